What follows belongs to an exercise in optimizing a design on an open flow for small area, a short achievable clock period and few clock cycles per item; a production flow would make more cautious choices. The RTL was checked by simulation tests, not by an equivalence proof against the original design. The runs stand in the order in which they began. Some may have run side by side, so a run need not build on the results above it, and the first need not be the original design. Some runs may be left out. An edit can pass the tests and still lose a function that they never use.

### flow/constraint.sdc
create_clock -name core_clock -period 20.0 [get_ports {clk}]
set_input_delay 4.0000 -clock core_clock [delete_from_list [all_inputs] [get_ports {clk}]]
set_output_delay 4.0000 -clock core_clock [all_outputs]
set_load 0.01 [all_outputs]
### flow/design.v
module rs136_dec (
    input  wire       clk,
    input  wire       rst,
    input  wire       in_valid,
    input  wire [9:0] in_sym,
    output wire       in_ready,
    output reg        out_valid,
    output reg  [9:0] out_sym,
    output reg        out_last,
    output reg        out_fail,
    output reg  [2:0] out_nerr
);
    localparam N = 136;
    localparam T = 4;
    localparam [1:0] S_RECV  = 2'd0;
    localparam [1:0] S_BM    = 2'd1;
    localparam [1:0] S_OMEGA = 2'd2;
    localparam [1:0] S_OUT   = 2'd3;
    function automatic [9:0] gf_mul(input [9:0] a, input [9:0] b);
        reg [18:0] p;
        integer i;
        begin
            p = 19'd0;
            for (i = 0; i < 10; i = i + 1)
                if (b[i]) p = p ^ ({9'd0, a} << i);
            for (i = 18; i >= 10; i = i - 1)
                if (p[i]) p = p ^ (19'h409 << (i - 10));
            gf_mul = p[9:0];
        end
    endfunction
    function automatic [9:0] gf_sq(input [9:0] a);
        gf_sq = gf_mul(a, a);
    endfunction
    function automatic [9:0] gf_inv(input [9:0] a);
        reg [9:0] p, r;
        integer i;
        begin
            p = a;
            r = 10'd1;
            for (i = 1; i < 10; i = i + 1) begin
                p = gf_sq(p);
                r = gf_mul(r, p);
            end
            gf_inv = r;
        end
    endfunction
    function automatic [9:0] alpha_pow(input integer i);
        case (i)
            0: alpha_pow = 10'h001;
            1: alpha_pow = 10'h002;
            2: alpha_pow = 10'h004;
            3: alpha_pow = 10'h008;
            4: alpha_pow = 10'h010;
            5: alpha_pow = 10'h020;
            6: alpha_pow = 10'h040;
            default: alpha_pow = 10'h080;
        endcase
    endfunction
    function automatic [9:0] chien_init(input integer j);
        case (j)
            0: chien_init = 10'h001;
            1: chien_init = 10'h20e;
            2: chien_init = 10'h146;
            3: chien_init = 10'h00d;
            default: chien_init = 10'h270;
        endcase
    endfunction
    reg [1:0] state;
    reg [7:0] cnt;                   
    reg [2:0] iter;                  
    reg [9:0] buffer [0:N-1];        
    reg [9:0] syn    [0:2*T-1];      
    reg [9:0] lambda [0:T];          
    reg [9:0] bpoly  [0:T];          
    reg [9:0] gamma;                 
    reg [3:0] len;                   
    reg [9:0] lam_c  [0:T];          
    reg [9:0] om_c   [0:T-1];        
    reg [7:0] nroots;
    assign in_ready = (state == S_RECV);
    wire accept = in_valid && in_ready;
    integer i, j, k;
    reg [9:0] disc;
    reg [9:0] lambda_nxt [0:T];
    always @* begin
        disc = 10'd0;
        for (i = 0; i <= T; i = i + 1)
            if (i <= iter)
                disc = disc ^ gf_mul(lambda[i], syn[iter - i]);
        for (i = 0; i <= T; i = i + 1) begin
            if (i == 0)
                lambda_nxt[i] = gf_mul(gamma, lambda[i]);
            else
                lambda_nxt[i] = gf_mul(gamma, lambda[i]) ^ gf_mul(disc, bpoly[i-1]);
        end
    end
    reg [9:0] omega [0:T-1];
    always @* begin
        for (k = 0; k < T; k = k + 1) begin
            omega[k] = 10'd0;
            for (i = 0; i <= k; i = i + 1)
                omega[k] = omega[k] ^ gf_mul(lambda[i], syn[k - i]);
        end
    end
    reg [9:0] lam_sum, lam_odd, om_sum, err_val;
    reg       is_root;
    always @* begin
        lam_sum = 10'd0;
        lam_odd = 10'd0;
        for (j = 0; j <= T; j = j + 1) begin
            lam_sum = lam_sum ^ lam_c[j];
            if (j % 2 == 1) lam_odd = lam_odd ^ lam_c[j];
        end
        om_sum = 10'd0;
        for (k = 0; k < T; k = k + 1)
            om_sum = om_sum ^ om_c[k];
        is_root = (lam_sum == 10'd0);
        err_val = gf_mul(om_sum, gf_inv(lam_odd));
    end
    wire [7:0] nroots_total = nroots + {7'd0, is_root};
    always @(posedge clk) begin
        if (rst) begin
            state     <= S_RECV;
            cnt       <= 8'd0;
            iter      <= 3'd0;
            out_valid <= 1'b0;
            out_last  <= 1'b0;
            out_fail  <= 1'b0;
            out_nerr  <= 3'd0;
            out_sym   <= 10'd0;
        end else begin
            out_valid <= 1'b0;
            out_last  <= 1'b0;
            out_fail  <= 1'b0;
            out_nerr  <= 3'd0;
            case (state)
                S_RECV: begin
                    if (accept) begin
                        for (i = 0; i < N - 1; i = i + 1)
                            buffer[i] <= buffer[i+1];
                        buffer[N-1] <= in_sym;
                        for (i = 0; i < 2*T; i = i + 1)
                            syn[i] <= (cnt == 8'd0) ? in_sym
                                                    : gf_mul(syn[i], alpha_pow(i)) ^ in_sym;
                        if (cnt == N - 1) begin
                            cnt   <= 8'd0;
                            state <= S_BM;
                            iter  <= 3'd0;
                            for (i = 0; i <= T; i = i + 1) begin
                                lambda[i] <= (i == 0) ? 10'd1 : 10'd0;
                                bpoly[i]  <= (i == 0) ? 10'd1 : 10'd0;
                            end
                            gamma <= 10'd1;
                            len   <= 4'd0;
                        end else begin
                            cnt <= cnt + 8'd1;
                        end
                    end
                end
                S_BM: begin
                    for (i = 0; i <= T; i = i + 1)
                        lambda[i] <= lambda_nxt[i];
                    if (disc != 10'd0 && {len, 1'b0} <= {2'd0, iter}) begin
                        for (i = 0; i <= T; i = i + 1)
                            bpoly[i] <= lambda[i];
                        len   <= {1'b0, iter} + 4'd1 - len;
                        gamma <= disc;
                    end else begin
                        bpoly[0] <= 10'd0;
                        for (i = 1; i <= T; i = i + 1)
                            bpoly[i] <= bpoly[i-1];
                    end
                    iter <= iter + 3'd1;
                    if (iter == 3'd7)
                        state <= S_OMEGA;
                end
                S_OMEGA: begin
                    for (j = 0; j <= T; j = j + 1)
                        lam_c[j] <= gf_mul(lambda[j], chien_init(j));
                    for (k = 0; k < T; k = k + 1)
                        om_c[k] <= gf_mul(omega[k], chien_init(k));
                    nroots <= 8'd0;
                    cnt    <= 8'd0;
                    state  <= S_OUT;
                end
                S_OUT: begin
                    for (j = 0; j <= T; j = j + 1)
                        lam_c[j] <= gf_mul(lam_c[j], alpha_pow(j));
                    for (k = 0; k < T; k = k + 1)
                        om_c[k] <= gf_mul(om_c[k], alpha_pow(k));
                    for (i = 0; i < N - 1; i = i + 1)
                        buffer[i] <= buffer[i+1];
                    nroots    <= nroots_total;
                    out_valid <= 1'b1;
                    out_sym   <= is_root ? (buffer[0] ^ err_val) : buffer[0];
                    if (cnt == N - 1) begin
                        out_last <= 1'b1;
                        out_fail <= (len > T) || (nroots_total != {4'd0, len});
                        out_nerr <= len[2:0];
                        cnt      <= 8'd0;
                        state    <= S_RECV;
                    end else begin
                        cnt <= cnt + 8'd1;
                    end
                end
            endcase
        end
    end
endmodule
### flow/run.sh
#!/bin/bash
# synth_recipe.tcl (not shown) runs the flow's synth.tcl, then flattens the netlist and writes it again
# the make line also repeats each setting of config.mk as NAME=value (left out here)
make -C /OpenROAD-flow-scripts/flow DESIGN_CONFIG=/design/flow/config.mk WORK_HOME=/design/flow/orfs CLKGATE_MAP_FILE= SYNTH_SCRIPT=/design/flow/synth_recipe.tcl finish
### flow/config.mk
export PLATFORM = sky130hd
export DESIGN_NAME = rs136_dec
export DESIGN_NICKNAME = rs136_dec
export VERILOG_FILES = /design/flow/design.v
export SDC_FILE = /design/flow/constraint.sdc
export NUM_CORES = 4
export LEC_CHECK = 0
export CAP_MARGIN = 20
export CORE_MARGIN = 2
export CORE_UTILIZATION = 40
export SLEW_MARGIN = 20
==> summary.txt, run 1 <==
# hold bufs at CTS: 0
I/O pin cnt: 30
Synth Net Count: 10700
Drt wl/cell: 21.7 um
Non-filler cells, final: 14000
Most frequent CP cell: xnor3_1
Post-route cell area: 118000 sq um
Total number of vias: 74900
Tcrit/Tclk final: 88.1%
Type of the worst setup path: flip-flop to flip-flop
Status: timing/DRC/antenna clean
Largest net degree at the start of global routing: 230
Register-to-Register Setup Slack: 2370 ps
First-pass GRT wire length: 462000 um
Pre-Repair DR Iteration Count: 10
DRT iter0 DRCs: 9131
Overflow after GRT: 0
CP Launch Type: flip-flop
Slew headroom: 23.8%
CTS H-tree lvls: 4
Layout Utilization: 44.0%
CTS max path bufs: 3
Post-synth top cells: nand2_1 (2769), xnor2_1 (2621), edfxtp_1 (1642), nor2_1 (803), xor2_1 (639)
EDFF count, synth: 1642
Vias per cell: 5.35
Final hold viol count: 0
# setup viols final: 0
Row count: 190
Die area: 274000 sq um
Max-cap violations: 0
Nets@finish: 10300
Share of layout cells above drive strength 1: 7.11%
Root Driver: clkbuf_16
Cell with the most instances after synthesis: nand2_1
I/O Buffers: 29
Post-synth ARST share: 0%
Peak per-stage delay on the critical path: 900 ps
Detail Route Antenna Nets: 0
GPL Wtd Cong: 0.896
DRC viols: 0
Die width: 523 um
Cell Area, Synth: 108000 sq um
Clock Skew: 71.0 ps
Initial core utilization: 40.3%
Post-DP HPWL: 180000 um
Max Slew Vio Count: 0
Synth warn: 9
Initial antenna violation count: 2
Gr usage total: 21.8%
Seq/Total Area, Yosys: 46.2%
Layout area overhead: 9.26%
Post_cts resized: 0
Post-synth top flop: edfxtp_1
Slowest CP cell: xor3_1
WP data arrival: 18360 ps
Cell accounting for the most synthesized area: edfxtp_1
Mapped Cells: 10700
Routed wire length: 303000 um
RSZ-0062 raised after global routing: false
Die height: 523 um
Netlist cell types: 86
Clock transition at path regs: 70 ps
Syn Area/Cell: 10.1 sq um
Placed Cells: 13700
Hold WC Path Type: flip-flop to flip-flop
CP endpoint kind: flip-flop
Core area: 268000 sq um
Skew-Pair Late Insertion Delay: 850 ps
Post-DP Area: 112000 sq um
Final hold slack: 371 ps
Clock sink count: 1671
Vias in the first global route: 74300
Slew at the pin with the worst max-slew slack: 1140 ps
CTS tree: done
Flops & latches, synth: 1671
Top cell type's share of synthesized area: 45.7%
Min Tclk post-route: 17630 ps
CTS buffer count: 170
Post-CTS Setup Bufs: 0
Required time worst endpoint: 20740 ps
Synth top area cells: edfxtp_1 (46%), xnor2_1 (21%), nand2_1 (9.6%)
Max frequency: 56.7 MHz
Worst Path Max Fanout: 18
-- kinds of logic (layout without fill, tap and decap cells) --
logic type / after synthesis / after routing / synth area share [%]
compound gates: 618 / 618 / 3.95
xor+xnor: 3487 / 3487 / 31.0
fa+ha+maj: 30 / 30 / 0.350
buf+inv: 854 / 649 / 3.06
flops: 1671 / 1671 / 46.2
mux: 161 / 161 / 1.58
other cells: 0 / 2 / 0
simple gates: 3832 / 3832 / 13.8
-- state kept, by name (all words and copies together) (netlist names), 2 cells and up --
| name | cells |
|---|---|
| out_sym | 10 |
| iter | 3 |
| nroots | 8 |
| syn | 80 |
| cnt | 8 |
| lam_c | 50 |
| gamma | 10 |
| om_c | 40 |
| lambda | 50 |
| len | 4 |
| buffer | 1360 |
| state | 2 |
| out_nerr | 3 |
| bpoly | 40 |
-- cell usage in the layout, fill, tap and decap left out, drive strengths merged, types with 50 or more instances in the layout --
| master | Yosys | layout |
|---|---|---|
| xor2 | 648 | 648 |
| xnor3 | 160 | 160 |
| clkinv | 1 | 85 |
| mux2i | 91 | 91 |
| mux2 | 69 | 69 |
| a22oi | 61 | 61 |
| nand2 | 2769 | 2769 |
| a21oi | 95 | 95 |
| xnor2 | 2664 | 2664 |
| o21ai | 156 | 156 |
| clkbuf | 597 | 201 |
| edfxtp | 1642 | 1642 |
| nor3 | 67 | 67 |
| a222oi | 50 | 50 |
| nor2 | 812 | 812 |
| buf | 225 | 270 |
-- critical path: cells and delay by family, from the launching register on --
kind,cells,cell delay (ps)
simple gates,11,1410
fa+ha+maj,1,670
buf+inv,2,520
xor+xnor,32,13460
compound gates,4,930
flops,1,450
-- layout make-up --
class,count,area [sq um]
timing repair buffer,299,2440
multi-input combinational,8128,55200
fill,24900,150000
inverter,32,120
tap,3552,4440
clock inverter,118,1400
antenna,2,5.00
clock buffer,200,4430
sequential,1671,49900
-- through the flow --
step	worst slack (ps)	setup TNS [ps]
final	2370	0
after CTS	2210	0
after global placement	2500	0
after detailed placement	2240	0
after global routing	1080	0
after floorplan	-4570	-6164680
-- per-layer routing --
layer | up-vias | track usage [%] | part of all wire, % | wire [um]
li1 | 34100 | - | - | -
met1 | 36600 | 29.9 | 43 | 130000
met2 | 3503 | 34.3 | 45 | 136000
met3 | 780 | 3.40 | 8.1 | 24600
met4 | 0 | 8.88 | 4.2 | 12700
met5 | - | 0 | 0 | 0
-- worst paths after layout --
kind,depth (start not counted),endpoint,from
max,50,out_sym[4],lam_c[3][0]
min,0,buffer[85][2],buffer[86][2]
max reg2reg,50,out_sym[4],lam_c[3][0]
min reg2reg,0,buffer[85][2],buffer[86][2]
Testbench counts, summed over its fixed seeds: cycles 53,960, items 192.
Power of run 1 is not shown: default switching activity piles up to over one toggle a cycle in this logic, so the estimate is an artifact.
==> run 2: changes to the inputs <==
==> flow/design.v (replaced) <==
module rs136_dec (
    input  wire       clk,
    input  wire       rst,
    input  wire       in_valid,
    input  wire [9:0] in_sym,
    output wire       in_ready,
    output reg        out_valid,
    output reg  [9:0] out_sym,
    output reg        out_last,
    output reg        out_fail,
    output reg  [2:0] out_nerr
);
    localparam N   = 136;
    localparam PL  = 5;              
    localparam RL  = 179;            
    function automatic [9:0] gf_mul(input [9:0] a, input [9:0] b);
        reg [18:0] p;
        integer i;
        begin
            p = 19'd0;
            for (i = 0; i < 10; i = i + 1)
                if (b[i]) p = p ^ ({9'd0, a} << i);
            for (i = 18; i >= 10; i = i - 1)
                if (p[i]) p = p ^ (19'h409 << (i - 10));
            gf_mul = p[9:0];
        end
    endfunction
    function automatic [9:0] gf_sq(input [9:0] a);
        reg [18:0] p;
        integer i;
        begin
            p = 19'd0;
            for (i = 0; i < 10; i = i + 1)
                p[2*i] = a[i];
            for (i = 18; i >= 10; i = i - 1)
                if (p[i]) p = p ^ (19'h409 << (i - 10));
            gf_sq = p[9:0];
        end
    endfunction
    function automatic [9:0] gf_sqn(input [9:0] a, input integer n);
        integer i;
        begin
            gf_sqn = a;
            for (i = 0; i < n; i = i + 1)
                gf_sqn = gf_sq(gf_sqn);
        end
    endfunction
    function automatic [9:0] alpha_pow(input integer i);
        case (i)
            0: alpha_pow = 10'h001;
            1: alpha_pow = 10'h002;
            2: alpha_pow = 10'h004;
            3: alpha_pow = 10'h008;
            4: alpha_pow = 10'h010;
            5: alpha_pow = 10'h020;
            6: alpha_pow = 10'h040;
            default: alpha_pow = 10'h080;
        endcase
    endfunction
    function automatic [9:0] chien_init(input integer j);
        case (j)
            0: chien_init = 10'h001;
            1: chien_init = 10'h20e;
            2: chien_init = 10'h146;
            3: chien_init = 10'h00d;
            default: chien_init = 10'h270;
        endcase
    endfunction
    integer i, j, k;
    reg        in_ready_r;
    reg        ins;                  
    reg  [9:0] sym_q;
    reg  [10*RL-1:0] ring;
    assign in_ready = in_ready_r;
    wire [9:0] ring_out = ring[10*RL-1 -: 10];
    always @(posedge clk) begin
        sym_q <= in_sym;
        ring  <= {ring[10*RL-11:0], ins ? sym_q : ring_out};
    end
    reg [7:0] cnt;
    reg [7:0] dins;
    reg [7:0] dcs;
    reg [7:0] incnt;                
    reg       rdy;                  
    wire      cstart = rdy && (dcs == 8'd0);
    reg [4:0] v;
    reg [4:0] lst;
    wire      outnow = v[4];
    wire [7:0] cnt1 = cnt + {7'd0, ins} - {7'd0, outnow};
    wire       acc  = in_valid && in_ready_r;
    wire [7:0] cnt2a = cnt1 + 8'd1 - {7'd0, v[3]};
    wire [7:0] cnt2n = cnt1 - {7'd0, v[3]};
    wire       rdy_a = (cnt2a < RL) || v[2];
    wire       rdy_n = (cnt2n == 8'd0) ||
                       (!ins && dins == 8'd2 && ((cnt2n < RL) || v[2]));
    always @(posedge clk) begin
        if (rst) begin
            in_ready_r <= 1'b1;
            ins        <= 1'b0;
            cnt        <= 8'd0;
            incnt      <= 8'd0;
        end else begin
            in_ready_r <= acc ? rdy_a : rdy_n;
            ins        <= acc;
            cnt        <= cnt1;
            if (ins)
                incnt <= (incnt == N - 1) ? 8'd0 : incnt + 8'd1;
        end
        if (ins)
            dins <= 8'd0;
        else
            dins <= (dins == 8'd0) ? RL - 1 : dins - 8'd1;
        if (ins && cnt == 8'd0)
            dcs <= RL - PL - 1;
        else if (cstart)
            dcs <= N - 1;
        else
            dcs <= (dcs == 8'd0) ? RL - 1 : dcs - 8'd1;
    end
    reg  [9:0] syn [0:7];
    reg  [9:0] synf [0:7];
    wire       last_in = ins && (incnt == N - 1);
    always @* begin
        for (i = 0; i < 8; i = i + 1)
            synf[i] = ((incnt == 8'd0) ? 10'd0 : gf_mul(syn[i], alpha_pow(i))) ^ sym_q;
    end
    always @(posedge clk) begin
        if (ins)
            for (i = 0; i < 8; i = i + 1)
                syn[i] <= synf[i];
    end
    reg  [9:0] S   [0:7];
    reg  [9:0] lam [0:4];           
    reg  [9:0] bp  [0:4];           
    reg  [9:0] bprev;               
    reg  [9:0] gam, dlt, accu;
    reg  [9:0] om0, om1, om3;
    reg  [3:0] len;
    reg  [2:0] r;
    reg  [2:0] st;
    reg        bm_run, om_run;
    wire       cond = (dlt != 10'd0) && ({len, 1'b0} <= {1'b0, r});
    reg  [3:0] sidx;
    reg  [9:0] ssel;
    always @* begin
        if (om_run)
            sidx = 4'd2 - {1'b0, st};
        else if (r == 3'd7)
            sidx = 4'd3 - {1'b0, st};
        else
            sidx = {1'b0, r} + 4'd1 - {1'b0, st};
        ssel = sidx[3] ? 10'd0 : S[sidx[2:0]];
    end
    wire [9:0] ma_a = om_run ? ((st == 3'd0) ? S[1] : (st == 3'd1) ? S[0] : 10'd0) : gam;
    wire [9:0] ma   = gf_mul(ma_a, lam[0]);
    wire [9:0] mb   = gf_mul(om_run ? S[0] : dlt, om_run ? lam[0] : bprev);
    wire [9:0] lnew = om_run ? lam[0] : (ma ^ mb);
    wire [9:0] mc   = gf_mul(lnew, ssel);
    wire [9:0] accn = ((st == 3'd0) ? 10'd0 : accu) ^ mc;
    always @(posedge clk) begin
        if (rst) begin
            bm_run <= 1'b0;
            om_run <= 1'b0;
            rdy    <= 1'b0;
        end else begin
            if (cstart)
                rdy <= 1'b0;
            if (last_in) begin
                bm_run <= 1'b1;
                om_run <= 1'b0;
                r      <= 3'd1;
                st     <= 3'd0;
            end else if (bm_run) begin
                if (st == 3'd4) begin
                    st <= 3'd0;
                    r  <= r + 3'd1;
                    if (r == 3'd7) begin
                        bm_run <= 1'b0;
                        om_run <= 1'b1;
                    end
                end else
                    st <= st + 3'd1;
            end else if (om_run) begin
                if (st == 3'd2) begin
                    om_run <= 1'b0;
                    rdy    <= 1'b1;
                end
                st <= st + 3'd1;
            end
        end
        if (last_in) begin
            for (i = 0; i < 8; i = i + 1)
                S[i] <= synf[i];
            lam[0] <= 10'd1;
            lam[1] <= synf[0];
            lam[2] <= 10'd0;
            lam[3] <= 10'd0;
            lam[4] <= 10'd0;
            bp[0]  <= (synf[0] != 10'd0) ? 10'd1 : 10'd0;
            bp[1]  <= (synf[0] != 10'd0) ? 10'd0 : 10'd1;
            bp[2]  <= 10'd0;
            bp[3]  <= 10'd0;
            bp[4]  <= 10'd0;
            bprev  <= 10'd0;
            gam    <= (synf[0] != 10'd0) ? synf[0] : 10'd1;
            len    <= (synf[0] != 10'd0) ? 4'd1 : 4'd0;
            dlt    <= synf[1] ^ gf_sq(synf[0]);
        end else if (bm_run || om_run) begin
            for (i = 0; i < 4; i = i + 1)
                lam[i] <= lam[i+1];
            lam[4] <= lnew;
            accu   <= accn;
            if (bm_run) begin
                for (i = 0; i < 4; i = i + 1)
                    bp[i] <= bp[i+1];
                bp[4] <= cond ? lam[0] : bprev;
                bprev <= (st == 3'd4) ? 10'd0 : bp[0];
                if (st == 3'd4) begin
                    dlt <= accn;
                    if (cond) begin
                        gam <= dlt;
                        len <= {1'b0, r} + 4'd1 - len;
                    end
                    if (r == 3'd7)
                        om3 <= accn;
                end
            end else begin
                if (st == 3'd0)
                    om0 <= mb;
                om1 <= ((st == 3'd0) ? 10'd0 : om1) ^ ma;
            end
        end
    end
    wire [9:0] lamf [0:4];
    assign lamf[0] = lam[2];
    assign lamf[1] = lam[3];
    assign lamf[2] = lam[4];
    assign lamf[3] = lam[0];
    assign lamf[4] = lam[1];
    reg [9:0] lam_c [0:4];
    reg [9:0] om_c  [0:3];
    reg [7:0] ccnt;
    reg [3:0] clen, clen_l;
    always @(posedge clk) begin
        if (cstart) begin
            for (j = 0; j < 5; j = j + 1)
                lam_c[j] <= gf_mul(lamf[j], chien_init(j));
            om_c[0] <= om0;
            om_c[1] <= gf_mul(om1, chien_init(1));
            om_c[2] <= gf_mul(accu, chien_init(2));
            om_c[3] <= gf_mul(om3, chien_init(3));
            clen    <= len;
        end else begin
            for (j = 0; j < 5; j = j + 1)
                lam_c[j] <= gf_mul(lam_c[j], alpha_pow(j));
            for (k = 0; k < 4; k = k + 1)
                om_c[k] <= gf_mul(om_c[k], alpha_pow(k));
        end
    end
    wire [9:0] lam_sum = lam_c[0] ^ lam_c[1] ^ lam_c[2] ^ lam_c[3] ^ lam_c[4];
    wire [9:0] lam_odd = lam_c[1] ^ lam_c[3];
    wire [9:0] om_sum  = om_c[0] ^ om_c[1] ^ om_c[2] ^ om_c[3];
    reg        rt1;
    reg  [9:0] den1, num1;
    reg        rt2;
    reg  [9:0] a2, a15_2, num2;
    reg        rt3;
    reg  [9:0] inv3, num3;
    reg        rt4;
    reg  [9:0] e4;
    reg  [2:0] nroots;
    wire [9:0] a3_1   = gf_mul(gf_sq(den1), den1);
    wire [9:0] a15_1  = gf_mul(gf_sqn(a3_1, 2), a3_1);
    wire [9:0] a255_2 = gf_mul(gf_sqn(a15_2, 4), a15_2);
    wire [9:0] a511_2 = gf_mul(gf_sq(a255_2), a2);
    wire [2:0] nroots_tot = nroots + {2'd0, rt4};
    always @(posedge clk) begin
        rt1   <= (lam_sum == 10'd0);
        den1  <= lam_odd;
        num1  <= om_sum;
        rt2   <= rt1;
        a2    <= den1;
        a15_2 <= a15_1;
        num2  <= num1;
        rt3   <= rt2;
        inv3  <= gf_sq(a511_2);
        num3  <= num2;
        rt4   <= rt3;
        e4    <= gf_mul(num3, inv3);
        if (rst) begin
            v   <= 5'd0;
            lst <= 5'd0;
            ccnt <= 8'd0;
        end else begin
            if (cstart) begin
                v[0]   <= 1'b1;
                lst[0] <= 1'b0;
                ccnt   <= 8'd1;
            end else begin
                if (ccnt == N)
                    v[0] <= 1'b0;
                lst[0] <= (ccnt == N - 1);
                ccnt   <= ccnt + 8'd1;
            end
            v[4:1]   <= v[3:0];
            lst[4:1] <= lst[3:0];
        end
        if (v[0] && lst[0])
            clen_l <= clen;
        if (v[4]) begin
            nroots <= lst[4] ? 3'd0 : nroots_tot;
        end else if (cstart)
            nroots <= 3'd0;
    end
    always @(posedge clk) begin
        out_sym  <= ring_out ^ (rt4 ? e4 : 10'd0);
        out_last <= v[4] && lst[4];
        out_fail <= (clen_l > 4'd4) || ({1'b0, nroots_tot} != clen_l);
        out_nerr <= clen_l[2:0];
        if (rst)
            out_valid <= 1'b0;
        else
            out_valid <= outnow;
    end
endmodule
==> run 2 against run 1 <==
Final area fell by 27%. Still clean on timing, DRC and antenna. Register-to-register slack improved by 11000 ps. Global-route usage fell by 6.4 points.
==> summary.txt, run 2 <==
Post-synthesis xor/xnor area fraction: 15.0% (-16 points)
Seq/Total Area, Yosys: 67.2% (+21 points)
Gr usage total: 15.4% (-6.4 points)
Post-synth top flop: dfxtp_1
Max frequency: 154 MHz (+170%)
Final hold slack: 273 ps (-98.5 ps)
Clock Skew: 76.9 ps (+5.90 ps)
Post-route cell area: 86400 sq um (-27%)
Clock sink count: 2396 (+43%)
CTS H-tree lvls: 4 (unchanged)
Routed wire length: 149000 um (-51%)
Initial core utilization: 40.3% (about the same)
Root Driver: clkbuf_16
Cell Area, Synth: 75700 sq um (-30%)
EDFF count, synth: 291 (-82%)
I/O Buffers: 29 (unchanged)
Tcrit/Tclk final: 32.6% (-56 points)
Post-synth top cells: dfxtp_1 (2105), xnor2_1 (750), nand2_1 (666), xor2_1 (292), edfxtp_1 (291)
Type of the worst setup path: flip-flop to flip-flop
Fill cells: 16700 (-33%)
Worst flop-to-flop path endpoint: dlt[0]
CP startpoint: om_run
DRC viols: 0 (unchanged)
Row count: 159 (-16%)
Post-CTS Setup Bufs: 0 (unchanged)
Die width: 439 um (-16%)
CTS max path bufs: 3 (unchanged)
Biggest register: ring
Share of layout cells above drive strength 1: 8.81% (+1.7 points)
Slew at the pin with the worst max-slew slack: 1070 ps (-72.3 ps)
Post-DP HPWL: 93400 um (-48%)
DRT iter0 DRCs: 3035 (-67%)
Max-cap violations: 0 (unchanged)
First-pass GRT wire length: 235000 um (-49%)
Post-DP Area: 78400 sq um (-30%)
Initial antenna violation count: 2 (unchanged)
Top cell type's share of synthesized area: 55.6% (+10 points)
Simple-gate share of the synthesized area: 7.18% (-6.7 points)
Cell accounting for the most synthesized area: dfxtp_1
Most frequent cells in the layout: dfxtp_1 (2102), xnor2_1 (748), nand2_1 (665)
Worst path cell trace: buf_4 -> and2b_1 -> o22a_1 -> nand2_1 -> xnor3_1 -> xnor3_1 -> xnor3_1 -> xor2_1 -> mux2i_1 -> nor2_1 -> xnor3_1 -> xnor3_1 -> xnor2_2 -> xnor2_1 -> mux2_2
# setup viols final: 0 (unchanged)
Core area: 188000 sq um (-30%)
# hold bufs at CTS: 0 (unchanged)
Die height: 439 um (-16%)
CTS tree: done
Cell with the most instances after synthesis: dfxtp_1
Nets@finish: 6091 (-41%)
Largest registers: ring: 1790 flops, S: 80 flops, syn: 80 flops
Hold WC Path Type: flip-flop to flip-flop
Clock transition at path regs: 60 ps (about the same)
Flops & latches, synth: 2396 (+43%)
Multiplexer area fraction after synthesis: 1.51% (-0.071 points)
Largest net degree at the start of global routing: 112 (-51%)
Flip-flop count of the largest register after layout: 1790 (+32%)
Synth top area cells: dfxtp_1 (56%), edfxtp_1 (12%), xnor2_1 (8.7%)
CP endpoint kind: flip-flop
I/O pin cnt: 30 (unchanged)
Synth warn: 8 (-1)
Synth Net Count: 6075 (-43%)
Vias in the first global route: 40500 (-45%)
Most common cell after layout, fill and taps aside: dfxtp_1
Most frequent CP cell: xnor3_1
Syn Area/Cell: 12.6 sq um (+25%)
WP data arrival: 7080 ps (-11280 ps)
Vias per cell: 4.66 (-13%)
Largest family of logic cells by synthesized area: XOR/XNOR gates
CP Launch Type: flip-flop
R2r worst-path depth: 15 (-70%)
Min Tclk post-route: 6510 ps (-11110 ps)
Pre-Repair DR Iteration Count: 6 (-4)
Post_cts resized: 0 (unchanged)
Critical R2R Launch: om_run
Slew headroom: 28.4% (+4.7 points)
Complex-gate fraction of the synthesized area: 5.88% (+1.9 points)
Die area: 193000 sq um (-30%)
Final hold viol count: 0 (unchanged)
Total number of vias: 40600 (-46%)
Slowest CP cell: and2b_1
Status: timing/DRC/antenna clean
Post-synth ARST share: 0% (unchanged)
Skew-Pair Late Insertion Delay: 850 ps (about the same)
Max Slew Vio Count: 0 (unchanged)
Detail Route Antenna Nets: 0 (unchanged)
Worst Setup EP: dlt[0]
Post-synthesis adder-cell area fraction: 1.05% (+0.70 points)
Mapped Cells: 6000 (-44%)
GPL Wtd Cong: 0.892 (-0.45%)
Peak per-stage delay on the critical path: 880 ps (-20 ps)
RSZ-0062 raised after global routing: false
Worst Path Max Fanout: 85 (+67)
Required time worst endpoint: 20570 ps (-170 ps)
CTS buffer count: 224 (+32%)
Netlist cell types: 98 (+14%)
Overflow after GRT: 0 (unchanged)
Register-to-Register Setup Slack: 13490 ps (+11110 ps)
Setup TNS: 0 ps (unchanged)
Drt wl/cell: 17.1 um (-21%)
Layout area overhead: 14.2%
run 2: worst min path at each step:
stage          depth (start not counted)  slack [ps]         end        from
3_5_place_dp                           0         310  ring[1341]  ring[1331]
3_3_place_gp                           0         310   ring[201]   ring[191]
6_report                               0         270   ring[129]   ring[119]
5_1_grt                                0         270   ring[129]   ring[119]
4_1_cts                                0         270   ring[129]   ring[119]
2_1_floorplan                          0         310     num2[0]     num1[0]
run 2: cell families after synthesis:
family,after synthesis
AOI/OAI and AO/OA,649
xor gates and xnor gates,1146
adders and majority gates,62
buffers and inverters,396
DFF,2396
muxes,104
and+or+nand+nor,1247
run 2: metrics by stage:
| step | std cells | utilization, % | setup WS (ps) |
|---|---|---|---|
| after floorplan | 6000 | - | 13250 |
| after global placement | 8282 | 41.7 | 13430 |
| after detailed placement | 8284 | 41.7 | 13510 |
| after CTS | 8703 | 46.0 | 13520 |
| after global routing | 8705 | 46.0 | 13110 |
| final | 8706 | 46.0 | 13490 |
run 2: final cells by class:
| cell class | instances | area (sq um) | share of cell area, % |
|---|---|---|---|
| Timing Repair Buffer | 100 | 843 | 0.975 |
| Inverter | 86 | 325 | 0.376 |
| Sequential cell | 2396 | 50900 | 58.9 |
| Multi-Input combinational cell | 3208 | 23300 | 26.9 |
| Tap cell | 2495 | 3120 | 3.61 |
| Antenna cell | 2 | 5.00 | 0.00579 |
| Clock buffer | 305 | 6340 | 7.34 |
| Clock inverter | 114 | 1640 | 1.89 |
run 2: routing by layer:
metal	track usage, %	part of all wire (%)
met1	21.5	47
met2	23.5	44
met3	3.34	5.8
met4	5.44	2.9
met5	0	0
run 2: critical path: cells and delay by family, from the launching register on:
family                 cells  cell delay, ps
multiplexers               2            1090
AO/OA/AOI/OAI              1             510
AND/OR/NAND/NOR            3            1130
flip-flops                 1             310
XOR/XNOR                   8            2500
buffers and inverters      1             700
Testbench counts for the RTL of run 2, summed over its fixed seeds: cycles 27,560, items 192.
Power of run 2 is not shown: the default activity estimate is doubtful for this run.
==> run 3: changes to the inputs <==
--- a/flow/design.v
+++ b/flow/design.v
@@ -11,8 +11,8 @@
     output reg  [2:0] out_nerr
 );
     localparam N   = 136;
-    localparam PL  = 5;              
-    localparam RL  = 179;            
+    localparam PL  = 3;              
+    localparam RL  = 172;            
     function automatic [9:0] gf_mul(input [9:0] a, input [9:0] b);
         reg [18:0] p;
         integer i;
@@ -57,6 +57,83 @@
             default: alpha_pow = 10'h080;
         endcase
     endfunction
+    function automatic [4:0] g5_mul(input [4:0] a, input [4:0] b);
+        reg [8:0] p;
+        integer i;
+        begin
+            p = 9'd0;
+            for (i = 0; i < 5; i = i + 1)
+                if (b[i]) p = p ^ ({4'd0, a} << i);
+            for (i = 8; i >= 5; i = i - 1)
+                if (p[i]) p = p ^ (9'h029 << (i - 5));
+            g5_mul = p[4:0];
+        end
+    endfunction
+    function automatic [9:0] to_comp(input [9:0] a);
+        begin
+            to_comp[0] = a[0] ^ a[1] ^ a[2] ^ a[4] ^ a[5] ^ a[8] ^ a[9];
+            to_comp[1] = a[3] ^ a[4] ^ a[5] ^ a[6] ^ a[7] ^ a[9];
+            to_comp[2] = a[3] ^ a[6];
+            to_comp[3] = a[1] ^ a[5] ^ a[6];
+            to_comp[4] = a[1] ^ a[4] ^ a[9];
+            to_comp[5] = a[7];
+            to_comp[6] = a[4] ^ a[6] ^ a[7] ^ a[8] ^ a[9];
+            to_comp[7] = a[5] ^ a[7] ^ a[8] ^ a[9];
+            to_comp[8] = a[1] ^ a[2] ^ a[6] ^ a[8];
+            to_comp[9] = a[1] ^ a[3] ^ a[4] ^ a[6] ^ a[8];
+        end
+    endfunction
+    function automatic [9:0] from_comp(input [9:0] a);
+        begin
+            from_comp[0] = a[0] ^ a[3] ^ a[4] ^ a[8];
+            from_comp[1] = a[1] ^ a[7] ^ a[9];
+            from_comp[2] = a[4] ^ a[5] ^ a[6] ^ a[8];
+            from_comp[3] = a[1] ^ a[3] ^ a[4] ^ a[5];
+            from_comp[4] = a[1] ^ a[3] ^ a[6] ^ a[9];
+            from_comp[5] = a[2] ^ a[4] ^ a[5] ^ a[7] ^ a[9];
+            from_comp[6] = a[1] ^ a[2] ^ a[3] ^ a[4] ^ a[5];
+            from_comp[7] = a[5];
+            from_comp[8] = a[2] ^ a[3] ^ a[6] ^ a[7] ^ a[9];
+            from_comp[9] = a[3] ^ a[4] ^ a[6] ^ a[7];
+        end
+    endfunction
+    function automatic [4:0] g5_inv(input [4:0] a);
+        case (a)
+            5'd0: g5_inv = 5'd0;
+            5'd1: g5_inv = 5'd1;
+            5'd2: g5_inv = 5'd20;
+            5'd3: g5_inv = 5'd24;
+            5'd4: g5_inv = 5'd10;
+            5'd5: g5_inv = 5'd8;
+            5'd6: g5_inv = 5'd12;
+            5'd7: g5_inv = 5'd29;
+            5'd8: g5_inv = 5'd5;
+            5'd9: g5_inv = 5'd11;
+            5'd10: g5_inv = 5'd4;
+            5'd11: g5_inv = 5'd9;
+            5'd12: g5_inv = 5'd6;
+            5'd13: g5_inv = 5'd28;
+            5'd14: g5_inv = 5'd26;
+            5'd15: g5_inv = 5'd31;
+            5'd16: g5_inv = 5'd22;
+            5'd17: g5_inv = 5'd18;
+            5'd18: g5_inv = 5'd17;
+            5'd19: g5_inv = 5'd23;
+            5'd20: g5_inv = 5'd2;
+            5'd21: g5_inv = 5'd25;
+            5'd22: g5_inv = 5'd16;
+            5'd23: g5_inv = 5'd19;
+            5'd24: g5_inv = 5'd3;
+            5'd25: g5_inv = 5'd21;
+            5'd26: g5_inv = 5'd14;
+            5'd27: g5_inv = 5'd30;
+            5'd28: g5_inv = 5'd13;
+            5'd29: g5_inv = 5'd7;
+            5'd30: g5_inv = 5'd27;
+            5'd31: g5_inv = 5'd15;
+            default: g5_inv = 5'd0;
+        endcase
+    endfunction
     function automatic [9:0] chien_init(input integer j);
         case (j)
             0: chien_init = 10'h001;
@@ -83,16 +160,16 @@
     reg [7:0] incnt;                
     reg       rdy;                  
     wire      cstart = rdy && (dcs == 8'd0);
-    reg [4:0] v;
-    reg [4:0] lst;
-    wire      outnow = v[4];
+    reg [2:0] v;
+    reg [2:0] lst;
+    wire      outnow = v[2];
     wire [7:0] cnt1 = cnt + {7'd0, ins} - {7'd0, outnow};
     wire       acc  = in_valid && in_ready_r;
-    wire [7:0] cnt2a = cnt1 + 8'd1 - {7'd0, v[3]};
-    wire [7:0] cnt2n = cnt1 - {7'd0, v[3]};
-    wire       rdy_a = (cnt2a < RL) || v[2];
+    wire [7:0] cnt2a = cnt1 + 8'd1 - {7'd0, v[1]};
+    wire [7:0] cnt2n = cnt1 - {7'd0, v[1]};
+    wire       rdy_a = (cnt2a < RL) || v[0];
     wire       rdy_n = (cnt2n == 8'd0) ||
-                       (!ins && dins == 8'd2 && ((cnt2n < RL) || v[2]));
+                       (!ins && dins == 8'd2 && ((cnt2n < RL) || v[0]));
     always @(posedge clk) begin
         if (rst) begin
             in_ready_r <= 1'b1;
@@ -155,7 +232,7 @@
     wire [9:0] ma   = gf_mul(ma_a, lam[0]);
     wire [9:0] mb   = gf_mul(om_run ? S[0] : dlt, om_run ? lam[0] : bprev);
     wire [9:0] lnew = om_run ? lam[0] : (ma ^ mb);
-    wire [9:0] mc   = gf_mul(lnew, ssel);
+    wire [9:0] mc   = gf_mul(last_in ? synf[0] : lnew, last_in ? synf[2] : ssel);
     wire [9:0] accn = ((st == 3'd0) ? 10'd0 : accu) ^ mc;
     always @(posedge clk) begin
         if (rst) begin
@@ -168,7 +245,7 @@
             if (last_in) begin
                 bm_run <= 1'b1;
                 om_run <= 1'b0;
-                r      <= 3'd1;
+                r      <= 3'd2;
                 st     <= 3'd0;
             end else if (bm_run) begin
                 if (st == 3'd4) begin
@@ -191,20 +268,32 @@
         if (last_in) begin
             for (i = 0; i < 8; i = i + 1)
                 S[i] <= synf[i];
-            lam[0] <= 10'd1;
-            lam[1] <= synf[0];
-            lam[2] <= 10'd0;
             lam[3] <= 10'd0;
             lam[4] <= 10'd0;
-            bp[0]  <= (synf[0] != 10'd0) ? 10'd1 : 10'd0;
-            bp[1]  <= (synf[0] != 10'd0) ? 10'd0 : 10'd1;
             bp[2]  <= 10'd0;
             bp[3]  <= 10'd0;
             bp[4]  <= 10'd0;
             bprev  <= 10'd0;
-            gam    <= (synf[0] != 10'd0) ? synf[0] : 10'd1;
-            len    <= (synf[0] != 10'd0) ? 4'd1 : 4'd0;
-            dlt    <= synf[1] ^ gf_sq(synf[0]);
+            if (synf[0] != 10'd0) begin
+                lam[0] <= synf[0];
+                lam[1] <= synf[1];
+                lam[2] <= 10'd0;
+                bp[0]  <= 10'd0;
+                bp[1]  <= 10'd1;
+                gam    <= synf[0];
+                len    <= 4'd1;
+                dlt    <= mc ^ gf_sq(synf[1]);
+            end else begin
+                lam[0] <= 10'd1;
+                lam[1] <= 10'd0;
+                lam[2] <= synf[1];
+                bp[0]  <= (synf[1] != 10'd0) ? 10'd1 : 10'd0;
+                bp[1]  <= 10'd0;
+                bp[2]  <= (synf[1] != 10'd0) ? 10'd0 : 10'd1;
+                gam    <= (synf[1] != 10'd0) ? synf[1] : 10'd1;
+                len    <= (synf[1] != 10'd0) ? 4'd2 : 4'd0;
+                dlt    <= synf[2];
+            end
         end else if (bm_run || om_run) begin
             for (i = 0; i < 4; i = i + 1)
                 lam[i] <= lam[i+1];
@@ -261,35 +350,28 @@
     wire [9:0] lam_odd = lam_c[1] ^ lam_c[3];
     wire [9:0] om_sum  = om_c[0] ^ om_c[1] ^ om_c[2] ^ om_c[3];
     reg        rt1;
-    reg  [9:0] den1, num1;
+    reg  [9:0] d1, n1;
     reg        rt2;
-    reg  [9:0] a2, a15_2, num2;
-    reg        rt3;
-    reg  [9:0] inv3, num3;
-    reg        rt4;
-    reg  [9:0] e4;
+    reg  [4:0] hi2, lo2, ni2;
     reg  [2:0] nroots;
-    wire [9:0] a3_1   = gf_mul(gf_sq(den1), den1);
-    wire [9:0] a15_1  = gf_mul(gf_sqn(a3_1, 2), a3_1);
-    wire [9:0] a255_2 = gf_mul(gf_sqn(a15_2, 4), a15_2);
-    wire [9:0] a511_2 = gf_mul(gf_sq(a255_2), a2);
-    wire [2:0] nroots_tot = nroots + {2'd0, rt4};
+    wire [4:0] nrm = g5_mul(d1[4:0], d1[4:0]) ^ g5_mul(d1[4:0], d1[9:5]) ^
+                     g5_mul(d1[9:5], d1[9:5]);
+    wire [4:0] t0  = g5_mul(n1[4:0], d1[4:0] ^ d1[9:5]);
+    wire [4:0] t1  = g5_mul(n1[9:5], d1[9:5]);
+    wire [4:0] t2  = g5_mul(n1[4:0] ^ n1[9:5], d1[4:0]);
+    wire [9:0] err = from_comp({g5_mul(hi2, ni2), g5_mul(lo2, ni2)});
+    wire [2:0] nroots_tot = nroots + {2'd0, rt2};
     always @(posedge clk) begin
-        rt1   <= (lam_sum == 10'd0);
-        den1  <= lam_odd;
-        num1  <= om_sum;
-        rt2   <= rt1;
-        a2    <= den1;
-        a15_2 <= a15_1;
-        num2  <= num1;
-        rt3   <= rt2;
-        inv3  <= gf_sq(a511_2);
-        num3  <= num2;
-        rt4   <= rt3;
-        e4    <= gf_mul(num3, inv3);
+        rt1 <= (lam_sum == 10'd0);
+        d1  <= to_comp(lam_odd);
+        n1  <= to_comp(om_sum);
+        rt2 <= rt1;
+        hi2 <= t2 ^ t0;
+        lo2 <= t0 ^ t1;
+        ni2 <= g5_inv(nrm);
         if (rst) begin
-            v   <= 5'd0;
-            lst <= 5'd0;
+            v   <= 3'd0;
+            lst <= 3'd0;
             ccnt <= 8'd0;
         end else begin
             if (cstart) begin
@@ -302,19 +384,19 @@
                 lst[0] <= (ccnt == N - 1);
                 ccnt   <= ccnt + 8'd1;
             end
-            v[4:1]   <= v[3:0];
-            lst[4:1] <= lst[3:0];
+            v[2:1]   <= v[1:0];
+            lst[2:1] <= lst[1:0];
         end
         if (v[0] && lst[0])
             clen_l <= clen;
-        if (v[4]) begin
-            nroots <= lst[4] ? 3'd0 : nroots_tot;
+        if (v[2]) begin
+            nroots <= lst[2] ? 3'd0 : nroots_tot;
         end else if (cstart)
             nroots <= 3'd0;
     end
     always @(posedge clk) begin
-        out_sym  <= ring_out ^ (rt4 ? e4 : 10'd0);
-        out_last <= v[4] && lst[4];
+        out_sym  <= ring_out ^ (rt2 ? err : 10'd0);
+        out_last <= v[2] && lst[2];
         out_fail <= (clen_l > 4'd4) || ({1'b0, nroots_tot} != clen_l);
         out_nerr <= clen_l[2:0];
         if (rst)
==> run 3 against run 2 <==
Still clean. Largest cell class unchanged. Global-route usage grew 0.12 points. Worst setup slack lost 1.1 ps. Register-to-register slack is essentially flat. Die area shrank 9.6%. Critical path type unchanged. Final area shrank 9.2%.
==> summary.txt, run 3 <==
Status: timing/DRC/antenna clean
Syn Area/Cell: 13.4 sq um (+6.1%)
Synth top area cells: dfxtp_1 (57%), edfxtp_1 (14%), xnor2_1 (7.6%)
Most frequent cells in the layout: dfxtp_1 (1951), xnor2_1 (592), nand2_1 (490)
Gr usage total: 15.5% (+0.12 points)
CTS tree: done
CTS H-tree lvls: 4 (unchanged)
Die width: 418 um (-4.9%)
EDFF count, synth: 321 (+10%)
Vias in the first global route: 35000 (-14%)
Top cell type's share of synthesized area: 57.2% (+1.5 points)
RSZ-0062 raised after global routing: false
Biggest register: ring
Max Slew Vio Count: 0 (unchanged)
Vias per cell: 4.65 (-0.13%)
CP Launch Type: flip-flop
Slew headroom: 21.0% (-7.4 points)
Cell Area, Synth: 68400 sq um (-9.7%)
# hold bufs at CTS: 0 (unchanged)
Clock Skew: 84.1 ps (+7.24 ps)
Worst path cell trace: inv_1 -> ha_1 -> and3b_1 -> o221ai_1 -> xnor2_1 -> xnor3_1 -> xnor3_1 -> xnor2_4 -> xor3_1 -> o21ai_1 -> a21oi_1 -> xnor3_1 -> xnor3_1 -> xnor2_1 -> xor2_1 -> nand2_1 -> o21ai_0
Setup TNS: 0 ps (unchanged)
Core area: 170000 sq um (-9.8%)
WP data arrival: 7110 ps (+30 ps)
Type of the worst setup path: flip-flop to flip-flop
Largest net degree at the start of global routing: 90 (-20%)
Total number of vias: 35300 (-13%)
Max frequency: 154 MHz (about the same)
Worst hold stages: 0 (unchanged)
Synth Net Count: 5182 (-15%)
CTS buffer count: 210 (-6.3%)
CP endpoint kind: flip-flop
Post-synth ARST share: 0% (unchanged)
Most common cell after layout, fill and taps aside: dfxtp_1
Initial core utilization: 40.3% (about the same)
Top sig layer: met5
R2r worst-path depth: 17 (+2)
Drt wl/cell: 17.8 um (+4.4%)
Slew at the pin with the worst max-slew slack: 1180 ps (+114 ps)
Max-cap violations: 0 (unchanged)
Clock sink count: 2275 (-5.1%)
Synth warn: 8 (unchanged)
Slowest CP cell: ha_1
DRT iter0 DRCs: 2729 (-10%)
Worst Path Buf+Inv: 1 (unchanged)
Largest registers: ring: 1720 flops, S: 80 flops, syn: 80 flops
Peak per-stage delay on the critical path: 830 ps (-50 ps)
Post-synth top cells: dfxtp_1 (1954), xnor2_1 (592), nand2_1 (492), edfxtp_1 (321), xor2_1 (247)
Post_cts resized: 0 (unchanged)
Cell with the most instances after synthesis: dfxtp_1
Netlist cell types: 93 (-5.1%)
Share of layout cells above drive strength 1: 9.01% (+0.20 points)
CP top delay family: XOR/XNOR gates
Required time worst endpoint: 20600 ps (+30 ps)
Overflow after GRT: 0 (unchanged)
Layout area overhead: 14.8%
Area occupied by registers: 48800 sq um (-4.2%)
Worst Slack Setup Final: 13490 ps (-1.10 ps)
Root Driver: clkbuf_16
Die area: 174000 sq um (-9.6%)
Row count: 151 (-5.0%)
I/O pin cnt: 30 (unchanged)
Routed wire length: 135000 um (-9.0%)
CTS max path bufs: 3 (unchanged)
Setup WS pre-CTS: 13470 ps (-43.4 ps)
DRC viols: 0 (unchanged)
# setup viols final: 0 (unchanged)
Clock transition at path regs: 60 ps (about the same)
Post-synth top flop: dfxtp_1
Flip-flop count of the largest register after layout: 1720 (-3.9%)
Pre-Repair DR Iteration Count: 5 (-1)
Footprint of the multi-input gates: 18500 sq um (-21%)
Most frequent CP cell: xnor3_1
Tcrit/Tclk final: 32.6% (about the same)
I/O Buffers: 29 (unchanged)
Detail Route Antenna Nets: 0 (unchanged)
First-pass GRT wire length: 211000 um (-10%)
Final hold viol count: 0 (unchanged)
Fill cells: 15000 (-11%)
Worst Path Max Fanout: 28 (-67%)
Post-DP HPWL: 88400 um (-5.4%)
Min Tclk post-route: 6510 ps (+1.10 ps)
Seq/Total Area, Yosys: 71.3% (+4.1 points)
Hold WC Path Type: flip-flop to flip-flop
Levels on crit path: 17 (+2)
Routed wire length on met3: 8160 um (-5.8%)
Met2 wire len: 58000 um (-12%)
Flops & latches, synth: 2275 (-5.1%)
Nets@finish: 5262 (-14%)
Initial antenna violation count: 4 (+2)
GPL Wtd Cong: 0.886 (-0.68%)
Met1 WL: 64800 um (-7.7%)
Final hold slack: 288 ps (+15.4 ps)
Mapped Cells: 5107 (-15%)
Cell accounting for the most synthesized area: dfxtp_1
Skew-Pair Late Insertion Delay: 840 ps (about the same)
Die height: 418 um (-4.9%)
Post-CTS Setup Bufs: 0 (unchanged)
[run 3: changes by cell type after synthesis, moves of 26 or more]
cell	delta
xnor2_1	-158
o21ai_0	-43
nor2b_1	-30
xor2_1	-45
nand2_1	-174
nand3_1	-30
nand2b_1	-26
dfxtp_1	-151
nor2_1	-34
buf_2	-27
clkbuf_1	-63
edfxtp_1	+30
[run 3: cells by family after synthesis]
kind of cell	count (synthesis)	share of synthesized area, %
and+or+nand+nor	961	6.20
xor gates and xnor gates	909	13.1
adders and majority gates	62	1.17
muxes	71	1.14
buffers and inverters	285	1.78
AOI/OAI and AO/OA	544	5.39
DFF	2275	71.3
[run 3: cell type report]
type | instances | share of cell area (%)
Antenna cell | 2 | 0.00638
Inverter | 72 | 0.351
Multi-Input combinational cell | 2547 | 23.5
Tap cell | 2218 | 3.54
Clock buffer | 287 | 7.61
Clock inverter | 112 | 1.94
Timing Repair Buffer | 81 | 0.883
Sequential cell | 2275 | 62.1
[run 3: final timing paths]
path	start	to	slack, ps
setup / recovery	st[1]	dlt[1]	13490
setup reg to reg	st[1]	dlt[1]	13490
hold reg to reg	ring[524]	ring[534]	290
hold / removal	ring[524]	ring[534]	290
[run 3: per-stage QoR]
stage,cells,util [%],area (sq um)
after CTS,7591,46.2,78500
after floorplan,5107,-,68400
after global routing,7592,46.3,78500
after global placement,7192,41.8,71000
final,7594,46.3,78500
after detailed placement,7192,41.8,71000
[run 3: worst reg2reg max path, delay by kind of cell, from the launching register on]
family	cells	cell delay [ps]
compound gates	4	1220
xor+xnor	9	3070
fa+ha+maj	1	830
buf+inv	1	170
flops	1	510
simple gates	2	480
[run 3: routing by layer]
metal	global-route usage [%]	up-vias
met1	22.4	17000
li1	-	17100
met3	3.04	268
met2	22.9	1021
met5	0	-
met4	5.94	2
Testbench counts for the RTL of run 3, summed over its fixed seeds: cycles 27,504, items 192.
Power of run 3 is not shown: the default activity estimate is doubtful for this run.
==> run 4: changes to the inputs <==
--- a/flow/design.v
+++ b/flow/design.v
@@ -12,7 +12,7 @@
 );
     localparam N   = 136;
     localparam PL  = 3;              
-    localparam RL  = 172;            
+    localparam RL  = 173;            
     function automatic [9:0] gf_mul(input [9:0] a, input [9:0] b);
         reg [18:0] p;
         integer i;
@@ -210,7 +210,7 @@
     reg  [9:0] lam [0:4];           
     reg  [9:0] bp  [0:4];           
     reg  [9:0] bprev;               
-    reg  [9:0] gam, dlt, accu;
+    reg  [9:0] gam, dlt, accu, lreg, sreg;
     reg  [9:0] om0, om1, om3;
     reg  [3:0] len;
     reg  [2:0] r;
@@ -228,12 +228,12 @@
             sidx = {1'b0, r} + 4'd1 - {1'b0, st};
         ssel = sidx[3] ? 10'd0 : S[sidx[2:0]];
     end
-    wire [9:0] ma_a = om_run ? ((st == 3'd0) ? S[1] : (st == 3'd1) ? S[0] : 10'd0) : gam;
-    wire [9:0] ma   = gf_mul(ma_a, lam[0]);
-    wire [9:0] mb   = gf_mul(om_run ? S[0] : dlt, om_run ? lam[0] : bprev);
-    wire [9:0] lnew = om_run ? lam[0] : (ma ^ mb);
-    wire [9:0] mc   = gf_mul(last_in ? synf[0] : lnew, last_in ? synf[2] : ssel);
-    wire [9:0] accn = ((st == 3'd0) ? 10'd0 : accu) ^ mc;
+    wire [9:0] ma   = gf_mul(gam, lam[0]);
+    wire [9:0] mb   = gf_mul(dlt, bprev);
+    wire [9:0] lnew = ma ^ mb;
+    wire [9:0] mc   = gf_mul(lreg, sreg);
+    wire [9:0] accn = accu ^ mc;
+    wire       bm_end = bm_run && (r == 3'd7) && (st == 3'd4);
     always @(posedge clk) begin
         if (rst) begin
             bm_run <= 1'b0;
@@ -258,13 +258,20 @@
                 end else
                     st <= st + 3'd1;
             end else if (om_run) begin
-                if (st == 3'd2) begin
+                if (st == 3'd3) begin
                     om_run <= 1'b0;
                     rdy    <= 1'b1;
                 end
                 st <= st + 3'd1;
             end
         end
+        if (!last_in) begin
+            for (i = 0; i < 3; i = i + 1)
+                bp[i] <= bp[i+1];
+            bp[3] <= (st == 3'd1 && !cond) ? 10'd0 : bp[4];
+            bp[4] <= (st == 3'd0 || cond) ? lam[0] : bprev;
+            bprev <= bm_end ? lam[1] : (st == 3'd4) ? 10'd0 : bp[0];
+        end
         if (last_in) begin
             for (i = 0; i < 8; i = i + 1)
                 S[i] <= synf[i];
@@ -274,6 +281,7 @@
             bp[3]  <= 10'd0;
             bp[4]  <= 10'd0;
             bprev  <= 10'd0;
+            sreg   <= synf[2];
             if (synf[0] != 10'd0) begin
                 lam[0] <= synf[0];
                 lam[1] <= synf[1];
@@ -282,7 +290,8 @@
                 bp[1]  <= 10'd1;
                 gam    <= synf[0];
                 len    <= 4'd1;
-                dlt    <= mc ^ gf_sq(synf[1]);
+                lreg   <= synf[0];
+                accu   <= gf_sq(synf[1]);
             end else begin
                 lam[0] <= 10'd1;
                 lam[1] <= 10'd0;
@@ -292,40 +301,46 @@
                 bp[2]  <= (synf[1] != 10'd0) ? 10'd0 : 10'd1;
                 gam    <= (synf[1] != 10'd0) ? synf[1] : 10'd1;
                 len    <= (synf[1] != 10'd0) ? 4'd2 : 4'd0;
-                dlt    <= synf[2];
+                lreg   <= 10'd0;
+                accu   <= synf[2];
             end
         end else if (bm_run || om_run) begin
             for (i = 0; i < 4; i = i + 1)
                 lam[i] <= lam[i+1];
-            lam[4] <= lnew;
-            accu   <= accn;
+            lam[4] <= om_run ? lam[0] : lnew;
+            lreg   <= om_run ? lam[0] : lnew;
+            sreg   <= ssel;
+            accu   <= (st == (om_run ? 3'd0 : 3'd1)) ? mc : accn;
             if (bm_run) begin
-                for (i = 0; i < 4; i = i + 1)
-                    bp[i] <= bp[i+1];
-                bp[4] <= cond ? lam[0] : bprev;
-                bprev <= (st == 3'd4) ? 10'd0 : bp[0];
-                if (st == 3'd4) begin
+                if (st == 3'd0)
                     dlt <= accn;
+                if (st == 3'd4) begin
                     if (cond) begin
                         gam <= dlt;
                         len <= {1'b0, r} + 4'd1 - len;
                     end
-                    if (r == 3'd7)
+                    if (r == 3'd7) begin
                         om3 <= accn;
+                        gam <= S[1];
+                        dlt <= S[0];
+                    end
                 end
             end else begin
-                if (st == 3'd0)
+                if (st == 3'd0) begin
                     om0 <= mb;
-                om1 <= ((st == 3'd0) ? 10'd0 : om1) ^ ma;
+                    gam <= S[0];
+                end
+                if (st[2:1] == 2'd0)
+                    om1 <= ((st == 3'd0) ? 10'd0 : om1) ^ ma;
             end
         end
     end
     wire [9:0] lamf [0:4];
-    assign lamf[0] = lam[2];
-    assign lamf[1] = lam[3];
-    assign lamf[2] = lam[4];
-    assign lamf[3] = lam[0];
-    assign lamf[4] = lam[1];
+    assign lamf[0] = lam[1];
+    assign lamf[1] = lam[2];
+    assign lamf[2] = lam[3];
+    assign lamf[3] = lam[4];
+    assign lamf[4] = lam[0];
     reg [9:0] lam_c [0:4];
     reg [9:0] om_c  [0:3];
     reg [7:0] ccnt;
==> run 4 against run 3 <==
Die area shrank 1.0%. Count of clock-buffer cells in the layout grew 9. Critical path depth shrank 16. Largest cell class unchanged.
==> summary.txt, run 4 <==
Hold Startpoint: ring[27]
Slew headroom: 21.2% (+0.18 points)
Row count: 151 (unchanged)
Most frequent cells in the layout: dfxtp_1 (1993), nand2_1 (755), xnor2_1 (616)
Root Driver: clkbuf_16
Initial antenna violation count: 2 (-2)
Post-DP HPWL: 77100 um (-13%)
WP data arrival: 1720 ps (-5390 ps)
Routed wire length: 122000 um (-10%)
Layout area overhead: 15.1%
Post-synth top flop: dfxtp_1
Worst hold stages: 0 (unchanged)
Die height: 415 um (-0.50%)
R2r worst-path depth: 14 (-3)
GPL Wtd Cong: 0.847 (-4.4%)
RSZ-0062 raised after global routing: false
Cell accounting for the most synthesized area: dfxtp_1
Biggest register: ring
Skew-Pair Late Insertion Delay: 830 ps (about the same)
Clock sink count: 2305 (+1.3%)
Most common cell after layout, fill and taps aside: dfxtp_1
# hold bufs at CTS: 0 (unchanged)
CP Launch Type: flip-flop
Core area: 169000 sq um (-0.56%)
Critical R2R Launch: ins
Top cell type's share of synthesized area: 59.0% (+1.8 points)
Die width: 415 um (-0.50%)
Required time worst endpoint: 16000 ps (-4600 ps)
Largest net degree at the start of global routing: 103 (+14%)
Die area: 173000 sq um (-1.0%)
Netlist cell types: 70 (-25%)
Hold Path End: ring[37]
I/O Buffers: 29 (unchanged)
Post-CTS Setup Bufs: 0 (unchanged)
Worst Path Buf+Inv: 1 (unchanged)
Hold WC Path Type: flip-flop to flip-flop
CP top delay family: buffers and inverters
CTS H-tree lvls: 4 (unchanged)
Worst flop-to-flop path endpoint: in_ready_r
Detail Route Antenna Nets: 0 (unchanged)
Cell with the most instances after synthesis: dfxtp_1
Worst Path Max Fanout: 4 (-86%)
Register-to-Register Setup Slack: 16020 ps (+2530 ps)
Overflow after GRT: 0 (unchanged)
Synth warn: 8 (unchanged)
Initial core utilization: 40.1% (-0.18 points)
Largest family of logic cells by synthesized area: XOR/XNOR gates
CTS buffer count: 214 (+1.9%)
Type of the worst setup path: flip-flop to primary output
Share of layout cells above drive strength 1: 8.56% (-0.44 points)
Max frequency: 175 MHz (+14%)
# setup viols final: 0 (unchanged)
Flip-flop count of the largest register after layout: 1730 (+0.58%)
CP endpoint kind: primary output
Min Tclk post-route: 5720 ps (-793 ps)
Seq/Total Area, Yosys: 72.7% (+1.5 points)
Vias per cell: 4.47 (-3.9%)
Largest registers: ring: 1730 flops, S: 80 flops, syn: 80 flops
Post-route cell area: 77900 sq um (-0.70%)
Slowest CP cell: clkdlybuf4s50_1
I/O pin cnt: 30 (unchanged)
Gr usage total: 14.2% (-1.4 points)
Post-synthesis adder-cell area fraction: 1.20% (+0.030 points)
Pre-Repair DR Iteration Count: 6 (+1)
Peak per-stage delay on the critical path: 560 ps (-270 ps)
Multiplexer area fraction after synthesis: 1.40% (+0.26 points)
Post-synth top cells: dfxtp_1 (1994), nand2_1 (758), xnor2_1 (616), edfxtp_1 (311), xor2_1 (248)
Synth top area cells: dfxtp_1 (59%), edfxtp_1 (14%), xnor2_1 (8.0%)
Clock Skew: 48.2 ps (-35.9 ps)
Post_cts resized: 0 (unchanged)
Post-synthesis xor/xnor area fraction: 13.2% (+0.13 points)
Synth Net Count: 5168 (-0.27%)
Flops & latches, synth: 2305 (+1.3%)
DRC viols: 0 (unchanged)
CTS max path bufs: 3 (unchanged)
Cell Area, Synth: 67700 sq um (-1.0%)
Slew at the pin with the worst max-slew slack: 1180 ps (-2.66 ps)
Setup TNS: 0 ps (unchanged)
CTS tree: done
Simple-gate share of the synthesized area: 6.77% (+0.57 points)
Clock transition at path regs: 60 ps (about the same)
Drt wl/cell: 16.1 um (-9.7%)
Complex-gate fraction of the synthesized area: 3.09% (-2.3 points)
Total number of vias: 33900 (-4.2%)
Nets@finish: 5240 (-0.42%)
Final hold viol count: 0 (unchanged)
First-pass GRT wire length: 193000 um (-8.5%)
Post-DP Area: 70200 sq um (-1.1%)
Worst path cell trace: clkdlybuf4s50_1
Mapped Cells: 5092 (-0.29%)
Max-cap violations: 0 (unchanged)
Status: timing/DRC/antenna clean
Syn Area/Cell: 13.3 sq um (-0.72%)
Max Slew Vio Count: 0 (unchanged)
DRT iter0 DRCs: 2456 (-10%)
Non-filler cells, final: 7569 (-0.33%)
EDFF count, synth: 311 (-3.1%)
Post-synth ARST share: 0% (unchanged)
Placed Cells: 7166 (-0.36%)
Tcrit/Tclk final: 28.6% (-4.0 points)
Vias in the first global route: 33400 (-4.3%)
## run 4: kinds of logic after synthesis
family / Yosys count
simple gates: 1097
xor+xnor: 927
flops: 2305
fa+ha+maj: 63
mux: 85
compound gates: 347
buf+inv: 268
## run 4: layout make-up
cell class / count / area (sq um)
fillers: 14800 / 90800
flip-flops and latches: 2305 / 49300
multi-input cells: 2519 / 17400
clock buffers: 296 / 6260
well taps: 2218 / 2780
clock inverters: 104 / 1470
repair buffers: 61 / 531
inverters: 63 / 239
diodes: 3 / 7.51
## run 4: per-layer routing
metal	up-vias	track usage (%)	routed length (um)	share of wire, %
li1	16600	-	-	-
met1	16200	19.6	57200	47
met3	253	2.79	6470	5.3
met5	-	0	0	0
met2	844	21.8	54200	44
met4	0	5.48	4020	3.3
## run 4: per-stage QoR
step	util [%]	hold slack [ps]	setup WS, ps
finish	46.2	288	14280
global route	46.2	294	14200
CTS	46.2	294	14200
detailed placement	41.6	312	14400
global placement	41.6	310	14370
floorplan	-	310	13380
## run 4: worst max path at each step
| stage | start | endpoint | slack [ps] | cells after the start |
|---|---|---|---|---|
| after global routing | in_ready_r | in_ready | 14200 | 1 |
| after floorplan | ins | dlt[0] | 13380 | 6 |
| after global placement | rst | in_ready_r | 14370 | 5 |
| after CTS | in_ready_r | in_ready | 14200 | 1 |
| after detailed placement | rst | in_ready_r | 14400 | 5 |
| final | in_ready_r | in_ready | 14280 | 1 |
Testbench counts for the RTL of run 4, summed over its fixed seeds: cycles 27,512, items 192.
Power of run 4 is not shown: the default activity estimate is doubtful for this run.
==> run 5: changes to the inputs <==
--- a/flow/design.v
+++ b/flow/design.v
@@ -11,8 +11,8 @@
     output reg  [2:0] out_nerr
 );
     localparam N   = 136;
-    localparam PL  = 3;              
-    localparam RL  = 173;            
+    localparam PL  = 2;              
+    localparam RL  = 172;            
     function automatic [9:0] gf_mul(input [9:0] a, input [9:0] b);
         reg [18:0] p;
         integer i;
@@ -160,16 +160,18 @@
     reg [7:0] incnt;                
     reg       rdy;                  
     wire      cstart = rdy && (dcs == 8'd0);
-    reg [2:0] v;
-    reg [2:0] lst;
-    wire      outnow = v[2];
+    reg [1:0] v;
+    reg [1:0] lst;
+    reg [7:0] ccnt;
+    wire      outnow = v[1];
+    wire      v0n    = cstart || (v[0] && ccnt != N);    
     wire [7:0] cnt1 = cnt + {7'd0, ins} - {7'd0, outnow};
     wire       acc  = in_valid && in_ready_r;
-    wire [7:0] cnt2a = cnt1 + 8'd1 - {7'd0, v[1]};
-    wire [7:0] cnt2n = cnt1 - {7'd0, v[1]};
-    wire       rdy_a = (cnt2a < RL) || v[0];
+    wire [7:0] cnt2a = cnt1 + 8'd1 - {7'd0, v[0]};
+    wire [7:0] cnt2n = cnt1 - {7'd0, v[0]};
+    wire       rdy_a = (cnt2a < RL) || v0n;
     wire       rdy_n = (cnt2n == 8'd0) ||
-                       (!ins && dins == 8'd2 && ((cnt2n < RL) || v[0]));
+                       (!ins && dins == 8'd2 && ((cnt2n < RL) || v0n));
     always @(posedge clk) begin
         if (rst) begin
             in_ready_r <= 1'b1;
@@ -343,7 +345,6 @@
     assign lamf[4] = lam[0];
     reg [9:0] lam_c [0:4];
     reg [9:0] om_c  [0:3];
-    reg [7:0] ccnt;
     reg [3:0] clen, clen_l;
     always @(posedge clk) begin
         if (cstart) begin
@@ -364,8 +365,9 @@
     wire [9:0] lam_sum = lam_c[0] ^ lam_c[1] ^ lam_c[2] ^ lam_c[3] ^ lam_c[4];
     wire [9:0] lam_odd = lam_c[1] ^ lam_c[3];
     wire [9:0] om_sum  = om_c[0] ^ om_c[1] ^ om_c[2] ^ om_c[3];
-    reg        rt1;
-    reg  [9:0] d1, n1;
+    wire       rt1 = (lam_sum == 10'd0);
+    wire [9:0] d1  = to_comp(lam_odd);
+    wire [9:0] n1  = to_comp(om_sum);
     reg        rt2;
     reg  [4:0] hi2, lo2, ni2;
     reg  [2:0] nroots;
@@ -377,41 +379,36 @@
     wire [9:0] err = from_comp({g5_mul(hi2, ni2), g5_mul(lo2, ni2)});
     wire [2:0] nroots_tot = nroots + {2'd0, rt2};
     always @(posedge clk) begin
-        rt1 <= (lam_sum == 10'd0);
-        d1  <= to_comp(lam_odd);
-        n1  <= to_comp(om_sum);
         rt2 <= rt1;
         hi2 <= t2 ^ t0;
         lo2 <= t0 ^ t1;
         ni2 <= g5_inv(nrm);
         if (rst) begin
-            v   <= 3'd0;
-            lst <= 3'd0;
+            v   <= 2'd0;
+            lst <= 2'd0;
             ccnt <= 8'd0;
         end else begin
+            v[0] <= v0n;
             if (cstart) begin
-                v[0]   <= 1'b1;
                 lst[0] <= 1'b0;
                 ccnt   <= 8'd1;
             end else begin
-                if (ccnt == N)
-                    v[0] <= 1'b0;
                 lst[0] <= (ccnt == N - 1);
                 ccnt   <= ccnt + 8'd1;
             end
-            v[2:1]   <= v[1:0];
-            lst[2:1] <= lst[1:0];
+            v[1]   <= v[0];
+            lst[1] <= lst[0];
         end
         if (v[0] && lst[0])
             clen_l <= clen;
-        if (v[2]) begin
-            nroots <= lst[2] ? 3'd0 : nroots_tot;
+        if (v[1]) begin
+            nroots <= lst[1] ? 3'd0 : nroots_tot;
         end else if (cstart)
             nroots <= 3'd0;
     end
     always @(posedge clk) begin
         out_sym  <= ring_out ^ (rt2 ? err : 10'd0);
-        out_last <= v[2] && lst[2];
+        out_last <= v[1] && lst[1];
         out_fail <= (clen_l > 4'd4) || ({1'b0, nroots_tot} != clen_l);
         out_nerr <= clen_l[2:0];
         if (rst)
--- a/flow/config.mk
+++ b/flow/config.mk
@@ -8,4 +8,7 @@
 export CAP_MARGIN = 20
 export CORE_MARGIN = 2
 export CORE_UTILIZATION = 40
+export CTS_BUF_LIST = sky130_fd_sc_hd__clkbuf_8
+export CTS_CLUSTER_DIAMETER = 60
+export CTS_CLUSTER_SIZE = 20
 export SLEW_MARGIN = 20
==> run 5 against run 4 <==
Still clean on timing, DRC and antenna. Worst setup slack got worse by 160 ps. Count of clock-buffer cells in the layout fell by 136. Via count fell by 0.87%. Sequential share of layout area rose by 3.5 points. Critical endpoint unchanged. Largest cell class unchanged. Highest routed layer is now met5.
==> summary.txt, run 5 <==
Most frequent cells in the layout: dfxtp_1 (1960), nand2_1 (725), xnor2_1 (697)
Nets@finish: 5270 (+0.57%)
Cell accounting for the most synthesized area: dfxtp_1
Clock transition at path regs: 110 ps (+50 ps)
CP Launch Type: flip-flop
CTS tree: done
# hold bufs at CTS: 0 (unchanged)
I/O pin cnt: 30 (unchanged)
Type of the worst setup path: flip-flop to primary output
Row count: 150 (-0.66%)
Synth Net Count: 5236 (+1.3%)
Tcrit/Tclk final: 29.4% (+0.81 points)
Detail Route Antenna Nets: 0 (unchanged)
CTS H-tree lvls: 4 (unchanged)
DRC viols: 0 (unchanged)
Post_cts resized: 0 (unchanged)
Routed wire length: 121000 um (-0.30%)
Top cell type's share of synthesized area: 58.6% (-0.37 points)
Biggest register: ring
Overflow after GRT: 0 (unchanged)
Max Slew Vio Count: 0 (unchanged)
CP endpoint kind: primary output
Die width: 413 um (-0.52%)
Initial core utilization: 40.2% (about the same)
Post-synth ARST share: 0% (unchanged)
Seq/Total Area, Yosys: 72.5% (-0.22 points)
Post-synth top flop: dfxtp_1
CTS max path bufs: 3 (unchanged)
Flip-flop count of the largest register after layout: 1720 (-0.58%)
Vias in the first global route: 32500 (-2.7%)
Hold Path End: ring[1238]
CTS buffer count: 157 (-27%)
Slew headroom: 26.7% (+5.5 points)
Netlist cell types: 76 (+8.6%)
Status: timing/DRC/antenna clean
Core area: 167000 sq um (-1.1%)
Post-CTS Setup Bufs: 0 (unchanged)
Mapped Cells: 5158 (+1.3%)
DRT iter0 DRCs: 2623 (+6.8%)
Initial antenna violation count: 5 (+3)
Cell Area, Synth: 67000 sq um (-1.0%)
Vias per cell: 4.49 (+0.41%)
Max frequency: 170 MHz (-2.7%)
EDFF count, synth: 311 (unchanged)
Largest registers: ring: 1720 flops, S: 80 flops, syn: 80 flops
Peak per-stage delay on the critical path: 580 ps (+20 ps)
Die height: 413 um (-0.52%)
Synth warn: 8 (unchanged)
Cell with the most instances after synthesis: dfxtp_1
Worst path cell trace: clkdlybuf4s50_1
Worst Path Buf+Inv: 1 (unchanged)
I/O Buffers: 29 (unchanged)
First-pass GRT wire length: 190000 um (-1.3%)
Hold WC Path Type: flip-flop to flip-flop
WP data arrival: 1880 ps (+160 ps)
Worst Path Max Fanout: 3 (-1)
CP top delay family: buffers and inverters
Critical R2R Launch: lam_c[3][1]
RSZ-0062 raised after global routing: false
Hold Startpoint: ring[1228]
Register-to-Register Setup Slack: 14560 ps (-1460 ps)
Required time worst endpoint: 16000 ps (about the same)
Setup TNS: 0 ps (unchanged)
R2r worst-path depth: 16 (+2)
Largest net degree at the start of global routing: 101 (-1.9%)
Root Driver: clkbuf_8
Layout area overhead: 8.72%
Most common cell after layout, fill and taps aside: dfxtp_1
Clock sink count: 2272 (-1.4%)
# setup viols final: 0 (unchanged)
Min Tclk post-route: 5880 ps (+161 ps)
Gr usage total: 14.3% (+0.14 points)
Syn Area/Cell: 13.0 sq um (-2.3%)
Slew at the pin with the worst max-slew slack: 1100 ps (-84.6 ps)
Worst hold stages: 0 (unchanged)
Worst flop-to-flop path endpoint: ni2[1]
Die area: 171000 sq um (-1.0%)
Synth top area cells: dfxtp_1 (59%), edfxtp_1 (14%), xnor2_1 (9.1%)
Post-DP HPWL: 78900 um (+2.4%)
Final hold viol count: 0 (unchanged)
Flops & latches, synth: 2272 (-1.4%)
Post-synth top cells: dfxtp_1 (1961), nand2_1 (727), xnor2_1 (697), edfxtp_1 (311), xor2_1 (243)
Pre-Repair DR Iteration Count: 6 (unchanged)
Share of layout cells above drive strength 1: 6.14% (-2.4 points)
Slowest CP cell: clkdlybuf4s50_1
Clock Skew: 78.4 ps (+30.1 ps)
Skew-Pair Late Insertion Delay: 940 ps (+110 ps)
Total number of vias: 33600 (-0.87%)
Drt wl/cell: 16.3 um (+0.99%)
Max-cap violations: 0 (unchanged)
GPL Wtd Cong: 0.853 (+0.71%)
-- run 5: cell types whose count changed in the layout (fill, tap and decap cells not counted), moves of 34 or more --
cell       change
nor2_1        +68
xnor3_1       -41
clkinv_2      -36
clkbuf_8     +119
a21oi_1       +34
xnor2_1       +81
clkbuf_16    -223
-- run 5: routing by layer --
layer / wire (um) / global-route usage, %
met4: 3470 / 4.83
met1: 58600 / 20.6
met2: 52300 / 21.4
met3: 7000 / 2.88
met5: 20 / 0
-- run 5: cell families after synthesis --
family / synth area share, %
AOI/OAI and AO/OA: 3.55
xor gates and xnor gates: 13.1
adders and majority gates: 1.28
buffers and inverters: 1.55
DFF: 72.5
muxes: 1.10
and+or+nand+nor: 6.89
-- run 5: worst max path at each step --
stage               startpoint          to  slack [ps]  cells after the start
floorplan                  ins     S[0][0]       13830                      7
global placement           rst  in_ready_r       14430                      6
detailed placement         rst  in_ready_r       14460                      6
CTS                 in_ready_r    in_ready       13950                      1
global route        in_ready_r    in_ready       13950                      1
finish              in_ready_r    in_ready       14120                      1
-- run 5: area by class of cell --
cell class                      count  area [sq um]
Fill cell                       15000         94000
Sequential cell                  2272         48600
Multi-Input combinational cell   2613         17400
Tap cell                         2204          2760
Clock buffer                      160          2200
Clock inverter                     70           975
Timing Repair Buffer               71           606
Inverter                           77           297
Antenna cell                        5          12.5
-- run 5: per-stage QoR --
stage               util (%)  hold WS (ps)  cells  area (sq um)  worst slack (ps)
finish                  43.7           293   7472         72900             14120
floorplan                  -           310   5158         67000             13830
CTS                     43.7           274   7467         72800             13950
global placement        41.8           310   7237         69700             14430
global route            43.7           278   7468         72800             13950
detailed placement      41.8           312   7237         69700             14460
Testbench counts for the RTL of run 5, summed over its fixed seeds: cycles 27,504, items 192.
Power of run 5 is not shown: the default activity estimate is doubtful for this run.
==> run 6: changes to the inputs <==
--- a/flow/config.mk
+++ b/flow/config.mk
@@ -8,7 +8,7 @@
 export CAP_MARGIN = 20
 export CORE_MARGIN = 2
 export CORE_UTILIZATION = 40
-export CTS_BUF_LIST = sky130_fd_sc_hd__clkbuf_8
+export CTS_BUF_LIST = sky130_fd_sc_hd__clkbuf_8 sky130_fd_sc_hd__clkbuf_16
 export CTS_CLUSTER_DIAMETER = 60
-export CTS_CLUSTER_SIZE = 20
+export CTS_CLUSTER_SIZE = 30
 export SLEW_MARGIN = 20
==> run 6 against run 5 <==
Still clean. Global-route usage about the same. First-iteration DRC count down 1.8%. Core utilization rose by 0.98 points. Maximum frequency grew 2.0%. Via count shrank 0.47%. Non-clock buffer count is the same. Sequential share of layout area fell by 1.5 points. Final area grew 2.2%.
==> summary.txt, run 6 <==
Clock transition at path regs: 90 ps (-20 ps)
Overflow after GRT: 0 (unchanged)
Largest registers: ring: 1720 flops, S: 80 flops, syn: 80 flops
CTS tree: done
Mapped Cells: 5158 (unchanged)
WP data arrival: 1760 ps (-120 ps)
Row count: 150 (unchanged)
Hold Path End: ring[731]
Slowest CP cell: clkdlybuf4s50_1
Synth top area cells: dfxtp_1 (59%), edfxtp_1 (14%), xnor2_1 (9.1%)
Drt wl/cell: 16.3 um (about the same)
Top cell type's share of synthesized area: 58.6% (unchanged)
Initial antenna violation count: 5 (unchanged)
Biggest register: ring
Post-synth top cells: dfxtp_1 (1961), nand2_1 (727), xnor2_1 (697), edfxtp_1 (311), xor2_1 (243)
Worst hold stages: 0 (unchanged)
DRT iter0 DRCs: 2576 (-1.8%)
Most common cell after layout, fill and taps aside: dfxtp_1
Vias in the first global route: 32500 (-0.29%)
Syn Area/Cell: 13.0 sq um (unchanged)
R2r worst-path depth: 16 (unchanged)
Total number of vias: 33400 (-0.47%)
Setup TNS: 0 ps (unchanged)
Worst Path Max Fanout: 3 (unchanged)
Routed wire length: 121000 um (about the same)
Peak per-stage delay on the critical path: 580 ps (about the same)
Die area: 171000 sq um (unchanged)
Most frequent cells in the layout: dfxtp_1 (1960), nand2_1 (725), xnor2_1 (697)
EDFF count, synth: 311 (unchanged)
Post-synth ARST share: 0% (unchanged)
Cell with the most instances after synthesis: dfxtp_1
Hold WC Path Type: flip-flop to flip-flop
Flops & latches, synth: 2272 (unchanged)
Vias per cell: 4.47 (-0.39%)
Min Tclk post-route: 5760 ps (-117 ps)
# setup viols final: 0 (unchanged)
RSZ-0062 raised after global routing: false
Initial core utilization: 40.2% (unchanged)
Slew headroom: 28.1% (+1.5 points)
Status: timing/DRC/antenna clean
Worst Path Buf+Inv: 1 (unchanged)
DRC viols: 0 (unchanged)
CP Launch Type: flip-flop
Cell accounting for the most synthesized area: dfxtp_1
Slew at the pin with the worst max-slew slack: 1080 ps (-21.9 ps)
# hold bufs at CTS: 0 (unchanged)
CP top delay family: buffers and inverters
Detail Route Antenna Nets: 0 (unchanged)
First-pass GRT wire length: 190000 um (about the same)
Post-synth top flop: dfxtp_1
Layout area overhead: 11.2%
Post_cts resized: 0 (unchanged)
GPL Wtd Cong: 0.853 (unchanged)
Synth warn: 8 (unchanged)
Clock Skew: 64.5 ps (-13.8 ps)
Die height: 413 um (unchanged)
I/O pin cnt: 30 (unchanged)
Fill cells: 14900 (-1.1%)
Worst flop-to-flop path endpoint: ni2[1]
Clock sink count: 2272 (unchanged)
Max-cap violations: 0 (unchanged)
Final hold viol count: 0 (unchanged)
Max frequency: 173 MHz (+2.0%)
CTS buffer count: 132 (-16%)
Flip-flop count of the largest register after layout: 1720 (unchanged)
Core area: 167000 sq um (unchanged)
Nets@finish: 5245 (-0.47%)
CP endpoint kind: primary output
CTS max path bufs: 3 (unchanged)
Largest net degree at the start of global routing: 101 (unchanged)
I/O Buffers: 29 (unchanged)
Register-to-Register Setup Slack: 14580 ps (+20 ps)
CP startpoint: in_ready_r
Tcrit/Tclk final: 28.8% (-0.59 points)
Synth Net Count: 5236 (unchanged)
Max Slew Vio Count: 0 (unchanged)
Post-DP HPWL: 78900 um (unchanged)
Share of layout cells above drive strength 1: 6.01% (-0.13 points)
Required time worst endpoint: 16000 ps (about the same)
Post-CTS Setup Bufs: 0 (unchanged)
Skew-Pair Late Insertion Delay: 820 ps (-120 ps)
CTS H-tree lvls: 4 (unchanged)
Worst path cell trace: clkdlybuf4s50_1
Pre-Repair DR Iteration Count: 6 (unchanged)
Cell Area, Synth: 67000 sq um (unchanged)
Die width: 413 um (unchanged)
Critical R2R Launch: lam_c[3][1]
Hold Startpoint: ring[721]
Type of the worst setup path: flip-flop to primary output
Root Driver: clkbuf_16
Seq/Total Area, Yosys: 72.5% (unchanged)
Gr usage total: 14.3% (about the same)
Netlist cell types: 76 (unchanged)
==> run 6: changes by cell type in the layout (fill, tap and decap cells not counted), sizes merged <==
cell,delta
inv,+3
diode,-2
clkbuf,-23
clkinvlp,-1
clkinv,+20
bufinv,-3
==> run 6: metrics by stage <==
step	util [%]	worst slack, ps	hold slack [ps]	cells	area (sq um)
2_1_floorplan	-	13830	310	5158	67000
3_3_place_gp	41.8	14430	310	7237	69700
3_5_place_dp	41.8	14460	312	7237	69700
4_1_cts	44.6	14160	283	7463	74500
5_1_grt	44.6	13990	281	7463	74500
6_report	44.6	14240	286	7466	74500
==> run 6: how the worst max path moves through the flow <==
stage	to	slack, ps	depth (start not counted)
2_1_floorplan	S[0][0]	13830	7
3_3_place_gp	in_ready_r	14430	6
3_5_place_dp	in_ready_r	14460	6
4_1_cts	in_ready	14160	1
5_1_grt	ni2[1]	13990	16
6_report	in_ready	14240	1
==> run 6: logic make-up after synthesis <==
group           after synthesis  share of synthesized area [%]
mux                          69                           1.10
buf+inv                     273                           1.55
xor+xnor                    966                           13.1
flops                      2272                           72.5
compound gates              396                           3.55
fa+ha+maj                    67                           1.28
simple gates               1115                           6.89
==> run 6: metal layers <==
| layer | part of all wire (%) | up-vias | track usage, % |
|---|---|---|---|
| li1 | - | 16600 | - |
| met1 | 49 | 15900 | 20.6 |
| met4 | 3.1 | 0 | 5.18 |
| met5 | 0 | - | 0 |
| met2 | 43 | 786 | 21.4 |
| met3 | 5.5 | 214 | 2.65 |
==> run 6: layout make-up <==
cell class,instances,area [sq um],area share [%]
Clock buffer,137,3390,4.56
Timing Repair Buffer,71,606,0.813
Clock inverter,89,1420,1.90
Inverter,77,297,0.398
Multi-Input combinational cell,2613,17400,23.4
Tap cell,2204,2760,3.70
Antenna cell,3,7.51,0.0101
Sequential cell,2272,48600,65.2
==> run 6: worst reg2reg max path, delay by kind of cell, from the launching register on <==
kind                     cells  cell delay [ps]
buffers and inverters        2              450
AO/OA/AOI/OAI                4              710
adder cells (fa/ha/maj)      2              610
XOR/XNOR                     8             3150
flip-flops                   1              400
Power of run 6 is not shown: the default activity estimate is doubtful for this run.
==> run 7: changes to the inputs <==
--- a/flow/design.v
+++ b/flow/design.v
@@ -12,7 +12,7 @@
 );
     localparam N   = 136;
     localparam PL  = 2;              
-    localparam RL  = 172;            
+    localparam RL  = 171;            
     function automatic [9:0] gf_mul(input [9:0] a, input [9:0] b);
         reg [18:0] p;
         integer i;
@@ -260,7 +260,7 @@
                 end else
                     st <= st + 3'd1;
             end else if (om_run) begin
-                if (st == 3'd3) begin
+                if (st == 3'd2) begin
                     om_run <= 1'b0;
                     rdy    <= 1'b1;
                 end
@@ -272,7 +272,8 @@
                 bp[i] <= bp[i+1];
             bp[3] <= (st == 3'd1 && !cond) ? 10'd0 : bp[4];
             bp[4] <= (st == 3'd0 || cond) ? lam[0] : bprev;
-            bprev <= bm_end ? lam[1] : (st == 3'd4) ? 10'd0 : bp[0];
+            bprev <= (bm_end || (om_run && st == 3'd1)) ? lam[1] :
+                     (st == 3'd4) ? 10'd0 : bp[0];
         end
         if (last_in) begin
             for (i = 0; i < 8; i = i + 1)
@@ -312,7 +313,8 @@
             lam[4] <= om_run ? lam[0] : lnew;
             lreg   <= om_run ? lam[0] : lnew;
             sreg   <= ssel;
-            accu   <= (st == (om_run ? 3'd0 : 3'd1)) ? mc : accn;
+            accu   <= ((st == (om_run ? 3'd0 : 3'd1)) ? mc : accn) ^
+                      ((om_run && st == 3'd2) ? mb : 10'd0);
             if (bm_run) begin
                 if (st == 3'd0)
                     dlt <= accn;
@@ -338,11 +340,11 @@
         end
     end
     wire [9:0] lamf [0:4];
-    assign lamf[0] = lam[1];
-    assign lamf[1] = lam[2];
-    assign lamf[2] = lam[3];
-    assign lamf[3] = lam[4];
-    assign lamf[4] = lam[0];
+    assign lamf[0] = lam[2];
+    assign lamf[1] = lam[3];
+    assign lamf[2] = lam[4];
+    assign lamf[3] = lam[0];
+    assign lamf[4] = lam[1];
     reg [9:0] lam_c [0:4];
     reg [9:0] om_c  [0:3];
     reg [3:0] clen, clen_l;
==> flow/config.mk (replaced) <==
export PLATFORM = sky130hd
export DESIGN_NAME = rs136_dec
export DESIGN_NICKNAME = rs136_dec
export VERILOG_FILES = /design/flow/design.v
export SDC_FILE = /design/flow/constraint.sdc
export NUM_CORES = 4
export LEC_CHECK = 0
export ABC_AREA = 1
export CAP_MARGIN = 20
export CORE_MARGIN = 2
export CORE_UTILIZATION = 40
export CTS_BUF_LIST = sky130_fd_sc_hd__clkbuf_8
export CTS_CLUSTER_DIAMETER = 60
export CTS_CLUSTER_SIZE = 20
export SLEW_MARGIN = 20
==> run 7 against run 6 <==
Still clean on timing, DRC and antenna. Global-route usage increased by 0.42 points. Sequential share of layout area decreased by 0.11 points. Worst hold slack improved by 21 ps. Register-to-register slack improved by 1300 ps. Maximum frequency decreased by 0.13%. Clock skew decreased by 1.3 ps. Critical path depth unchanged. Non-clock buffer count decreased by 27. Critical endpoint is now out_sym[2]. Largest cell class unchanged.
==> summary.txt, run 7 <==
I/O Buffers: 29 (unchanged)
Tcrit/Tclk final: 28.9% (+0.039 points)
I/O pin cnt: 30 (unchanged)
WP data arrival: 1770 ps (about the same)
Root Driver: clkbuf_8
Worst flop-to-flop path endpoint: gam[5]
Routed wire length: 128000 um (+5.6%)
Top cell type's share of synthesized area: 56.8% (-1.8 points)
CTS max path bufs: 3 (unchanged)
Post-DP HPWL: 87000 um (+10%)
Levels on crit path: 1 (unchanged)
# setup viols final: 0 (unchanged)
Die area: 175000 sq um (+2.6%)
Cell accounting for the most synthesized area: dfxtp_1
Post-CTS Setup Bufs: 0 (unchanged)
Max-cap violations: 0 (unchanged)
Detail Route Antenna Nets: 0 (unchanged)
Hold WC Path Type: flip-flop to flip-flop
Synth Net Count: 6113 (+17%)
Clock Skew: 63.2 ps (-1.34 ps)
DRC viols: 0 (unchanged)
Peak per-stage delay on the critical path: 530 ps (-50 ps)
Netlist cell types: 62 (-18%)
Clock sink count: 2262 (-0.44%)
Type of the worst setup path: flip-flop to primary output
Largest net degree at the start of global routing: 95 (-5.9%)
GPL Wtd Cong: 0.888 (+4.1%)
Register-to-Register Setup Slack: 15850 ps (+1270 ps)
Pre-Repair DR Iteration Count: 6 (unchanged)
Flops & latches, synth: 2262 (-0.44%)
Drt wl/cell: 15.3 um (-5.9%)
Slew headroom: 25.0% (-3.2 points)
Clock transition at path regs: 110 ps (+20 ps)
Flip-flop count of the largest register after layout: 1710 (-0.58%)
# hold bufs at CTS: 0 (unchanged)
Slowest CP cell: clkdlybuf4s50_1
Post_cts resized: 0 (unchanged)
Most common cell after layout, fill and taps aside: dfxtp_1
Worst path cell trace: clkdlybuf4s50_1
Slew at the pin with the worst max-slew slack: 1110 ps (+38.4 ps)
Post-synth top cells: dfxtp_1 (1951), nand2_1 (1404), xnor2_1 (406), xor2_1 (386), inv_1 (375)
Mapped Cells: 6032 (+17%)
Core area: 171000 sq um (+2.6%)
Status: timing/DRC/antenna clean
Layout area overhead: 8.00%
Cell Area, Synth: 68800 sq um (+2.7%)
CP top delay family: buffers and inverters
Syn Area/Cell: 11.4 sq um (-12%)
CP startpoint: out_sym[2]
CP endpoint kind: primary output
Row count: 152 (+1.3%)
Skew-Pair Late Insertion Delay: 940 ps (+120 ps)
Die height: 419 um (+1.3%)
Cell with the most instances after synthesis: dfxtp_1
Seq/Total Area, Yosys: 70.3% (-2.2 points)
Gr usage total: 14.7% (+0.42 points)
Synth top area cells: dfxtp_1 (57%), edfxtp_1 (14%), nand2_1 (7.7%)
Vias per cell: 4.50 (+0.50%)
Vias in the first global route: 36600 (+13%)
Largest registers: ring: 1710 flops, S: 80 flops, syn: 80 flops
Max frequency: 173 MHz (-0.13%)
Required time worst endpoint: 16000 ps (about the same)
Post-synth ARST share: 0% (unchanged)
CTS buffer count: 156 (+18%)
EDFF count, synth: 311 (unchanged)
CP Launch Type: flip-flop
Die width: 419 um (+1.3%)
Biggest register: ring
R2r worst-path depth: 8 (-8)
Max Slew Vio Count: 0 (unchanged)
Initial core utilization: 40.2% (about the same)
Most frequent cells in the layout: dfxtp_1 (1950), nand2_1 (1404), xnor2_1 (406)
First-pass GRT wire length: 202000 um (+6.6%)
Overflow after GRT: 0 (unchanged)
Final hold viol count: 0 (unchanged)
Worst Setup EP: out_sym[2]
Share of layout cells above drive strength 1: 6.14% (+0.13 points)
Post-synth top flop: dfxtp_1
Total number of vias: 37700 (+13%)
Synth warn: 8 (unchanged)
RSZ-0062 raised after global routing: false
Critical R2R Launch: ins
CTS H-tree lvls: 4 (unchanged)
Worst Path Max Fanout: 1 (-2)
Nets@finish: 6150 (+17%)
Setup TNS: 0 ps (unchanged)
Worst Path Buf+Inv: 1 (unchanged)
CTS tree: done
Initial antenna violation count: 4 (-1)
DRT iter0 DRCs: 2805 (+8.9%)
Min Tclk post-route: 5770 ps (+7.70 ps)
[run 7: worst min path at each step]
stage,start,endpoint,slack [ps],cells past startpoint
after floorplan,ring[990],ring[1000],310,0
after global placement,ring[524],ring[534],310,0
after detailed placement,ring[1127],ring[1137],310,0
after CTS,ring[612],ring[622],300,0
after global routing,ring[748],ring[758],290,0
final,ring[400],ring[410],310,0
[run 7: kinds of logic after synthesis]
kind of cell / share of synthesized area (%)
AO/OA/AOI/OAI: 2.68
adder cells (fa/ha/maj): 1.27
buffers and inverters: 3.35
XOR/XNOR: 10.4
AND/OR/NAND/NOR: 11.9
flip-flops: 70.3
[run 7: cell type report]
type | count | area [sq um]
multi-input combinational | 3191 | 18100
fill | 15900 | 96900
sequential | 2262 | 48400
antenna | 3 | 7.51
timing repair buffer | 44 | 423
inverter | 414 | 1560
clock buffer | 159 | 2190
clock inverter | 70 | 817
tap | 2233 | 2790
[run 7: through the flow]
stage	util (%)	cell area, sq um	instances	setup WS, ps	hold slack (ps)
after floorplan	-	68800	6032	13320	310
after global placement	41.6	71300	8143	14570	310
after detailed placement	41.6	71300	8143	14590	312
after CTS	43.4	74300	8372	14080	303
after global routing	43.4	74300	8374	14080	291
final	43.4	74300	8376	14230	307
[run 7: layer usage]
metal	vias up	GRT usage (%)	share of wire, %
li1	18800	-	-
met1	17700	20.2	47
met2	934	23.0	44
met3	253	2.86	5.7
met4	2	5.45	3.2
met5	-	0	0.010
Testbench counts for the RTL of run 7, summed over its fixed seeds: cycles 27,496, items 192.
Power of run 7 is not shown: the default activity estimate is doubtful for this run.
==> run 8: changes to the inputs <==
--- a/flow/config.mk
+++ b/flow/config.mk
@@ -5,10 +5,9 @@
 export SDC_FILE = /design/flow/constraint.sdc
 export NUM_CORES = 4
 export LEC_CHECK = 0
-export ABC_AREA = 1
 export CAP_MARGIN = 20
 export CORE_MARGIN = 2
-export CORE_UTILIZATION = 40
+export CORE_UTILIZATION = 55
 export CTS_BUF_LIST = sky130_fd_sc_hd__clkbuf_8
 export CTS_CLUSTER_DIAMETER = 60
 export CTS_CLUSTER_SIZE = 20
==> run 8 against run 7 <==
Worst hold slack got worse by 7.3 ps. Maximum frequency decreased by 0.38%. Critical path depth did not move. Global-route usage increased by 4.6 points. Sequential cell count stayed put. Count of clock-buffer cells in the layout fell by 2. Via count decreased by 11%. Wire length is 6.7% lower. Final area down 3.0%. Clock skew fell by 2.6 ps. Largest cell class unchanged. Highest routed layer is now met4.
==> summary.txt, run 8 <==
Status: timing/DRC/antenna clean
Slew at the pin with the worst max-slew slack: 1190 ps (+76.4 ps)
Pre-Repair DR Iteration Count: 5 (-1)
Syn Area/Cell: 12.9 sq um (+13%)
Max-cap violations: 0 (unchanged)
Vias per cell: 4.83 (+7.5%)
Core area: 122000 sq um (-29%)
EDFF count, synth: 311 (unchanged)
Overflow after GRT: 0 (unchanged)
# setup viols final: 0 (unchanged)
Share of layout cells above drive strength 1: 6.06% (-0.085 points)
Synth top area cells: dfxtp_1 (58%), edfxtp_1 (14%), xnor2_1 (9.2%)
Root Driver: clkbuf_8
Nets@finish: 5321 (-13%)
Flops & latches, synth: 2262 (unchanged)
CTS H-tree lvls: 4 (unchanged)
Synth Net Count: 5295 (-13%)
# hold bufs at CTS: 0 (unchanged)
I/O pin cnt: 30 (unchanged)
Worst Path Max Fanout: 3 (+2)
WP data arrival: 1790 ps (+20 ps)
Clock Skew: 60.6 ps (-2.65 ps)
Max Slew Vio Count: 0 (unchanged)
Clock sink count: 2262 (unchanged)
Flip-flop count of the largest register after layout: 1710 (unchanged)
Synth warn: 8 (unchanged)
Biggest register: ring
Layout area overhead: 7.07%
Type of the worst setup path: flip-flop to primary output
Hold WC Path Type: flip-flop to flip-flop
Initial antenna violation count: 4 (unchanged)
Largest registers: ring: 1710 flops, S: 80 flops, syn: 80 flops
Slowest CP cell: clkdlybuf4s50_1
Gr usage total: 19.3% (+4.6 points)
CTS buffer count: 151 (-3.2%)
CP Launch Type: flip-flop
Die area: 125000 sq um (-29%)
Peak per-stage delay on the critical path: 550 ps (+20 ps)
Post_cts resized: 0 (unchanged)
I/O Buffers: 29 (unchanged)
Largest net degree at the start of global routing: 101 (+6.3%)
Cell accounting for the most synthesized area: dfxtp_1
Setup TNS: 0 ps (unchanged)
Top cell type's share of synthesized area: 58.0% (+1.3 points)
Post-synth top flop: dfxtp_1
Required time worst endpoint: 16000 ps (about the same)
Cell Area, Synth: 67300 sq um (-2.2%)
Worst Path Buf+Inv: 1 (unchanged)
CP endpoint kind: primary output
Cell with the most instances after synthesis: dfxtp_1
Netlist cell types: 70 (+13%)
Detail Route Antenna Nets: 0 (unchanged)
Post-DP HPWL: 78600 um (-9.7%)
Skew-Pair Late Insertion Delay: 910 ps (-30 ps)
GPL Wtd Cong: 0.891 (+0.33%)
Slew headroom: 20.1% (-4.9 points)
Total number of vias: 33500 (-11%)
Most frequent cells in the layout: dfxtp_1 (1950), nand2_1 (731), xnor2_1 (703)
Vias in the first global route: 32500 (-11%)
CTS max path bufs: 3 (unchanged)
Most common cell after layout, fill and taps aside: dfxtp_1
Die width: 354 um (-15%)
Final hold viol count: 0 (unchanged)
Worst path cell trace: clkdlybuf4s50_1
DRT iter0 DRCs: 2599 (-7.3%)
CTS tree: done
Drt wl/cell: 17.3 um (+13%)
CP top delay family: buffers and inverters
Tcrit/Tclk final: 29.0% (+0.11 points)
Max frequency: 173 MHz (-0.38%)
Initial core utilization: 55.4% (+15 points)
Fill cells: 9902 (-38%)
Clock transition at path regs: 110 ps (about the same)
DRC viols: 0 (unchanged)
Post-synth ARST share: 0% (unchanged)
Routed wire length: 120000 um (-6.7%)
Row count: 128 (-16%)
Min Tclk post-route: 5790 ps (+22.0 ps)
RSZ-0062 raised after global routing: false
Post-synth top cells: dfxtp_1 (1951), nand2_1 (733), xnor2_1 (704), edfxtp_1 (311), xor2_1 (235)
First-pass GRT wire length: 188000 um (-7.1%)
Mapped Cells: 5214 (-14%)
Die height: 354 um (-15%)
Post-CTS Setup Bufs: 0 (unchanged)
Seq/Total Area, Yosys: 71.9% (+1.6 points)
## run 8: cell types whose count changed after synthesis, moves of 63 or more
| cell | before | now |
|---|---|---|
| inv_1 | 375 | 88 |
| clkbuf_1 | 84 | 161 |
| mux2i_1 | 0 | 63 |
| nand3_1 | 179 | 48 |
| nand2_1 | 1404 | 733 |
| xnor2_1 | 406 | 704 |
| xor2_1 | 386 | 235 |
## run 8: cells by family after synthesis
logic type | share of synthesized area [%]
AO/OA/AOI/OAI | 3.46
XOR/XNOR | 13.3
adder cells (fa/ha/maj) | 1.30
buffers and inverters | 1.66
flip-flops | 71.9
multiplexers | 1.36
AND/OR/NAND/NOR | 7.03
## run 8: metrics by stage
stage	utilization (%)	instances	setup slack, ps	hold WS (ps)	instance area (sq um)
6_report	59.3	6930	14210	300	72100
5_1_grt	59.3	6927	14110	306	72100
4_1_cts	59.3	6926	14080	294	72000
3_5_place_dp	57.0	6712	14600	312	69300
3_3_place_gp	57.0	6711	14600	310	69200
2_1_floorplan	-	5214	13930	310	67300
## run 8: final cells by class
class	instances	area (sq um)	area share (%)
Sequential cell	2262	48400	67.2
Multi-Input combinational cell	2661	17900	24.8
Clock buffer	157	2160	3.00
Tap cell	1625	2030	2.82
Clock inverter	57	627	0.870
Timing Repair Buffer	73	624	0.866
Inverter	91	345	0.479
Antenna cell	4	10.0	0.0139
## run 8: worst paths after layout
| path | startpoint | to | slack [ps] | cells past startpoint |
|---|---|---|---|---|
| worst max-delay path | in_ready_r | in_ready | 14210 | 1 |
| worst min-delay path | ring[17] | ring[27] | 300 | 0 |
| worst max register to register | lam_c[3][1] | ni2[1] | 15150 | 16 |
| worst min register to register | ring[17] | ring[27] | 300 | 0 |
## run 8: per-layer routing
| metal | share of wire [%] | vias to the layer above | track usage [%] | routed length (um) |
|---|---|---|---|---|
| met1 | 49 | 15800 | 28.4 | 58200 |
| met4 | 3.3 | 0 | 7.71 | 3910 |
| met3 | 5.2 | 203 | 2.94 | 6250 |
| met5 | 0 | - | 0 | 0 |
| met2 | 43 | 767 | 28.7 | 51200 |
| li1 | - | 16700 | - | - |
Power of run 8 is not shown: the default activity estimate is doubtful for this run.
==> run 9: changes to the inputs <==
--- a/flow/design.v
+++ b/flow/design.v
@@ -12,7 +12,7 @@
 );
     localparam N   = 136;
     localparam PL  = 2;              
-    localparam RL  = 171;            
+    localparam RL  = 170;            
     function automatic [9:0] gf_mul(input [9:0] a, input [9:0] b);
         reg [18:0] p;
         integer i;
@@ -223,9 +223,9 @@
     reg  [9:0] ssel;
     always @* begin
         if (om_run)
-            sidx = 4'd2 - {1'b0, st};
+            sidx = 4'd1 - {1'b0, st};
         else if (r == 3'd7)
-            sidx = 4'd3 - {1'b0, st};
+            sidx = (st == 3'd4) ? 4'd2 : 4'd3 - {1'b0, st};
         else
             sidx = {1'b0, r} + 4'd1 - {1'b0, st};
         ssel = sidx[3] ? 10'd0 : S[sidx[2:0]];
@@ -260,7 +260,7 @@
                 end else
                     st <= st + 3'd1;
             end else if (om_run) begin
-                if (st == 3'd2) begin
+                if (st == 3'd1) begin
                     om_run <= 1'b0;
                     rdy    <= 1'b1;
                 end
@@ -272,7 +272,7 @@
                 bp[i] <= bp[i+1];
             bp[3] <= (st == 3'd1 && !cond) ? 10'd0 : bp[4];
             bp[4] <= (st == 3'd0 || cond) ? lam[0] : bprev;
-            bprev <= (bm_end || (om_run && st == 3'd1)) ? lam[1] :
+            bprev <= bm_end ? lam[1] : (om_run && st == 3'd0) ? lam[2] :
                      (st == 3'd4) ? 10'd0 : bp[0];
         end
         if (last_in) begin
@@ -311,10 +311,10 @@
             for (i = 0; i < 4; i = i + 1)
                 lam[i] <= lam[i+1];
             lam[4] <= om_run ? lam[0] : lnew;
-            lreg   <= om_run ? lam[0] : lnew;
+            lreg   <= (om_run || bm_end) ? lam[1] : lnew;
             sreg   <= ssel;
             accu   <= ((st == (om_run ? 3'd0 : 3'd1)) ? mc : accn) ^
-                      ((om_run && st == 3'd2) ? mb : 10'd0);
+                      ((om_run && st == 3'd1) ? mb : 10'd0);
             if (bm_run) begin
                 if (st == 3'd0)
                     dlt <= accn;
@@ -340,11 +340,11 @@
         end
     end
     wire [9:0] lamf [0:4];
-    assign lamf[0] = lam[2];
-    assign lamf[1] = lam[3];
-    assign lamf[2] = lam[4];
-    assign lamf[3] = lam[0];
-    assign lamf[4] = lam[1];
+    assign lamf[0] = lam[3];
+    assign lamf[1] = lam[4];
+    assign lamf[2] = lam[0];
+    assign lamf[3] = lam[1];
+    assign lamf[4] = lam[2];
     reg [9:0] lam_c [0:4];
     reg [9:0] om_c  [0:3];
     reg [3:0] clen, clen_l;
--- a/flow/config.mk
+++ b/flow/config.mk
@@ -7,7 +7,7 @@
 export LEC_CHECK = 0
 export CAP_MARGIN = 20
 export CORE_MARGIN = 2
-export CORE_UTILIZATION = 55
+export CORE_UTILIZATION = 65
 export CTS_BUF_LIST = sky130_fd_sc_hd__clkbuf_8
 export CTS_CLUSTER_DIAMETER = 60
 export CTS_CLUSTER_SIZE = 20
==> run 9 against run 8 <==
Sequential share of layout area increased by 0.40 points. Maximum frequency is 0.76% higher. Sequential cell count down 10. Count of clock-buffer cells in the layout decreased by 6. Via count decreased by 0.16%. Critical path type unchanged.
==> summary.txt, run 9 <==
EDFF count, synth: 311 (unchanged)
Synth warn: 8 (unchanged)
Peak per-stage delay on the critical path: 540 ps (about the same)
Initial core utilization: 65.8% (+10 points)
Worst flop-to-flop path endpoint: ni2[1]
CTS max path bufs: 3 (unchanged)
Max Slew Vio Count: 0 (unchanged)
Setup TNS: 0 ps (unchanged)
Row count: 117 (-8.6%)
Most common cell after layout, fill and taps aside: dfxtp_1
Register-to-Register Setup Slack: 15400 ps (+250 ps)
Die width: 325 um (-8.1%)
Vias per cell: 5.06 (+4.6%)
Routed wire length: 116000 um (-3.3%)
Post_cts resized: 0 (unchanged)
Gr usage total: 22.0% (+2.7 points)
Root Driver: clkbuf_8
GPL Wtd Cong: 0.855 (-4.0%)
Cell Area, Synth: 67100 sq um (-0.33%)
Netlist cell types: 70 (unchanged)
Mapped Cells: 5179 (-0.67%)
Syn Area/Cell: 13.0 sq um (+0.34%)
CP Launch Type: flip-flop
Fill cells: 7198 (-27%)
Core area: 102000 sq um (-16%)
Hold Path End: ring[399]
Flops & latches, synth: 2252 (-0.44%)
Vias in the first global route: 32000 (-1.6%)
Max frequency: 174 MHz (+0.76%)
Clock sink count: 2252 (-0.44%)
Drt wl/cell: 17.5 um (+1.4%)
Max-cap violations: 0 (unchanged)
Worst Path Max Fanout: 3 (unchanged)
Seq/Total Area, Yosys: 71.8% (about the same)
Hold Startpoint: ring[389]
DRC viols: 0 (unchanged)
Initial antenna violation count: 5 (+1)
Critical R2R Launch: lam_c[3][5]
Detail Route Antenna Nets: 0 (unchanged)
Post-synth top cells: dfxtp_1 (1941), xnor2_1 (688), nand2_1 (686), edfxtp_1 (311), xor2_1 (247)
CP endpoint kind: primary output
Worst hold stages: 0 (unchanged)
Die height: 325 um (-8.1%)
Final hold viol count: 0 (unchanged)
Type of the worst setup path: flip-flop to primary output
RSZ-0062 raised after global routing: false
Post-synth top flop: dfxtp_1
Min Tclk post-route: 5750 ps (-43.5 ps)
Clock transition at path regs: 110 ps (about the same)
I/O Buffers: 29 (unchanged)
Synth top area cells: dfxtp_1 (58%), edfxtp_1 (14%), xnor2_1 (9.0%)
Clock Skew: 47.3 ps (-13.3 ps)
Tcrit/Tclk final: 28.8% (-0.22 points)
Slew headroom: 26.4% (+6.3 points)
Cell accounting for the most synthesized area: dfxtp_1
Largest net degree at the start of global routing: 90 (-11%)
Worst Path Buf+Inv: 1 (unchanged)
CTS buffer count: 149 (-1.3%)
Cell with the most instances after synthesis: dfxtp_1
Final hold slack: 298 ps (-2.28 ps)
Top cell type's share of synthesized area: 57.9% (-0.10 points)
Most frequent cells in the layout: dfxtp_1 (1940), xnor2_1 (687), nand2_1 (684)
Die area: 106000 sq um (-15%)
CTS H-tree lvls: 4 (unchanged)
CP top delay family: buffers and inverters
First-pass GRT wire length: 181000 um (-3.6%)
Synth Net Count: 5258 (-0.70%)
Flip-flop count of the largest register after layout: 1700 (-0.58%)
Biggest register: ring
Post-DP Area: 68600 sq um (-1.0%)
Nets@finish: 5262 (-1.1%)
Slowest CP cell: clkdlybuf4s50_1
R2r worst-path depth: 15 (-1)
Post-route cell area: 71300 sq um (-1.0%)
WP data arrival: 1750 ps (-40 ps)
Post-synth ARST share: 0% (unchanged)
Status: timing/DRC/antenna clean
DRT iter0 DRCs: 2684 (+3.3%)
Post-DP HPWL: 75700 um (-3.7%)
Worst path cell trace: clkdlybuf4s50_1
Overflow after GRT: 0 (unchanged)
I/O pin cnt: 30 (unchanged)
Required time worst endpoint: 16000 ps (about the same)
Layout area overhead: 6.35%
Share of layout cells above drive strength 1: 5.80% (-0.26 points)
Slew at the pin with the worst max-slew slack: 1100 ps (-93.5 ps)
Pre-Repair DR Iteration Count: 6 (+1)
# hold bufs at CTS: 0 (unchanged)
Total number of vias: 33400 (-0.16%)
Post-CTS Setup Bufs: 0 (unchanged)
Largest registers: ring: 1700 flops, S: 80 flops, syn: 80 flops
Skew-Pair Late Insertion Delay: 870 ps (-40 ps)
# setup viols final: 0 (unchanged)
CTS tree: done
Hold WC Path Type: flip-flop to flip-flop
==> run 9: cell types whose count changed after synthesis, sizes merged, moves of 10 or more <==
| cell | delta |
|---|---|
| a21oi | +14 |
| a222oi | +10 |
| a211oi | +17 |
| nand3 | -19 |
| xor2 | +10 |
| dfxtp | -10 |
| xnor3 | +11 |
| nor2 | +28 |
| nand2 | -47 |
| xnor2 | -33 |
==> run 9: stage by stage <==
step | worst slack [ps] | util [%] | instances
finish | 14250 | 69.9 | 6613
global route | 14160 | 69.9 | 6611
CTS | 14140 | 69.9 | 6609
detailed placement | 14460 | 67.2 | 6400
global placement | 14410 | 67.2 | 6400
floorplan | 13880 | - | 5179
==> run 9: worst max path at each step <==
| stage | to | from | cells past startpoint |
|---|---|---|---|
| after floorplan | S[0][0] | ins | 6 |
| after global placement | in_ready_r | rst | 6 |
| after detailed placement | in_ready_r | rst | 6 |
| after CTS | in_ready | in_ready_r | 1 |
| after global routing | in_ready | in_ready_r | 1 |
| final | in_ready | in_ready_r | 1 |
==> run 9: kinds of logic (layout without fill, tap and decap cells) <==
group,after synthesis,in the layout,synth area share [%]
AO/OA/AOI/OAI,410,410,3.61
XOR/XNOR,972,972,13.4
adder cells (fa/ha/maj),66,66,1.26
buffers and inverters,297,359,1.71
flip-flops,2252,2252,71.8
multiplexers,86,86,1.40
other,0,4,0
AND/OR/NAND/NOR,1096,1096,6.77
==> run 9: layout make-up <==
type | count | area [sq um] | area share (%)
inverters | 87 | 329 | 0.461
flip-flops and latches | 2252 | 48200 | 67.6
diodes | 4 | 10.0 | 0.0140
well taps | 1368 | 1710 | 2.40
repair buffers | 63 | 546 | 0.765
clock buffers | 151 | 2080 | 2.91
multi-input cells | 2630 | 17800 | 24.9
clock inverters | 58 | 693 | 0.972
==> run 9: layer usage <==
metal	global-route usage (%)	routed length (um)	vias up
li1	-	-	16600
met1	32.2	55000	15700
met2	32.3	49100	960
met3	4.60	7750	231
met4	8.31	3770	0
met5	0	0	-
Testbench counts for the RTL of run 9, summed over its fixed seeds: cycles 27,488, items 192.
Power of run 9 is not shown: the default activity estimate is doubtful for this run.
==> run 10: changes to the inputs <==
--- a/flow/design.v
+++ b/flow/design.v
@@ -25,6 +25,28 @@
             gf_mul = p[9:0];
         end
     endfunction
+    function automatic [8:0] pmul5(input [4:0] a, input [4:0] b);
+        integer i;
+        begin
+            pmul5 = 9'd0;
+            for (i = 0; i < 5; i = i + 1)
+                if (b[i]) pmul5 = pmul5 ^ ({4'd0, a} << i);
+        end
+    endfunction
+    function automatic [9:0] gf_kmul(input [9:0] a, input [9:0] b);
+        reg [8:0] lo, hi, md;
+        reg [18:0] p;
+        integer i;
+        begin
+            lo = pmul5(a[4:0], b[4:0]);
+            hi = pmul5(a[9:5], b[9:5]);
+            md = pmul5(a[4:0] ^ a[9:5], b[4:0] ^ b[9:5]) ^ lo ^ hi;
+            p  = {hi, 10'd0} ^ ({10'd0, md} << 5) ^ {10'd0, lo};
+            for (i = 18; i >= 10; i = i - 1)
+                if (p[i]) p = p ^ (19'h409 << (i - 10));
+            gf_kmul = p[9:0];
+        end
+    endfunction
     function automatic [9:0] gf_sq(input [9:0] a);
         reg [18:0] p;
         integer i;
@@ -144,7 +166,8 @@
         endcase
     endfunction
     integer i, j, k;
-    reg        in_ready_r;
+    reg        in_ready_r;           
+    reg        nrdy_r;               
     reg        ins;                  
     reg  [9:0] sym_q;
     reg  [10*RL-1:0] ring;
@@ -166,7 +189,7 @@
     wire      outnow = v[1];
     wire      v0n    = cstart || (v[0] && ccnt != N);    
     wire [7:0] cnt1 = cnt + {7'd0, ins} - {7'd0, outnow};
-    wire       acc  = in_valid && in_ready_r;
+    wire       acc  = in_valid && !nrdy_r;
     wire [7:0] cnt2a = cnt1 + 8'd1 - {7'd0, v[0]};
     wire [7:0] cnt2n = cnt1 - {7'd0, v[0]};
     wire       rdy_a = (cnt2a < RL) || v0n;
@@ -175,11 +198,13 @@
     always @(posedge clk) begin
         if (rst) begin
             in_ready_r <= 1'b1;
+            nrdy_r     <= 1'b0;
             ins        <= 1'b0;
             cnt        <= 8'd0;
             incnt      <= 8'd0;
         end else begin
             in_ready_r <= acc ? rdy_a : rdy_n;
+            nrdy_r     <= !(acc ? rdy_a : rdy_n);
             ins        <= acc;
             cnt        <= cnt1;
             if (ins)
@@ -230,10 +255,10 @@
             sidx = {1'b0, r} + 4'd1 - {1'b0, st};
         ssel = sidx[3] ? 10'd0 : S[sidx[2:0]];
     end
-    wire [9:0] ma   = gf_mul(gam, lam[0]);
-    wire [9:0] mb   = gf_mul(dlt, bprev);
+    wire [9:0] ma   = gf_kmul(gam, lam[0]);
+    wire [9:0] mb   = gf_kmul(dlt, bprev);
     wire [9:0] lnew = ma ^ mb;
-    wire [9:0] mc   = gf_mul(lreg, sreg);
+    wire [9:0] mc   = gf_kmul(lreg, sreg);
     wire [9:0] accn = accu ^ mc;
     wire       bm_end = bm_run && (r == 3'd7) && (st == 3'd4);
     always @(posedge clk) begin
@@ -275,6 +300,10 @@
             bprev <= bm_end ? lam[1] : (om_run && st == 3'd0) ? lam[2] :
                      (st == 3'd4) ? 10'd0 : bp[0];
         end
+        if (!last_in) begin
+            lreg <= (om_run || bm_end) ? lam[1] : lnew;
+            sreg <= ssel;
+        end
         if (last_in) begin
             for (i = 0; i < 8; i = i + 1)
                 S[i] <= synf[i];
@@ -311,8 +340,6 @@
             for (i = 0; i < 4; i = i + 1)
                 lam[i] <= lam[i+1];
             lam[4] <= om_run ? lam[0] : lnew;
-            lreg   <= (om_run || bm_end) ? lam[1] : lnew;
-            sreg   <= ssel;
             accu   <= ((st == (om_run ? 3'd0 : 3'd1)) ? mc : accn) ^
                       ((om_run && st == 3'd1) ? mb : 10'd0);
             if (bm_run) begin
--- a/flow/config.mk
+++ b/flow/config.mk
@@ -7,8 +7,8 @@
 export LEC_CHECK = 0
 export CAP_MARGIN = 20
 export CORE_MARGIN = 2
-export CORE_UTILIZATION = 65
+export CORE_UTILIZATION = 70
 export CTS_BUF_LIST = sky130_fd_sc_hd__clkbuf_8
 export CTS_CLUSTER_DIAMETER = 60
-export CTS_CLUSTER_SIZE = 20
+export CTS_CLUSTER_SIZE = 18
 export SLEW_MARGIN = 20
==> run 10 against run 9 <==
Still clean on timing, DRC and antenna. Wire length rose by 5.3%. Cell count fell by 0.83%. Clock skew rose by 3.2 ps. Non-clock buffer count rose by 2. Die area fell by 7.3%. Maximum frequency rose by 0.24%.
==> summary.txt, run 10 <==
Most frequent cells in the layout: dfxtp_1 (1960), xnor2_1 (675), nand2_1 (568)
Hold Startpoint: ring[1350]
Die area: 98000 sq um (-7.3%)
Detail Route Antenna Nets: 0 (unchanged)
Slew at the pin with the worst max-slew slack: 1090 ps (-5.66 ps)
Placed Cells: 6346 (-0.84%)
Register-to-Register Setup Slack: 14910 ps (-490 ps)
Skew-Pair Late Insertion Delay: 880 ps (about the same)
Cell with the most instances after synthesis: dfxtp_1
Mapped Cells: 5219 (+0.77%)
CTS tree: done
Slew headroom: 27.2% (+0.80 points)
Gr usage total: 25.2% (+3.2 points)
Row count: 113 (-3.4%)
Peak per-stage delay on the critical path: 530 ps (about the same)
Synth top area cells: dfxtp_1 (59%), edfxtp_1 (13%), xnor2_1 (8.8%)
Flops & latches, synth: 2253 (+0.044%)
CP endpoint kind: primary output
CTS max path bufs: 3 (unchanged)
Post-synth ARST share: 0% (unchanged)
Largest net degree at the start of global routing: 90 (unchanged)
Flip-flop count of the largest register after layout: 1700 (unchanged)
Max frequency: 174 MHz (+0.24%)
Cell accounting for the most synthesized area: dfxtp_1
Post-DP Area: 68300 sq um (-0.37%)
Die height: 313 um (-3.7%)
Routed wire length: 122000 um (+5.3%)
Clock sink count: 2253 (+0.044%)
Vias per cell: 5.24 (+3.7%)
Top cell type's share of synthesized area: 58.7% (+0.80 points)
Post-synth top cells: dfxtp_1 (1962), xnor2_1 (675), nand2_1 (569), nor2_1 (320), edfxtp_1 (291)
I/O pin cnt: 30 (unchanged)
RSZ-0062 raised after global routing: false
Overflow after GRT: 0 (unchanged)
Max Slew Vio Count: 0 (unchanged)
Required time worst endpoint: 16000 ps (about the same)
Final hold viol count: 0 (unchanged)
WP data arrival: 1740 ps (about the same)
Post-route cell area: 70900 sq um (-0.58%)
Setup WS pre-CTS: 14690 ps (+231 ps)
Tcrit/Tclk final: 28.7% (-0.068 points)
CP top delay family: buffers and inverters
# setup viols final: 0 (unchanged)
Layout area overhead: 6.04%
Post-synth top flop: dfxtp_1
Clock transition at path regs: 100 ps (about the same)
CTS buffer count: 153 (+2.7%)
Cell Area, Synth: 66900 sq um (-0.30%)
Largest registers: ring: 1700 flops, S: 80 flops, syn: 80 flops
Initial antenna violation count: 5 (unchanged)
Slowest CP cell: clkdlybuf4s50_1
Most common cell after layout, fill and taps aside: dfxtp_1
Netlist cell types: 78 (+11%)
# hold bufs at CTS: 0 (unchanged)
Non-filler cells, final: 6558 (-0.83%)
Max-cap violations: 0 (unchanged)
GPL Wtd Cong: 0.948 (+11%)
Clock Skew: 50.5 ps (+3.24 ps)
Post-DP HPWL: 81500 um (+7.7%)
Post-CTS Setup Bufs: 0 (unchanged)
Drt wl/cell: 18.6 um (+6.2%)
Min Tclk post-route: 5740 ps (-13.7 ps)
Biggest register: ring
Pre-Repair DR Iteration Count: 9 (+3)
EDFF count, synth: 291 (-6.4%)
Nets@finish: 5310 (+0.91%)
CTS H-tree lvls: 4 (unchanged)
Worst Slack Setup Final: 14260 ps (+13.7 ps)
Seq/Total Area, Yosys: 71.8% (about the same)
Total number of vias: 34400 (+2.8%)
Type of the worst setup path: flip-flop to primary output
CP startpoint: out_fail
Initial core utilization: 70.5% (+4.8 points)
Share of layout cells above drive strength 1: 5.54% (-0.26 points)
Syn Area/Cell: 12.8 sq um (-1.1%)
DRC viols: 0 (unchanged)
Core area: 94900 sq um (-7.0%)
Die width: 313 um (-3.7%)
Status: timing/DRC/antenna clean
Hold WC Path Type: flip-flop to flip-flop
First-pass GRT wire length: 191000 um (+5.2%)
Synth Net Count: 5293 (+0.67%)
Worst Path Buf+Inv: 1 (unchanged)
Worst Path Max Fanout: 1 (-2)
DRT iter0 DRCs: 2970 (+11%)
I/O Buffers: 29 (unchanged)
Setup TNS: 0 ps (unchanged)
Worst path cell trace: clkdlybuf4s50_1
Root Driver: clkbuf_8
Vias in the first global route: 33600 (+5.1%)
CP Launch Type: flip-flop
Critical R2R Launch: lam_c[3][1]
Synth warn: 8 (unchanged)
Post_cts resized: 0 (unchanged)
[run 10: cell count changes in the layout (fill, tap and decap cells not counted), sizes merged, moves of 11 or more]
cell    before   now
o21ai      151   164
nand3       29    49
dfxtp     1941  1962
inv        112   132
clkinv      22    11
edfxtp     311   291
nand2      686   569
a22oi        4    16
nor2       230   321
[run 10: layer usage]
metal,GRT usage (%),vias to the layer above,share of wire (%)
met3,4.94,313,6.9
met2,38.6,1142,44
met4,9.84,0,3.7
met5,0,-,0
li1,-,16800,-
met1,35.7,16100,45
[run 10: worst paths after layout]
check                     to  cells past startpoint
setup / recovery    out_fail                      1
hold / removal    ring[1360]                      0
setup reg to reg      ni2[3]                     15
hold reg to reg   ring[1360]                      0
[run 10: cell families after synthesis]
group	synth area share, %
AOI/OAI and AO/OA	4.09
and+or+nand+nor	7.15
adders and majority gates	1.19
buffers and inverters	1.72
muxes	1.17
DFF	71.8
xor gates and xnor gates	12.9
[run 10: stage by stage]
stage | hold slack [ps] | utilization, %
after detailed placement | 312 | 72.0
final | 311 | 74.8
after global routing | 310 | 74.8
after floorplan | 310 | -
after CTS | 307 | 74.8
after global placement | 310 | 72.0
[run 10: final cells by class]
class,instances,area [sq um]
multi-input cells,2664,17800
diodes,4,10.0
fillers,5952,23900
clock inverters,52,468
inverters,99,374
well taps,1265,1580
repair buffers,65,564
flip-flops and latches,2253,48000
clock buffers,156,2150
Testbench counts for the RTL of run 10, summed over its fixed seeds: cycles 27,488, items 192.
Power of run 10 is not shown: the default activity estimate is doubtful for this run.
==> run 11: changes to the inputs <==
--- a/flow/config.mk
+++ b/flow/config.mk
@@ -7,8 +7,8 @@
 export LEC_CHECK = 0
 export CAP_MARGIN = 20
 export CORE_MARGIN = 2
-export CORE_UTILIZATION = 70
+export CORE_UTILIZATION = 65
 export CTS_BUF_LIST = sky130_fd_sc_hd__clkbuf_8
-export CTS_CLUSTER_DIAMETER = 60
-export CTS_CLUSTER_SIZE = 18
+export CTS_CLUSTER_DIAMETER = 50
+export CTS_CLUSTER_SIZE = 16
 export SLEW_MARGIN = 20
==> run 11 against run 10 <==
Register-to-register slack got worse by 50 ps. First-iteration DRC count shrank 7.5%. Final area increased by 1.0%. Maximum frequency up 0.38%. Worst setup slack better by 22 ps. Largest cell class unchanged.
==> summary.txt, run 11 <==
CTS H-tree lvls: 4 (unchanged)
CP Launch Type: flip-flop
Synth Net Count: 5293 (unchanged)
I/O pin cnt: 30 (unchanged)
Initial core utilization: 65.7% (-4.9 points)
Status: timing/DRC/antenna clean
Tcrit/Tclk final: 28.6% (-0.11 points)
Mapped Cells: 5219 (unchanged)
Biggest register: ring
Largest registers: ring: 1700 flops, S: 80 flops, syn: 80 flops
Type of the worst setup path: flip-flop to primary output
Die width: 325 um (+3.7%)
Drt wl/cell: 17.7 um (-4.6%)
CTS max path bufs: 3 (unchanged)
Vias in the first global route: 33600 (-0.039%)
Netlist cell types: 78 (unchanged)
Placed Cells: 6449 (+1.6%)
DRC viols: 0 (unchanged)
Required time worst endpoint: 16000 ps (about the same)
CP endpoint kind: primary output
EDFF count, synth: 291 (unchanged)
Root Driver: clkbuf_8
WP data arrival: 1720 ps (-20 ps)
Hold WC Path Type: flip-flop to flip-flop
CTS tree: done
Synth warn: 8 (unchanged)
Largest net degree at the start of global routing: 81 (-10%)
First-pass GRT wire length: 188000 um (-1.4%)
Share of layout cells above drive strength 1: 6.33% (+0.79 points)
Total number of vias: 34400 (+0.067%)
Seq/Total Area, Yosys: 71.8% (unchanged)
Cell Area, Synth: 66900 sq um (unchanged)
Overflow after GRT: 0 (unchanged)
Most common cell after layout, fill and taps aside: dfxtp_1
DRT iter0 DRCs: 2748 (-7.5%)
Routed wire length: 119000 um (-2.5%)
Slew at the pin with the worst max-slew slack: 1120 ps (+33.5 ps)
Slew headroom: 24.5% (-2.7 points)
Gr usage total: 22.8% (-2.4 points)
Post-synth top flop: dfxtp_1
Flops & latches, synth: 2253 (unchanged)
Cell with the most instances after synthesis: dfxtp_1
CP top delay family: buffers and inverters
# setup viols final: 0 (unchanged)
Vias per cell: 5.13 (-2.1%)
Clock transition at path regs: 90 ps (about the same)
Pre-Repair DR Iteration Count: 9 (unchanged)
Clock Skew: 47.1 ps (-3.38 ps)
Top cell type's share of synthesized area: 58.7% (unchanged)
Syn Area/Cell: 12.8 sq um (unchanged)
Setup TNS: 0 ps (unchanged)
Post-synth ARST share: 0% (unchanged)
Nets@finish: 5335 (+0.47%)
Initial antenna violation count: 3 (-2)
Skew-Pair Late Insertion Delay: 880 ps (about the same)
Post_cts resized: 0 (unchanged)
Post-DP HPWL: 78800 um (-3.3%)
GPL Wtd Cong: 0.907 (-4.4%)
Register-to-Register Setup Slack: 14860 ps (-50 ps)
Worst path cell trace: clkdlybuf4s50_1
I/O Buffers: 29 (unchanged)
Max-cap violations: 0 (unchanged)
Most frequent cells in the layout: dfxtp_1 (1960), xnor2_1 (674), nand2_1 (568)
Core area: 102000 sq um (+7.4%)
Final hold viol count: 0 (unchanged)
Layout area overhead: 7.10%
Min Tclk post-route: 5720 ps (-21.6 ps)
# hold bufs at CTS: 0 (unchanged)
Post-synth top cells: dfxtp_1 (1962), xnor2_1 (675), nand2_1 (569), nor2_1 (320), edfxtp_1 (291)
Peak per-stage delay on the critical path: 530 ps (about the same)
Max frequency: 175 MHz (+0.38%)
Synth top area cells: dfxtp_1 (59%), edfxtp_1 (13%), xnor2_1 (8.8%)
Post-CTS Setup Bufs: 0 (unchanged)
Worst Path Max Fanout: 1 (unchanged)
Detail Route Antenna Nets: 0 (unchanged)
Flip-flop count of the largest register after layout: 1700 (unchanged)
CTS buffer count: 178 (+16%)
Non-filler cells, final: 6702 (+2.2%)
RSZ-0062 raised after global routing: false
Die area: 105000 sq um (+7.6%)
Row count: 117 (+3.5%)
Die height: 325 um (+3.7%)
Clock sink count: 2253 (unchanged)
Slowest CP cell: clkdlybuf4s50_1
Worst Path Buf+Inv: 1 (unchanged)
Max Slew Vio Count: 0 (unchanged)
Cell accounting for the most synthesized area: dfxtp_1
[run 11: cell counts after synthesis]
No cell type changed its count.
[run 11: final timing paths]
kind	start	to	depth (start not counted)
setup / recovery	out_nerr[1]	out_nerr[1]	1
hold / removal	ring[804]	ring[814]	0
setup reg to reg	ins	in_ready_r	19
hold reg to reg	ring[804]	ring[814]	0
[run 11: cell families after synthesis]
group / Yosys count / share of synthesized area, %
DFF: 2253 / 71.8
muxes: 74 / 1.17
buffers and inverters: 302 / 1.72
AOI/OAI and AO/OA: 454 / 4.09
and+or+nand+nor: 1123 / 7.15
xor gates and xnor gates: 951 / 12.9
adders and majority gates: 62 / 1.19
[run 11: final cells by class]
type,count,area [sq um]
tap,1368,1710
antenna,6,15.0
sequential,2253,48000
inverter,99,374
fill,7296,30200
multi-input combinational,2664,17800
clock buffer,181,2490
timing repair buffer,65,561
clock inverter,66,691
[run 11: per-stage QoR]
| stage | area [sq um] | worst slack, ps | hold WS [ps] | utilization (%) |
|---|---|---|---|---|
| after CTS | 71600 | 14150 | 282 | 70.3 |
| final | 71600 | 14280 | 298 | 70.3 |
| after detailed placement | 68400 | 14690 | 312 | 67.2 |
| after global routing | 71600 | 14180 | 286 | 70.3 |
| after floorplan | 66900 | 13880 | 310 | - |
| after global placement | 68400 | 14730 | 310 | 67.2 |
[run 11: layer usage]
metal  wire, um  vias to the layer above  GRT usage, %
met3       7230                      286          4.20
li1           -                    16900             -
met4       4650                        0          10.1
met1      55600                    16200          32.6
met2      51400                     1010          34.0
met5          0                        -             0
Power of run 11 is not shown: the default activity estimate is doubtful for this run.
==> run 12: changes to the inputs <==
--- a/flow/design.v
+++ b/flow/design.v
@@ -184,10 +184,10 @@
     reg       rdy;                  
     wire      cstart = rdy && (dcs == 8'd0);
     reg [1:0] v;
-    reg [1:0] lst;
-    reg [7:0] ccnt;
+    reg       lst1;                  
+    wire      lst0   = (dcs == 8'd0);
     wire      outnow = v[1];
-    wire      v0n    = cstart || (v[0] && ccnt != N);    
+    wire      v0n    = cstart || (v[0] && !lst0);        
     wire [7:0] cnt1 = cnt + {7'd0, ins} - {7'd0, outnow};
     wire       acc  = in_valid && !nrdy_r;
     wire [7:0] cnt2a = cnt1 + 8'd1 - {7'd0, v[0]};
@@ -414,30 +414,22 @@
         ni2 <= g5_inv(nrm);
         if (rst) begin
             v   <= 2'd0;
-            lst <= 2'd0;
-            ccnt <= 8'd0;
+            lst1 <= 1'b0;
         end else begin
             v[0] <= v0n;
-            if (cstart) begin
-                lst[0] <= 1'b0;
-                ccnt   <= 8'd1;
-            end else begin
-                lst[0] <= (ccnt == N - 1);
-                ccnt   <= ccnt + 8'd1;
-            end
-            v[1]   <= v[0];
-            lst[1] <= lst[0];
+            v[1] <= v[0];
+            lst1 <= v[0] && lst0;
         end
-        if (v[0] && lst[0])
+        if (v[0] && lst0)
             clen_l <= clen;
         if (v[1]) begin
-            nroots <= lst[1] ? 3'd0 : nroots_tot;
+            nroots <= lst1 ? 3'd0 : nroots_tot;
         end else if (cstart)
             nroots <= 3'd0;
     end
     always @(posedge clk) begin
         out_sym  <= ring_out ^ (rt2 ? err : 10'd0);
-        out_last <= v[1] && lst[1];
+        out_last <= v[1] && lst1;
         out_fail <= (clen_l > 4'd4) || ({1'b0, nroots_tot} != clen_l);
         out_nerr <= clen_l[2:0];
         if (rst)
--- a/flow/config.mk
+++ b/flow/config.mk
@@ -7,7 +7,7 @@
 export LEC_CHECK = 0
 export CAP_MARGIN = 20
 export CORE_MARGIN = 2
-export CORE_UTILIZATION = 65
+export CORE_UTILIZATION = 70
 export CTS_BUF_LIST = sky130_fd_sc_hd__clkbuf_8
 export CTS_CLUSTER_DIAMETER = 50
 export CTS_CLUSTER_SIZE = 16
==> run 12 against run 11 <==
First-iteration DRC count down 4.3%. Clock skew increased by 12 ps. Count of clock-buffer cells in the layout is 1 higher. Area after synthesis decreased by 0.53%. Core utilization is 4.8 points higher. Worst setup slack worse by 12 ps. Highest routed layer unchanged.
==> summary.txt, run 12 <==
Status: timing/DRC/antenna clean
Tcrit/Tclk final: 28.6% (+0.061 points)
Cell with the most instances after synthesis: dfxtp_1
Max Slew Vio Count: 0 (unchanged)
CP top delay family: buffers and inverters
Seq/Total Area, Yosys: 71.9% (+0.11 points)
Worst hold stages: 0 (unchanged)
Most common cell after layout, fill and taps aside: dfxtp_1
Root Driver: clkbuf_8
Worst flop-to-flop path endpoint: ni2[2]
Layout area overhead: 6.80%
Slew at the pin with the worst max-slew slack: 1050 ps (-77.5 ps)
Max frequency: 175 MHz (-0.21%)
EDFF count, synth: 291 (unchanged)
Levels on crit path: 1 (unchanged)
Critical R2R Launch: lam_c[3][1]
Largest registers: ring: 1700 flops, S: 80 flops, syn: 80 flops
Flip-flop count of the largest register after layout: 1700 (unchanged)
RSZ-0062 raised after global routing: false
Pre-Repair DR Iteration Count: 7 (-2)
Routed wire length: 118000 um (-0.75%)
WP data arrival: 1730 ps (about the same)
Top cell type's share of synthesized area: 58.8% (about the same)
Post_cts resized: 0 (unchanged)
Worst path cell trace: clkdlybuf4s50_1
Syn Area/Cell: 13.0 sq um (+1.7%)
Initial antenna violation count: 5 (+2)
Overflow after GRT: 0 (unchanged)
Biggest register: ring
CP endpoint kind: primary output
Die area: 97500 sq um (-7.5%)
Setup TNS: 0 ps (unchanged)
CTS tree: done
Cell Area, Synth: 66500 sq um (-0.53%)
Fill cells: 6043 (-17%)
Row count: 113 (-3.4%)
Worst Slack Setup Final: 14270 ps (-12.1 ps)
Synth warn: 8 (unchanged)
CTS H-tree lvls: 4 (unchanged)
Post-DP Area: 67900 sq um (-0.78%)
Post-route cell area: 71100 sq um (-0.81%)
Setup WS pre-CTS: 14620 ps (-73.0 ps)
DRT iter0 DRCs: 2630 (-4.3%)
Register-to-Register Setup Slack: 15260 ps (+400 ps)
Worst Path Buf+Inv: 1 (unchanged)
Slew headroom: 29.9% (+5.4 points)
Vias per cell: 5.18 (+0.87%)
Post-synth ARST share: 0% (unchanged)
Clock Skew: 58.7 ps (+11.6 ps)
Total number of vias: 33500 (-2.5%)
CP Launch Type: flip-flop
Mapped Cells: 5102 (-2.2%)
Flops & latches, synth: 2244 (-0.40%)
Most frequent cells in the layout: dfxtp_1 (1951), xnor2_1 (636), nand2_1 (527)
I/O pin cnt: 30 (unchanged)
Share of layout cells above drive strength 1: 6.37% (+0.049 points)
Synth top area cells: dfxtp_1 (59%), edfxtp_1 (13%), xnor2_1 (8.4%)
Clock sink count: 2244 (-0.40%)
Worst Path Max Fanout: 1 (unchanged)
Skew-Pair Late Insertion Delay: 890 ps (about the same)
CTS max path bufs: 3 (unchanged)
Post-CTS Setup Bufs: 0 (unchanged)
Cell accounting for the most synthesized area: dfxtp_1
Netlist cell types: 70 (-10%)
R2r worst-path depth: 15 (-4)
Max-cap violations: 0 (unchanged)
Detail Route Antenna Nets: 0 (unchanged)
I/O Buffers: 29 (unchanged)
Type of the worst setup path: flip-flop to primary output
Post-synth top cells: dfxtp_1 (1953), xnor2_1 (636), nand2_1 (528), nor2_1 (308), edfxtp_1 (291)
Min Tclk post-route: 5730 ps (+12.1 ps)
Nets@finish: 5215 (-2.2%)
# hold bufs at CTS: 0 (unchanged)
GPL Wtd Cong: 0.894 (-1.5%)
Hold WC Path Type: flip-flop to flip-flop
Die height: 312 um (-3.8%)
Gr usage total: 24.4% (+1.7 points)
Drt wl/cell: 18.2 um (+2.7%)
First-pass GRT wire length: 185000 um (-1.8%)
Non-filler cells, final: 6476 (-3.4%)
Vias in the first global route: 33200 (-1.2%)
CP startpoint: in_ready_r
Largest net degree at the start of global routing: 127 (+57%)
# setup viols final: 0 (unchanged)
Slowest CP cell: clkdlybuf4s50_1
Clock transition at path regs: 90 ps (about the same)
Post-synth top flop: dfxtp_1
CTS buffer count: 175 (-1.7%)
Initial core utilization: 70.3% (+4.7 points)
Worst Setup EP: in_ready
Synth Net Count: 5174 (-2.2%)
Final hold viol count: 0 (unchanged)
Required time worst endpoint: 16000 ps (about the same)
Post-DP HPWL: 79700 um (+1.1%)
Placed Cells: 6231 (-3.4%)
Peak per-stage delay on the critical path: 530 ps (about the same)
Die width: 312 um (-3.8%)
Core area: 94600 sq um (-7.2%)
DRC viols: 0 (unchanged)
-- run 12: changes by cell type after synthesis, moves of 12 or more --
cell | before | now
xnor2_1 | 675 | 636
nor2_1 | 320 | 308
xnor3_1 | 6 | 27
nand3_1 | 49 | 32
and2_1 | 47 | 13
nor2b_1 | 9 | 42
nand2_1 | 569 | 528
-- run 12: logic make-up (layout without fill, tap and decap cells) --
group	count (synthesis)	after routing	share of synthesized area [%]
AOI/OAI and AO/OA	443	443	3.96
xor gates and xnor gates	934	934	13.3
adders and majority gates	60	60	1.16
buffers and inverters	306	413	1.78
DFF	2244	2244	71.9
muxes	81	81	1.32
other	0	2	0
and+or+nand+nor	1034	1034	6.55
-- run 12: how the worst min path moves through the flow --
stage / startpoint / end / slack (ps)
finish: ring[52] / ring[62] / 320
global route: ring[372] / ring[382] / 310
CTS: ring[372] / ring[382] / 320
detailed placement: ring[1252] / ring[1262] / 310
global placement: ring[548] / ring[558] / 310
floorplan: ring[990] / ring[1000] / 310
-- run 12: cell type report --
| cell class | count | area (sq um) | share of cell area [%] |
|---|---|---|---|
| Sequential cell | 2244 | 47800 | 67.3 |
| Clock buffer | 182 | 2500 | 3.53 |
| Multi-Input combinational cell | 2552 | 17500 | 24.7 |
| Inverter | 109 | 412 | 0.579 |
| Antenna cell | 2 | 5.00 | 0.00704 |
| Clock inverter | 61 | 641 | 0.902 |
| Timing Repair Buffer | 61 | 531 | 0.747 |
| Tap cell | 1265 | 1580 | 2.23 |
-- run 12: metrics by stage --
| stage | util [%] | hold WS (ps) |
|---|---|---|
| 2_1_floorplan | - | 310 |
| 3_3_place_gp | 71.8 | 310 |
| 3_5_place_dp | 71.8 | 312 |
| 4_1_cts | 75.1 | 315 |
| 5_1_grt | 75.1 | 315 |
| 6_report | 75.1 | 316 |
-- run 12: layer usage --
metal	routed length [um]	global-route usage, %
met4	4590	10.2
met5	0	0
met3	7200	4.59
met2	54000	38.6
met1	52200	33.4
Testbench counts for the RTL of run 12, summed over its fixed seeds: cycles 27,488, items 192.
Power of run 12 is not shown: the default activity estimate is doubtful for this run.
==> run 13: changes to the inputs <==
--- a/flow/config.mk
+++ b/flow/config.mk
@@ -7,7 +7,7 @@
 export LEC_CHECK = 0
 export CAP_MARGIN = 20
 export CORE_MARGIN = 2
-export CORE_UTILIZATION = 70
+export CORE_UTILIZATION = 75
 export CTS_BUF_LIST = sky130_fd_sc_hd__clkbuf_8
 export CTS_CLUSTER_DIAMETER = 50
 export CTS_CLUSTER_SIZE = 16
==> run 13 against run 12 <==
Still clean on timing, DRC and antenna. Area after synthesis unchanged. First-iteration DRC count increased by 29%. Via count increased by 4.2%. Cell count decreased by 1.5%. Register-to-register slack got worse by 700 ps. Non-clock buffer count decreased by 2. Critical path depth unchanged. Critical path type unchanged.
==> summary.txt, run 13 <==
Status: timing/DRC/antenna clean
Post-DP HPWL: 87500 um (+9.8%)
Slew headroom: 29.0% (-0.91 points)
Most frequent cells in the layout: dfxtp_1 (1951), xnor2_1 (635), nand2_1 (526)
Hold WC Path Type: flip-flop to flip-flop
Slowest CP cell: clkdlybuf4s50_1
Clock sink count: 2244 (unchanged)
EDFF count, synth: 291 (unchanged)
RSZ-0062 raised after global routing: false
Final hold viol count: 0 (unchanged)
Post-synth top cells: dfxtp_1 (1953), xnor2_1 (636), nand2_1 (528), nor2_1 (308), edfxtp_1 (291)
Flip-flop count of the largest register after layout: 1700 (unchanged)
Cell accounting for the most synthesized area: dfxtp_1
Share of layout cells above drive strength 1: 6.36% (-0.017 points)
Drt wl/cell: 20.8 um (+14%)
DRT iter0 DRCs: 3403 (+29%)
CTS tree: done
Vias in the first global route: 35300 (+6.3%)
Vias per cell: 5.48 (+5.8%)
Initial antenna violation count: 8 (+3)
Cell Area, Synth: 66500 sq um (unchanged)
Post-synth top flop: dfxtp_1
Max frequency: 174 MHz (-0.48%)
Post-route cell area: 70900 sq um (-0.21%)
Die area: 91100 sq um (-6.6%)
Initial core utilization: 75.5% (+5.2 points)
WP data arrival: 1760 ps (+30 ps)
Slew at the pin with the worst max-slew slack: 1060 ps (+14.5 ps)
Worst Path Buf+Inv: 1 (unchanged)
Synth Net Count: 5174 (unchanged)
CTS max path bufs: 3 (unchanged)
Max-cap violations: 0 (unchanged)
Total number of vias: 34900 (+4.2%)
Clock Skew: 41.3 ps (-17.4 ps)
CP endpoint kind: primary output
Fill cells: 4736 (-22%)
Largest net degree at the start of global routing: 109 (-14%)
Post-DP Area: 67800 sq um (-0.21%)
Gr usage total: 29.4% (+4.9 points)
First-pass GRT wire length: 202000 um (+9.7%)
CP Launch Type: flip-flop
Layout area overhead: 6.58%
Setup WS pre-CTS: 14440 ps (-176 ps)
I/O pin cnt: 30 (unchanged)
Post_cts resized: 0 (unchanged)
Mapped Cells: 5102 (unchanged)
Biggest register: ring
Flops & latches, synth: 2244 (unchanged)
Peak per-stage delay on the critical path: 540 ps (about the same)
Max Slew Vio Count: 0 (unchanged)
Worst path cell trace: clkdlybuf4s50_1
DRC viols: 0 (unchanged)
CP top delay family: buffers and inverters
Post-CTS Setup Bufs: 0 (unchanged)
# setup viols final: 0 (unchanged)
Core area: 88100 sq um (-6.9%)
Tcrit/Tclk final: 28.8% (+0.14 points)
Netlist cell types: 70 (unchanged)
CTS buffer count: 174 (-0.57%)
Die height: 302 um (-3.3%)
Top cell type's share of synthesized area: 58.8% (unchanged)
CTS H-tree lvls: 4 (unchanged)
Detail Route Antenna Nets: 0 (unchanged)
Pre-Repair DR Iteration Count: 7 (unchanged)
Most common cell after layout, fill and taps aside: dfxtp_1
I/O Buffers: 29 (unchanged)
Row count: 109 (-3.5%)
Routed wire length: 133000 um (+12%)
Worst Slack Setup Final: 14240 ps (-27.5 ps)
Root Driver: clkbuf_8
Die width: 302 um (-3.3%)
Clock transition at path regs: 110 ps (+20 ps)
Type of the worst setup path: flip-flop to primary output
Overflow after GRT: 0 (unchanged)
Synth top area cells: dfxtp_1 (59%), edfxtp_1 (13%), xnor2_1 (8.4%)
Largest registers: ring: 1700 flops, S: 80 flops, syn: 80 flops
Post-synth ARST share: 0% (unchanged)
Nets@finish: 5212 (-0.058%)
Seq/Total Area, Yosys: 71.9% (unchanged)
Cell with the most instances after synthesis: dfxtp_1
GPL Wtd Cong: 0.934 (+4.5%)
Required time worst endpoint: 16000 ps (about the same)
Syn Area/Cell: 13.0 sq um (unchanged)
Synth warn: 8 (unchanged)
# hold bufs at CTS: 0 (unchanged)
Skew-Pair Late Insertion Delay: 880 ps (about the same)
Worst Path Max Fanout: 1 (unchanged)
Min Tclk post-route: 5760 ps (+27.5 ps)
Setup TNS: 0 ps (unchanged)
run 13: worst paths after layout:
kind | end | start | cells past startpoint | slack (ps)
setup / recovery | out_sym[2] | out_sym[2] | 1 | 14240
setup reg to reg | ni2[1] | lam_c[3][1] | 14 | 14560
hold / removal | ring[99] | ring[89] | 0 | 300
hold reg to reg | ring[99] | ring[89] | 0 | 300
run 13: kinds of logic after synthesis:
family,share of synthesized area [%]
adder cells (fa/ha/maj),1.16
AO/OA/AOI/OAI,3.96
multiplexers,1.32
flip-flops,71.9
XOR/XNOR,13.3
buffers and inverters,1.78
AND/OR/NAND/NOR,6.55
run 13: area by class of cell:
type | instances | area [sq um] | share of cell area (%)
diodes | 5 | 12.5 | 0.0176
clock buffers | 181 | 2490 | 3.51
clock inverters | 62 | 631 | 0.889
inverters | 109 | 412 | 0.580
multi-input cells | 2552 | 17600 | 24.8
flip-flops and latches | 2244 | 47800 | 67.5
well taps | 1165 | 1460 | 2.06
repair buffers | 59 | 515 | 0.727
run 13: per-stage QoR:
stage,util [%],cells,hold slack (ps)
floorplan,-,5102,310
global placement,76.9,6129,310
detailed placement,76.9,6129,312
CTS,80.5,6372,292
global route,80.5,6376,305
finish,80.5,6377,297
run 13: routing by layer:
| metal | vias to the layer above | global-route usage, % | wire (um) |
|---|---|---|---|
| met5 | - | 0 | 11 |
| met4 | 2 | 15.0 | 6390 |
| met3 | 414 | 5.57 | 9500 |
| met2 | 1467 | 48.8 | 64000 |
| met1 | 16600 | 37.0 | 52600 |
| li1 | 16500 | - | - |
Power of run 13 is not shown: the default activity estimate is doubtful for this run.
==> run 14: changes to the inputs <==
--- a/flow/config.mk
+++ b/flow/config.mk
@@ -7,8 +7,8 @@
 export LEC_CHECK = 0
 export CAP_MARGIN = 20
 export CORE_MARGIN = 2
-export CORE_UTILIZATION = 75
-export CTS_BUF_LIST = sky130_fd_sc_hd__clkbuf_8
+export CORE_UTILIZATION = 70
+export CTS_BUF_LIST = sky130_fd_sc_hd__clkbuf_16
 export CTS_CLUSTER_DIAMETER = 50
-export CTS_CLUSTER_SIZE = 16
+export CTS_CLUSTER_SIZE = 22
 export SLEW_MARGIN = 20
==> run 14 against run 13 <==
Still clean. Via count shrank 2.1%. First-iteration DRC count decreased by 10%. Worst hold slack better by 15 ps. Critical path type unchanged. Critical path depth did not move.
==> summary.txt, run 14 <==
GPL Wtd Cong: 0.894 (-4.3%)
Hold Startpoint: ring[672]
Critical R2R Launch: lam_c[3][1]
Slew at the pin with the worst max-slew slack: 1060 ps (-5.88 ps)
Row count: 113 (+3.7%)
Tcrit/Tclk final: 28.2% (-0.60 points)
Setup TNS: 0 ps (unchanged)
Post-synth ARST share: 0% (unchanged)
Worst hold stages: 0 (unchanged)
Post-DP HPWL: 79700 um (-9.0%)
Seq/Total Area, Yosys: 71.9% (unchanged)
DRT iter0 DRCs: 3047 (-10%)
R2r worst-path depth: 14 (unchanged)
Min Tclk post-route: 5640 ps (-120 ps)
Largest registers: ring: 1700 flops, S: 80 flops, syn: 80 flops
Required time worst endpoint: 16000 ps (about the same)
Core area: 94600 sq um (+7.4%)
CTS tree: done
Mapped Cells: 5102 (unchanged)
Detail Route Antenna Nets: 0 (unchanged)
EDFF count, synth: 291 (unchanged)
I/O Buffers: 29 (unchanged)
CTS max path bufs: 3 (unchanged)
Initial core utilization: 70.3% (-5.2 points)
Most common cell after layout, fill and taps aside: dfxtp_1
Post-DP Area: 67900 sq um (+0.21%)
Max frequency: 177 MHz (+2.1%)
Final hold viol count: 0 (unchanged)
Max-cap violations: 0 (unchanged)
Layout area overhead: 9.16%
CP startpoint: out_sym[6]
Slew headroom: 29.4% (+0.39 points)
Hold WC Path Type: flip-flop to flip-flop
Placed Cells: 6231 (+1.7%)
Top cell type's share of synthesized area: 58.8% (unchanged)
Synth top area cells: dfxtp_1 (59%), edfxtp_1 (13%), xnor2_1 (8.4%)
Clock transition at path regs: 90 ps (-20 ps)
Most frequent cells in the layout: dfxtp_1 (1951), xnor2_1 (636), nand2_1 (527)
Worst path cell trace: clkdlybuf4s50_1
CP top delay family: buffers and inverters
CTS H-tree lvls: 4 (unchanged)
Levels on crit path: 1 (unchanged)
Type of the worst setup path: flip-flop to primary output
Skew-Pair Late Insertion Delay: 780 ps (-100 ps)
Clock sink count: 2244 (unchanged)
CTS buffer count: 148 (-15%)
Initial antenna violation count: 4 (-4)
Gr usage total: 26.9% (-2.4 points)
Die area: 97500 sq um (+7.0%)
Final hold slack: 312 ps (+15.3 ps)
# diodes: 0 (-5)
Synth warn: 8 (unchanged)
DRC viols: 0 (unchanged)
Post-synth top cells: dfxtp_1 (1953), xnor2_1 (636), nand2_1 (528), nor2_1 (308), edfxtp_1 (291)
Die height: 312 um (+3.5%)
Clock Skew: 25.8 ps (-15.5 ps)
Syn Area/Cell: 13.0 sq um (unchanged)
I/O pin cnt: 30 (unchanged)
Flip-flop count of the largest register after layout: 1700 (unchanged)
Vias in the first global route: 34600 (-2.0%)
# hold bufs at CTS: 0 (unchanged)
Synth Net Count: 5174 (unchanged)
Cell with the most instances after synthesis: dfxtp_1
Max Slew Vio Count: 0 (unchanged)
Vias per cell: 5.29 (-3.4%)
Netlist cell types: 70 (unchanged)
First-pass GRT wire length: 201000 um (-0.73%)
Worst Path Buf+Inv: 1 (unchanged)
Total number of vias: 34200 (-2.1%)
RSZ-0062 raised after global routing: false
Die width: 312 um (+3.5%)
Cell accounting for the most synthesized area: dfxtp_1
Pre-Repair DR Iteration Count: 6 (-1)
Post_cts resized: 0 (unchanged)
CP Launch Type: flip-flop
Routed wire length: 130000 um (-2.0%)
Overflow after GRT: 0 (unchanged)
Non-filler cells, final: 6460 (+1.3%)
Peak per-stage delay on the critical path: 530 ps (about the same)
Post-synth top flop: dfxtp_1
Post-CTS Setup Bufs: 0 (unchanged)
Drt wl/cell: 20.1 um (-3.2%)
Worst Path Max Fanout: 1 (unchanged)
Slowest CP cell: clkdlybuf4s50_1
Post-route cell area: 72600 sq um (+2.4%)
WP data arrival: 1640 ps (-120 ps)
Root Driver: clkbuf_16
Flops & latches, synth: 2244 (unchanged)
CP endpoint kind: primary output
Share of layout cells above drive strength 1: 6.10% (-0.25 points)
Cell Area, Synth: 66500 sq um (unchanged)
Nets@finish: 5188 (-0.46%)
Biggest register: ring
Status: timing/DRC/antenna clean
Largest net degree at the start of global routing: 127 (+17%)
# setup viols final: 0 (unchanged)
==> run 14: cell type report <==
type	count	area, sq um
repair buffers	61	531
flip-flops and latches	2244	47800
multi-input cells	2552	17500
inverters	109	412
clock inverters	75	867
well taps	1265	1580
clock buffers	154	3850
fillers	5682	22000
==> run 14: path summary, 6_finish.rpt <==
path | end | slack [ps]
setup / recovery | out_sym[6] | 14360
setup reg to reg | ni2[1] | 15100
hold / removal | ring[682] | 310
hold reg to reg | ring[682] | 310
==> run 14: logic make-up (layout without fill, tap and decap cells) <==
| family | after synthesis | after routing | synth area share (%) |
|---|---|---|---|
| xor gates and xnor gates | 934 | 934 | 13.3 |
| adders and majority gates | 60 | 60 | 1.16 |
| buffers and inverters | 306 | 399 | 1.78 |
| DFF | 2244 | 2244 | 71.9 |
| muxes | 81 | 81 | 1.32 |
| and+or+nand+nor | 1034 | 1034 | 6.55 |
| AOI/OAI and AO/OA | 443 | 443 | 3.96 |
==> run 14: routing by layer <==
metal / up-vias / track usage [%] / share of wire (%)
met4: 0 / 11.0 / 4.1
met5: - / 0 / 0
met2: 1026 / 45.1 / 48
met1: 16400 / 35.0 / 42
met3: 313 / 4.67 / 5.7
li1: 16500 / - / -
==> run 14: stage by stage <==
stage | util (%) | worst slack (ps)
2_1_floorplan | - | 14120
3_3_place_gp | 71.8 | 14610
3_5_place_dp | 71.8 | 14620
4_1_cts | 76.8 | 14310
5_1_grt | 76.8 | 14310
6_report | 76.8 | 14360
Power of run 14 is not shown: the default activity estimate is doubtful for this run.
==> run 15: changes to the inputs <==
--- a/flow/design.v
+++ b/flow/design.v
@@ -12,7 +12,7 @@
 );
     localparam N   = 136;
     localparam PL  = 2;              
-    localparam RL  = 170;            
+    localparam RL  = 169;            
     function automatic [9:0] gf_mul(input [9:0] a, input [9:0] b);
         reg [18:0] p;
         integer i;
@@ -207,7 +207,7 @@
             nrdy_r     <= !(acc ? rdy_a : rdy_n);
             ins        <= acc;
             cnt        <= cnt1;
-            if (ins)
+            if (acc)
                 incnt <= (incnt == N - 1) ? 8'd0 : incnt + 8'd1;
         end
         if (ins)
@@ -223,13 +223,14 @@
     end
     reg  [9:0] syn [0:7];
     reg  [9:0] synf [0:7];
-    wire       last_in = ins && (incnt == N - 1);
+    wire       acc_ok  = acc && !rst;
+    wire       last_in = acc_ok && (incnt == N - 1);
     always @* begin
         for (i = 0; i < 8; i = i + 1)
-            synf[i] = ((incnt == 8'd0) ? 10'd0 : gf_mul(syn[i], alpha_pow(i))) ^ sym_q;
+            synf[i] = ((incnt == 8'd0) ? 10'd0 : gf_mul(syn[i], alpha_pow(i))) ^ in_sym;
     end
     always @(posedge clk) begin
-        if (ins)
+        if (acc_ok)
             for (i = 0; i < 8; i = i + 1)
                 syn[i] <= synf[i];
     end
--- a/flow/config.mk
+++ b/flow/config.mk
@@ -8,7 +8,7 @@
 export CAP_MARGIN = 20
 export CORE_MARGIN = 2
 export CORE_UTILIZATION = 70
-export CTS_BUF_LIST = sky130_fd_sc_hd__clkbuf_16
+export CTS_BUF_LIST = sky130_fd_sc_hd__clkbuf_8
 export CTS_CLUSTER_DIAMETER = 50
-export CTS_CLUSTER_SIZE = 22
+export CTS_CLUSTER_SIZE = 16
 export SLEW_MARGIN = 20
==> run 15 against run 14 <==
Still clean. Die area decreased by 0.43%. Critical path depth is 7 higher. Via count fell by 1.3%. Synthesized cell count increased by 1.1%. Core utilization shrank 1.2 points. Cell count increased by 0.87%. Worst hold slack worse by 2.6 ps. Sequential share of layout area increased by 1.5 points. Critical path type is now input port to flip-flop. Highest routed layer unchanged.
==> summary.txt, run 15 <==
Max-cap violations: 0 (unchanged)
Skew-Pair Late Insertion Delay: 880 ps (+100 ps)
Total number of vias: 33800 (-1.3%)
GPL Wtd Cong: 0.933 (+4.4%)
Cell Area, Synth: 66200 sq um (-0.43%)
Cell accounting for the most synthesized area: dfxtp_1
Row count: 112 (-0.88%)
Final hold slack: 310 ps (-2.65 ps)
Min Tclk post-route: 6390 ps (+752 ps)
Non-filler cells, final: 6516 (+0.87%)
DRC viols: 0 (unchanged)
Setup TNS: 0 ps (unchanged)
Max Slew Vio Count: 0 (unchanged)
Gr usage total: 24.8% (-2.1 points)
Placed Cells: 6265 (+0.55%)
Initial core utilization: 70.8% (+0.43 points)
Die height: 312 um (-0.21%)
Clock sink count: 2234 (-0.45%)
CTS tree: done
Vias in the first global route: 33100 (-4.3%)
I/O pin cnt: 30 (unchanged)
Root Driver: clkbuf_8
Core area: 93600 sq um (-1.0%)
Type of the worst setup path: input port to flip-flop
Share of layout cells above drive strength 1: 6.15% (+0.043 points)
CTS H-tree lvls: 4 (unchanged)
Clock Skew: 37.9 ps (+12.1 ps)
Synth Net Count: 5229 (+1.1%)
Most frequent cells in the layout: dfxtp_1 (1943), xnor2_1 (687), nand2_1 (603)
Flip-flop count of the largest register after layout: 1690 (-0.59%)
Post-DP HPWL: 79100 um (-0.74%)
Pre-Repair DR Iteration Count: 7 (+1)
First-pass GRT wire length: 187000 um (-6.9%)
Slew at the pin with the worst max-slew slack: 1150 ps (+94.3 ps)
Top cell type's share of synthesized area: 58.7% (about the same)
# setup viols final: 0 (unchanged)
Netlist cell types: 74 (+5.7%)
Tcrit/Tclk final: 31.9% (+3.8 points)
Synth warn: 8 (unchanged)
Post-synth ARST share: 0% (unchanged)
Largest registers: ring: 1690 flops, S: 80 flops, syn: 80 flops
Synth top area cells: dfxtp_1 (59%), edfxtp_1 (13%), xnor2_1 (9.1%)
Post-synth top flop: dfxtp_1
Vias per cell: 5.18 (-2.1%)
RSZ-0062 raised after global routing: false
Most common cell after layout, fill and taps aside: dfxtp_1
Post-CTS Setup Bufs: 0 (unchanged)
Syn Area/Cell: 12.8 sq um (-1.5%)
Post-synth top cells: dfxtp_1 (1943), xnor2_1 (689), nand2_1 (604), edfxtp_1 (291), nor2_1 (285)
WP data arrival: 6980 ps (+5340 ps)
DRT iter0 DRCs: 3029 (-0.59%)
Drt wl/cell: 18.3 um (-8.9%)
Layout area overhead: 6.82%
Required time worst endpoint: 20590 ps (+4590 ps)
Initial antenna violation count: 3 (-1)
Overflow after GRT: 0 (unchanged)
EDFF count, synth: 291 (unchanged)
Flops & latches, synth: 2234 (-0.45%)
Status: timing/DRC/antenna clean
CTS max path bufs: 3 (unchanged)
Clock transition at path regs: 100 ps (about the same)
Die width: 312 um (-0.21%)
Mapped Cells: 5158 (+1.1%)
CTS buffer count: 174 (+18%)
I/O Buffers: 29 (unchanged)
Biggest register: ring
Nets@finish: 5258 (+1.3%)
Seq/Total Area, Yosys: 71.9% (about the same)
Routed wire length: 119000 um (-8.1%)
Max frequency: 157 MHz (-12%)
Detail Route Antenna Nets: 0 (unchanged)
CP endpoint kind: flip-flop
CP Launch Type: input port
Final hold viol count: 0 (unchanged)
Post_cts resized: 0 (unchanged)
# hold bufs at CTS: 0 (unchanged)
Largest net degree at the start of global routing: 111 (-13%)
Hold WC Path Type: flip-flop to flip-flop
Die area: 97100 sq um (-0.43%)
Worst Path Max Fanout: 71 (+70)
Cell with the most instances after synthesis: dfxtp_1
Slew headroom: 23.3% (-6.0 points)
-- run 15: cell types whose count changed after synthesis, moves of 23 or more --
cell and change:
nand2_1 +76, xnor2_1 +53, o21ai_0 +37, nor2b_1 -35, and2_1 +32, nor2_1 -23
-- run 15: path summary, 6_finish.rpt --
kind / depth (start not counted) / endpoint / startpoint / slack [ps]
setup / recovery: 8 / om0[8] / in_valid / 13610
hold / removal: 0 / ring[530] / ring[520] / 310
setup reg to reg: 17 / ni2[0] / lam_c[3][2] / 14830
hold reg to reg: 0 / ring[530] / ring[520] / 310
-- run 15: kinds of logic after synthesis --
kind of cell    count (synthesis)  share of synthesized area (%)
buf+inv                       294                           1.69
mux                            77                           1.23
xor+xnor                      948                           13.0
flops                        2234                           71.9
compound gates                458                           4.10
fa+ha+maj                      59                           1.14
simple gates                 1088                           6.90
-- run 15: layer usage --
| metal | vias to the layer above | share of wire, % | GRT usage (%) |
|---|---|---|---|
| met5 | - | 0 | 0 |
| met4 | 0 | 3.3 | 9.83 |
| met3 | 252 | 7.1 | 4.83 |
| met2 | 1142 | 44 | 37.9 |
| met1 | 15700 | 45 | 35.3 |
| li1 | 16600 | - | - |
-- run 15: area by class of cell --
class / instances / area, sq um
Tap cell: 1254 / 1570
Inverter: 91 / 347
Sequential cell: 2234 / 47600
Fill cell: 5998 / 22800
Clock buffer: 181 / 2490
Clock inverter: 64 / 649
Multi-Input combinational cell: 2630 / 17600
Timing Repair Buffer: 56 / 493
Antenna cell: 6 / 15.0
-- run 15: critical path: stages --
cell,delay (ps)
clkdlybuf4s50_1,470
nand2b_1,200
nor2_1,250
nand3_1,220
or2_2,400
inv_6,380
buf_4,680
nor4b_2,280
-- run 15: metrics by stage --
step           area [sq um]  setup slack, ps  utilization (%)
4_1_cts               70700            13680             75.6
3_3_place_gp          67600            12840             72.2
6_report              70800            13610             75.6
5_1_grt               70800            13520             75.6
3_5_place_dp          67600            12780             72.2
2_1_floorplan         66200            10830                -
Testbench counts for the RTL of run 15, summed over its fixed seeds: cycles 27,480, items 192.
Power of run 15 is not shown: the default activity estimate is doubtful for this run.
==> run 16: changes to the inputs <==
--- a/flow/config.mk
+++ b/flow/config.mk
@@ -8,7 +8,7 @@
 export CAP_MARGIN = 20
 export CORE_MARGIN = 2
 export CORE_UTILIZATION = 70
-export CTS_BUF_LIST = sky130_fd_sc_hd__clkbuf_8
+export CTS_BUF_LIST = sky130_fd_sc_hd__clkbuf_4 sky130_fd_sc_hd__clkbuf_8
 export CTS_CLUSTER_DIAMETER = 50
 export CTS_CLUSTER_SIZE = 16
 export SLEW_MARGIN = 20
==> run 16 against run 15 <==
Register-to-register slack improved by 40 ps. Clock skew rose by 7.8 ps. Area after synthesis did not move.
==> summary.txt, run 16 <==
Status: timing/DRC/antenna clean
Top cell type's share of synthesized area: 58.7% (unchanged)
Min Tclk post-route: 6390 ps (+3.40 ps)
I/O Buffers: 29 (unchanged)
Layout Utilization: 75.6% (about the same)
CTS buffer count: 174 (unchanged)
Cell Area, Synth: 66200 sq um (unchanged)
Post-DP HPWL: 79100 um (unchanged)
Layout area overhead: 6.90% (about the same)
Flip-flop count of the largest register after layout: 1690 (unchanged)
Post-synth top flop: dfxtp_1
# hold bufs at CTS: 0 (unchanged)
Largest registers: ring: 1690 flops, S: 80 flops, syn: 80 flops
Netlist cell types: 74 (unchanged)
Die width: 312 um (unchanged)
Worst Path Max Fanout: 71 (unchanged)
CTS max path bufs: 3 (unchanged)
Vias in the first global route: 33200 (+0.14%)
Required time worst endpoint: 20580 ps (about the same)
Worst flop-to-flop path endpoint: ni2[0]
Most frequent cells in the layout: dfxtp_1 (1943), xnor2_1 (687), nand2_1 (603)
Cell accounting for the most synthesized area: dfxtp_1
Tcrit/Tclk final: 32.0% (about the same)
Share of layout cells above drive strength 1: 6.43% (+0.29 points)
Type of the worst setup path: input port to flip-flop
Syn Area/Cell: 12.8 sq um (unchanged)
Setup TNS: 0 ps (unchanged)
Hold WC Path Type: flip-flop to flip-flop
Cell with the most instances after synthesis: dfxtp_1
Post-synth ARST share: 0% (unchanged)
DRT iter0 DRCs: 2902 (-4.2%)
Hold Startpoint: ring[520]
Hold Path End: ring[530]
RSZ-0062 raised after global routing: false
Total number of vias: 33800 (+0.23%)
Die height: 312 um (unchanged)
Clock sink count: 2234 (unchanged)
Gr usage total: 24.9% (about the same)
Post_cts resized: 0 (unchanged)
R2r worst-path depth: 17 (unchanged)
Detail Route Antenna Nets: 0 (unchanged)
Clock Skew: 45.7 ps (+7.82 ps)
Critical R2R Launch: lam_c[3][2]
DRC viols: 0 (unchanged)
I/O pin cnt: 30 (unchanged)
Register-to-Register Setup Slack: 14870 ps (+40 ps)
Skew-Pair Late Insertion Delay: 890 ps (about the same)
Nets@finish: 5258 (unchanged)
EDFF count, synth: 291 (unchanged)
Initial antenna violation count: 3 (unchanged)
Clock transition at path regs: 90 ps (about the same)
Synth warn: 8 (unchanged)
Most common cell after layout, fill and taps aside: dfxtp_1
Max-cap violations: 0 (unchanged)
Largest net degree at the start of global routing: 111 (unchanged)
CP Launch Type: input port
Slew headroom: 23.6% (+0.22 points)
Post-synth top cells: dfxtp_1 (1943), xnor2_1 (689), nand2_1 (604), edfxtp_1 (291), nor2_1 (285)
Core area: 93600 sq um (unchanged)
Non-filler cells, final: 6515 (-0.015%)
Mapped Cells: 5158 (unchanged)
Flops & latches, synth: 2234 (unchanged)
Post-route cell area: 70800 sq um (about the same)
Pre-Repair DR Iteration Count: 6 (-1)
Biggest register: ring
WP data arrival: 6980 ps (about the same)
CP endpoint kind: flip-flop
Max Slew Vio Count: 0 (unchanged)
Vias per cell: 5.19 (+0.25%)
Post-DP Area: 67600 sq um (unchanged)
Drt wl/cell: 18.4 um (+0.24%)
Seq/Total Area, Yosys: 71.9% (unchanged)
Synth top area cells: dfxtp_1 (59%), edfxtp_1 (13%), xnor2_1 (9.1%)
Final hold viol count: 0 (unchanged)
Die area: 97100 sq um (unchanged)
Overflow after GRT: 0 (unchanged)
Routed wire length: 120000 um (+0.23%)
Initial core utilization: 70.8% (unchanged)
Worst hold stages: 0 (unchanged)
Row count: 112 (unchanged)
# setup viols final: 0 (unchanged)
Slew at the pin with the worst max-slew slack: 1150 ps (-3.35 ps)
Fill cells: 5979 (-0.32%)
Post-CTS Setup Bufs: 0 (unchanged)
Max frequency: 156 MHz (about the same)
GPL Wtd Cong: 0.933 (unchanged)
CTS tree: done
Synth Net Count: 5229 (unchanged)
Root Driver: clkbuf_8
CTS H-tree lvls: 4 (unchanged)
Placed Cells: 6265 (unchanged)
First-pass GRT wire length: 187000 um (about the same)
## run 16: cell families after synthesis
group,Yosys count,share of synthesized area [%]
compound gates,458,4.10
flops,2234,71.9
mux,77,1.23
fa+ha+maj,59,1.14
buf+inv,294,1.69
simple gates,1088,6.90
xor+xnor,948,13.0
## run 16: final cells by class
cell class,count,area (sq um),share of cell area (%)
Clock inverter,49,593,0.837
Antenna cell,5,12.5,0.0177
Sequential cell,2234,47600,67.3
Clock buffer,196,2600,3.68
Timing Repair Buffer,56,493,0.696
Multi-Input combinational cell,2630,17600,24.8
Tap cell,1254,1570,2.22
Inverter,91,347,0.489
## run 16: through the flow
stage                     setup slack [ps]  hold slack (ps)
after floorplan                      10830              310
after global placement               12840              310
after detailed placement             12780              312
after CTS                            13680              294
after global routing                 13520              301
final                                13610              309
## run 16: critical path, stage by stage
cell,delay [ps]
clkdlybuf4s50_1,470
nand2b_1,200
nor2_1,250
nand3_1,220
or2_2,400
inv_6,380
buf_4,690
nor4b_2,280
## run 16: worst max-delay path by stage
stage / cells past startpoint / start / slack [ps] / endpoint
after floorplan: 3 / in_valid / 10830 / st[0]
after global placement: 8 / in_valid / 12840 / om1[3]
after detailed placement: 8 / in_valid / 12780 / om1[9]
after CTS: 8 / in_valid / 13680 / om1[6]
after global routing: 8 / in_valid / 13520 / om0[8]
final: 8 / in_valid / 13610 / om0[8]
## run 16: routing by layer
metal,global-route usage [%],vias up,share of wire [%]
met5,0,-,0
met4,9.89,0,3.5
met3,4.86,266,7.0
met2,38.0,1069,44
met1,35.3,15900,45
li1,-,16600,-
Power of run 16 is not shown: the default activity estimate is doubtful for this run.
==> run 17: changes to the inputs <==
--- a/flow/design.v
+++ b/flow/design.v
@@ -12,7 +12,7 @@
 );
     localparam N   = 136;
     localparam PL  = 2;              
-    localparam RL  = 169;            
+    localparam RL  = 170;            
     function automatic [9:0] gf_mul(input [9:0] a, input [9:0] b);
         reg [18:0] p;
         integer i;
@@ -207,7 +207,7 @@
             nrdy_r     <= !(acc ? rdy_a : rdy_n);
             ins        <= acc;
             cnt        <= cnt1;
-            if (acc)
+            if (ins)
                 incnt <= (incnt == N - 1) ? 8'd0 : incnt + 8'd1;
         end
         if (ins)
@@ -223,14 +223,13 @@
     end
     reg  [9:0] syn [0:7];
     reg  [9:0] synf [0:7];
-    wire       acc_ok  = acc && !rst;
-    wire       last_in = acc_ok && (incnt == N - 1);
+    wire       last_in = ins && (incnt == N - 1);
     always @* begin
         for (i = 0; i < 8; i = i + 1)
-            synf[i] = ((incnt == 8'd0) ? 10'd0 : gf_mul(syn[i], alpha_pow(i))) ^ in_sym;
+            synf[i] = ((incnt == 8'd0) ? 10'd0 : gf_mul(syn[i], alpha_pow(i))) ^ sym_q;
     end
     always @(posedge clk) begin
-        if (acc_ok)
+        if (ins)
             for (i = 0; i < 8; i = i + 1)
                 syn[i] <= synf[i];
     end
--- a/flow/config.mk
+++ b/flow/config.mk
@@ -8,7 +8,8 @@
 export CAP_MARGIN = 20
 export CORE_MARGIN = 2
 export CORE_UTILIZATION = 70
-export CTS_BUF_LIST = sky130_fd_sc_hd__clkbuf_4 sky130_fd_sc_hd__clkbuf_8
+export CTS_BUF_LIST = sky130_fd_sc_hd__clkbuf_8
 export CTS_CLUSTER_DIAMETER = 50
 export CTS_CLUSTER_SIZE = 16
+export PLACE_DENSITY = 0.85
 export SLEW_MARGIN = 20
==> run 17 against run 16 <==
Still clean on timing, DRC and antenna. Non-clock buffer count rose by 6. Global-route usage fell by 0.53 points. Clock skew fell by 11 ps. Worst hold slack got worse by 2.1 ps. Sequential cell count rose by 10. Register-to-register slack improved by 190 ps. Critical path type is now flip-flop to primary output. Largest cell class unchanged.
==> summary.txt, run 17 <==
Status: timing/DRC/antenna clean
Post-DP HPWL: 78000 um (-1.3%)
Core area: 94600 sq um (+1.0%)
I/O Buffers: 29 (unchanged)
Max-cap violations: 0 (unchanged)
GPL Wtd Cong: 0.923 (-1.1%)
Cell with the most instances after synthesis: dfxtp_1
Setup TNS: 0 ps (unchanged)
Max Slew Vio Count: 0 (unchanged)
RSZ-0062 raised after global routing: false
Type of the worst setup path: flip-flop to primary output
Synth warn: 8 (unchanged)
Pre-Repair DR Iteration Count: 12 (+6)
CP top delay family: buffers and inverters
Layout area overhead: 6.55%
Slowest CP cell: clkdlybuf4s50_1
Netlist cell types: 70 (-5.4%)
Synth top area cells: dfxtp_1 (59%), edfxtp_1 (13%), xnor2_1 (8.4%)
Row count: 113 (+0.89%)
EDFF count, synth: 291 (unchanged)
Post-CTS Setup Bufs: 0 (unchanged)
First-pass GRT wire length: 185000 um (-1.4%)
# hold bufs at CTS: 0 (unchanged)
Flops & latches, synth: 2244 (+0.45%)
CP endpoint kind: primary output
Post-synth ARST share: 0% (unchanged)
Most frequent cells in the layout: dfxtp_1 (1951), xnor2_1 (635), nand2_1 (527)
I/O pin cnt: 30 (unchanged)
Gr usage total: 24.3% (-0.53 points)
DRT iter0 DRCs: 3209 (+11%)
Post_cts resized: 0 (unchanged)
Min Tclk post-route: 5770 ps (-620 ps)
Largest net degree at the start of global routing: 102 (-8.1%)
Post-synth top cells: dfxtp_1 (1953), xnor2_1 (636), nand2_1 (528), nor2_1 (308), edfxtp_1 (291)
Drt wl/cell: 18.3 um (-0.21%)
Initial core utilization: 70.3% (-0.43 points)
CP Launch Type: flip-flop
Clock transition at path regs: 90 ps (about the same)
# setup viols final: 0 (unchanged)
Max frequency: 173 MHz (+11%)
Top cell type's share of synthesized area: 58.8% (about the same)
Required time worst endpoint: 16000 ps (-4580 ps)
Skew-Pair Late Insertion Delay: 890 ps (about the same)
Mapped Cells: 5102 (-1.1%)
Slew headroom: 17.5% (-6.0 points)
Seq/Total Area, Yosys: 71.9% (about the same)
Initial antenna violation count: 6 (+3)
Share of layout cells above drive strength 1: 6.12% (-0.31 points)
Detail Route Antenna Nets: 0 (unchanged)
Tcrit/Tclk final: 28.9% (-3.1 points)
Syn Area/Cell: 13.0 sq um (+1.5%)
Routed wire length: 118000 um (-1.0%)
Root Driver: clkbuf_8
CTS H-tree lvls: 4 (unchanged)
Die height: 312 um (+0.21%)
Worst path cell trace: clkdlybuf4s50_1
CTS buffer count: 170 (-2.3%)
Worst Path Max Fanout: 1 (-99%)
Slew at the pin with the worst max-slew slack: 1230 ps (+86.1 ps)
Cell Area, Synth: 66500 sq um (+0.44%)
Final hold viol count: 0 (unchanged)
WP data arrival: 1770 ps (-5210 ps)
Clock sink count: 2244 (+0.45%)
Clock Skew: 35.1 ps (-10.7 ps)
Flip-flop count of the largest register after layout: 1700 (+0.59%)
Worst Path Buf+Inv: 1 (-2)
Biggest register: ring
Post-synth top flop: dfxtp_1
Most common cell after layout, fill and taps aside: dfxtp_1
Synth Net Count: 5174 (-1.1%)
Vias in the first global route: 33800 (+2.1%)
CTS tree: done
Die width: 312 um (+0.21%)
Hold WC Path Type: flip-flop to flip-flop
CTS max path bufs: 3 (unchanged)
Total number of vias: 34200 (+0.96%)
Nets@finish: 5211 (-0.89%)
Overflow after GRT: 0 (unchanged)
Largest registers: ring: 1700 flops, S: 80 flops, syn: 80 flops
Cell accounting for the most synthesized area: dfxtp_1
Die area: 97500 sq um (+0.43%)
Vias per cell: 5.28 (+1.8%)
Peak per-stage delay on the critical path: 540 ps (-150 ps)
DRC viols: 0 (unchanged)
run 17: changes by cell type in the layout (fill, tap and decap cells not counted), moves of 15 or more:
cell	change
clkbuf_4	-15
xnor3_1	+17
nor2_1	+24
xor2_1	+15
nand2_1	-76
a21oi_1	+19
nor2b_1	+35
o21ai_0	-37
and2_1	-32
inv_1	+38
xnor2_1	-52
run 17: final cells by class:
class                           instances  area, sq um
Inverter                              109          412
Antenna cell                            2         5.00
Sequential cell                      2244        47800
Clock inverter                         55          552
Clock buffer                          175         2410
Fill cell                            5786        23700
Multi-Input combinational cell       2552        17600
Tap cell                             1265         1580
Timing Repair Buffer                   62          538
run 17: metrics by stage:
step	utilization, %	setup slack, ps	hold slack [ps]	instances	cell area [sq um]
6_report	74.9	14230	307	6464	70900
5_1_grt	74.9	14150	321	6463	70900
4_1_cts	74.9	14120	309	6462	70900
3_5_place_dp	71.8	14560	312	6232	67900
3_3_place_gp	71.8	14600	310	6232	67900
2_1_floorplan	-	14120	310	5102	66500
run 17: path summary, 6_finish.rpt:
path / start / endpoint / slack [ps] / cells past startpoint
setup / recovery: out_sym[0] / out_sym[0] / 14230 / 1
hold / removal: ring[299] / ring[309] / 310 / 0
setup reg to reg: lam_c[3][1] / ni2[2] / 15060 / 15
hold reg to reg: ring[299] / ring[309] / 310 / 0
run 17: kinds of logic after synthesis:
| kind of cell | share of synthesized area (%) |
|---|---|
| compound gates | 3.96 |
| xor+xnor | 13.3 |
| fa+ha+maj | 1.16 |
| buf+inv | 1.78 |
| flops | 71.9 |
| mux | 1.32 |
| simple gates | 6.55 |
run 17: routing by layer:
metal,vias to the layer above,global-route usage (%),routed length [um]
li1,16500,-,-
met1,16100,32.5,50200
met4,0,11.4,5130
met5,-,0,0
met3,344,5.26,9080
met2,1268,38.3,54100
Testbench counts for the RTL of run 17, summed over its fixed seeds: cycles 27,488, items 192.
Power of run 17 is not shown: the default activity estimate is doubtful for this run.
==> run 18: changes to the inputs <==
--- a/flow/config.mk
+++ b/flow/config.mk
@@ -9,7 +9,6 @@
 export CORE_MARGIN = 2
 export CORE_UTILIZATION = 70
 export CTS_BUF_LIST = sky130_fd_sc_hd__clkbuf_8
-export CTS_CLUSTER_DIAMETER = 50
-export CTS_CLUSTER_SIZE = 16
-export PLACE_DENSITY = 0.85
+export CTS_CLUSTER_DIAMETER = 40
+export CTS_CLUSTER_SIZE = 14
 export SLEW_MARGIN = 20
==> run 18 against run 17 <==
Maximum frequency rose by 0.69%. Register-to-register slack improved by 220 ps. Sequential share of layout area fell by 0.71 points. Cell count increased by 0.87%. Via count is 1.0% lower.
==> summary.txt, run 18 <==
Levels on crit path: 1 (unchanged)
EDFF count, synth: 291 (unchanged)
DRT iter0 DRCs: 2829 (-12%)
Biggest register: ring
Final hold viol count: 0 (unchanged)
First-pass GRT wire length: 189000 um (+2.3%)
Footprint of the multi-input gates: 17500 sq um (about the same)
R2r worst-path depth: 15 (unchanged)
Overflow after GRT: 0 (unchanged)
Flip-flop count of the largest register after layout: 1700 (unchanged)
Hold WC Path Type: flip-flop to flip-flop
Post-synth ARST share: 0% (unchanged)
RSZ-0062 raised after global routing: false
CP top delay family: buffers and inverters
Post_cts resized: 0 (unchanged)
# setup viols final: 0 (unchanged)
Initial core utilization: 70.3% (unchanged)
Nets@finish: 5245 (+0.65%)
Flops & latches, synth: 2244 (unchanged)
Slew headroom: 28.1% (+11 points)
GPL Wtd Cong: 0.894 (-3.1%)
Die height: 312 um (unchanged)
Worst Setup EP: out_sym[5]
Post-DP HPWL: 79700 um (+2.1%)
Tcrit/Tclk final: 28.7% (-0.20 points)
CP Launch Type: flip-flop
CTS buffer count: 205 (+21%)
Max Slew Vio Count: 0 (unchanged)
Status: timing/DRC/antenna clean
Clock sink count: 2244 (unchanged)
DRC viols: 0 (unchanged)
Seq/Total Area, Yosys: 71.9% (unchanged)
CTS tree: done
Layout Utilization: 75.7% (+0.80 points)
Syn Area/Cell: 13.0 sq um (unchanged)
Post-synth top flop: dfxtp_1
Top cell type's share of synthesized area: 58.8% (unchanged)
Slew at the pin with the worst max-slew slack: 1070 ps (-160 ps)
Type of the worst setup path: flip-flop to primary output
Initial antenna violation count: 5 (-1)
Slowest CP cell: clkdlybuf4s50_1
Pre-Repair DR Iteration Count: 8 (-4)
CTS max path bufs: 3 (unchanged)
WP data arrival: 1730 ps (-40 ps)
Post-synth top cells: dfxtp_1 (1953), xnor2_1 (636), nand2_1 (528), nor2_1 (308), edfxtp_1 (291)
Setup TNS: 0 ps (unchanged)
Most frequent cells in the layout: dfxtp_1 (1951), xnor2_1 (636), nand2_1 (527)
Die width: 312 um (unchanged)
Worst path cell trace: clkdlybuf4s50_1
CP startpoint: out_sym[5]
Critical R2R Launch: lam_c[3][1]
Drt wl/cell: 18.5 um (+1.0%)
Largest registers: ring: 1700 flops, S: 80 flops, syn: 80 flops
Cell with the most instances after synthesis: dfxtp_1
Routed wire length: 121000 um (+1.9%)
Cell accounting for the most synthesized area: dfxtp_1
Max frequency: 174 MHz (+0.69%)
Worst Path Buf+Inv: 1 (unchanged)
Gr usage total: 25.0% (+0.67 points)
Synth top area cells: dfxtp_1 (59%), edfxtp_1 (13%), xnor2_1 (8.4%)
Share of layout cells above drive strength 1: 7.25% (+1.1 points)
Min Tclk post-route: 5730 ps (-39.5 ps)
Core area: 94600 sq um (unchanged)
CP endpoint kind: primary output
Die area: 97500 sq um (unchanged)
Most common cell after layout, fill and taps aside: dfxtp_1
CTS H-tree lvls: 4 (unchanged)
Synth warn: 8 (unchanged)
Post-CTS Setup Bufs: 0 (unchanged)
Max-cap violations: 0 (unchanged)
Root Driver: clkbuf_8
Peak per-stage delay on the critical path: 530 ps (about the same)
Required time worst endpoint: 16000 ps (about the same)
Total number of vias: 33800 (-1.0%)
Final hold slack: 307 ps (+0.199 ps)
Skew-Pair Late Insertion Delay: 900 ps (about the same)
I/O pin cnt: 30 (unchanged)
Fill cells: 5881 (+1.6%)
Synth Net Count: 5174 (unchanged)
Worst flop-to-flop path endpoint: ni2[2]
I/O Buffers: 29 (unchanged)
Clock transition at path regs: 90 ps (about the same)
Netlist cell types: 70 (unchanged)
Area occupied by registers: 47800 sq um (unchanged)
Worst Path Max Fanout: 1 (unchanged)
Clock Skew: 34.2 ps (-0.898 ps)
Register-to-Register Setup Slack: 15280 ps (+220 ps)
Detail Route Antenna Nets: 0 (unchanged)
Cell Area, Synth: 66500 sq um (unchanged)
Vias per cell: 5.19 (-1.9%)
Vias in the first global route: 33800 (-0.14%)
Row count: 113 (unchanged)
Layout area overhead: 7.68%
Mapped Cells: 5102 (unchanged)
Largest net degree at the start of global routing: 127 (+25%)
# hold bufs at CTS: 0 (unchanged)
==> run 18: cell count changes in the layout (fill, tap and decap cells not counted), moves of 3 or more <==
cell,previous run,this run
clkinvlp_4,4,7
inv_4,2,6
clkinv_4,3,9
inv_1,122,114
clkbuf_8,175,210
inv_8,4,10
inv_6,6,17
==> run 18: per-stage QoR <==
stage                     cells  instance area, sq um  setup slack, ps
after floorplan            5102                 66500            14120
after global routing       6520                 71600            14180
final                      6520                 71600            14270
after detailed placement   6231                 67900            14620
after CTS                  6519                 71600            14170
after global placement     6231                 67900            14610
==> run 18: worst min-delay path by stage <==
stage | slack (ps) | from | cells past startpoint | end
2_1_floorplan | 310 | ring[990] | 0 | ring[1000]
3_3_place_gp | 310 | ring[548] | 0 | ring[558]
3_5_place_dp | 310 | ring[1252] | 0 | ring[1262]
4_1_cts | 300 | ring[384] | 0 | ring[394]
5_1_grt | 310 | ring[384] | 0 | ring[394]
6_report | 310 | ring[1255] | 0 | ring[1265]
==> run 18: layout make-up <==
| cell class | instances | area share [%] |
|---|---|---|
| flip-flops and latches | 2244 | 66.8 |
| well taps | 1265 | 2.21 |
| inverters | 109 | 0.575 |
| diodes | 1 | 0.00349 |
| multi-input cells | 2552 | 24.5 |
| clock buffers | 210 | 4.03 |
| repair buffers | 61 | 0.740 |
| clock inverters | 78 | 1.17 |
==> run 18: metal layers <==
| metal | global-route usage [%] | routed length, um |
|---|---|---|
| met1 | 33.8 | 53000 |
| met3 | 4.68 | 7070 |
| met5 | 0 | 0 |
| met2 | 40.1 | 56300 |
| met4 | 10.2 | 4340 |
==> run 18: cell families (layout without fill, tap and decap cells) <==
group | Yosys count | count (layout) | share of synthesized area, %
buffers and inverters | 306 | 458 | 1.78
xor gates and xnor gates | 934 | 934 | 13.3
adders and majority gates | 60 | 60 | 1.16
muxes | 81 | 81 | 1.32
AOI/OAI and AO/OA | 443 | 443 | 3.96
DFF | 2244 | 2244 | 71.9
and+or+nand+nor | 1034 | 1034 | 6.55
other | 0 | 1 | 0
Power of run 18 is not shown: the default activity estimate is doubtful for this run.
==> run 19: changes to the inputs <==
==> flow/flow/run.sh (new file) <==
#!/bin/bash
# The standard layout (standard.sh: the ORFS flow, standard synthesis
# unchanged) with only the clock tree options changed: clkbuf_8 sink
# buffers in clusters of at most 16 sinks, a clkbuf_16 root buffer, and no
# dummy loads. The full output of the flow goes to flow_standard.log; ORFS
# keeps each step's own log under orfs/logs.
set -euo pipefail
export CTS_ARGS="-sink_clustering_enable -repair_clock_nets -sink_clustering_size 16 -sink_clustering_max_diameter 50 -buf_list sky130_fd_sc_hd__clkbuf_8 -root_buf sky130_fd_sc_hd__clkbuf_16 -dont_use_dummy_load"
bash standard.sh > flow_standard.log 2>&1
==> flow/standard.sh (new file) <==
#!/bin/bash
# synth_recipe.tcl (not shown) runs the flow's synth.tcl, then flattens the netlist and writes it again
# the make line also repeats each setting of config.mk as NAME=value (left out here)
make -C /OpenROAD-flow-scripts/flow DESIGN_CONFIG=/design/flow/config.mk WORK_HOME=/design/flow/orfs CLKGATE_MAP_FILE= SYNTH_SCRIPT=/design/flow/synth_recipe.tcl "${@:-finish}"
--- a/flow/config.mk
+++ b/flow/config.mk
@@ -9,6 +9,6 @@
 export CORE_MARGIN = 2
 export CORE_UTILIZATION = 70
 export CTS_BUF_LIST = sky130_fd_sc_hd__clkbuf_8
-export CTS_CLUSTER_DIAMETER = 40
-export CTS_CLUSTER_SIZE = 14
+export CTS_CLUSTER_DIAMETER = 50
+export CTS_CLUSTER_SIZE = 16
 export SLEW_MARGIN = 20
removed: flow/run.sh
==> run 19 against run 18 <==
Still clean on timing, DRC and antenna. Sequential share of layout area grew 1.2 points. Non-clock buffer count is the same. Register-to-register slack gained 40 ps. First-iteration DRC count shrank 0.88%. Core utilization shrank 1.4 points. Sequential cell count is the same. Synthesized cell count is the same. Area after synthesis is the same. Wire length shrank 2.9%. Cell count shrank 1.7%. Maximum frequency grew 2.9%. Highest routed layer unchanged.
==> summary.txt, run 19 <==
Hold Startpoint: ring[55]
I/O pin cnt: 30 (unchanged)
Seq/Total Area, Yosys: 71.9% (unchanged)
R2r worst-path depth: 15 (unchanged)
First-pass GRT wire length: 183000 um (-2.8%)
Slowest CP cell: clkdlybuf4s50_1
Die height: 312 um (unchanged)
CP top delay family: buffers and inverters
Worst Path Buf+Inv: 1 (unchanged)
Largest net degree at the start of global routing: 127 (unchanged)
Post-synth ARST share: 0% (unchanged)
Initial antenna violation count: 5 (unchanged)
CTS tree: done
Biggest register: ring
Worst hold stages: 0 (unchanged)
Critical R2R Launch: lam_c[3][1]
Required time worst endpoint: 16000 ps (about the same)
Setup TNS: 0 ps (unchanged)
Worst path cell trace: clkdlybuf4s50_1
Type of the worst setup path: flip-flop to primary output
GPL Wtd Cong: 0.894 (unchanged)
Post-CTS Setup Bufs: 0 (unchanged)
Min Tclk post-route: 5570 ps (-162 ps)
Drt wl/cell: 18.3 um (-1.1%)
Die area: 97500 sq um (unchanged)
# hold bufs at CTS: 0 (unchanged)
Detail Route Antenna Nets: 0 (unchanged)
Synth top area cells: dfxtp_1 (59%), edfxtp_1 (13%), xnor2_1 (8.4%)
Mapped Cells: 5102 (unchanged)
Post-synth top flop: dfxtp_1
Total number of vias: 33400 (-1.3%)
Flip-flop count of the largest register after layout: 1700 (unchanged)
Post-DP HPWL: 79700 um (unchanged)
CTS max path bufs: 3 (unchanged)
Cell with the most instances after synthesis: dfxtp_1
Row count: 113 (unchanged)
Final hold viol count: 0 (unchanged)
CP endpoint kind: primary output
Root Driver: clkbuf_16
Max frequency: 180 MHz (+2.9%)
Die width: 312 um (unchanged)
Max Slew Vio Count: 0 (unchanged)
RSZ-0062 raised after global routing: false
Top cell type's share of synthesized area: 58.8% (unchanged)
Worst Path Max Fanout: 1 (unchanged)
Netlist cell types: 70 (unchanged)
Slew headroom: 29.4% (+1.3 points)
Skew-Pair Late Insertion Delay: 740 ps (-160 ps)
Register-to-Register Setup Slack: 15320 ps (+40 ps)
Post-synth top cells: dfxtp_1 (1953), xnor2_1 (636), nand2_1 (528), nor2_1 (308), edfxtp_1 (291)
DRC viols: 0 (unchanged)
Hold WC Path Type: flip-flop to flip-flop
# setup viols final: 0 (unchanged)
Overflow after GRT: 0 (unchanged)
Largest registers: ring: 1700 flops, S: 80 flops, syn: 80 flops
Tcrit/Tclk final: 27.8% (-0.81 points)
CTS H-tree lvls: 4 (unchanged)
Nets@finish: 5215 (-0.57%)
Routed wire length: 117000 um (-2.9%)
Initial core utilization: 70.3% (unchanged)
Clock sink count: 2244 (unchanged)
Pre-Repair DR Iteration Count: 8 (unchanged)
Flops & latches, synth: 2244 (unchanged)
CTS buffer count: 175 (-15%)
Clock transition at path regs: 90 ps (about the same)
EDFF count, synth: 291 (unchanged)
Max-cap violations: 0 (unchanged)
Layout area overhead: 5.71%
Layout Utilization: 74.4% (-1.4 points)
Clock Skew: 119 ps (+84.4 ps)
Share of layout cells above drive strength 1: 5.39% (-1.9 points)
Slew at the pin with the worst max-slew slack: 1060 ps (-17.7 ps)
Vias per cell: 5.21 (+0.39%)
CP Launch Type: flip-flop
Final hold slack: 265 ps (-41.8 ps)
Most common cell after layout, fill and taps aside: dfxtp_1
Cell accounting for the most synthesized area: dfxtp_1
Gr usage total: 24.3% (-0.72 points)
Worst flop-to-flop path endpoint: ni2[2]
DRT iter0 DRCs: 2804 (-0.88%)
WP data arrival: 1570 ps (-160 ps)
Cell Area, Synth: 66500 sq um (unchanged)
I/O Buffers: 29 (unchanged)
Peak per-stage delay on the critical path: 530 ps (about the same)
Synth warn: 8 (unchanged)
Status: timing/DRC/antenna clean
Post_cts resized: 0 (unchanged)
Syn Area/Cell: 13.0 sq um (unchanged)
Synth Net Count: 5174 (unchanged)
Core area: 94600 sq um (unchanged)
Vias in the first global route: 33000 (-2.3%)
Hold Path End: ring[65]
Most frequent cells in the layout: dfxtp_1 (1951), xnor2_1 (636), nand2_1 (527)
-- run 19: changes by cell type in the layout (fill, tap and decap cells not counted), moves of 8 or more --
| cell | previous run | this run |
|---|---|---|
| clkinv_4 | 9 | 0 |
| clkbuf_8 | 210 | 174 |
| inv_6 | 17 | 0 |
| inv_1 | 114 | 106 |
| inv_8 | 10 | 0 |
| clkinv_8 | 8 | 0 |
-- run 19: worst max-delay path by stage --
stage / startpoint / end / slack (ps) / cells past startpoint
2_1_floorplan: ins / S[0][0] / 14120 / 5
3_3_place_gp: rst / in_ready_r / 14610 / 4
3_5_place_dp: rst / in_ready_r / 14620 / 4
4_1_cts: out_last / out_last / 14350 / 1
5_1_grt: out_nerr[1] / out_nerr[1] / 14340 / 1
6_report: in_ready_r / in_ready / 14430 / 1
-- run 19: cells by family (layout without fill, tap and decap cells) --
logic type | count (synthesis) | count (layout) | synth area share (%)
mux | 81 | 81 | 1.32
xor+xnor | 934 | 934 | 13.3
simple gates | 1034 | 1034 | 6.55
buf+inv | 306 | 345 | 1.78
other cells | 0 | 1 | 0
compound gates | 443 | 443 | 3.96
flops | 2244 | 2244 | 71.9
fa+ha+maj | 60 | 60 | 1.16
-- run 19: through the flow --
| step | worst slack [ps] | cell area [sq um] | std cells |
|---|---|---|---|
| final | 14430 | 70300 | 6407 |
| after global routing | 14340 | 70300 | 6407 |
| after CTS | 14350 | 70300 | 6406 |
| after detailed placement | 14620 | 67900 | 6231 |
| after global placement | 14610 | 67900 | 6231 |
| after floorplan | 14120 | 66500 | 5102 |
-- run 19: layer usage --
| layer | share of wire [%] | vias up | wire length (um) | GRT usage (%) |
|---|---|---|---|---|
| met5 | 0 | - | 0 | 0 |
| met4 | 4.2 | 0 | 4900 | 10.3 |
| met3 | 5.8 | 290 | 6830 | 4.49 |
| met2 | 45 | 1004 | 53200 | 38.4 |
| met1 | 45 | 15700 | 52400 | 33.2 |
| li1 | - | 16400 | - | - |
-- run 19: cell type report --
| type | count | area (sq um) |
|---|---|---|
| Timing Repair Buffer | 61 | 531 |
| Sequential cell | 2244 | 47800 |
| Clock buffer | 175 | 2420 |
| Multi-Input combinational cell | 2552 | 17500 |
| Fill cell | 6165 | 24300 |
| Inverter | 109 | 412 |
| Tap cell | 1265 | 1580 |
| Antenna cell | 1 | 2.50 |
Power of run 19 is not shown: the default activity estimate is doubtful for this run.
==> run 20: changes to the inputs <==
--- a/flow/design.v
+++ b/flow/design.v
@@ -59,14 +59,6 @@
             gf_sq = p[9:0];
         end
     endfunction
-    function automatic [9:0] gf_sqn(input [9:0] a, input integer n);
-        integer i;
-        begin
-            gf_sqn = a;
-            for (i = 0; i < n; i = i + 1)
-                gf_sqn = gf_sq(gf_sqn);
-        end
-    endfunction
     function automatic [9:0] alpha_pow(input integer i);
         case (i)
             0: alpha_pow = 10'h001;
@@ -91,6 +83,16 @@
             g5_mul = p[4:0];
         end
     endfunction
+    function automatic [4:0] g5_sq(input [4:0] a);
+        reg [8:0] p;
+        integer i;
+        begin
+            p = {a[4], 1'b0, a[3], 1'b0, a[2], 1'b0, a[1], 1'b0, a[0]};
+            for (i = 8; i >= 5; i = i - 1)
+                if (p[i]) p = p ^ (9'h029 << (i - 5));
+            g5_sq = p[4:0];
+        end
+    endfunction
     function automatic [9:0] to_comp(input [9:0] a);
         begin
             to_comp[0] = a[0] ^ a[1] ^ a[2] ^ a[4] ^ a[5] ^ a[8] ^ a[9];
@@ -400,8 +402,7 @@
     reg        rt2;
     reg  [4:0] hi2, lo2, ni2;
     reg  [2:0] nroots;
-    wire [4:0] nrm = g5_mul(d1[4:0], d1[4:0]) ^ g5_mul(d1[4:0], d1[9:5]) ^
-                     g5_mul(d1[9:5], d1[9:5]);
+    wire [4:0] nrm = g5_sq(d1[4:0] ^ d1[9:5]) ^ g5_mul(d1[4:0], d1[9:5]);
     wire [4:0] t0  = g5_mul(n1[4:0], d1[4:0] ^ d1[9:5]);
     wire [4:0] t1  = g5_mul(n1[9:5], d1[9:5]);
     wire [4:0] t2  = g5_mul(n1[4:0] ^ n1[9:5], d1[4:0]);
==> run 20 against run 19 <==
Wire length increased by 1.7%. Synthesized cell count rose by 0.74%. Maximum frequency down 0.79%. First-iteration DRC count up 10%. Non-clock buffer count grew 5. Cell count up 0.31%. Register-to-register slack got worse by 140 ps. Highest routed layer unchanged. Core utilization increased by 0.64 points. Worst hold slack got worse by 72 ps. Sequential cell count did not move. Area after synthesis shrank 0.19%. Sequential share of layout area is 0.12 points higher.
==> summary.txt, run 20 <==
Slowest CP cell: clkdlybuf4s50_1
CTS max path bufs: 3 (unchanged)
Max-cap violations: 0 (unchanged)
WP data arrival: 1610 ps (+40 ps)
Required time worst endpoint: 16000 ps (about the same)
Cell Area, Synth: 66400 sq um (-0.19%)
Routed wire length: 119000 um (+1.7%)
CP Launch Type: flip-flop
Post-synth top cells: dfxtp_1 (1953), xnor2_1 (668), nand2_1 (620), edfxtp_1 (291), nor2_1 (259)
Final hold viol count: 0 (unchanged)
Layout area overhead: 5.72% (about the same)
Die height: 312 um (about the same)
GPL Wtd Cong: 0.921 (+3.0%)
Top cell type's share of synthesized area: 58.9% (+0.11 points)
First-pass GRT wire length: 187000 um (+1.7%)
Hold Startpoint: ring[17]
Hold Path End: ring[27]
Netlist cell types: 71 (+1.4%)
Most frequent cells in the layout: dfxtp_1 (1952), xnor2_1 (667), nand2_1 (619)
Worst path cell trace: clkdlybuf4s50_1
Fill cells: 5976 (-3.1%)
Critical R2R Launch: lam_c[3][1]
I/O pin cnt: 30 (unchanged)
CP endpoint kind: primary output
Peak per-stage delay on the critical path: 560 ps (+30 ps)
# hold bufs at CTS: 0 (unchanged)
Die area: 97300 sq um (-0.19%)
Vias in the first global route: 33400 (+1.1%)
Worst Path Buf+Inv: 1 (unchanged)
Min Tclk post-route: 5610 ps (+44.4 ps)
Worst Path Max Fanout: 1 (unchanged)
Worst flop-to-flop path endpoint: ni2[2]
Cell accounting for the most synthesized area: dfxtp_1
Cell with the most instances after synthesis: dfxtp_1
Flip-flop count of the largest register after layout: 1700 (unchanged)
Max Slew Vio Count: 0 (unchanged)
Skew-Pair Late Insertion Delay: 740 ps (about the same)
Share of layout cells above drive strength 1: 5.30% (-0.088 points)
Clock Skew: 134 ps (+15.3 ps)
Gr usage total: 24.7% (+0.43 points)
Post_cts resized: 0 (unchanged)
Post-DP HPWL: 80700 um (+1.3%)
I/O Buffers: 29 (unchanged)
Worst hold stages: 0 (unchanged)
Row count: 112 (-0.88%)
Clock transition at path regs: 90 ps (about the same)
Synth warn: 8 (unchanged)
Max frequency: 178 MHz (-0.79%)
Post-synth top flop: dfxtp_1
Clock sink count: 2244 (unchanged)
Post-CTS Setup Bufs: 0 (unchanged)
Status: timing/DRC/antenna clean
Syn Area/Cell: 12.9 sq um (-0.93%)
DRC viols: 0 (unchanged)
CP top delay family: buffers and inverters
Detail Route Antenna Nets: 0 (unchanged)
CTS buffer count: 173 (-1.1%)
Core area: 93600 sq um (-1.0%)
Vias per cell: 5.25 (+0.76%)
Nets@finish: 5241 (+0.50%)
Hold WC Path Type: flip-flop to flip-flop
Type of the worst setup path: flip-flop to primary output
RSZ-0062 raised after global routing: false
Post-synth ARST share: 0% (unchanged)
Initial antenna violation count: 3 (-2)
Slew at the pin with the worst max-slew slack: 1060 ps (+0.506 ps)
Largest registers: ring: 1700 flops, S: 80 flops, syn: 80 flops
Total number of vias: 33700 (+1.1%)
CTS tree: done
DRT iter0 DRCs: 3098 (+10%)
Biggest register: ring
Slew headroom: 29.4% (about the same)
Largest net degree at the start of global routing: 113 (-11%)
EDFF count, synth: 291 (unchanged)
Drt wl/cell: 18.6 um (+1.4%)
Mapped Cells: 5140 (+0.74%)
Setup TNS: 0 ps (unchanged)
Overflow after GRT: 0 (unchanged)
Root Driver: clkbuf_16
Synth top area cells: dfxtp_1 (59%), edfxtp_1 (13%), xnor2_1 (8.8%)
R2r worst-path depth: 15 (unchanged)
Most common cell after layout, fill and taps aside: dfxtp_1
Pre-Repair DR Iteration Count: 8 (unchanged)
Initial core utilization: 70.9% (+0.60 points)
Synth Net Count: 5209 (+0.68%)
Seq/Total Area, Yosys: 72.0% (+0.14 points)
Tcrit/Tclk final: 28.1% (+0.22 points)
# setup viols final: 0 (unchanged)
CTS H-tree lvls: 4 (unchanged)
Flops & latches, synth: 2244 (unchanged)
Die width: 312 um (about the same)
Register-to-Register Setup Slack: 15180 ps (-140 ps)
## run 20: cell count changes after synthesis, moves of 10 or more
cell / before / now
nor2b_1: 42 / 7
xnor2_1: 636 / 668
nand2_1: 528 / 620
nand3_1: 32 / 46
xnor3_1: 27 / 17
nor2_1: 308 / 259
o21ai_0: 164 / 202
inv_1: 106 / 86
a21oi_1: 122 / 83
and2_1: 13 / 44
## run 20: per-stage QoR
stage	instances	setup WS (ps)	instance area, sq um	util, %	hold WS [ps]
2_1_floorplan	5140	13950	66400	-	310
3_3_place_gp	6251	14690	67800	72.4	310
3_5_place_dp	6251	14650	67800	72.4	312
4_1_cts	6424	14300	70200	75.0	176
5_1_grt	6427	14280	70200	75.0	170
6_report	6427	14390	70200	75.0	193
## run 20: logic make-up after synthesis
logic type / share of synthesized area [%]
compound gates: 4.00
xor+xnor: 13.2
buf+inv: 1.70
flops: 72.0
fa+ha+maj: 1.09
simple gates: 6.79
mux: 1.22
## run 20: how the worst max path moves through the flow
stage	startpoint	to	slack (ps)	cells past startpoint
2_1_floorplan	ins	S[0][0]	13950	5
3_3_place_gp	in_valid	in_ready_r	14690	4
3_5_place_dp	in_valid	in_ready_r	14650	4
4_1_cts	out_sym[4]	out_sym[4]	14300	1
5_1_grt	out_sym[4]	out_sym[4]	14280	1
6_report	out_sym[4]	out_sym[4]	14390	1
## run 20: routing by layer
| metal | part of all wire, % | vias to the layer above | GRT usage, % |
|---|---|---|---|
| met1 | 45 | 15900 | 35.0 |
| met5 | 0 | - | 0 |
| met3 | 7.0 | 270 | 4.41 |
| met2 | 45 | 1084 | 38.8 |
| li1 | - | 16500 | - |
| met4 | 3.2 | 0 | 8.75 |
## run 20: layout make-up
type | instances | area (sq um) | area share, %
flip-flops and latches | 2244 | 47800 | 68.1
clock buffers | 173 | 2390 | 3.41
well taps | 1254 | 1570 | 2.23
repair buffers | 66 | 568 | 0.809
multi-input cells | 2598 | 17500 | 24.9
inverters | 89 | 339 | 0.483
diodes | 3 | 7.51 | 0.0107
## run 20: worst reg2reg max path, stage by stage, from the launching register on
cell	delay, ps
dfxtp_1	400
xor2_2	350
xnor3_2	590
xnor2_4	330
inv_2	120
ha_1	440
xnor2_1	320
xor2_1	200
xnor2_1	150
xnor2_1	130
xnor2_1	620
inv_1	200
ha_1	260
nor2_1	100
a21oi_1	50
mux4_2	470
Testbench counts for the RTL of run 20, summed over its fixed seeds: cycles 27,488, items 192.
Power of run 20 is not shown: the default activity estimate is doubtful for this run.
==> run 21: changes to the inputs <==
==> flow/flow/run.sh (replaced) <==
#!/bin/bash
# The standard layout (standard.sh: the ORFS flow, standard synthesis
# unchanged) with two layout options changed:
#  - every input and output port still gets its own buffer, but a buf_4
#    instead of the slow delay cell buffer_ports picks by default;
#  - clock tree: clkbuf_8 sink buffers in clusters of at most 16 sinks, a
#    clkbuf_16 root buffer, and no dummy loads.
# The full output of the flow goes to flow_standard.log; ORFS keeps each
# step's own log under orfs/logs.
set -euo pipefail
export BUFFER_PORTS_ARGS="-buffer_cell sky130_fd_sc_hd__buf_4"
export CTS_ARGS="-sink_clustering_enable -repair_clock_nets -sink_clustering_size 16 -sink_clustering_max_diameter 50 -buf_list sky130_fd_sc_hd__clkbuf_8 -root_buf sky130_fd_sc_hd__clkbuf_16 -dont_use_dummy_load"
bash standard.sh > flow_standard.log 2>&1
==> run 21 against run 20 <==
Area after synthesis stayed put. Cell count hardly changed. Core utilization hardly changed. Final area hardly changed. Worst hold slack better by 92 ps. Maximum frequency is 8.7% higher. Die area stayed put. Global-route usage is 0.27 points lower. Count of clock-buffer cells in the layout is 4 higher. Critical path type unchanged. Largest cell class unchanged.
==> summary.txt, run 21 <==
Hold Startpoint: ring[889]
Slew at the pin with the worst max-slew slack: 1110 ps (+52.1 ps)
Total number of vias: 33600 (-0.23%)
Syn Area/Cell: 12.9 sq um (unchanged)
Max-cap violations: 0 (unchanged)
Biggest register: ring
Initial core utilization: 70.9% (unchanged)
Post-DP HPWL: 80800 um (+0.11%)
Cell with the most instances after synthesis: dfxtp_1
Post-DP Area: 67700 sq um (about the same)
Vias in the first global route: 33000 (-1.1%)
Drt wl/cell: 18.4 um (-0.60%)
Worst path cell trace: buf_4
Peak per-stage delay on the critical path: 350 ps (-210 ps)
# setup viols final: 0 (unchanged)
Initial antenna violation count: 5 (+2)
GPL Wtd Cong: 0.941 (+2.2%)
Skew-Pair Late Insertion Delay: 720 ps (-20 ps)
WP data arrival: 1170 ps (-440 ps)
Clock transition at path regs: 90 ps (about the same)
Root Driver: clkbuf_16
Tcrit/Tclk final: 25.8% (-2.2 points)
Post-route cell area: 70200 sq um (about the same)
Largest net degree at the start of global routing: 113 (unchanged)
Post-synth ARST share: 0% (unchanged)
Pre-Repair DR Iteration Count: 6 (-2)
Cell accounting for the most synthesized area: dfxtp_1
Share of layout cells above drive strength 1: 5.91% (+0.61 points)
Type of the worst setup path: flip-flop to primary output
Vias per cell: 5.23 (-0.31%)
Setup TNS: 0 ps (unchanged)
Max Slew Vio Count: 0 (unchanged)
EDFF count, synth: 291 (unchanged)
Core area: 93600 sq um (unchanged)
Layout area overhead: 5.69% (about the same)
First-pass GRT wire length: 185000 um (-0.89%)
Area occupied by registers: 47800 sq um (unchanged)
Flops & latches, synth: 2244 (unchanged)
CP top delay family: flip-flops
Post-CTS Setup Bufs: 0 (unchanged)
Fill cells: 5950 (-0.44%)
I/O Buffers: 29 (unchanged)
Netlist cell types: 71 (unchanged)
Overflow after GRT: 0 (unchanged)
Worst Slack Setup Final: 14830 ps (+448 ps)
Slew headroom: 25.9% (-3.5 points)
Min Tclk post-route: 5170 ps (-448 ps)
Synth Net Count: 5209 (unchanged)
CP Launch Type: flip-flop
Die area: 97300 sq um (unchanged)
Largest registers: ring: 1700 flops, S: 80 flops, syn: 80 flops
Final hold slack: 286 ps (+92.3 ps)
Post-synth top flop: dfxtp_1
Hold WC Path Type: flip-flop to flip-flop
Die width: 312 um (unchanged)
Routed wire length: 119000 um (-0.52%)
Critical R2R Launch: lam_c[3][1]
Row count: 112 (unchanged)
DRC viols: 0 (unchanged)
# hold bufs at CTS: 0 (unchanged)
Worst Path Buf+Inv: 1 (unchanged)
CTS max path bufs: 3 (unchanged)
Mapped Cells: 5140 (unchanged)
Worst Path Max Fanout: 1 (unchanged)
DRT iter0 DRCs: 3111 (+0.42%)
Synth top area cells: dfxtp_1 (59%), edfxtp_1 (13%), xnor2_1 (8.8%)
Final hold viol count: 0 (unchanged)
CTS tree: done
Setup WS pre-CTS: 15070 ps (+425 ps)
Most common cell after layout, fill and taps aside: dfxtp_1
Footprint of the multi-input gates: 17500 sq um (about the same)
Required time worst endpoint: 16000 ps (about the same)
RSZ-0062 raised after global routing: false
Flip-flop count of the largest register after layout: 1700 (unchanged)
Nets@finish: 5246 (+0.095%)
Post-synth top cells: dfxtp_1 (1953), xnor2_1 (668), nand2_1 (620), edfxtp_1 (291), nor2_1 (259)
Cell Area, Synth: 66400 sq um (unchanged)
CTS buffer count: 177 (+2.3%)
CP startpoint: out_sym[5]
Clock Skew: 115 ps (-19.2 ps)
Post_cts resized: 0 (unchanged)
Seq/Total Area, Yosys: 72.0% (unchanged)
Die height: 312 um (unchanged)
CP endpoint kind: primary output
Most frequent cells in the layout: dfxtp_1 (1952), xnor2_1 (668), nand2_1 (619)
Slowest CP cell: dfxtp_1
Detail Route Antenna Nets: 0 (unchanged)
Gr usage total: 24.5% (-0.27 points)
Status: timing/DRC/antenna clean
Clock sink count: 2244 (unchanged)
Synth warn: 8 (unchanged)
Max frequency: 194 MHz (+8.7%)
CTS H-tree lvls: 4 (unchanged)
Top cell type's share of synthesized area: 58.9% (unchanged)
I/O pin cnt: 30 (unchanged)
run 21: cell count changes in the layout (fill, tap and decap cells not counted), sizes merged:
cell           change
buf               +30
clkbuf             +4
clkdlybuf4s50     -29
run 21: stage by stage:
step / util [%] / instances
after detailed placement: 72.4 / 6252
final: 75.0 / 6432
after floorplan: - / 5140
after CTS: 75.0 / 6429
after global placement: 72.4 / 6252
after global routing: 75.0 / 6430
run 21: layout make-up:
cell class                      instances  area share, %
Timing Repair Buffer                   67          0.717
Antenna cell                            3         0.0107
Tap cell                             1254           2.24
Clock buffer                          177           3.49
Multi-Input combinational cell       2598           24.9
Inverter                               89          0.483
Sequential cell                      2244           68.2
run 21: metal layers:
layer | wire, um | GRT usage (%) | vias to the layer above
li1 | - | - | 16500
met1 | 53500 | 35.0 | 15800
met2 | 53600 | 38.2 | 1082
met3 | 8130 | 3.99 | 242
met4 | 3430 | 8.56 | 0
met5 | 0 | 0 | -
run 21: path summary, 6_finish.rpt:
check,end,depth (start not counted),slack (ps)
max,out_sym[5],1,14830
min,ring[899],0,290
max reg2reg,ni2[2],15,15220
min reg2reg,ring[899],0,290
run 21: logic make-up (layout without fill, tap and decap cells):
group,count (synthesis),count (layout),synth area share [%]
DFF,2244,2244,72.0
and+or+nand+nor,1078,1078,6.79
xor gates and xnor gates,944,944,13.2
AOI/OAI and AO/OA,444,444,4.00
buffers and inverters,298,333,1.70
muxes,76,76,1.22
adders and majority gates,56,56,1.09
other,0,3,0
Power of run 21 is not shown: the default activity estimate is doubtful for this run.
==> run 22: changes to the inputs <==
==> flow/flow/run.sh (replaced) <==
#!/bin/bash
# The standard layout (standard.sh: the ORFS flow, standard synthesis
# unchanged) with two layout options changed:
#  - every input and output port still gets its own buffer, but a buf_4
#    instead of the slow delay cell buffer_ports picks by default;
#  - clock tree: clkbuf_8 sink buffers in clusters of at most 16 sinks,
#    clkbuf_16 root and tree buffers, and no dummy loads.
# The full output of the flow goes to flow_standard.log; ORFS keeps each
# step's own log under orfs/logs.
set -euo pipefail
export BUFFER_PORTS_ARGS="-buffer_cell sky130_fd_sc_hd__buf_4"
export CTS_ARGS="-sink_clustering_enable -repair_clock_nets -sink_clustering_size 16 -sink_clustering_max_diameter 50 -buf_list sky130_fd_sc_hd__clkbuf_8 -root_buf sky130_fd_sc_hd__clkbuf_16 -tree_buf sky130_fd_sc_hd__clkbuf_16 -dont_use_dummy_load"
bash standard.sh > flow_standard.log 2>&1
==> run 22 against run 21 <==
Critical path depth unchanged. Global-route usage increased by 0.48 points. Area after synthesis unchanged. Clock skew decreased by 22 ps. Sequential share of layout area decreased by 0.17 points.
==> summary.txt, run 22 <==
Mapped Cells: 5140 (unchanged)
CP endpoint kind: primary output
CTS tree: done
Vias per cell: 5.25 (+0.41%)
Syn Area/Cell: 12.9 sq um (unchanged)
Initial antenna violation count: 4 (-1)
Complex-gate fraction of the synthesized area: 4.00% (unchanged)
Cell with the most instances after synthesis: dfxtp_1
Clock sink count: 2244 (unchanged)
Hold WC Path Type: flip-flop to flip-flop
Drt wl/cell: 18.8 um (+1.7%)
Netlist cell types: 71 (unchanged)
Pre-Repair DR Iteration Count: 7 (+1)
Area occupied by registers: 47800 sq um (unchanged)
Most common cell after layout, fill and taps aside: dfxtp_1
Required time worst endpoint: 16000 ps (about the same)
Worst Path Buf+Inv: 1 (unchanged)
Gr usage total: 24.9% (+0.48 points)
Max Slew Vio Count: 0 (unchanged)
Synth warn: 8 (unchanged)
CTS buffer count: 177 (unchanged)
Clock transition at path regs: 90 ps (about the same)
Synth top area cells: dfxtp_1 (59%), edfxtp_1 (13%), xnor2_1 (8.8%)
Flops & latches, synth: 2244 (unchanged)
Worst path cell trace: buf_4
Core area: 93600 sq um (unchanged)
Biggest register: ring
# hold bufs at CTS: 0 (unchanged)
DRT iter0 DRCs: 3298 (+6.0%)
Synth Net Count: 5209 (unchanged)
EDFF count, synth: 291 (unchanged)
CP top delay family: flip-flops
Routed wire length: 121000 um (+1.7%)
Slew at the pin with the worst max-slew slack: 1060 ps (-42.9 ps)
Share of layout cells above drive strength 1: 5.91% (unchanged)
Post-CTS Setup Bufs: 0 (unchanged)
RSZ-0062 raised after global routing: false
Clock Skew: 93.1 ps (-21.7 ps)
I/O pin cnt: 30 (unchanged)
DRC viols: 0 (unchanged)
CP Launch Type: flip-flop
Setup TNS: 0 ps (unchanged)
Type of the worst setup path: flip-flop to primary output
Slew headroom: 28.7% (+2.9 points)
Overflow after GRT: 0 (unchanged)
Simple-gate share of the synthesized area: 6.79% (unchanged)
Initial core utilization: 70.9% (unchanged)
Multiplexer area fraction after synthesis: 1.22% (unchanged)
Final hold viol count: 0 (unchanged)
Die area: 97300 sq um (unchanged)
GPL Wtd Cong: 0.941 (unchanged)
Post-synth ARST share: 0% (unchanged)
Nets@finish: 5246 (unchanged)
Max frequency: 193 MHz (-0.20%)
Min Tclk post-route: 5180 ps (+10.1 ps)
Detail Route Antenna Nets: 0 (unchanged)
Flip-flop count of the largest register after layout: 1700 (unchanged)
Cell accounting for the most synthesized area: dfxtp_1
Largest registers: ring: 1700 flops, S: 80 flops, syn: 80 flops
Largest net degree at the start of global routing: 113 (unchanged)
# diodes: 0 (-3)
Max-cap violations: 0 (unchanged)
Slowest CP cell: dfxtp_1
Post-synthesis adder-cell area fraction: 1.09% (unchanged)
Post-synthesis xor/xnor area fraction: 13.2% (unchanged)
Row count: 112 (unchanged)
I/O Buffers: 29 (unchanged)
Post-synth top cells: dfxtp_1 (1953), xnor2_1 (668), nand2_1 (620), edfxtp_1 (291), nor2_1 (259)
Post-DP Area: 67700 sq um (unchanged)
Die height: 312 um (unchanged)
Most frequent cells in the layout: dfxtp_1 (1952), xnor2_1 (668), nand2_1 (619)
Peak per-stage delay on the critical path: 350 ps (about the same)
Final hold slack: 289 ps (+2.82 ps)
CTS max path bufs: 3 (unchanged)
Skew-Pair Late Insertion Delay: 730 ps (about the same)
Die width: 312 um (unchanged)
Post-DP HPWL: 80800 um (unchanged)
Worst Path Max Fanout: 1 (unchanged)
Cell Area, Synth: 66400 sq um (unchanged)
Total number of vias: 33800 (+0.37%)
First-pass GRT wire length: 188000 um (+1.6%)
Fill cells: 5896 (-0.91%)
Footprint of the multi-input gates: 17500 sq um (unchanged)
Root Driver: clkbuf_16
Largest family of logic cells by synthesized area: XOR/XNOR gates
# setup viols final: 0 (unchanged)
Tcrit/Tclk final: 25.9% (+0.050 points)
WP data arrival: 1180 ps (about the same)
Status: timing/DRC/antenna clean
Layout area overhead: 5.95%
CTS H-tree lvls: 4 (unchanged)
Vias in the first global route: 33300 (+1.1%)
Post-synth top flop: dfxtp_1
Post_cts resized: 0 (unchanged)
Seq/Total Area, Yosys: 72.0% (unchanged)
Post-route cell area: 70400 sq um (+0.25%)
Top cell type's share of synthesized area: 58.9% (unchanged)
-- run 22: cell types whose count changed in the layout (fill, tap and decap cells not counted), sizes merged --
cell,delta
diode,-3
-- run 22: worst paths after layout --
kind | from | end | slack, ps | cells after the start
worst min register to register | ring[1479] | ring[1489] | 290 | 0
worst max register to register | lam_c[3][1] | ni2[2] | 15220 | 15
worst max-delay path | out_sym[5] | out_sym[5] | 14820 | 1
worst min-delay path | ring[1479] | ring[1489] | 290 | 0
-- run 22: layer usage --
metal | part of all wire, % | wire, um | up-vias | GRT usage, %
met1 | 44 | 53600 | 15900 | 35.2
met5 | 0 | 0 | - | 0
met2 | 46 | 55000 | 1111 | 39.4
li1 | - | - | 16500 | -
met3 | 6.9 | 8290 | 251 | 3.82
met4 | 3.1 | 3690 | 0 | 9.34
-- run 22: cell type report --
| type | instances | area share (%) |
|---|---|---|
| well taps | 1254 | 2.23 |
| clock buffers | 177 | 3.73 |
| flip-flops and latches | 2244 | 68.0 |
| repair buffers | 67 | 0.715 |
| multi-input cells | 2598 | 24.8 |
| inverters | 89 | 0.482 |
-- run 22: through the flow --
stage               util [%]  std cells  setup WS [ps]
finish                  75.2       6429          14820
global route            75.2       6429          14770
CTS                     75.2       6429          14770
detailed placement      72.4       6252          15070
global placement        72.4       6252          15070
floorplan                  -       5140          13950
-- run 22: logic make-up after synthesis --
group / after synthesis
multiplexers: 76
adder cells (fa/ha/maj): 56
AO/OA/AOI/OAI: 444
flip-flops: 2244
AND/OR/NAND/NOR: 1078
buffers and inverters: 298
XOR/XNOR: 944
Power of run 22 is not shown: the default activity estimate is doubtful for this run.
==> run 23: changes to the inputs <==
==> flow/flow/run.sh (replaced) <==
#!/bin/bash
# The standard layout (standard.sh: the ORFS flow, standard synthesis
# unchanged) with two layout options changed:
#  - every input and output port still gets its own buffer, but a buf_4
#    instead of the slow delay cell buffer_ports picks by default;
#  - clock tree: clkbuf_8 sink buffers in clusters of at most 20 sinks, a
#    clkbuf_16 root buffer, and no dummy loads.
# The full output of the flow goes to flow_standard.log; ORFS keeps each
# step's own log under orfs/logs.
set -euo pipefail
export BUFFER_PORTS_ARGS="-buffer_cell sky130_fd_sc_hd__buf_4"
export CTS_ARGS="-sink_clustering_enable -repair_clock_nets -sink_clustering_size 20 -sink_clustering_max_diameter 55 -buf_list sky130_fd_sc_hd__clkbuf_8 -root_buf sky130_fd_sc_hd__clkbuf_16 -dont_use_dummy_load"
bash standard.sh > flow_standard.log 2>&1
==> run 23 against run 22 <==
Sequential share of layout area increased by 0.61 points. Cell count shrank 0.50%. First-iteration DRC count up 2.1%. Area after synthesis is the same.
==> summary.txt, run 23 <==
Status: timing/DRC/antenna clean
Worst Path Buf+Inv: 1 (unchanged)
Hold WC Path Type: flip-flop to flip-flop
Largest registers: ring: 1700 flops, S: 80 flops, syn: 80 flops
Cell Area, Synth: 66400 sq um (unchanged)
Final hold viol count: 0 (unchanged)
CTS tree: done
Max-cap violations: 0 (unchanged)
# diodes: 0 (unchanged)
Row count: 112 (unchanged)
Slew at the pin with the worst max-slew slack: 1100 ps (+32.5 ps)
Flip-flop count of the largest register after layout: 1700 (unchanged)
Placed Cells: 6252 (unchanged)
Post-synth top cells: dfxtp_1 (1953), xnor2_1 (668), nand2_1 (620), edfxtp_1 (291), nor2_1 (259)
Largest family of logic cells by synthesized area: XOR/XNOR gates
Netlist cell types: 71 (unchanged)
Register-to-Register Setup Slack: 15210 ps (about the same)
Final hold slack: 250 ps (-39.0 ps)
RSZ-0062 raised after global routing: false
Cell with the most instances after synthesis: dfxtp_1
Most common cell after layout, fill and taps aside: dfxtp_1
Non-filler cells, final: 6397 (-0.50%)
First-pass GRT wire length: 184000 um (-2.2%)
Post-DP HPWL: 80800 um (unchanged)
Required time worst endpoint: 16000 ps (about the same)
Overflow after GRT: 0 (unchanged)
Core area: 93600 sq um (unchanged)
Post-synth ARST share: 0% (unchanged)
# setup viols final: 0 (unchanged)
EDFF count, synth: 291 (unchanged)
Drt wl/cell: 18.5 um (-1.4%)
Share of layout cells above drive strength 1: 5.33% (-0.59 points)
Simple-gate share of the synthesized area: 6.79% (unchanged)
Complex-gate fraction of the synthesized area: 4.00% (unchanged)
CTS max path bufs: 3 (unchanged)
Synth Net Count: 5209 (unchanged)
Mapped Cells: 5140 (unchanged)
Most frequent cells in the layout: dfxtp_1 (1952), xnor2_1 (668), nand2_1 (619)
Seq/Total Area, Yosys: 72.0% (unchanged)
Min Tclk post-route: 5160 ps (-20.4 ps)
# hold bufs at CTS: 0 (unchanged)
Worst path cell trace: buf_4
Flops & latches, synth: 2244 (unchanged)
Pre-Repair DR Iteration Count: 9 (+2)
Type of the worst setup path: flip-flop to primary output
CP Launch Type: flip-flop
DRT iter0 DRCs: 3368 (+2.1%)
Vias per cell: 5.26 (about the same)
Setup WS pre-CTS: 15070 ps (unchanged)
Vias in the first global route: 32600 (-2.2%)
Max Slew Vio Count: 0 (unchanged)
Peak per-stage delay on the critical path: 320 ps (-30 ps)
Synth warn: 8 (unchanged)
Routed wire length: 118000 um (-1.9%)
I/O Buffers: 29 (unchanged)
Skew-Pair Late Insertion Delay: 720 ps (about the same)
Clock transition at path regs: 110 ps (+20 ps)
Gr usage total: 24.4% (-0.55 points)
Post-synthesis xor/xnor area fraction: 13.2% (unchanged)
GPL Wtd Cong: 0.941 (unchanged)
Detail Route Antenna Nets: 0 (unchanged)
Setup TNS: 0 ps (unchanged)
Clock sink count: 2244 (unchanged)
Layout area overhead: 5.01%
WP data arrival: 1160 ps (-20 ps)
CP top delay family: flip-flops
Total number of vias: 33600 (-0.41%)
Slowest CP cell: dfxtp_1
Post_cts resized: 0 (unchanged)
Cell accounting for the most synthesized area: dfxtp_1
Die width: 312 um (unchanged)
Post-synth top flop: dfxtp_1
Post-CTS Setup Bufs: 0 (unchanged)
Biggest register: ring
Syn Area/Cell: 12.9 sq um (unchanged)
Post-synthesis adder-cell area fraction: 1.09% (unchanged)
Synth top area cells: dfxtp_1 (59%), edfxtp_1 (13%), xnor2_1 (8.8%)
DRC viols: 0 (unchanged)
Die height: 312 um (unchanged)
CP endpoint kind: primary output
Root Driver: clkbuf_16
I/O pin cnt: 30 (unchanged)
Slew headroom: 26.6% (-2.2 points)
Max frequency: 194 MHz (+0.40%)
CTS H-tree lvls: 4 (unchanged)
Largest net degree at the start of global routing: 113 (unchanged)
Tcrit/Tclk final: 25.8% (-0.10 points)
CTS buffer count: 145 (-18%)
Clock Skew: 118 ps (+24.8 ps)
Multiplexer area fraction after synthesis: 1.22% (unchanged)
Initial core utilization: 70.9% (unchanged)
Die area: 97300 sq um (unchanged)
Nets@finish: 5214 (-0.61%)
Initial antenna violation count: 4 (unchanged)
Top cell type's share of synthesized area: 58.9% (unchanged)
Worst Slack Setup Final: 14840 ps (+20.4 ps)
Worst Path Max Fanout: 1 (unchanged)
## run 23: cell counts after synthesis
No cell type changed its count.
## run 23: through the flow
step	util, %	cell area, sq um
6_report	74.5	69700
2_1_floorplan	-	66400
4_1_cts	74.5	69700
3_5_place_dp	72.4	67700
5_1_grt	74.5	69700
3_3_place_gp	72.4	67700
## run 23: cell type report
cell class                      instances  area (sq um)
Timing Repair Buffer                   67           503
Multi-Input combinational cell       2598         17500
Tap cell                             1254          1570
Clock buffer                          145          2010
Fill cell                            5993         23900
Inverter                               89           339
Sequential cell                      2244         47800
## run 23: cells by family (layout without fill, tap and decap cells)
| logic type | after synthesis | in the layout |
|---|---|---|
| AOI/OAI and AO/OA | 444 | 444 |
| xor gates and xnor gates | 944 | 944 |
| adders and majority gates | 56 | 56 |
| buffers and inverters | 298 | 301 |
| DFF | 2244 | 2244 |
| muxes | 76 | 76 |
| and+or+nand+nor | 1078 | 1078 |
## run 23: worst paths after layout
| path | to | cells past startpoint | start |
|---|---|---|---|
| max | out_sym[4] | 1 | out_sym[4] |
| min | ring[125] | 0 | ring[115] |
| max reg2reg | ni2[2] | 15 | lam_c[3][1] |
| min reg2reg | ring[125] | 0 | ring[115] |
## run 23: layer usage
layer	part of all wire, %	wire (um)	vias up	GRT usage (%)
li1	-	-	16400	-
met5	0	0	-	0
met2	45	53100	1041	38.0
met3	6.4	7610	255	3.66
met1	46	54100	15900	35.1
met4	3.1	3680	0	8.73
Power of run 23 is not shown: the default activity estimate is doubtful for this run.
==> run 24: changes to the inputs <==
==> flow/flow/run.sh (replaced) <==
#!/bin/bash
# The standard layout (standard.sh: the ORFS flow, standard synthesis
# unchanged) with two layout options changed:
#  - every input and output port still gets its own buffer, but a buf_4
#    instead of the slow delay cell buffer_ports picks by default;
#  - clock tree: clkbuf_8 sink buffers in clusters of at most 18 sinks, a
#    clkbuf_16 root buffer, and no dummy loads.
# The full output of the flow goes to flow_standard.log; ORFS keeps each
# step's own log under orfs/logs.
set -euo pipefail
export BUFFER_PORTS_ARGS="-buffer_cell sky130_fd_sc_hd__buf_4"
export CTS_ARGS="-sink_clustering_enable -repair_clock_nets -sink_clustering_size 18 -sink_clustering_max_diameter 52 -buf_list sky130_fd_sc_hd__clkbuf_8 -root_buf sky130_fd_sc_hd__clkbuf_16 -dont_use_dummy_load"
bash standard.sh > flow_standard.log 2>&1
==> run 24 against run 23 <==
Worst setup slack better by 5.3 ps. Maximum frequency is 0.10% higher. Cell count is 0.23% higher. Count of clock-buffer cells in the layout is 15 higher. Non-clock buffer count stayed put. Clock skew is 3.9 ps higher. Critical endpoint is now out_sym[6]. Global-route usage hardly changed. Sequential share of layout area is 0.20 points lower.
==> summary.txt, run 24 <==
Status: timing/DRC/antenna clean
Tcrit/Tclk final: 25.8% (-0.027 points)
Overflow after GRT: 0 (unchanged)
Clock transition at path regs: 100 ps (about the same)
CTS tree: done
# setup viols final: 0 (unchanged)
Met1 WL: 53400 um (-1.1%)
Post-synth ARST share: 0% (unchanged)
CTS max path bufs: 3 (unchanged)
Post_cts resized: 0 (unchanged)
Top cell type's share of synthesized area: 58.9% (unchanged)
Worst hold stages: 0 (unchanged)
RSZ-0062 raised after global routing: false
Max Slew Vio Count: 0 (unchanged)
Post-CTS Setup Bufs: 0 (unchanged)
Peak per-stage delay on the critical path: 310 ps (about the same)
Cell with the most instances after synthesis: dfxtp_1
Top sig layer: met4
Skew-Pair Late Insertion Delay: 720 ps (about the same)
Final hold viol count: 0 (unchanged)
Type of the worst setup path: flip-flop to primary output
Slew headroom: 27.1% (+0.54 points)
CTS H-tree lvls: 4 (unchanged)
Post-DP HPWL: 80800 um (unchanged)
GPL Wtd Cong: 0.941 (unchanged)
Largest registers: ring: 1700 flops, S: 80 flops, syn: 80 flops
Die area: 97300 sq um (unchanged)
Post-synth top cells: dfxtp_1 (1953), xnor2_1 (668), nand2_1 (620), edfxtp_1 (291), nor2_1 (259)
Setup TNS: 0 ps (unchanged)
Setup WS pre-CTS: 15070 ps (unchanged)
# diodes: 0 (unchanged)
Slew at the pin with the worst max-slew slack: 1090 ps (-8.14 ps)
Hold Startpoint: ring[115]
Clock Skew: 122 ps (+3.89 ps)
Nets@finish: 5229 (+0.29%)
Min Tclk post-route: 5150 ps (-5.30 ps)
CP top delay family: flip-flops
Gr usage total: 24.4% (+0.032 points)
EDFF count, synth: 291 (unchanged)
Synth warn: 8 (unchanged)
Row count: 112 (unchanged)
CP Launch Type: flip-flop
R2r worst-path depth: 15 (unchanged)
Post-synth top flop: dfxtp_1
Synth top area cells: dfxtp_1 (59%), edfxtp_1 (13%), xnor2_1 (8.8%)
Met2 wire len: 53200 um (+0.29%)
Worst Path Buf+Inv: 1 (unchanged)
Synth Net Count: 5209 (unchanged)
Initial core utilization: 70.9% (unchanged)
Flip-flop count of the largest register after layout: 1700 (unchanged)
Clock sink count: 2244 (unchanged)
Slowest CP cell: dfxtp_1
Vias in the first global route: 32700 (+0.40%)
Largest net degree at the start of global routing: 113 (unchanged)
Max frequency: 194 MHz (+0.10%)
Register-to-Register Setup Slack: 15230 ps (+20 ps)
WP data arrival: 1150 ps (about the same)
Worst path cell trace: buf_4
Die height: 312 um (unchanged)
Die width: 312 um (unchanged)
Mapped Cells: 5140 (unchanged)
Required time worst endpoint: 16000 ps (about the same)
DRC viols: 0 (unchanged)
Cell Area, Synth: 66400 sq um (unchanged)
Hold WC Path Type: flip-flop to flip-flop
Worst Path Max Fanout: 1 (unchanged)
Root Driver: clkbuf_16
Total number of vias: 33600 (+0.045%)
Flops & latches, synth: 2244 (unchanged)
Routed wire length on met3: 7940 um (+4.4%)
Vias per cell: 5.25 (-0.19%)
Fill cells: 5971 (-0.37%)
# hold bufs at CTS: 0 (unchanged)
Drt wl/cell: 18.4 um (-0.37%)
Max-cap violations: 0 (unchanged)
Most common cell after layout, fill and taps aside: dfxtp_1
Critical R2R Launch: lam_c[3][1]
I/O pin cnt: 30 (unchanged)
Worst Slack Setup Final: 14850 ps (+5.30 ps)
I/O Buffers: 29 (unchanged)
Hold Path End: ring[125]
DRT iter0 DRCs: 3115 (-7.5%)
Netlist cell types: 71 (unchanged)
Seq/Total Area, Yosys: 72.0% (unchanged)
Detail Route Antenna Nets: 0 (unchanged)
Syn Area/Cell: 12.9 sq um (unchanged)
Cell accounting for the most synthesized area: dfxtp_1
Core area: 93600 sq um (unchanged)
Worst flop-to-flop path endpoint: ni2[2]
Routed wire length: 118000 um (-0.14%)
CTS buffer count: 160 (+10%)
Share of layout cells above drive strength 1: 5.60% (+0.28 points)
First-pass GRT wire length: 184000 um (+0.27%)
Pre-Repair DR Iteration Count: 6 (-3)
Initial antenna violation count: 3 (-1)
Biggest register: ring
Layout area overhead: 5.32%
CP endpoint kind: primary output
Most frequent cells in the layout: dfxtp_1 (1952), xnor2_1 (668), nand2_1 (619)
[run 24: kinds of logic (layout without fill, tap and decap cells)]
| group | Yosys count | count (layout) | share of synthesized area, % |
|---|---|---|---|
| xor+xnor | 944 | 944 | 13.2 |
| compound gates | 444 | 444 | 4.00 |
| buf+inv | 298 | 316 | 1.70 |
| mux | 76 | 76 | 1.22 |
| flops | 2244 | 2244 | 72.0 |
| fa+ha+maj | 56 | 56 | 1.09 |
| simple gates | 1078 | 1078 | 6.79 |
[run 24: worst max-delay path by stage]
stage	start	to	depth (start not counted)
floorplan	ins	S[0][0]	5
global placement	in_valid	in_ready_r	4
detailed placement	in_valid	in_ready_r	4
CTS	out_sym[6]	out_sym[6]	1
global route	out_sym[8]	out_sym[8]	1
finish	out_sym[6]	out_sym[6]	1
[run 24: through the flow]
step / hold slack [ps] / utilization [%] / std cells / instance area, sq um
CTS: 277 / 74.7 / 6412 / 69900
global placement: 310 / 72.4 / 6252 / 67700
finish: 283 / 74.7 / 6412 / 69900
detailed placement: 312 / 72.4 / 6252 / 67700
global route: 277 / 74.7 / 6412 / 69900
floorplan: 310 / - / 5140 / 66400
[run 24: area by class of cell]
type | instances | area [sq um] | area share (%)
clock buffers | 160 | 2210 | 3.16
inverters | 89 | 339 | 0.485
multi-input cells | 2598 | 17500 | 25.0
flip-flops and latches | 2244 | 47800 | 68.4
well taps | 1254 | 1570 | 2.24
repair buffers | 67 | 503 | 0.719
[run 24: layer usage]
metal / vias to the layer above / global-route usage, %
li1: 16500 / -
met1: 15900 / 35.0
met2: 1068 / 38.0
met3: 253 / 3.85
met4: 0 / 9.01
met5: - / 0
Power of run 24 is not shown: the default activity estimate is doubtful for this run.

re-timing with driven ports:
Ports are ideal in the flow. The routed layouts listed here were re-timed in OpenROAD. Step 1 (the two cells are an assumption about what drives the block):
set clk [get_ports {clk}]
set_driving_cell -lib_cell sky130_fd_sc_hd__clkbuf_16 $clk
set_driving_cell -lib_cell sky130_fd_sc_hd__buf_2 [delete_from_list [all_inputs] $clk]
Step 2 adds t to the input delays and takes it off the output delays; t is the mean of the earliest and latest rising clock arrival at the registers after step 1. Input paths then give back, and output paths get back, about the clock's delay inside the block. Slacks: no drivers / after step 1 / after step 2; pairs: no drivers / after step 1.
| run | shift t [ns] | setup WS [ns] | slew at the worst register clock pin (ns) |
|---|---|---|---|
| run 1 | 0.906 | 2.373 / 2.373 / 2.373 | 0.08 / 0.08 |
| run 2 | 0.900 | 13.488 / 13.488 / 13.488 | 0.07 / 0.07 |
| run 3 | 0.875 | 13.487 / 13.487 / 13.487 | 0.07 / 0.07 |
| run 4 | 0.879 | 14.279 / 14.201 / 14.387 | 0.07 / 0.07 |
| run 5 | 0.978 | 14.118 / 14.044 / 14.468 | 0.12 / 0.12 |
| run 6 | 0.867 | 14.235 / 14.158 / 14.445 | 0.10 / 0.10 |
| run 7 | 0.986 | 14.228 / 14.150 / 14.569 | 0.12 / 0.12 |
| run 8 | 0.947 | 14.205 / 14.137 / 14.627 | 0.12 / 0.12 |
| run 9 | 0.911 | 14.249 / 14.180 / 14.420 | 0.12 / 0.12 |
| run 10 | 0.916 | 14.263 / 14.199 / 14.705 | 0.12 / 0.12 |
| run 11 | 0.921 | 14.284 / 14.216 / 14.690 | 0.10 / 0.10 |
| run 12 | 0.929 | 14.272 / 14.205 / 14.611 | 0.10 / 0.10 |
| run 13 | 0.920 | 14.245 / 14.177 / 14.457 | 0.11 / 0.11 |
| run 14 | 0.830 | 14.364 / 14.293 / 14.586 | 0.10 / 0.10 |
| run 15 | 0.935 | 13.612 / 13.642 / 12.707 | 0.10 / 0.10 |
| run 16 | 0.935 | 13.609 / 13.639 / 12.704 | 0.10 / 0.10 |
| run 17 | 0.932 | 14.229 / 14.162 / 14.567 | 0.10 / 0.10 |
| run 18 | 0.949 | 14.268 / 14.201 / 14.595 | 0.09 / 0.09 |
| run 19 | 0.752 | 14.430 / 14.361 / 14.632 | 0.10 / 0.10 |
| run 20 | 0.746 | 14.386 / 14.316 / 14.646 | 0.10 / 0.10 |
| run 21 | 0.738 | 14.834 / 14.764 / 15.043 | 0.10 / 0.10 |
| run 22 | 0.759 | 14.824 / 14.754 / 15.039 | 0.10 / 0.10 |
| run 23 | 0.735 | 14.844 / 14.772 / 15.020 | 0.12 / 0.12 |
| run 24 | 0.739 | 14.849 / 14.777 / 15.033 | 0.12 / 0.12 |
After both steps setup and hold are still met in every run listed.
